Background: an optimization exercise with open tools, aiming at small area, a short achievable clock period and few clock cycles. Do not read the settings as production practice. RTL that was checked went through simulation tests only; none was proved equivalent to the original. Runs are listed by start time; runs that overlapped did not see each other's results, and the first one shown may already differ from the original design. Not every run is shown, and edits may drop behaviour that the tests do not exercise. The RTL of runs 4 to 6 and 13 to 15 was laid out without a check of its function.

--- flow/run.sh ---
#!/bin/bash
# synth_recipe.tcl (not shown) runs the flow's synth.tcl, then flattens the netlist and writes it again
# the make line also repeats each setting of config.mk as NAME=value (left out here)
make -C /OpenROAD-flow-scripts/flow DESIGN_CONFIG=/design/flow/config.mk WORK_HOME=/design/flow/orfs CLKGATE_MAP_FILE= SYNTH_SCRIPT=/design/flow/synth_recipe.tcl finish
--- flow/config.mk ---
export PLATFORM = sky130hd
export DESIGN_NAME = prb_decomp
export DESIGN_NICKNAME = prb_decomp
export VERILOG_FILES = /design/flow/design.v
export SDC_FILE = /design/flow/constraint.sdc
export NUM_CORES = 4
export LEC_CHECK = 0
export CAP_MARGIN = 20
export CELL_PAD_IN_SITES_DETAIL_PLACEMENT = 1
export CELL_PAD_IN_SITES_GLOBAL_PLACEMENT = 2
export CORE_MARGIN = 2
export CORE_UTILIZATION = 30
export PLACE_DENSITY = 0.45
export SLEW_MARGIN = 20
--- flow/constraint.sdc ---
create_clock -name core_clock -period 30.0 [get_ports {clk}]
set_input_delay 6.0000 -clock core_clock [delete_from_list [all_inputs] [get_ports {clk}]]
set_output_delay 6.0000 -clock core_clock [all_outputs]
set_load 0.01 [all_outputs]
--- flow/design.v ---
module prb_comp_dec (
    input  wire [3:0]  meth,      
    input  wire [4:0]  w,         
    input  wire [7:0]  par,       
    input  wire [15:0] mc_scale,  
    input  wire        mc_csf,    
    input  wire [15:0] u,         
    output reg  [15:0] y,         
    output reg         sat        
);
    reg signed [17:0] m;
    reg signed [47:0] mx;
    reg signed [26:0] p2;
    reg signed [18:0] c4;
    reg signed [35:0] p4;
    reg signed [47:0] num;
    reg        [3:0]  rsh;
    reg signed [47:0] fl;
    reg signed [47:0] rem;
    reg signed [47:0] half;
    reg signed [47:0] r;
    reg [15:0] big;
    reg [2:0]  seg;
    reg [15:0] st;
    reg signed [47:0] mag;
    always @* begin
        if (u[w - 5'd1]) m = $signed({2'b00, u} - (18'd1 << w));
        else             m = $signed({2'b00, u});
        mx   = {{30{m[17]}}, m};
        p2   = m * $signed({1'b0, par});
        c4   = m * 19'sd2 + $signed({18'd0, mc_csf});
        p4   = c4 * $signed({1'b0, mc_scale});
        num  = 48'sd0;
        rsh  = 4'd0;
        big  = 16'd0;
        seg  = 3'd0;
        st   = 16'd0;
        mag  = 48'sd0;
        case (meth)
            4'd0: num = mx <<< (5'd16 - w);
            4'd1: num = mx <<< par[3:0];
            4'd2: begin
                num = {{21{p2[26]}}, p2};
                if (w <= 5'd9) num = num <<< (5'd9 - w);
                else           rsh = w - 5'd9;
            end
            4'd3: begin
                big = 16'd1 << (w - 5'd4);
                seg = (u >> (w - 5'd4)) & 16'd7;
                st  = u & (big - 16'd1);
                mag = ($signed({32'd0, big + st}) <<< seg) - $signed({32'd0, big});
                if ((u >> (w - 5'd1)) & 16'd1) mag = -mag;
                num = mag <<< par[3:0];
            end
            default: begin
                num = {{12{p4[35]}}, p4};
                rsh = w[3:0];
            end
        endcase
        fl   = num >>> rsh;
        rem  = num - (fl <<< rsh);
        half = (rsh == 4'd0) ? 48'sd0 : (48'sd1 <<< (rsh - 4'd1));
        if (rsh == 4'd0)      r = fl;
        else if (rem > half)  r = fl + 48'sd1;
        else if (rem < half)  r = fl;
        else                  r = fl + {47'd0, fl[0]};
        if (r > 48'sd32767) begin
            y = 16'h7fff; sat = 1'b1;
        end else if (r < -48'sd32768) begin
            y = 16'h8000; sat = 1'b1;
        end else begin
            y = r[15:0]; sat = 1'b0;
        end
    end
endmodule
module prb_decomp (
    input  wire        clk,
    input  wire        rst,           
    input  wire [3:0]  cfg_meth,      
    input  wire [3:0]  cfg_width,     
    input  wire [15:0] cfg_mc_scale,  
    input  wire        cfg_mc_csf,    
    input  wire        in_valid,
    output wire        in_ready,
    input  wire [7:0]  in_data,
    output reg         out_valid,
    input  wire        out_ready,
    output reg  [15:0] out_i,
    output reg  [15:0] out_q,
    output reg  [1:0]  out_sat,       
    output reg         out_bad,       
    output reg         out_last       
);
    localparam MAXB = 48;             
    localparam S_LOAD = 1'b0;
    localparam S_EMIT = 1'b1;
    reg              state;
    reg [MAXB*8-1:0] buf_q;           
    reg [7:0]        par_q;           
    reg [5:0]        cnt;             
    reg [3:0]        meth_q;
    reg [4:0]        w_q;
    reg [15:0]       scale_q;
    reg              csf_q;
    reg [3:0]        re_idx;          
    wire [4:0] in_w     = (cfg_width == 4'd0) ? 5'd16 : {1'b0, cfg_width};
    wire [3:0] cur_meth = (cnt == 6'd0) ? cfg_meth : meth_q;
    wire [4:0] cur_w    = (cnt == 6'd0) ? in_w     : w_q;
    wire       cur_par  = (cur_meth >= 4'd1) && (cur_meth <= 4'd3);
    wire [5:0] cur_b    = 6'd3 * {1'b0, cur_w} + {5'd0, cur_par};
    assign in_ready = (state == S_LOAD);
    wire take = in_valid && in_ready;
    wire has_par = (meth_q >= 4'd1) && (meth_q <= 4'd3);
    reg  fmt_ok;
    always @* begin
        case (meth_q)
            4'd0, 4'd1, 4'd2: fmt_ok = 1'b1;
            4'd3:             fmt_ok = (w_q >= 5'd4);
            4'd4:             fmt_ok = (w_q <= 5'd8);
            default:          fmt_ok = 1'b0;
        endcase
    end
    wire [7:0] par = has_par ? par_q : 8'd0;
    wire [31:0] win   = buf_q[MAXB*8-1 -: 32];
    wire [31:0] win_q = win << w_q;
    wire [15:0] u_i   = win[31:16]   >> (5'd16 - w_q);
    wire [15:0] u_q   = win_q[31:16] >> (5'd16 - w_q);
    wire [5:0] bpos = cnt - {5'd0, (cnt != 6'd0) && has_par};
    wire [15:0] y_i, y_q;
    wire        s_i, s_q;
    prb_comp_dec dec_i (
        .meth(meth_q), .w(w_q), .par(par), .mc_scale(scale_q), .mc_csf(csf_q),
        .u(u_i), .y(y_i), .sat(s_i)
    );
    prb_comp_dec dec_q (
        .meth(meth_q), .w(w_q), .par(par), .mc_scale(scale_q), .mc_csf(csf_q),
        .u(u_q), .y(y_q), .sat(s_q)
    );
    wire out_free = !out_valid || out_ready;
    always @(posedge clk) begin
        if (rst) begin
            state     <= S_LOAD;
            cnt       <= 6'd0;
            out_valid <= 1'b0;
        end else begin
            if (out_valid && out_ready)
                out_valid <= 1'b0;
            case (state)
                S_LOAD: begin
                    if (take) begin
                        if (cnt == 6'd0) begin
                            if (cur_par)
                                par_q <= in_data;
                            else
                                buf_q[MAXB*8-1 -: 8] <= in_data;
                            meth_q  <= cfg_meth;
                            w_q     <= in_w;
                            scale_q <= cfg_mc_scale;
                            csf_q   <= cfg_mc_csf;
                        end else begin
                            buf_q[MAXB*8-1 - {bpos, 3'b000} -: 8] <= in_data;
                        end
                        if (cnt == cur_b - 6'd1) begin
                            cnt    <= 6'd0;
                            state  <= S_EMIT;
                            re_idx <= 4'd0;
                        end else begin
                            cnt <= cnt + 6'd1;
                        end
                    end
                end
                S_EMIT: begin
                    if (out_free) begin
                        out_valid <= 1'b1;
                        out_i     <= fmt_ok ? y_i : 16'd0;
                        out_q     <= fmt_ok ? y_q : 16'd0;
                        out_sat   <= fmt_ok ? {s_i, s_q} : 2'b00;
                        out_bad   <= !fmt_ok;
                        out_last  <= (re_idx == 4'd11);
                        re_idx    <= re_idx + 4'd1;
                        buf_q     <= buf_q << {w_q, 1'b0};
                        if (re_idx == 4'd11)
                            state <= S_LOAD;
                    end
                end
            endcase
        end
    end
endmodule
==> impl_metrics.ini, run 1 <==
[place]
dp_hpwl_microns = 534000
port_buffers = 74
routabilityCongestion = 1.00

[sta]
setup_viol = 0
fin_skew_ps = 101
fin_crit_ps = 25870
relSlewSlack_pct = 9.56
finalCritPeriodShare_pct = 86.2
drv_slew = 0
worst_slew_pin_slew_ps = 1350
tns_ps = 0
max_freq_ghz = 0.0386
hold_viol = 0
rsz0062_at_grt = no

[route]
drt-total-wl_microns = 680000
drt-pass1-iter-count = 6
drcViolationCount = 0
via_per_inst = 6.16
vias = 123000
ant_nets = 0
drt_iter0_markers = 11200
wire_per_inst_microns = 34.1

[hold_path]
holdCritStartpoint = cnt[1]
hold_depth = 2
hold-path-endpoint = cnt[1]
hold_path.class = reg2reg

[yosys]
synthArstFlopShare_pct = 0
synth_enable_flop_cells = 458
syn_inst = 15200
synth-seq-cells = 466
yosysUniqueCellTypes = 133
synth-main-ff-cell = edfxtp_1
syn_area_sq_um = 119000
synth_warnings = 2
synth_top_area_share_pct = 14.2
synth.most_common_cell = nand2_1
synth_common_cells = nand2_1, nor2_1, inv_1
synth_area_leaders = fa_1, edfxtp_1, mux4_2, nand2_1, ha_1
synth_top_area_cell = fa_1
syn-mean-instance-area_sq_um = 7.86
ys_seq_area_share_pct = 11.7

[die]
row_count = 231
die_h_microns = 634
core_sq_um = 396000
die_area_sq_um = 402000
initial_core_util_pct = 30.1
die_w_microns = 634
ioPinCount = 75

[run_status]
status = complete, no violations

[worst_setup_path]
critPathKind = reg2reg
r2r.worst_path.cells = 80
worst_r2r_startpoint = w_q[2]
critPathArrivalTime_ps = 26400
cp.required_ps = 30530
critPathMaxFanout = 42
critPathMostFrequentCell = o21ai_0
slowest_delay_ps = 830
rr_endpoint = out_i[6]
rrSetupSlack_ps = 4130
endpoint_kind = flop
startpoint_type = flop
crit_path_top_delay_cell = a2111oi_0

[clock_tree]
postCtsResizedCells = 0
htree_levels = 3
clock-root-buffer = clkbuf_16
cts-hold-fix-buffers = 0
clock_path_buffers = 4
cts_sinks = 466
cts_buffers = 76
clkSlewWorstSetupHoldPaths_ps = 60
post_cts_buffers = 0
cts_tree = done
clk_latency_ps = 850

[flow_run]
max-cap-violations = 0

[layout]
drive_above_1_share_pct = 9.59
layout.nets = 16000
syn_to_final_growth_pct = 7.92

[global_routing]
grt_antenna_before_repair = 37
grt_max_degree = 174
grt_overflow_total = 0
grt_pass1_vias = 128000
grt_first_pass_wirelength_microns = 971000
grtUsageTotal_pct = 33.1
==> sequential cells by signal, summed over array words and instances, names as in the netlist, 2 cells and up <==
name / flops
scale_q: 16
meth_q: 4
re_idx: 4
cnt: 6
w_q: 5
out_q: 16
buf_q: 384
out_sat: 2
out_i: 16
par_q: 8
==> area by class of cell <==
type                       count  area (sq um)
antenna                       30          75.1
clock buffer                  91          1960
clock inverter                42           499
fill                       47100        267000
inverter                    1207          4550
multi-input combinational  12400         97000
sequential                   466         13900
tap                         5242          6560
timing repair buffer         506          4060
==> worst max-delay path by stage <==
| stage | from | to | slack, ps |
|---|---|---|---|
| 6_report | w_q[2] | out_i[6] | 4130 |
| 3_3_place_gp | w_q[2] | out_i[9] | 5020 |
| 5_1_grt | w_q[1] | out_q[11] | 2850 |
| 3_5_place_dp | w_q[2] | out_q[11] | 4500 |
| 4_1_cts | w_q[2] | out_q[11] | 4550 |
| 2_1_floorplan | w_q[0] | out_q[13] | 6760 |
==> layout by cell type (no fill, tap or decap), types with 39 or more instances in the layout <==
cell type and n:
fa_1 843, nand2b_1 69, and3_1 84, o31ai_1 82, a22oi_1 50, nor2_1 1361
nand2_1 2053, a31o_2 39, nor2b_1 373, o221ai_1 48, ha_1 544, clkdlybuf4s50_1 66
o21ai_0 630, edfxtp_1 458, o211ai_1 154, inv_1 1190, mux2i_1 669, mux4_2 425
o21bai_1 40, and2_1 478, or3_1 85, clkbuf_16 76, a31oi_1 453, nand3_1 212
o22ai_1 134, a21o_1 123, buf_4 422, a21oi_1 929, a21boi_0 56, o21a_1 95
a211oi_1 486, a221oi_1 58, xor2_1 107, nand4_1 89, a211o_1 41, nor4_1 83
xnor2_1 199, or2_2 47, nor3_1 225, mux2_2 111
==> cells by family after synthesis <==
group / Yosys count / synth area share, %
AND/OR/NAND/NOR: 5396 / 21.1
buffers and inverters: 2333 / 7.48
multiplexers: 1217 / 14.8
AO/OA/AOI/OAI: 4037 / 22.6
XOR/XNOR: 320 / 2.35
adder cells (fa/ha/maj): 1390 / 19.9
other: 2 / 0.00630
flip-flops: 466 / 11.7
==> worst max-delay path, delay by kind of cell (launching register included) <==
kind / cells / cell delay (ps)
AO/OA/AOI/OAI: 44 / 13660
buffers and inverters: 7 / 2230
multiplexers: 2 / 930
XOR/XNOR: 1 / 200
flip-flops: 1 / 430
adder cells (fa/ha/maj): 8 / 3650
AND/OR/NAND/NOR: 18 / 4380
==> stage by stage <==
step / utilization [%] / hold slack (ps) / area (sq um) / worst slack (ps) / cells
floorplan: - / 491 / 119000 / 6760 / 15200
global placement: 31.8 / 587 / 126000 / 5020 / 19800
detailed placement: 31.8 / 595 / 126000 / 4500 / 19800
CTS: 32.5 / 603 / 128000 / 4550 / 19900
global route: 32.5 / 615 / 129000 / 2850 / 19900
finish: 32.5 / 595 / 129000 / 4130 / 19900
==> routing by layer <==
metal  global-route usage (%)  wire (microns)
met1                     41.3          281000
met2                     55.3          319000
met3                     3.85           33800
met4                     19.0           46400
met5                        0             102
Testbench counts, summed over its fixed seeds: cycles 132,870.
Power of run 1 is left out: the tool's default activity adds up to more than one toggle a clock period on the data nets, which glitch-free logic cannot reach.
==> inputs of run 2 (changes only) <==
==> flow/design.v (replaced) <==
module prb_comp_dec (
    input  wire [3:0]  meth,      
    input  wire [4:0]  w,         
    input  wire [15:0] k,         
    input  wire        csf,       
    input  wire [15:0] u,         
    output wire [15:0] y,
    output wire        sat
);
    wire m0 = (meth == 4'd0);
    wire m3 = (meth == 4'd3);
    wire m2 = (meth == 4'd2);
    wire m4 = (meth == 4'd4);
    wire ok = (meth <= 4'd2) | (m3 & (w >= 5'd4)) | (m4 & (w <= 5'd8));
    wire [2:0]  seg  = u[14:12];
    wire [19:0] a    = {7'd0, 1'b1, u[11:0]} << seg;
    wire [20:0] v3   = u[15] ? (~{1'b0, a} + 21'd4097) : ({1'b0, a} - 21'd4096);
    wire [20:0] v    = m3 ? v3 : {{5{u[15]}}, u};
    wire [5:0]  d    = m0 ? 6'd0 : ({2'b00, k[3:0]} + {1'b0, w} - 6'd16);
    wire [3:0]  r    = d[5] ? (~d[3:0] + 4'd1) : 4'd0;
    wire [3:0]  l    = d[5] ? 4'd0 : d[3:0];
    wire signed [20:0] ws = $signed(v) >>> r;
    wire [20:0] wv   = ws;
    wire [20:0] dif  = wv ^ {21{wv[20]}};
    reg  [20:0] msk;
    integer i;
    always @* begin
        for (i = 0; i < 21; i = i + 1)
            msk[i] = (i + l >= 15);
    end
    wire        fit_s = ~|(dif & msk);
    wire [15:0] sh_s  = wv[15:0] << l;
    wire [15:0] y_s   = fit_s ? sh_s : (wv[20] ? 16'h8000 : 16'h7fff);
    wire [8:0]  c9   = {u[15:8], 1'b0} | ({8'd0, csf} << (5'd8 - w));
    wire signed [16:0] mx = m4 ? $signed({1'b0, k}) : $signed({u, 1'b0});
    wire signed [8:0]  my = m4 ? $signed(c9) : $signed({1'b0, k[7:0]});
    wire signed [25:0] p  = mx * my + 26'sd128;
    wire [17:0] yr   = p[25:8];
    wire        tie  = (p[7:0] == 8'd0);
    wire        fit_m = (yr[17:15] == 3'b000) | (yr[17:15] == 3'b111);
    wire [15:0] y_m  = fit_m ? {yr[15:1], yr[0] & ~tie} : (yr[17] ? 16'h8000 : 16'h7fff);
    wire mul = m2 | m4;
    assign y   = ~ok ? 16'd0 : (mul ? y_m : y_s);
    assign sat = ok & (mul ? ~fit_m : ~fit_s);
endmodule
module prb_decomp (
    input  wire        clk,
    input  wire        rst,           
    input  wire [3:0]  cfg_meth,      
    input  wire [3:0]  cfg_width,     
    input  wire [15:0] cfg_mc_scale,  
    input  wire        cfg_mc_csf,    
    input  wire        in_valid,
    output wire        in_ready,
    input  wire [7:0]  in_data,
    output reg         out_valid,
    input  wire        out_ready,
    output reg  [15:0] out_i,
    output reg  [15:0] out_q,
    output reg  [1:0]  out_sat,       
    output reg         out_bad,       
    output reg         out_last       
);
    reg        rdy_q;
    reg [31:0] acc;                   
    reg [5:0]  n;                     
    reg [5:0]  bcnt;                  
    reg        pend;                  
    reg [3:0]  fi_meth;
    reg [3:0]  fi_w;                  
    reg [15:0] fi_k;                  
    reg        fi_csf;
    assign in_ready = rdy_q;
    wire take    = in_valid & rdy_q;
    wire first   = (bcnt == 6'd0);
    wire cfg_par = (cfg_meth[3:2] == 2'b00) && (cfg_meth[1:0] != 2'b00);
    wire take_d  = take & ~(first & cfg_par);           
    wire [4:0] fi_w5  = {fi_w == 4'd0, fi_w};
    wire       fi_par = (fi_meth[3:2] == 2'b00) && (fi_meth[1:0] != 2'b00);
    wire [5:0] fi_bl  = {fi_w5, 1'b0} + {1'b0, fi_w5} - {5'd0, ~fi_par};  
    wire       blast  = (bcnt == fi_bl);
    reg [4:0]  xcnt;                  
    reg [15:0] u;                     
    reg        u_v, u_q, u_last;
    reg [3:0]  fd_meth;
    reg [3:0]  fd_w;
    reg [15:0] fd_k;
    reg        fd_csf;
    wire [4:0] fd_w5 = {fd_w == 4'd0, fd_w};
    wire       xnew  = (xcnt == 5'd0);
    wire [4:0] wx    = xnew ? fi_w5 : fd_w5;
    wire       have  = (n >= {1'b0, wx});
    wire       u_ok  = ~u_v | ~out_valid | out_ready;
    wire       ext   = have & u_ok;
    wire [46:0] ewin = {acc, 15'd0};
    wire [46:0] esh  = ewin >> (n - 6'd1);
    wire [15:0] umask = ~(16'hffff >> wx);
    wire [15:0] u_nx = esh[15:0] & umask;
    wire [5:0] n_x  = n - {1'b0, wx};
    wire [5:0] n_00 = n;
    wire [5:0] n_01 = n + 6'd8;
    wire [5:0] n_10 = n_x;
    wire [5:0] n_11 = n_x + 6'd8;
    wire [5:0] n_nx = ext ? (take_d ? n_11 : n_10) : (take_d ? n_01 : n_00);
    wire [5:0] bcnt_nx = take ? (first ? 6'd1 : (blast ? 6'd0 : bcnt + 6'd1)) : bcnt;
    wire       pend_nx = (pend & ~(ext & xnew)) | (take & first);
    wire       rdy_nx  = (n_nx <= 6'd24) & ~((bcnt_nx == 6'd0) & pend_nx);
    wire [15:0] y;
    wire        ys;
    prb_comp_dec dec (
        .meth(fd_meth), .w(fd_w5), .k(fd_k), .csf(fd_csf),
        .u(u), .y(y), .sat(ys)
    );
    wire out_free = ~out_valid | out_ready;
    wire wr_i = u_v & ~u_q & out_free;
    wire wr_q = u_v &  u_q & out_free;
    always @(posedge clk) begin
        if (rst) begin
            rdy_q     <= 1'b1;
            n         <= 6'd0;
            bcnt      <= 6'd0;
            pend      <= 1'b0;
            xcnt      <= 5'd0;
            u_v       <= 1'b0;
            out_valid <= 1'b0;
        end else begin
            rdy_q <= rdy_nx;
            n     <= n_nx;
            bcnt  <= bcnt_nx;
            pend  <= pend_nx;
            if (ext)
                xcnt <= (xcnt == 5'd23) ? 5'd0 : xcnt + 5'd1;
            if (ext)
                u_v <= 1'b1;
            else if (out_free)
                u_v <= 1'b0;
            if (wr_q)
                out_valid <= 1'b1;
            else if (out_ready)
                out_valid <= 1'b0;
        end
    end
    always @(posedge clk) begin
        if (take_d)
            acc <= {acc[23:0], in_data};
        if (take & first) begin
            fi_meth <= cfg_meth;
            fi_w    <= cfg_width;
            fi_k    <= (cfg_meth == 4'd4) ? cfg_mc_scale : {8'd0, in_data};
            fi_csf  <= cfg_mc_csf;
        end
        if (ext) begin
            u      <= u_nx;
            u_q    <= xcnt[0];
            u_last <= (xcnt == 5'd23);
        end
        if (ext & xnew) begin
            fd_meth <= fi_meth;
            fd_w    <= fi_w;
            fd_k    <= fi_k;
            fd_csf  <= fi_csf;
        end
        if (wr_i) begin
            out_i      <= y;
            out_sat[1] <= ys;
        end
        if (wr_q) begin
            out_q      <= y;
            out_sat[0] <= ys;
            out_bad    <= ~fd_ok;
            out_last   <= u_last;
        end
    end
    wire fd_ok = (fd_meth <= 4'd2) | ((fd_meth == 4'd3) & (fd_w5 >= 5'd4)) |
                 ((fd_meth == 4'd4) & (fd_w5 <= 5'd8));
endmodule
==> run 2 against run 1 <==
Largest cell class unchanged. Non-clock buffer count fell by 390. Routed wire length down 90%. Sequential share of layout area up 11 points. Setup slack better by 16000 ps. Critical path type unchanged.
==> impl_metrics.ini, run 2 <==
[sta]
drv_slew = 0
worst_slew_pin_slew_ps = 959
fin_crit_ps = 10140
finalCritPeriodShare_pct = 33.8
hold_viol = 0
max_freq_ghz = 0.0986
rsz0062_at_grt = no
tns_ps = 0
relSlewSlack_pct = 36.1
setup_slack_ps = 19860
setup_viol = 0
fin_skew_ps = 14.9

[place]
post_dp_cell_area_sq_um = 20500
dp_hpwl_microns = 56800
routabilityCongestion = 0.852
dp_slack_ps = 19390
port_buffers = 74

[route]
route.met3.wl_microns = 1990
drt-pass1-iter-count = 5
drt-total-wl_microns = 71000
drcViolationCount = 0
met1_length_microns = 33600
wl_met2_microns = 33800
via_per_inst = 5.40
vias = 16700
ant_nets = 0
wire_per_inst_microns = 23.0
highest_layer = met4
drt_iter0_markers = 779

[yosys]
ys_seq_area_share_pct = 23.8
synth_common_cells = nand2_1, nor2_1, inv_1
synth_area_leaders = edfxtp_1, fa_1, ha_1, nand2_1, nor2_1
syn-mean-instance-area_sq_um = 8.49
synth-main-ff-cell = edfxtp_1
synth_top_area_cell = edfxtp_1
synth_enable_flop_cells = 136
synth_warnings = 2
synth.most_common_cell = nand2_1
synthArstFlopShare_pct = 0
synth-seq-cells = 157
syn_area_sq_um = 18900
yosysUniqueCellTypes = 103
syn_inst = 2226
synth_top_area_share_pct = 21.6

[worst_setup_path]
rr_endpoint = out_i[1]
critPathMaxFanout = 18
endpoint_kind = flop
startpoint_type = flop
rrSetupSlack_ps = 19860
critPathKind = reg2reg
cp.required_ps = 30300
worst_r2r_startpoint = fd_meth[3]
r2r.worst_path.cells = 29
crit_path_top_delay_cell = o21ai_2
critPathArrivalTime_ps = 10440
slowest_delay_ps = 780

[clock_tree]
cts_sinks = 157
cts_buffers = 17
clkSlewWorstSetupHoldPaths_ps = 60
post_cts_buffers = 0
clock-root-buffer = clkbuf_16
cts_tree = done
clock_path_buffers = 2
postCtsResizedCells = 0
htree_levels = 4
cts-hold-fix-buffers = 0
clk_latency_ps = 480

[global_routing]
grt_antenna_before_repair = 1
grt_first_pass_wirelength_microns = 109000
grtUsageTotal_pct = 22.2
grt_overflow_total = 0
grt_pass1_vias = 17400
grt_max_degree = 53

[run_status]
status = complete, no violations

[layout]
layout.nets = 2496
n_antenna_cell = 0
layout_commonest_cell = nand2_1
num-fill-cells = 7370
largest_reg_flops = 32
final_cell_mix = nand2_1, nor2_1, inv_1
syn_to_final_growth_pct = 11.5
drive_above_1_share_pct = 8.04
top_register = acc
stdcell_area_sq_um = 21100

[die]
initial_core_util_pct = 30.5
die_w_microns = 255
die_h_microns = 255
die_area_sq_um = 65000
row_count = 91
core_sq_um = 61900
ioPinCount = 75

[hold_path]
hold-path-endpoint = fd_k[10]
holdCritStartpoint = fi_k[10]
hold_depth = 0
hold_path.class = reg2reg

[flow_run]
max-cap-violations = 0
[run 2: changes by cell type after synthesis, sizes merged, moves of 354 or more]
cell / delta
fa: -713
o21ai: -551
ha: -455
clkbuf: -777
nor2: -1123
and2: -453
nand2: -1770
nor2b: -354
mux4: -410
inv: -1049
mux2i: -614
a211oi: -457
a21oi: -797
a31oi: -436
[run 2: critical path, delay by kind of cell (launching register included)]
family	cells	cell delay, ps
AO/OA/AOI/OAI	11	4100
adder cells (fa/ha/maj)	6	2870
buffers and inverters	5	250
flip-flops	1	510
AND/OR/NAND/NOR	7	2210
[run 2: logic make-up after synthesis]
group | count (synthesis) | share of synthesized area [%]
AO/OA/AOI/OAI | 567 | 20.3
XOR/XNOR | 64 | 2.97
adder cells (fa/ha/maj) | 222 | 19.9
buffers and inverters | 284 | 6.21
flip-flops | 157 | 23.8
multiplexers | 99 | 6.58
AND/OR/NAND/NOR | 833 | 20.3
[run 2: area by class of cell]
| cell class | instances | area [sq um] | share of cell area [%] |
|---|---|---|---|
| multi-input cells | 1785 | 13300 | 63.1 |
| flip-flops and latches | 157 | 4500 | 21.4 |
| clock inverters | 11 | 76.3 | 0.362 |
| well taps | 837 | 1050 | 4.97 |
| clock buffers | 21 | 483 | 2.29 |
| inverters | 160 | 601 | 2.85 |
| repair buffers | 116 | 1060 | 5.01 |
[run 2: worst max path at each step]
| stage | from | endpoint | slack, ps | cells past startpoint |
|---|---|---|---|---|
| global route | fd_meth[3] | out_i[1] | 18890 | 29 |
| detailed placement | fd_meth[3] | out_i[1] | 19390 | 29 |
| global placement | fd_meth[3] | out_i[11] | 19650 | 29 |
| finish | fd_meth[3] | out_i[1] | 19860 | 29 |
| CTS | fd_meth[3] | out_i[1] | 19360 | 29 |
| floorplan | in_valid | rdy_q | 21230 | 8 |
[run 2: per-layer routing]
metal,vias up,track usage [%]
li1,7999,-
met1,8376,29.9
met2,241,37.4
met3,67,2.87
met4,0,6.10
met5,-,0
[run 2: stage by stage]
stage | hold WS, ps | util [%] | instances
2_1_floorplan | 400 | - | 2226
3_3_place_gp | 403 | 33.1 | 3055
3_5_place_dp | 406 | 33.1 | 3055
4_1_cts | 421 | 34.0 | 3087
5_1_grt | 432 | 34.0 | 3087
6_report | 419 | 34.0 | 3087
Testbench counts for the RTL of run 2, summed over its fixed seeds: cycles 102,509.
Power of run 2 is left out for the same reason.
==> inputs of run 3 (changes only) <==
--- a/flow/config.mk
+++ b/flow/config.mk
@@ -5,6 +5,7 @@
 export SDC_FILE = /design/flow/constraint.sdc
 export NUM_CORES = 4
 export LEC_CHECK = 0
+export ABC_CLOCK_PERIOD_IN_PS = 5000
 export CAP_MARGIN = 20
 export CELL_PAD_IN_SITES_DETAIL_PLACEMENT = 1
 export CELL_PAD_IN_SITES_GLOBAL_PLACEMENT = 2
==> run 3 against run 2 <==
Largest cell class unchanged. Clock skew did not move. Sequential share of layout area unchanged. Register-to-register slack about the same.
==> impl_metrics.ini, run 3 <==
[sta]
finalCritPeriodShare_pct = 33.8
hold_slack_ps = 419
worst_slew_pin_slew_ps = 959
hold_viol = 0
tns_ps = 0
relSlewSlack_pct = 36.1
max_freq_ghz = 0.0986
fin_crit_ps = 10140
drv_slew = 0
fin_skew_ps = 14.9
rsz0062_at_grt = no
setup_viol = 0

[die]
die_w_microns = 255
initial_core_util_pct = 30.5
row_count = 91
core_sq_um = 61900
die_area_sq_um = 65000
ioPinCount = 75
die_h_microns = 255

[layout]
stdcell_area_sq_um = 21100
top_register = acc
syn_to_final_growth_pct = 11.5
layout.nets = 2496
drive_above_1_share_pct = 8.04
final_cell_mix = nand2_1, nor2_1, inv_1
num-fill-cells = 7370
largest_reg_flops = 32
n_antenna_cell = 0
layout_commonest_cell = nand2_1

[route]
via_per_inst = 5.40
ant_nets = 0
drcViolationCount = 0
drt-pass1-iter-count = 5
vias = 16700
wire_per_inst_microns = 23.0
drt_iter0_markers = 779
drt-total-wl_microns = 71000

[clock_tree]
cts-hold-fix-buffers = 0
clk_latency_ps = 480
htree_levels = 4
postCtsResizedCells = 0
clock_path_buffers = 2
clock-root-buffer = clkbuf_16
clkSlewWorstSetupHoldPaths_ps = 60
cts_sinks = 157
cts_tree = done
cts_buffers = 17
post_cts_buffers = 0

[place]
post_dp_cell_area_sq_um = 20500
port_buffers = 74
routabilityCongestion = 0.852
dp_hpwl_microns = 56800

[global_routing]
grtUsageTotal_pct = 22.2
grt_max_degree = 53
grt_first_pass_wirelength_microns = 109000
grt_overflow_total = 0
grt_antenna_before_repair = 1
grt_pass1_vias = 17400

[hold_path]
hold-path-endpoint = fd_k[10]
hold_depth = 0
holdCritStartpoint = fi_k[10]
hold_path.class = reg2reg

[flow_run]
max-cap-violations = 0

[yosys]
synth_enable_flop_cells = 136
synth.most_common_cell = nand2_1
syn_inst = 2226
synth_top_area_share_pct = 21.6
synth_common_cells = nand2_1, nor2_1, inv_1
synth-seq-cells = 157
synth_warnings = 2
synth_top_area_cell = edfxtp_1
syn_area_sq_um = 18900
synth_area_leaders = edfxtp_1, fa_1, ha_1, nand2_1, nor2_1
synth-main-ff-cell = edfxtp_1
synthArstFlopShare_pct = 0
yosysUniqueCellTypes = 103
syn-mean-instance-area_sq_um = 8.49
ys_seq_area_share_pct = 23.8

[worst_setup_path]
slowest_delay_ps = 780
critPathMaxFanout = 18
rr_endpoint = out_i[1]
crit_path_top_delay_cell = o21ai_2
worst_r2r_startpoint = fd_meth[3]
endpoint_kind = flop
cp-startpoint = fd_meth[3]
critPathKind = reg2reg
r2r.worst_path.cells = 29
startpoint_type = flop
rrSetupSlack_ps = 19860
cp.required_ps = 30300
critPathArrivalTime_ps = 10440

[run_status]
status = complete, no violations
run 3: cell counts in the layout (fill, tap and decap cells not counted):
No cell type changed its count.
run 3: critical path, delay by kind of cell (launching register included):
kind / cells / cell delay, ps
flops: 1 / 510
fa+ha+maj: 6 / 2870
buf+inv: 5 / 250
simple gates: 7 / 2210
compound gates: 11 / 4100
run 3: cells by family (layout without fill, tap and decap cells):
logic type,Yosys count,in the layout,share of synthesized area [%]
AND/OR/NAND/NOR,833,833,20.3
AO/OA/AOI/OAI,567,567,20.3
buffers and inverters,284,308,6.21
adder cells (fa/ha/maj),222,222,19.9
flip-flops,157,157,23.8
multiplexers,99,99,6.58
XOR/XNOR,64,64,2.97
run 3: layout make-up:
| class | count | area (sq um) | share of cell area [%] |
|---|---|---|---|
| Multi-Input combinational cell | 1785 | 13300 | 63.1 |
| Sequential cell | 157 | 4500 | 21.4 |
| Inverter | 160 | 601 | 2.85 |
| Tap cell | 837 | 1050 | 4.97 |
| Timing Repair Buffer | 116 | 1060 | 5.01 |
| Clock buffer | 21 | 483 | 2.29 |
| Clock inverter | 11 | 76.3 | 0.362 |
run 3: worst max-delay path by stage:
stage	end	slack, ps
global placement	out_i[11]	19650
detailed placement	out_i[1]	19390
floorplan	rdy_q	21230
global route	out_i[1]	18890
CTS	out_i[1]	19360
finish	out_i[1]	19860
run 3: layer usage:
metal	wire [microns]	global-route usage [%]	vias to the layer above
met5	0	0	-
met4	1640	6.10	0
met3	1990	2.87	67
met2	33800	37.4	241
met1	33600	29.9	8376
li1	-	-	7999
run 3: stage by stage:
stage,std cells,worst slack [ps],utilization [%]
2_1_floorplan,2226,21230,-
3_3_place_gp,3055,19650,33.1
3_5_place_dp,3055,19390,33.1
4_1_cts,3087,19360,34.0
5_1_grt,3087,18890,34.0
6_report,3087,19860,34.0
Power of run 3 is left out for the same reason.
==> inputs of run 4 (changes only) <==
--- a/flow/design.v
+++ b/flow/design.v
@@ -1,47 +1,53 @@
 module prb_comp_dec (
-    input  wire [3:0]  meth,      
-    input  wire [4:0]  w,         
+    input  wire        bad,       
+    input  wire        m3,        
+    input  wire        mul,       
+    input  wire        m4,        
+    input  wire [4:0]  t,         
+    input  wire [3:0]  w,         
     input  wire [15:0] k,         
     input  wire        csf,       
     input  wire [15:0] u,         
     output wire [15:0] y,
     output wire        sat
 );
-    wire m0 = (meth == 4'd0);
-    wire m3 = (meth == 4'd3);
-    wire m2 = (meth == 4'd2);
-    wire m4 = (meth == 4'd4);
-    wire ok = (meth <= 4'd2) | (m3 & (w >= 5'd4)) | (m4 & (w <= 5'd8));
-    wire [2:0]  seg  = u[14:12];
-    wire [19:0] a    = {7'd0, 1'b1, u[11:0]} << seg;
-    wire [20:0] v3   = u[15] ? (~{1'b0, a} + 21'd4097) : ({1'b0, a} - 21'd4096);
-    wire [20:0] v    = m3 ? v3 : {{5{u[15]}}, u};
-    wire [5:0]  d    = m0 ? 6'd0 : ({2'b00, k[3:0]} + {1'b0, w} - 6'd16);
-    wire [3:0]  r    = d[5] ? (~d[3:0] + 4'd1) : 4'd0;
-    wire [3:0]  l    = d[5] ? 4'd0 : d[3:0];
-    wire signed [20:0] ws = $signed(v) >>> r;
-    wire [20:0] wv   = ws;
-    wire [20:0] dif  = wv ^ {21{wv[20]}};
+    wire [2:0]  seg = u[14:12];
+    wire [19:0] a   = {7'd0, 1'b1, u[11:0]} << seg;
+    wire [19:0] ml  = {a[19:12] - 8'd1, a[11:0]};
+    wire [20:0] v3  = u[15] ? (21'd0 - {1'b0, ml}) : {1'b0, ml};
+    wire [20:0] v   = m3 ? v3 : {{5{u[15]}}, u};
+    wire [50:0] g   = {{15{v[20]}}, v, 15'd0};
+    wire [50:0] gs  = g >> t;
+    wire [20:0] dif = v ^ {21{v[20]}};
     reg  [20:0] msk;
     integer i;
     always @* begin
         for (i = 0; i < 21; i = i + 1)
-            msk[i] = (i + l >= 15);
+            msk[i] = (t <= i);
     end
     wire        fit_s = ~|(dif & msk);
-    wire [15:0] sh_s  = wv[15:0] << l;
-    wire [15:0] y_s   = fit_s ? sh_s : (wv[20] ? 16'h8000 : 16'h7fff);
-    wire [8:0]  c9   = {u[15:8], 1'b0} | ({8'd0, csf} << (5'd8 - w));
-    wire signed [16:0] mx = m4 ? $signed({1'b0, k}) : $signed({u, 1'b0});
-    wire signed [8:0]  my = m4 ? $signed(c9) : $signed({1'b0, k[7:0]});
-    wire signed [25:0] p  = mx * my + 26'sd128;
-    wire [17:0] yr   = p[25:8];
-    wire        tie  = (p[7:0] == 8'd0);
+    wire [15:0] y_s   = fit_s ? gs[15:0] : (v[20] ? 16'h8000 : 16'h7fff);
+    wire [2:0]  cpos = 3'd0 - w[2:0];                     
+    wire [8:0]  c9   = {u[15:8], 1'b0} | ({8'd0, csf} << cpos);
+    wire [16:0] mx   = m4 ? {1'b0, k} : {u, 1'b0};
+    wire [8:0]  my   = m4 ? c9 : {1'b0, k[7:0]};
+    wire [17:0] yr;
+    wire        tie;
+    prb_mul mu (.x(mx), .y(my), .yr(yr), .tie(tie));
     wire        fit_m = (yr[17:15] == 3'b000) | (yr[17:15] == 3'b111);
     wire [15:0] y_m  = fit_m ? {yr[15:1], yr[0] & ~tie} : (yr[17] ? 16'h8000 : 16'h7fff);
-    wire mul = m2 | m4;
-    assign y   = ~ok ? 16'd0 : (mul ? y_m : y_s);
-    assign sat = ok & (mul ? ~fit_m : ~fit_s);
+    assign y   = bad ? 16'd0 : (mul ? y_m : y_s);
+    assign sat = ~bad & (mul ? ~fit_m : ~fit_s);
+endmodule
+module prb_mul (
+    input  wire [16:0] x,
+    input  wire [8:0]  y,
+    output wire [17:0] yr,
+    output wire        tie
+);
+    wire signed [25:0] p = $signed(x) * $signed(y) + 26'sd128;
+    assign yr  = p[25:8];
+    assign tie = (p[7:0] == 8'd0);
 endmodule
 module prb_decomp (
     input  wire        clk,
@@ -82,10 +88,16 @@
     reg [4:0]  xcnt;                  
     reg [15:0] u;                     
     reg        u_v, u_q, u_last;
-    reg [3:0]  fd_meth;
     reg [3:0]  fd_w;
     reg [15:0] fd_k;
     reg        fd_csf;
+    reg        fd_bad, fd_m3, fd_mul, fd_m4;
+    reg [4:0]  fd_t;                  
+    wire       fi_m0  = (fi_meth == 4'd0);
+    wire       fi_m3  = (fi_meth == 4'd3);
+    wire       fi_m4  = (fi_meth == 4'd4);
+    wire       fi_ok  = (fi_meth <= 4'd2) | (fi_m3 & (fi_w5 >= 5'd4)) | (fi_m4 & (fi_w5 <= 5'd8));
+    wire [4:0] fi_t   = fi_m0 ? 5'd15 : (5'd31 - {1'b0, fi_k[3:0]} - fi_w5);
     wire [4:0] fd_w5 = {fd_w == 4'd0, fd_w};
     wire       xnew  = (xcnt == 5'd0);
     wire [4:0] wx    = xnew ? fi_w5 : fd_w5;
@@ -108,7 +120,8 @@
     wire [15:0] y;
     wire        ys;
     prb_comp_dec dec (
-        .meth(fd_meth), .w(fd_w5), .k(fd_k), .csf(fd_csf),
+        .bad(fd_bad), .m3(fd_m3), .mul(fd_mul), .m4(fd_m4), .t(fd_t),
+        .w(fd_w), .k(fd_k), .csf(fd_csf),
         .u(u), .y(y), .sat(ys)
     );
     wire out_free = ~out_valid | out_ready;
@@ -155,10 +168,14 @@
             u_last <= (xcnt == 5'd23);
         end
         if (ext & xnew) begin
-            fd_meth <= fi_meth;
             fd_w    <= fi_w;
             fd_k    <= fi_k;
             fd_csf  <= fi_csf;
+            fd_bad  <= ~fi_ok;
+            fd_m3   <= fi_m3;
+            fd_mul  <= (fi_meth == 4'd2) | fi_m4;
+            fd_m4   <= fi_m4;
+            fd_t    <= fi_t;
         end
         if (wr_i) begin
             out_i      <= y;
@@ -167,10 +184,8 @@
         if (wr_q) begin
             out_q      <= y;
             out_sat[0] <= ys;
-            out_bad    <= ~fd_ok;
+            out_bad    <= fd_bad;
             out_last   <= u_last;
         end
     end
-    wire fd_ok = (fd_meth <= 4'd2) | ((fd_meth == 4'd3) & (fd_w5 >= 5'd4)) |
-                 ((fd_meth == 4'd4) & (fd_w5 <= 5'd8));
 endmodule
--- a/flow/config.mk
+++ b/flow/config.mk
@@ -5,7 +5,6 @@
 export SDC_FILE = /design/flow/constraint.sdc
 export NUM_CORES = 4
 export LEC_CHECK = 0
-export ABC_CLOCK_PERIOD_IN_PS = 5000
 export CAP_MARGIN = 20
 export CELL_PAD_IN_SITES_DETAIL_PLACEMENT = 1
 export CELL_PAD_IN_SITES_GLOBAL_PLACEMENT = 2
==> run 4 against run 3 <==
Register-to-register slack better by 1600 ps. Cell count down 8.4%. Die area down 3.9%. Clock skew up 9.0 ps. Sequential share of layout area up 1.5 points. Setup slack better by 1600 ps. First-iteration DRC count down 12%. Critical path depth down 1. Area after synthesis down 4.0%. Global-route usage down 0.64 points. Count of clock-buffer cells in the layout down 4. Critical endpoint is now out_i[7].
==> impl_metrics.ini, run 4 <==
[yosys]
syn-mean-instance-area_sq_um = 9.00
synth.most_common_cell = nand2_1
synth_warnings = 2
synth_enable_flop_cells = 141
synthArstFlopShare_pct = 0
synth_top_area_share_pct = 23.4
synth_common_cells = nand2_1, nor2_1, inv_1
synth_area_leaders = edfxtp_1, fa_1, ha_1, nand2_1, nor2_1
syn_inst = 2015
ys_seq_area_share_pct = 25.7
synth-main-ff-cell = edfxtp_1
yosysUniqueCellTypes = 87
synth-seq-cells = 162
synth_top_area_cell = edfxtp_1
syn_area_sq_um = 18100

[worst_setup_path]
rr_endpoint = out_i[7]
endpoint_kind = flop
crit_path_top_delay_cell = fa_1
critPathMaxFanout = 15
critPathArrivalTime_ps = 8720
critPathKind = reg2reg
crit_buf_inv = 5
slowest_delay_ps = 560
rrSetupSlack_ps = 21500
cp.required_ps = 30230
r2r.worst_path.cells = 28
crit_family = adder cells
startpoint_type = flop
worst_r2r_startpoint = fd_w[0]

[hold_path]
hold-path-endpoint = fd_k[6]
holdCritStartpoint = fi_k[6]
hold_path.class = reg2reg
hold_depth = 0

[die]
core_sq_um = 60000
row_count = 90
die_h_microns = 250
die_area_sq_um = 62400
die_w_microns = 250
ioPinCount = 75
initial_core_util_pct = 30.2

[clock_tree]
htree_levels = 4
post_cts_buffers = 0
cts-hold-fix-buffers = 0
clk_latency_ps = 490
cts_tree = done
clock-root-buffer = clkbuf_16
clock_path_buffers = 2
postCtsResizedCells = 0
cts_buffers = 17
cts_sinks = 162
clkSlewWorstSetupHoldPaths_ps = 70

[flow_run]
max-cap-violations = 0

[layout]
drive_above_1_share_pct = 8.90
top_register = acc
stdcell_area_sq_um = 20300
largest_reg_flops = 32
final_cell_mix = nand2_1, nor2_1, inv_1
syn_to_final_growth_pct = 12.0
multi_input_area_sq_um = 12400
layout.nets = 2285
regArea_sq_um = 4650
layout_commonest_cell = nand2_1
post-route-util_pct = 33.8
num-fill-cells = 6881

[global_routing]
grtUsageTotal_pct = 21.6
grt_first_pass_wirelength_microns = 102000
grt_max_degree = 60
grt_antenna_before_repair = 0
grt_overflow_total = 0
grt_pass1_vias = 16100

[place]
port_buffers = 74
post_dp_cell_area_sq_um = 19700
dp_hpwl_microns = 52400
routabilityCongestion = 0.820

[sta]
hold_viol = 0
relSlewSlack_pct = 28.8
max_freq_ghz = 0.118
hold_slack_ps = 425
drv_slew = 0
setup_viol = 0
rsz0062_at_grt = no
fin_skew_ps = 23.9
tns_ps = 0
worst_slew_pin_slew_ps = 1060
fin_crit_ps = 8500
finalCritPeriodShare_pct = 28.3

[route]
drt-pass1-iter-count = 5
vias = 15100
drcViolationCount = 0
wire_per_inst_microns = 23.4
drt_iter0_markers = 682
via_per_inst = 5.32
drt-total-wl_microns = 66300
ant_nets = 0

[run_status]
status = complete, no violations
-- run 4: cell type report --
class	instances	area share (%)
well taps	782	4.82
inverters	163	3.01
repair buffers	113	5.09
multi-input cells	1574	61.2
clock buffers	17	2.10
flip-flops and latches	162	22.9
clock inverters	15	0.814
diodes	1	0.0123
-- run 4: kinds of logic after synthesis --
logic type / Yosys count / share of synthesized area (%)
muxes: 141 / 9.87
and+or+nand+nor: 639 / 16.2
adders and majority gates: 219 / 20.5
xor gates and xnor gates: 75 / 3.62
AOI/OAI and AO/OA: 500 / 18.1
buffers and inverters: 279 / 6.02
DFF: 162 / 25.7
-- run 4: metal layers --
metal,vias to the layer above,global-route usage [%],routed length [microns]
met5,-,0,0
met4,0,6.21,1390
met3,60,2.60,1760
met2,214,36.1,31400
met1,7574,29.2,31700
li1,7204,-,-
-- run 4: stage by stage --
step | cells | setup slack (ps)
after floorplan | 2015 | 21230
after global placement | 2794 | 21650
after detailed placement | 2794 | 21510
after CTS | 2826 | 21460
after global routing | 2826 | 20760
final | 2827 | 21500
-- run 4: how the worst max path moves through the flow --
| stage | cells past startpoint | to | startpoint | slack, ps |
|---|---|---|---|---|
| after floorplan | 8 | rdy_q | in_valid | 21230 |
| after global placement | 7 | fd_k[14] | out_ready | 21650 |
| after detailed placement | 29 | out_i[7] | fd_w[0] | 21510 |
| final | 28 | out_i[7] | fd_w[0] | 21500 |
| after CTS | 29 | out_i[7] | fd_w[0] | 21460 |
| after global routing | 30 | out_q[5] | fd_w[0] | 20760 |
Power of run 4 is left out for the same reason.
==> inputs of run 5 (changes only) <==
--- a/flow/design.v
+++ b/flow/design.v
@@ -4,33 +4,42 @@
     input  wire        mul,       
     input  wire        m4,        
     input  wire [4:0]  t,         
-    input  wire [3:0]  w,         
     input  wire [15:0] k,         
-    input  wire        csf,       
     input  wire [15:0] u,         
     output wire [15:0] y,
     output wire        sat
 );
     wire [2:0]  seg = u[14:12];
     wire [19:0] a   = {7'd0, 1'b1, u[11:0]} << seg;
-    wire [19:0] ml  = {a[19:12] - 8'd1, a[11:0]};
-    wire [20:0] v3  = u[15] ? (21'd0 - {1'b0, ml}) : {1'b0, ml};
+    reg  [7:0]  ah;
+    reg         z;
+    integer j;
+    always @* begin
+        z = 1'b1;
+        for (j = 0; j < 8; j = j + 1) begin
+            ah[j] = a[12 + j] ^ z;
+            z = z & ~a[12 + j];
+        end
+    end
+    wire [19:0] ml  = {ah, a[11:0]};
+    reg  [20:0] v3;
+    reg         o;
+    always @* begin
+        o = 1'b0;
+        for (j = 0; j < 21; j = j + 1) begin
+            v3[j] = (j < 20 ? ml[j] : 1'b0) ^ (u[15] & o);
+            o = o | (j < 20 ? ml[j] : 1'b0);
+        end
+    end
     wire [20:0] v   = m3 ? v3 : {{5{u[15]}}, u};
     wire [50:0] g   = {{15{v[20]}}, v, 15'd0};
     wire [50:0] gs  = g >> t;
     wire [20:0] dif = v ^ {21{v[20]}};
-    reg  [20:0] msk;
-    integer i;
-    always @* begin
-        for (i = 0; i < 21; i = i + 1)
-            msk[i] = (t <= i);
-    end
-    wire        fit_s = ~|(dif & msk);
+    wire [31:0] tge = 32'hffffffff << t;                  
+    wire        fit_s = ~|(dif & tge[20:0]);
     wire [15:0] y_s   = fit_s ? gs[15:0] : (v[20] ? 16'h8000 : 16'h7fff);
-    wire [2:0]  cpos = 3'd0 - w[2:0];                     
-    wire [8:0]  c9   = {u[15:8], 1'b0} | ({8'd0, csf} << cpos);
     wire [16:0] mx   = m4 ? {1'b0, k} : {u, 1'b0};
-    wire [8:0]  my   = m4 ? c9 : {1'b0, k[7:0]};
+    wire [8:0]  my   = m4 ? u[15:7] : {1'b0, k[7:0]};
     wire [17:0] yr;
     wire        tie;
     prb_mul mu (.x(mx), .y(my), .yr(yr), .tie(tie));
@@ -107,7 +116,9 @@
     wire [46:0] ewin = {acc, 15'd0};
     wire [46:0] esh  = ewin >> (n - 6'd1);
     wire [15:0] umask = ~(16'hffff >> wx);
-    wire [15:0] u_nx = esh[15:0] & umask;
+    wire        csfx = xnew ? (fi_m4 & fi_csf) : (fd_m4 & fd_csf);
+    wire [15:0] cbit = {1'b0, umask[15:1]} & ~umask & {16{csfx}};
+    wire [15:0] u_nx = (esh[15:0] & umask) | cbit;
     wire [5:0] n_x  = n - {1'b0, wx};
     wire [5:0] n_00 = n;
     wire [5:0] n_01 = n + 6'd8;
@@ -121,7 +132,7 @@
     wire        ys;
     prb_comp_dec dec (
         .bad(fd_bad), .m3(fd_m3), .mul(fd_mul), .m4(fd_m4), .t(fd_t),
-        .w(fd_w), .k(fd_k), .csf(fd_csf),
+        .k(fd_k),
         .u(u), .y(y), .sat(ys)
     );
     wire out_free = ~out_valid | out_ready;
--- a/flow/config.mk
+++ b/flow/config.mk
@@ -5,6 +5,7 @@
 export SDC_FILE = /design/flow/constraint.sdc
 export NUM_CORES = 4
 export LEC_CHECK = 0
+export ABC_AREA = 1
 export CAP_MARGIN = 20
 export CELL_PAD_IN_SITES_DETAIL_PLACEMENT = 1
 export CELL_PAD_IN_SITES_GLOBAL_PLACEMENT = 2
==> run 5 against run 4 <==
Die area is 5.6% lower. Critical path depth is 4 higher. Worst hold slack hardly changed. Synthesized cell count rose by 13%. Sequential cell count unchanged. Via count shrank 1.5%. First-iteration DRC count fell by 2.6%. Clock skew decreased by 2.4 ps. Critical path type unchanged. Highest routed layer unchanged.
==> impl_metrics.ini, run 5 <==
[place]
routabilityCongestion = 0.809
port_buffers = 74
dp_hpwl_microns = 47400
placed_cells = 3037

[clock_tree]
clock_path_buffers = 2
cts_sinks = 162
clk_latency_ps = 500
clock-root-buffer = clkbuf_16
clkSlewWorstSetupHoldPaths_ps = 70
cts_tree = done
cts-hold-fix-buffers = 0
postCtsResizedCells = 0
post_cts_buffers = 0
cts_buffers = 17
htree_levels = 4

[yosys]
synth_top_area_share_pct = 24.8
syn_inst = 2273
synthMuxAreaShare_pct = 1.52
syn-mean-instance-area_sq_um = 7.52
synth-main-ff-cell = edfxtp_1
synth_top_area_cell = edfxtp_1
synthAdderAreaFrac_pct = 21.7
synth_warnings = 2
yosysUniqueCellTypes = 63
ys_seq_area_share_pct = 27.2
synth_area_leaders = edfxtp_1, fa_1, nand2_1, inv_1, ha_1
synthArstFlopShare_pct = 0
synth-seq-cells = 162
synth.most_common_cell = nand2_1
synthXorXnorAreaFrac_pct = 3.02
synth-simple-area-share_pct = 24.7
syn_area_sq_um = 17100
synth_common_cells = nand2_1, inv_1, nor2_1
synth-compound-area-share_pct = 11.9
synth_comb_area_leader = simple AND/OR/NAND/NOR gates
synth_enable_flop_cells = 141

[route]
drt-total-wl_microns = 58700
vias = 14800
via_per_inst = 4.83
ant_nets = 0
drcViolationCount = 0
wire_per_inst_microns = 19.1
route.met3.wl_microns = 1190
met1_length_microns = 27700
highest_layer = met4
drt-pass1-iter-count = 5
drt_iter0_markers = 664
wl_met2_microns = 29100

[worst_setup_path]
critPathArrivalTime_ps = 9020
startpoint_type = flop
crit_path_top_delay_cell = inv_1
critPathMaxFanout = 30
critPathKind = reg2reg
critPathMostFrequentCell = inv_1
slowest_delay_ps = 650
endpoint_kind = flop
cp.required_ps = 30240

[sta]
setup_viol = 0
finalCritPeriodShare_pct = 29.3
relSlewSlack_pct = 36.2
tns_ps = 0
hold_viol = 0
max_freq_ghz = 0.114
worst_slew_pin_slew_ps = 955
fin_crit_ps = 8780
fin_skew_ps = 21.5
hold_slack_ps = 424
rsz0062_at_grt = no
drv_slew = 0

[layout]
layout_commonest_cell = nand2_1
fin_cells = 3069
drive_above_1_share_pct = 4.89
top_register = acc
n_antenna_cell = 0
final_cell_mix = nand2_1, inv_1, nor2_1
syn_to_final_growth_pct = 12.5
layout.nets = 2556
largest_reg_flops = 32
post-route-util_pct = 34.1

[die]
die_h_microns = 243
row_count = 87
core_sq_um = 56400
die_area_sq_um = 58900
ioPinCount = 75
initial_core_util_pct = 30.3
die_w_microns = 243

[hold_path]
hold_path.class = reg2reg

[global_routing]
grt_first_pass_wirelength_microns = 92500
grt_overflow_total = 0
grtUsageTotal_pct = 20.3
grt_pass1_vias = 15700
grt_max_degree = 52
grt_antenna_before_repair = 0

[run_status]
status = complete, no violations

[flow_run]
max-cap-violations = 0
## run 5: through the flow
stage / setup WS, ps / area [sq um]
final: 21220 / 19200
after global routing: 20430 / 19200
after CTS: 20700 / 19200
after detailed placement: 20170 / 18600
after global placement: 20220 / 18600
after floorplan: 20850 / 17100
## run 5: layout make-up
class                   count  area, sq um
clock buffers              22          529
multi-input cells        1675        10800
fillers                  6979        37200
inverters                 349         1310
flip-flops and latches    162         4650
well taps                 756          946
repair buffers             95          898
clock inverters            10         96.3
## run 5: worst paths after layout
check           start          to  slack, ps  cells after the start
min          fi_k[14]    fd_k[14]        420                      0
max reg2reg     fd_m4  out_sat[1]      21220                     32
min reg2reg  fi_k[14]    fd_k[14]        420                      0
max             fd_m4  out_sat[1]      21220                     32
## run 5: cells by family after synthesis
kind of cell / Yosys count
xor+xnor: 58
mux: 25
buf+inv: 436
compound gates: 364
simple gates: 1009
fa+ha+maj: 219
flops: 162
## run 5: routing by layer
metal | vias up | GRT usage, %
li1 | 7380 | -
met5 | - | 0
met3 | 33 | 2.65
met2 | 135 | 36.1
met1 | 7273 | 26.6
met4 | 0 | 3.86
## run 5: critical path: cells and delay by family, from the launching register on
kind,cells,cell delay (ps)
adder cells (fa/ha/maj),6,2810
AND/OR/NAND/NOR,9,1000
flip-flops,1,360
buffers and inverters,7,1150
AO/OA/AOI/OAI,9,2630
XOR/XNOR,1,550
Power of run 5 is left out for the same reason.
==> inputs of run 6 (changes only) <==
--- a/flow/config.mk
+++ b/flow/config.mk
@@ -5,7 +5,6 @@
 export SDC_FILE = /design/flow/constraint.sdc
 export NUM_CORES = 4
 export LEC_CHECK = 0
-export ABC_AREA = 1
 export CAP_MARGIN = 20
 export CELL_PAD_IN_SITES_DETAIL_PLACEMENT = 1
 export CELL_PAD_IN_SITES_GLOBAL_PLACEMENT = 2
==> run 6 against run 5 <==
Highest routed layer unchanged. Global-route usage up 1.5 points. Critical path depth down 6. Still clean on timing, DRC and antenna. Cell count down 9.5%. Worst hold slack worse by 1.3 ps. Fmax down 1.9%. Non-clock buffer count up 20. Register-to-register slack worse by 170 ps. Design area up 4.2%.
==> impl_metrics.ini, run 6 <==
[layout]
n_antenna_cell = 0
fin_cells = 2778
layout_commonest_cell = nand2_1
final_cell_mix = nand2_1, inv_1, nor2_1
largest_reg_flops = 32
drive_above_1_share_pct = 8.83
top_register = acc
syn_to_final_growth_pct = 12.3
layout.nets = 2248

[place]
dp_hpwl_microns = 51800
routabilityCongestion = 0.796
placed_cells = 2746
port_buffers = 74

[yosys]
synth.most_common_cell = nand2_1
syn_inst = 1973
synthArstFlopShare_pct = 0
synth-main-ff-cell = edfxtp_1
synth_common_cells = nand2_1, inv_1, nor2_1
synth_top_area_cell = edfxtp_1
ys_seq_area_share_pct = 26.1
syn-mean-instance-area_sq_um = 9.04
synth-seq-cells = 162
syn_area_sq_um = 17800
yosysUniqueCellTypes = 86
synth_warnings = 2
synth_top_area_share_pct = 23.7
synth_area_leaders = edfxtp_1, fa_1, ha_1, nand2_1, mux2i_1
synth_enable_flop_cells = 141

[sta]
worst_slew_pin_slew_ps = 976
drv_slew = 0
rsz0062_at_grt = no
fin_crit_ps = 8950
tns_ps = 0
setup_viol = 0
relSlewSlack_pct = 33.1
finalCritPeriodShare_pct = 29.8
hold_viol = 0
fin_skew_ps = 17.7
hold_slack_ps = 423
max_freq_ghz = 0.112

[clock_tree]
cts-hold-fix-buffers = 0
post_cts_buffers = 0
htree_levels = 4
clk_latency_ps = 440
clock-root-buffer = clkbuf_16
postCtsResizedCells = 0
clkSlewWorstSetupHoldPaths_ps = 80
cts_tree = done
cts_sinks = 162
cts_buffers = 17
clock_path_buffers = 2

[global_routing]
grt_max_degree = 55
grt_first_pass_wirelength_microns = 101000
grtUsageTotal_pct = 21.8
grt_pass1_vias = 16000
grt_antenna_before_repair = 1
grt_overflow_total = 0

[die]
ioPinCount = 75
initial_core_util_pct = 30.3
die_area_sq_um = 61400
core_sq_um = 58900
die_w_microns = 248
row_count = 89
die_h_microns = 248

[worst_setup_path]
critPathMaxFanout = 54
endpoint_kind = flop
slowest_delay_ps = 840
critPathMostFrequentCell = fa_1
crit_path_top_delay_cell = mux2i_1
cp.required_ps = 30230
critPathKind = reg2reg
critPathArrivalTime_ps = 9170
rrSetupSlack_ps = 21050
startpoint_type = flop

[route]
vias = 14900
drt_iter0_markers = 749
drcViolationCount = 0
via_per_inst = 5.37
ant_nets = 0
drt-pass1-iter-count = 5
drt-total-wl_microns = 65300
wire_per_inst_microns = 23.5

[run_status]
status = complete, no violations

[hold_path]
hold_path.class = reg2reg

[flow_run]
max-cap-violations = 0
## run 6: cell count changes after synthesis, sizes merged, moves of 44 or more
cell,previous run,this run
nand3,151,35
mux2i,17,77
nor2,215,171
o21ai,200,104
inv,341,176
nand2,592,223
## run 6: worst paths after layout
path         startpoint         end  cells past startpoint
max reg2reg       fd_m4  out_sat[1]                     26
min reg2reg     fi_k[8]     fd_k[8]                      0
min             fi_k[8]     fd_k[8]                      0
max               fd_m4  out_sat[1]                     26
## run 6: final cells by class
cell class	count	area [sq um]
inverters	180	676
clock inverters	15	165
clock buffers	17	425
well taps	773	967
fillers	6683	38900
flip-flops and latches	162	4650
multi-input cells	1516	12100
repair buffers	115	1050
## run 6: layer usage
layer	up-vias	part of all wire [%]	global-route usage, %
met5	-	0	0
met1	7655	46	29.7
met2	195	50	38.5
met3	31	2.2	1.49
met4	0	0.97	3.63
li1	7032	-	-
## run 6: per-stage QoR
stage / setup WS (ps) / cell area, sq um / utilization [%]
2_1_floorplan: 22110 / 17800 / -
3_3_place_gp: 21090 / 19400 / 33.0
3_5_place_dp: 21030 / 19400 / 33.0
4_1_cts: 21080 / 20000 / 34.0
5_1_grt: 20410 / 20000 / 34.0
6_report: 21050 / 20000 / 34.0
## run 6: critical path: cells and delay by family, from the launching register on
family,cells,cell delay (ps)
AO/OA/AOI/OAI,7,2600
XOR/XNOR,1,130
adder cells (fa/ha/maj),6,2720
buffers and inverters,6,1210
flip-flops,1,320
multiplexers,1,840
AND/OR/NAND/NOR,5,860
## run 6: cell families after synthesis
| kind of cell | synth area share (%) |
|---|---|
| AOI/OAI and AO/OA | 16.7 |
| xor gates and xnor gates | 2.99 |
| adders and majority gates | 20.8 |
| buffers and inverters | 6.41 |
| DFF | 26.1 |
| muxes | 10.0 |
| and+or+nand+nor | 16.9 |
Power of run 6 is left out for the same reason.
==> inputs of run 7 (changes only) <==
--- a/flow/design.v
+++ b/flow/design.v
@@ -2,13 +2,13 @@
     input  wire        bad,       
     input  wire        m3,        
     input  wire        mul,       
-    input  wire        m4,        
     input  wire [4:0]  t,         
-    input  wire [15:0] k,         
-    input  wire [15:0] u,         
-    output wire [15:0] y,
+    input  wire [16:0] x,         
+    input  wire [8:0]  y,         
+    output wire [15:0] q,
     output wire        sat
 );
+    wire [15:0] u = x[16:1];
     wire [2:0]  seg = u[14:12];
     wire [19:0] a   = {7'd0, 1'b1, u[11:0]} << seg;
     reg  [7:0]  ah;
@@ -38,14 +38,12 @@
     wire [31:0] tge = 32'hffffffff << t;                  
     wire        fit_s = ~|(dif & tge[20:0]);
     wire [15:0] y_s   = fit_s ? gs[15:0] : (v[20] ? 16'h8000 : 16'h7fff);
-    wire [16:0] mx   = m4 ? {1'b0, k} : {u, 1'b0};
-    wire [8:0]  my   = m4 ? u[15:7] : {1'b0, k[7:0]};
     wire [17:0] yr;
     wire        tie;
-    prb_mul mu (.x(mx), .y(my), .yr(yr), .tie(tie));
+    prb_mul mu (.x(x), .y(y), .yr(yr), .tie(tie));
     wire        fit_m = (yr[17:15] == 3'b000) | (yr[17:15] == 3'b111);
     wire [15:0] y_m  = fit_m ? {yr[15:1], yr[0] & ~tie} : (yr[17] ? 16'h8000 : 16'h7fff);
-    assign y   = bad ? 16'd0 : (mul ? y_m : y_s);
+    assign q   = bad ? 16'd0 : (mul ? y_m : y_s);
     assign sat = ~bad & (mul ? ~fit_m : ~fit_s);
 endmodule
 module prb_mul (
@@ -54,7 +52,41 @@
     output wire [17:0] yr,
     output wire        tie
 );
-    wire signed [25:0] p = $signed(x) * $signed(y) + 26'sd128;
+    wire [10:0] yy = {y[8], y, 1'b0};
+    reg  [25:0] r0, r1, r2, r3, r4, r5;
+    reg  [25:0] rr;
+    reg  [17:0] sel;
+    reg         neg, one, two, pneg;
+    integer i;
+    always @* begin
+        pneg = 1'b0;
+        r0 = 26'd0; r1 = 26'd0; r2 = 26'd0; r3 = 26'd0; r4 = 26'd0;
+        for (i = 0; i < 5; i = i + 1) begin
+            neg = yy[2*i+2];
+            one = yy[2*i+1] ^ yy[2*i];
+            two = (yy[2*i+2] & ~yy[2*i+1] & ~yy[2*i]) | (~yy[2*i+2] & yy[2*i+1] & yy[2*i]);
+            sel = ({18{one}} & {x[16], x}) | ({18{two}} & {x, 1'b0});
+            sel = sel ^ {18{neg}};
+            rr  = ({7'd0, ~sel[17], sel} << (2*i)) | ({25'd0, pneg} << (2*i) >> 2);
+            case (i)
+                0: r0 = rr;
+                1: r1 = rr;
+                2: r2 = rr;
+                3: r3 = rr;
+                default: r4 = rr;
+            endcase
+            pneg = neg;
+        end
+        r5 = 26'h2ac_0080 | {17'd0, pneg, 8'd0};
+    end
+    function [51:0] csa(input [25:0] a, input [25:0] b, input [25:0] c);
+        csa = {a ^ b ^ c, ((a & b) | (a & c) | (b & c)) << 1};
+    endfunction
+    wire [51:0] l1a = csa(r0, r1, r2);
+    wire [51:0] l1b = csa(r3, r4, r5);
+    wire [51:0] l2  = csa(l1a[51:26], l1a[25:0], l1b[51:26]);
+    wire [51:0] l3  = csa(l2[51:26], l2[25:0], l1b[25:0]);
+    wire [25:0] p   = l3[51:26] + l3[25:0];
     assign yr  = p[25:8];
     assign tie = (p[7:0] == 8'd0);
 endmodule
@@ -95,11 +127,12 @@
     wire [5:0] fi_bl  = {fi_w5, 1'b0} + {1'b0, fi_w5} - {5'd0, ~fi_par};  
     wire       blast  = (bcnt == fi_bl);
     reg [4:0]  xcnt;                  
-    reg [15:0] u;                     
+    reg [16:0] rx;                    
+    reg [8:0]  ry;                    
     reg        u_v, u_q, u_last;
     reg [3:0]  fd_w;
     reg [15:0] fd_k;
-    reg        fd_csf;
+    reg        fd_c4;                 
     reg        fd_bad, fd_m3, fd_mul, fd_m4;
     reg [4:0]  fd_t;                  
     wire       fi_m0  = (fi_meth == 4'd0);
@@ -112,13 +145,17 @@
     wire [4:0] wx    = xnew ? fi_w5 : fd_w5;
     wire       have  = (n >= {1'b0, wx});
     wire       u_ok  = ~u_v | ~out_valid | out_ready;
-    wire       ext   = have & u_ok;
+    wire       ext   = have & (xnew ? (~u_v | ~out_valid) : u_ok);
     wire [46:0] ewin = {acc, 15'd0};
     wire [46:0] esh  = ewin >> (n - 6'd1);
     wire [15:0] umask = ~(16'hffff >> wx);
-    wire        csfx = xnew ? (fi_m4 & fi_csf) : (fd_m4 & fd_csf);
+    wire        csfx = xnew ? (fi_m4 & fi_csf) : fd_c4;
     wire [15:0] cbit = {1'b0, umask[15:1]} & ~umask & {16{csfx}};
     wire [15:0] u_nx = (esh[15:0] & umask) | cbit;
+    wire        m4x  = xnew ? fi_m4 : fd_m4;
+    wire [15:0] kx   = xnew ? fi_k : fd_k;
+    wire [16:0] rx_nx = m4x ? {1'b0, kx} : {u_nx, 1'b0};
+    wire [8:0]  ry_nx = m4x ? u_nx[15:7] : {1'b0, kx[7:0]};
     wire [5:0] n_x  = n - {1'b0, wx};
     wire [5:0] n_00 = n;
     wire [5:0] n_01 = n + 6'd8;
@@ -131,9 +168,8 @@
     wire [15:0] y;
     wire        ys;
     prb_comp_dec dec (
-        .bad(fd_bad), .m3(fd_m3), .mul(fd_mul), .m4(fd_m4), .t(fd_t),
-        .k(fd_k),
-        .u(u), .y(y), .sat(ys)
+        .bad(fd_bad), .m3(fd_m3), .mul(fd_mul), .t(fd_t),
+        .x(rx), .y(ry), .q(y), .sat(ys)
     );
     wire out_free = ~out_valid | out_ready;
     wire wr_i = u_v & ~u_q & out_free;
@@ -174,14 +210,15 @@
             fi_csf  <= cfg_mc_csf;
         end
         if (ext) begin
-            u      <= u_nx;
+            rx     <= rx_nx;
+            ry     <= ry_nx;
             u_q    <= xcnt[0];
             u_last <= (xcnt == 5'd23);
         end
         if (ext & xnew) begin
             fd_w    <= fi_w;
             fd_k    <= fi_k;
-            fd_csf  <= fi_csf;
+            fd_c4   <= fi_m4 & fi_csf;
             fd_bad  <= ~fi_ok;
             fd_m3   <= fi_m3;
             fd_mul  <= (fi_meth == 4'd2) | fi_m4;
==> run 7 against run 6 <==
Critical endpoint is now rdy_q. Sequential share of layout area rose by 1.2 points. Via count rose by 8.6%. Clock skew rose by 10 ps. Synthesized cell count rose by 9.7%. Still clean on timing, DRC and antenna. Fmax rose by 16%. Global-route usage fell by 0.80 points. Register-to-register slack improved by 1300 ps. Critical path depth fell by 16.
==> impl_metrics.ini, run 7 <==
[yosys]
synthArstFlopShare_pct = 0
synth.most_common_cell = nor2_1
synth-seq-cells = 172
syn_area_sq_um = 18200
syn-mean-instance-area_sq_um = 8.43
synth_common_cells = nor2_1, nand2_1, a21oi_1
ys_seq_area_share_pct = 27.2
synth_enable_flop_cells = 151
synth_top_area_cell = edfxtp_1
synth_warnings = 3
syn_inst = 2164
synth_top_area_share_pct = 24.9
yosysUniqueCellTypes = 109
synth-main-ff-cell = edfxtp_1
synth_area_leaders = edfxtp_1, ha_1, fa_1, nor2_1, mux2i_1

[layout]
top_regs = acc (32), rx (17)
top_register = acc
final_cell_mix = nand2_1, nor2_1, a21oi_1
drive_above_1_share_pct = 8.91
largest_reg_flops = 32
syn_to_final_growth_pct = 11.2
layout_commonest_cell = nand2_1
num-fill-cells = 7029
multi_input_area_sq_um = 12100
n_antenna_cell = 0
regArea_sq_um = 4950
post-route-util_pct = 33.6
layout.nets = 2321

[worst_setup_path]
critPathMaxFanout = 38
startpoint_type = primary input
critPathKind = in2reg
endpoint_kind = flop
critPathArrivalTime_ps = 8120
rrSetupSlack_ps = 22390
cp.required_ps = 30400

[sta]
hold_viol = 0
drv_slew = 0
finalCritPeriodShare_pct = 25.7
tns_ps = 0
fin_skew_ps = 27.7
rsz0062_at_grt = no
setup_viol = 0
worst_slew_pin_slew_ps = 1030
max_freq_ghz = 0.130
relSlewSlack_pct = 30.9
fin_crit_ps = 7720

[die]
ioPinCount = 75
die_w_microns = 251
initial_core_util_pct = 30.3
die_area_sq_um = 62800
die_h_microns = 251
row_count = 90
core_sq_um = 60200

[clock_tree]
clock-root-buffer = clkbuf_16
cts_sinks = 172
clock_path_buffers = 2
cts_buffers = 17
clkSlewWorstSetupHoldPaths_ps = 70
cts-hold-fix-buffers = 0
clk_latency_ps = 500
post_cts_buffers = 0
postCtsResizedCells = 0
cts_tree = done
htree_levels = 4

[route]
drt-total-wl_microns = 66000
drt_iter0_markers = 877
drcViolationCount = 0
drt-pass1-iter-count = 5
via_per_inst = 5.51
vias = 16200
ant_nets = 0
wire_per_inst_microns = 22.4

[global_routing]
grt_overflow_total = 0
grtUsageTotal_pct = 21.0
grt_max_degree = 51
grt_pass1_vias = 16200
grt_first_pass_wirelength_microns = 102000
grt_antenna_before_repair = 1

[flow_run]
max-cap-violations = 0

[place]
dp_hpwl_microns = 49600
routabilityCongestion = 0.824
port_buffers = 74

[hold_path]
hold_path.class = reg2reg

[run_status]
status = complete, no violations
[run 7: cell count changes in the layout (fill, tap and decap cells not counted), moves of 17 or more]
cell / previous run / this run
a221oi_1: 5 / 49
a22oi_1: 7 / 24
o21ai_0: 101 / 120
inv_1: 176 / 145
a21oi_1: 118 / 169
nor2_1: 169 / 234
fa_1: 130 / 52
[run 7: final timing paths]
kind                            startpoint  depth (start not counted)       end
worst max-delay path              in_valid                         10     rdy_q
worst min-delay path               fi_k[6]                          0   fd_k[6]
worst max register to register       ry[3]                         20  out_q[1]
worst min register to register     fi_k[6]                          0   fd_k[6]
[run 7: layer usage]
layer / part of all wire [%] / global-route usage (%) / vias to the layer above / routed length [microns]
met4: 1.6 / 4.93 / 0 / 1090
met5: 0 / 0 / - / 0
met1: 49 / 29.2 / 8009 / 32100
met2: 47 / 35.1 / 269 / 31100
li1: - / - / 7869 / -
met3: 2.6 / 2.20 / 49 / 1680
[run 7: worst max-delay path, stage by stage]
cell             delay [ps]
clkdlybuf4s50_1         480
nand2_1                 210
nor2_4                  160
buf_4                   410
nand2_1                 130
xnor2_1                 140
a21oi_1                 180
xor2_1                  170
nor2_1                   70
nor3_1                  150
[run 7: final cells by class]
type / instances / share of cell area [%]
multi-input combinational: 1674 / 59.5
sequential: 172 / 24.4
timing repair buffer: 128 / 5.65
tap: 782 / 4.83
inverter: 150 / 2.78
clock buffer: 17 / 2.10
clock inverter: 15 / 0.734
[run 7: cells by family (layout without fill, tap and decap cells)]
group	after synthesis	in the layout	share of synthesized area, %
simple gates	694	694	17.6
compound gates	632	632	23.4
buf+inv	318	310	7.07
flops	172	172	27.2
mux	145	145	9.94
fa+ha+maj	144	144	12.0
xor+xnor	59	59	2.83
[run 7: per-stage QoR]
stage	cells	setup slack, ps	cell area, sq um	hold WS (ps)
floorplan	2164	21310	18200	400
global placement	2906	21730	19700	444
detailed placement	2906	21720	19700	450
CTS	2938	22250	20300	467
global route	2938	21630	20300	477
finish	2938	22280	20300	460
Testbench counts for the RTL of run 7, summed over its fixed seeds: cycles 102,509.
Power of run 7 is left out for the same reason.
==> inputs of run 8 (changes only) <==
==> flow/flow/run.sh (new file) <==
#!/bin/bash
set -euo pipefail
margin=$(cat flow/margin.txt)
printf 'export SETUP_SLACK_MARGIN = %s\n' "$margin" >> config.mk
bash standard.sh > standard_make.log 2>&1
==> flow/flow/margin.txt (new file) <==
23
==> flow/standard.sh (new file) <==
#!/bin/bash
# synth_recipe.tcl (not shown) runs the flow's synth.tcl, then flattens the netlist and writes it again
# the make line also repeats each setting of config.mk as NAME=value (left out here)
make -C /OpenROAD-flow-scripts/flow DESIGN_CONFIG=/design/flow/config.mk WORK_HOME=/design/flow/orfs CLKGATE_MAP_FILE= SYNTH_SCRIPT=/design/flow/synth_recipe.tcl "${@:-finish}"
--- a/flow/config.mk
+++ b/flow/config.mk
@@ -5,6 +5,7 @@
 export SDC_FILE = /design/flow/constraint.sdc
 export NUM_CORES = 4
 export LEC_CHECK = 0
+export ABC_AREA = 1
 export CAP_MARGIN = 20
 export CELL_PAD_IN_SITES_DETAIL_PLACEMENT = 1
 export CELL_PAD_IN_SITES_GLOBAL_PLACEMENT = 2
@@ -12,3 +13,4 @@
 export CORE_UTILIZATION = 30
 export PLACE_DENSITY = 0.45
 export SLEW_MARGIN = 20
+export SETUP_SLACK_MARGIN = 23
removed: flow/run.sh
==> run 8 against run 7 <==
Register-to-register slack improved by 1100 ps. Via count decreased by 6.0%. Routed wire length decreased by 6.9%. Still clean. Largest cell class unchanged. Count of clock-buffer cells in the layout unchanged. Setup slack improved by 670 ps. Critical endpoint unchanged. Sequential share of layout area increased by 1.5 points. Clock skew decreased by 16 ps. Cell count increased by 4.3%. Area after synthesis decreased by 8.2%. Critical path depth unchanged.
==> impl_metrics.ini, run 8 <==
[run_status]
status = complete, no violations

[worst_setup_path]
critPathArrivalTime_ps = 7380
crit_path_top_delay_cell = or2_2
endpoint_kind = flop
slowest_delay_ps = 310
crit_family = compound AO/OA/AOI/OAI gates
startpoint_type = primary input
cp.required_ps = 30320
critPathMaxFanout = 8
crit_buf_inv = 3
cp_cell_sequence = buf_6 > nor2_4 > nor2_4 > a31oi_4 > buf_12 > buf_12 > a21oi_1 > or2_2 > a21oi_2 > a311oi_2
critPathKind = in2reg

[sta]
fin_skew_ps = 12.2
tns_ps = 0
finalCritPeriodShare_pct = 23.5
max_freq_ghz = 0.142
worst_slew_pin_slew_ps = 1110
drv_slew = 0
hold_viol = 0
relSlewSlack_pct = 26.0
setup_viol = 0
rsz0062_at_grt = yes
fin_crit_ps = 7050

[layout]
top_regs = acc (32), rx (17)
drive_above_1_share_pct = 10.4
n_antenna_cell = 0
final_cell_mix = nand2_1, inv_1, o21ai_0
top_register = acc
syn_to_final_growth_pct = 14.4
layout.nets = 2483
layout_commonest_cell = nand2_1
largest_reg_flops = 32

[clock_tree]
clock-root-buffer = clkbuf_16
cts_buffers = 17
clock_path_buffers = 2
clk_latency_ps = 450
cts-hold-fix-buffers = 0
cts_tree = done
cts_sinks = 172
htree_levels = 4
clkSlewWorstSetupHoldPaths_ps = 70

[global_routing]
grt_first_pass_wirelength_microns = 95600
grtUsageTotal_pct = 21.7
grt_pass1_vias = 15900
grt_max_degree = 48
grt_antenna_before_repair = 0
grt_overflow_total = 0

[place]
port_buffers = 74
dp_hpwl_microns = 47200
routabilityCongestion = 0.797

[route]
drcViolationCount = 0
vias = 15200
ant_nets = 0
drt-total-wl_microns = 61400
drt-pass1-iter-count = 4
via_per_inst = 4.97
drt_iter0_markers = 660
wire_per_inst_microns = 20.0

[die]
ioPinCount = 75
die_h_microns = 240
die_w_microns = 240
core_sq_um = 55100
row_count = 86
initial_core_util_pct = 30.4
die_area_sq_um = 57700

[hold_path]
hold_path.class = reg2reg

[yosys]
synth_enable_flop_cells = 151
syn_area_sq_um = 16700
synth-seq-cells = 172
synthArstFlopShare_pct = 0
syn_inst = 2271
synth.most_common_cell = nand2_1
synth_area_leaders = edfxtp_1, nand2_1, ha_1, o21ai_0, fa_1
synth_warnings = 3
synth_top_area_share_pct = 27.1
synth-main-ff-cell = edfxtp_1
synth_common_cells = nand2_1, inv_1, o21ai_0
syn-mean-instance-area_sq_um = 7.37
synth_top_area_cell = edfxtp_1
ys_seq_area_share_pct = 29.6
yosysUniqueCellTypes = 56

[flow_run]
max-cap-violations = 0
## run 8: changes by cell type after synthesis, moves of 58 or more
cell,change
a21oi_1,-89
mux2i_1,-58
nor2_1,-101
xor2_1,+73
nand2_1,+342
nand3_1,+98
o21ai_0,+98
inv_1,+131
## run 8: logic make-up (layout without fill, tap and decap cells)
logic type      after synthesis  count (layout)  synth area share, %
simple gates                920             922                 23.2
compound gates              464             464                 15.7
buf+inv                     407             451                 9.49
flops                       172             172                 29.6
fa+ha+maj                   141             141                 12.9
xor+xnor                    128             128                 6.70
mux                          39              39                 2.39
## run 8: path summary, 6_finish.rpt
check / cells after the start / end / startpoint / slack [ps]
worst max-delay path: 10 / rdy_q / cfg_meth[1] / 22950
worst min-delay path: 0 / acc[28] / acc[20] / 460
worst max register to register: 31 / out_q[5] / ry[3] / 23470
worst min register to register: 0 / acc[28] / acc[20] / 460
## run 8: area by class of cell
| cell class | count | area (sq um) |
|---|---|---|
| repair buffers | 124 | 1040 |
| inverters | 295 | 1140 |
| fillers | 6782 | 36000 |
| multi-input cells | 1694 | 10400 |
| clock inverters | 14 | 179 |
| flip-flops and latches | 172 | 4960 |
| well taps | 748 | 936 |
| repair inverters | 1 | 16.3 |
| clock buffers | 17 | 425 |
## run 8: timing repair
action | CTS | global route
pin swaps | 12 | 16
gates cloned | 5 | 0
resized for setup | 197 | 38
setup buffers | 17 | 6
endpoints found under the setup margin | 251 | 113
## run 8: metal layers
metal	global-route usage, %	vias up	part of all wire [%]
li1	-	7607	-
met1	29.1	7391	47
met2	37.4	174	48
met3	1.99	51	1.9
met4	6.12	0	2.4
met5	0	-	0
## run 8: through the flow
| step | area [sq um] | cells | utilization, % | hold WS, ps | worst slack [ps] |
|---|---|---|---|---|---|
| 3_3_place_gp | 18200 | 3006 | 33.1 | 440 | 21370 |
| 2_1_floorplan | 16800 | 2271 | - | 400 | 22230 |
| 3_5_place_dp | 18200 | 3006 | 33.1 | 441 | 21330 |
| 6_report | 19100 | 3065 | 34.7 | 457 | 22950 |
| 4_1_cts | 19000 | 3059 | 34.4 | 459 | 22910 |
| 5_1_grt | 19100 | 3065 | 34.7 | 481 | 22860 |
Power of run 8 is left out for the same reason.
==> inputs of run 9 (changes only) <==
==> flow/run.sh (new file) <==
#!/bin/bash
# synth_recipe.tcl (not shown) runs the flow's synth.tcl, then flattens the netlist and writes it again
# the make line also repeats each setting of config.mk as NAME=value (left out here)
make -C /OpenROAD-flow-scripts/flow DESIGN_CONFIG=/design/flow/config.mk WORK_HOME=/design/flow/orfs CLKGATE_MAP_FILE= SYNTH_SCRIPT=/design/flow/synth_recipe.tcl finish
--- a/flow/config.mk
+++ b/flow/config.mk
@@ -13,4 +13,3 @@
 export CORE_UTILIZATION = 30
 export PLACE_DENSITY = 0.45
 export SLEW_MARGIN = 20
-export SETUP_SLACK_MARGIN = 23
removed: flow/flow/run.sh
removed: flow/flow/margin.txt
removed: flow/standard.sh
==> run 9 against run 8 <==
Area after synthesis unchanged. Routed wire length fell by 3.6%. Setup slack got worse by 990 ps. Sequential share of layout area rose by 0.41 points. Global-route usage is 0.59 points lower. Die area unchanged. Critical path type unchanged.
==> impl_metrics.ini, run 9 <==
[run_status]
status = complete, no violations

[layout]
final_cell_mix = nand2_1, inv_1, o21ai_0
layout_commonest_cell = nand2_1
largest_reg_flops = 32
top_regs = acc (32), rx (17)
syn_to_final_growth_pct = 12.4
layout.nets = 2462
top_register = acc
drive_above_1_share_pct = 6.05
n_antenna_cell = 0

[worst_setup_path]
cp.required_ps = 30350
crit_path_top_delay_cell = clkdlybuf4s50_1
worst_r2r_startpoint = ry[7]
cp_cell_sequence = clkdlybuf4s50_1 > nor2_1 > nand2_1 > o31ai_1 > inv_1 > nand2_1 > clkinv_1 > buf_4 > nand2_1 > a21oi_1 > a311oi_1
critPathMostFrequentCell = nand2_1
rrSetupSlack_ps = 22170
critPathArrivalTime_ps = 8400
critPathMaxFanout = 32
startpoint_type = primary input
r2r.worst_path.cells = 28
rr_endpoint = out_i[9]
slowest_delay_ps = 430
critPathKind = in2reg
cp-startpoint = out_ready
endpoint_kind = flop

[sta]
relSlewSlack_pct = 32.6
worst_slew_pin_slew_ps = 1000
finalCritPeriodShare_pct = 26.8
fin_skew_ps = 14.4
drv_slew = 0
setup_slack_ps = 21950
max_freq_ghz = 0.124
rsz0062_at_grt = no
fin_crit_ps = 8050
setup_viol = 0
hold_viol = 0
tns_ps = 0

[yosys]
synth.most_common_cell = nand2_1
synth_comb_area_leader = simple AND/OR/NAND/NOR gates
synth_top_area_share_pct = 27.1
synth_enable_flop_cells = 151
syn_inst = 2271
synthMuxAreaShare_pct = 2.39
synth_area_leaders = edfxtp_1, nand2_1, ha_1, o21ai_0, fa_1
syn-mean-instance-area_sq_um = 7.37
ys_seq_area_share_pct = 29.6
synthXorXnorAreaFrac_pct = 6.70
synth-seq-cells = 172
synthArstFlopShare_pct = 0
syn_area_sq_um = 16700
synth-main-ff-cell = edfxtp_1
synth-simple-area-share_pct = 23.2
synth-compound-area-share_pct = 15.7
synth_common_cells = nand2_1, inv_1, o21ai_0
synthAdderAreaFrac_pct = 12.9
yosysUniqueCellTypes = 56
synth_warnings = 3
synth_top_area_cell = edfxtp_1

[global_routing]
grt_overflow_total = 0
grt_first_pass_wirelength_microns = 93600
grtUsageTotal_pct = 21.2
grt_pass1_vias = 15800
grt_max_degree = 48
grt_antenna_before_repair = 0

[route]
drt-pass1-iter-count = 5
drt-total-wl_microns = 59200
highest_layer = met4
drcViolationCount = 0
met1_length_microns = 28500
ant_nets = 0
via_per_inst = 4.91
drt_iter0_markers = 713
route.met3.wl_microns = 903
vias = 15000
wire_per_inst_microns = 19.4
wl_met2_microns = 28500

[clock_tree]
clkSlewWorstSetupHoldPaths_ps = 70
htree_levels = 4
clock_path_buffers = 2
cts_sinks = 172
clock-root-buffer = clkbuf_16
cts_buffers = 17
cts_tree = done
post_cts_buffers = 0
clk_latency_ps = 450
postCtsResizedCells = 0
cts-hold-fix-buffers = 0

[hold_path]
holdCritStartpoint = acc[16]
hold-path-endpoint = acc[24]
hold_path.class = reg2reg
hold_depth = 0

[place]
port_buffers = 74
dp_hpwl_microns = 47000
dp_slack_ps = 21460
routabilityCongestion = 0.813

[die]
ioPinCount = 75
core_sq_um = 55100
initial_core_util_pct = 30.4
die_h_microns = 240
row_count = 86
die_w_microns = 240
die_area_sq_um = 57700

[flow_run]
max-cap-violations = 0
[run 9: cell counts after synthesis]
Identical to the previous run, type by type.
[run 9: logic make-up (layout without fill, tap and decap cells)]
kind of cell / Yosys count / in the layout
simple gates: 920 / 920
compound gates: 464 / 464
buf+inv: 407 / 432
flops: 172 / 172
fa+ha+maj: 141 / 141
xor+xnor: 128 / 128
mux: 39 / 39
[run 9: layer usage]
layer | global-route usage, % | vias up
met5 | 0 | -
met4 | 5.87 | 0
met3 | 1.44 | 48
met2 | 36.3 | 161
met1 | 28.6 | 7191
li1 | - | 7556
[run 9: per-stage QoR]
stage                     area [sq um]  util, %  cells  hold WS [ps]
final                            18800     34.2   3044           452
after global routing             18800     34.2   3044           468
after detailed placement         18200     33.0   3012           439
after floorplan                  16700        -   2271           400
after global placement           18200     33.0   3012           439
after CTS                        18800     34.1   3043           454
[run 9: worst max path at each step]
stage | endpoint | cells past startpoint | slack (ps)
detailed placement | rdy_q | 11 | 21460
floorplan | rdy_q | 8 | 20820
CTS | rdy_q | 11 | 21940
global route | out_q[5] | 28 | 21640
finish | rdy_q | 11 | 21950
global placement | rdy_q | 11 | 21540
[run 9: layout make-up]
class,instances,area [sq um]
Fill cell,6775,36300
Clock inverter,14,159
Sequential cell,172,4950
Timing Repair Buffer,106,1000
Clock buffer,17,425
Inverter,295,1110
Tap cell,748,936
Multi-Input combinational cell,1692,10200
[run 9: worst max-delay path: cells and delay by family]
| kind | cells | cell delay [ps] |
|---|---|---|
| and+or+nand+nor | 4 | 880 |
| buffers and inverters | 4 | 1100 |
| AOI/OAI and AO/OA | 3 | 400 |
Power of run 9 is left out for the same reason.
==> inputs of run 10 (changes only) <==
--- a/flow/design.v
+++ b/flow/design.v
@@ -131,7 +131,6 @@
     reg [8:0]  ry;                    
     reg        u_v, u_q, u_last;
     reg [3:0]  fd_w;
-    reg [15:0] fd_k;
     reg        fd_c4;                 
     reg        fd_bad, fd_m3, fd_mul, fd_m4;
     reg [4:0]  fd_t;                  
@@ -147,15 +146,17 @@
     wire       u_ok  = ~u_v | ~out_valid | out_ready;
     wire       ext   = have & (xnew ? (~u_v | ~out_valid) : u_ok);
     wire [46:0] ewin = {acc, 15'd0};
-    wire [46:0] esh  = ewin >> (n - 6'd1);
+    wire [5:0]  nm1  = n - 6'd1;
+    wire [46:0] esh  = ewin >> nm1[4:0];
     wire [15:0] umask = ~(16'hffff >> wx);
     wire        csfx = xnew ? (fi_m4 & fi_csf) : fd_c4;
     wire [15:0] cbit = {1'b0, umask[15:1]} & ~umask & {16{csfx}};
     wire [15:0] u_nx = (esh[15:0] & umask) | cbit;
     wire        m4x  = xnew ? fi_m4 : fd_m4;
-    wire [15:0] kx   = xnew ? fi_k : fd_k;
-    wire [16:0] rx_nx = m4x ? {1'b0, kx} : {u_nx, 1'b0};
-    wire [8:0]  ry_nx = m4x ? u_nx[15:7] : {1'b0, kx[7:0]};
+    wire        ld_rx = xnew | ~m4x;
+    wire        ld_ry = xnew | m4x;
+    wire [16:0] rx_nx = m4x ? {1'b0, fi_k} : {u_nx, 1'b0};
+    wire [8:0]  ry_nx = m4x ? u_nx[15:7] : {1'b0, fi_k[7:0]};
     wire [5:0] n_x  = n - {1'b0, wx};
     wire [5:0] n_00 = n;
     wire [5:0] n_01 = n + 6'd8;
@@ -210,14 +211,15 @@
             fi_csf  <= cfg_mc_csf;
         end
         if (ext) begin
-            rx     <= rx_nx;
-            ry     <= ry_nx;
+            if (ld_rx)
+                rx <= rx_nx;
+            if (ld_ry)
+                ry <= ry_nx;
             u_q    <= xcnt[0];
             u_last <= (xcnt == 5'd23);
         end
         if (ext & xnew) begin
             fd_w    <= fi_w;
-            fd_k    <= fi_k;
             fd_c4   <= fi_m4 & fi_csf;
             fd_bad  <= ~fi_ok;
             fd_m3   <= fi_m3;
==> flow/flow/run.sh (new file) <==
#!/bin/bash
set -euo pipefail
margin=$(cat flow/margin.txt)
printf 'export SETUP_SLACK_MARGIN = %s\n' "$margin" >> config.mk
bash standard.sh > standard_make.log 2>&1
==> flow/flow/margin.txt (new file) <==
23
==> flow/standard.sh (new file) <==
#!/bin/bash
# synth_recipe.tcl (not shown) runs the flow's synth.tcl, then flattens the netlist and writes it again
# the make line also repeats each setting of config.mk as NAME=value (left out here)
make -C /OpenROAD-flow-scripts/flow DESIGN_CONFIG=/design/flow/config.mk WORK_HOME=/design/flow/orfs CLKGATE_MAP_FILE= SYNTH_SCRIPT=/design/flow/synth_recipe.tcl "${@:-finish}"
--- a/flow/config.mk
+++ b/flow/config.mk
@@ -10,6 +10,7 @@
 export CELL_PAD_IN_SITES_DETAIL_PLACEMENT = 1
 export CELL_PAD_IN_SITES_GLOBAL_PLACEMENT = 2
 export CORE_MARGIN = 2
-export CORE_UTILIZATION = 30
-export PLACE_DENSITY = 0.45
+export CORE_UTILIZATION = 50
+export PLACE_DENSITY = 0.65
 export SLEW_MARGIN = 20
+export SETUP_SLACK_MARGIN = 23
removed: flow/run.sh
==> run 10 against run 9 <==
The flow now stops in global placement. Area after synthesis is 5.9% lower. Synthesized cell count is 3.6% lower.
==> impl_metrics.ini, run 10 <==
[yosys]
synthArstFlopShare_pct = 0
syn_area_sq_um = 15800
synth_warnings = 3
ys_seq_area_share_pct = 28.4
syn_inst = 2189
synth-main-ff-cell = edfxtp_1
synth_top_area_cell = edfxtp_1
synth_enable_flop_cells = 135
yosysUniqueCellTypes = 62
syn-mean-instance-area_sq_um = 7.20
synth-seq-cells = 156
synth_top_area_share_pct = 25.7
synth_common_cells = nand2_1, inv_1, o21ai_0
synth.most_common_cell = nand2_1
synth_area_leaders = edfxtp_1, nand2_1, ha_1, fa_1, inv_1

[die]
die_w_microns = 181
row_count = 64
die_h_microns = 181
initial_core_util_pct = 51.1
ioPinCount = 75

[run_status]
status = aborted with a tool error
first-error = [ERROR GPL-0301] Utilization 100.209 % exceeds 100%.
haltStage = global placement

[place]
port_buffers = 74
## run 10: changes by cell type after synthesis, moves of 10 or more
cell      delta
mux2i_1     -23
edfxtp_1    -16
nand2_1     +15
nor2_2      -10
o21ai_0     -35
a21oi_1     +10
nand3_1     +11
## run 10: kinds of logic after synthesis
| group | Yosys count | share of synthesized area (%) |
|---|---|---|
| simple gates | 932 | 24.9 |
| compound gates | 430 | 15.5 |
| buf+inv | 393 | 9.78 |
| flops | 156 | 28.4 |
| fa+ha+maj | 139 | 13.5 |
| xor+xnor | 123 | 6.84 |
| mux | 16 | 1.08 |
Testbench counts for the RTL of run 10, summed over its fixed seeds: cycles 102,509.
==> inputs of run 11 (changes only) <==
--- a/flow/config.mk
+++ b/flow/config.mk
@@ -10,7 +10,7 @@
 export CELL_PAD_IN_SITES_DETAIL_PLACEMENT = 1
 export CELL_PAD_IN_SITES_GLOBAL_PLACEMENT = 2
 export CORE_MARGIN = 2
-export CORE_UTILIZATION = 50
-export PLACE_DENSITY = 0.65
+export CORE_UTILIZATION = 30
+export PLACE_DENSITY = 0.45
 export SLEW_MARGIN = 20
 export SETUP_SLACK_MARGIN = 23
==> run 11 against run 10 <==
Now clean on timing, DRC and antenna. Synthesized cell count unchanged. Area after synthesis unchanged.
==> impl_metrics.ini, run 11 <==
[clock_tree]
cts-hold-fix-buffers = 0
clock-root-buffer = clkbuf_16
cts_sinks = 156
cts_buffers = 17
clk_latency_ps = 440
clock_path_buffers = 2
clkSlewWorstSetupHoldPaths_ps = 70
htree_levels = 4
cts_tree = done

[yosys]
synth-seq-cells = 156
synth_top_area_share_pct = 25.7
syn_area_sq_um = 15800
synth_top_area_cell = edfxtp_1
yosysUniqueCellTypes = 62
synthArstFlopShare_pct = 0
synth_area_leaders = edfxtp_1, nand2_1, ha_1, fa_1, inv_1
syn_inst = 2189
synth_enable_flop_cells = 135
synth.most_common_cell = nand2_1
synth-main-ff-cell = edfxtp_1
ys_seq_area_share_pct = 28.4
synth_common_cells = nand2_1, inv_1, o21ai_0
syn-mean-instance-area_sq_um = 7.20
synth_warnings = 3

[place]
routabilityCongestion = 0.830
port_buffers = 74
dp_hpwl_microns = 44700

[worst_setup_path]
slowest_delay_ps = 400
endpoint_kind = output pin
cp_cell_sequence = buf_2
critPathArrivalTime_ps = 1010
critPathKind = reg2out
crit_family = flip-flops
crit_buf_inv = 1
critPathMaxFanout = 1
cp.required_ps = 24000
startpoint_type = flop
crit_path_top_delay_cell = edfxtp_1

[route]
drt-pass1-iter-count = 5
ant_nets = 0
drt-total-wl_microns = 57900
wire_per_inst_microns = 19.7
drcViolationCount = 0
vias = 14600
via_per_inst = 4.97
drt_iter0_markers = 593

[die]
initial_core_util_pct = 30.5
row_count = 83
die_w_microns = 233
core_sq_um = 51600
die_h_microns = 233
die_area_sq_um = 54400
ioPinCount = 75

[sta]
worst_slew_pin_slew_ps = 1020
relSlewSlack_pct = 32.0
setup_viol = 0
finalCritPeriodShare_pct = 23.4
fin_skew_ps = 12.2
fin_crit_ps = 7010
drv_slew = 0
hold_viol = 0
max_freq_ghz = 0.143
rsz0062_at_grt = yes
tns_ps = 0

[layout]
final_cell_mix = nand2_1, inv_1, o21ai_0
layout.nets = 2415
drive_above_1_share_pct = 10.5
regArea_sq_um = 4480
syn_to_final_growth_pct = 15.1
num-fill-cells = 6370
layout_commonest_cell = nand2_1
top_regs = acc (32), rx (17)
largest_reg_flops = 32
n_antenna_cell = 0
multi_input_area_sq_um = 9980
top_register = acc

[global_routing]
grt_antenna_before_repair = 0
grt_first_pass_wirelength_microns = 90200
grt_max_degree = 38
grt_overflow_total = 0
grtUsageTotal_pct = 21.6
grt_pass1_vias = 15200

[run_status]
status = complete, no violations

[hold_path]
hold_path.class = reg2reg

[flow_run]
max-cap-violations = 0
## run 11: cell counts after synthesis
Identical to the previous run, type by type.
## run 11: area by class of cell
class | count | area share, %
multi-input cells | 1640 | 55.1
clock buffers | 18 | 2.37
well taps | 680 | 4.69
flip-flops and latches | 156 | 24.7
inverters | 289 | 6.14
repair buffers | 135 | 6.07
clock inverters | 14 | 0.932
## run 11: cell families (layout without fill, tap and decap cells)
kind of cell	Yosys count	count (layout)	synth area share (%)
simple gates	932	932	24.9
compound gates	430	430	15.5
flops	156	156	28.4
fa+ha+maj	139	139	13.5
buf+inv	393	456	9.78
xor+xnor	123	123	6.84
mux	16	16	1.08
## run 11: stage by stage
stage,hold slack [ps],utilization (%),area (sq um),setup WS (ps),instances
after floorplan,400,-,15900,22250,2189
after global placement,461,33.4,17200,21390,2867
after detailed placement,467,33.4,17200,21360,2867
after CTS,483,34.8,17900,22880,2922
after global routing,473,35.1,18100,22930,2932
final,466,35.1,18100,22990,2932
## run 11: timing repair
action	CTS	global route
gates cloned	2	0
setup buffers	21	10
setup endpoints to repair	211	64
pin swaps	4	12
gates resized for setup	191	47
## run 11: metal layers
| layer | share of wire [%] | GRT usage (%) | vias up |
|---|---|---|---|
| li1 | - | - | 7346 |
| met1 | 48 | 29.2 | 7056 |
| met2 | 49 | 38.0 | 158 |
| met3 | 1.8 | 1.62 | 26 |
| met4 | 1.2 | 3.58 | 0 |
| met5 | 0 | 0 | - |
## run 11: path summary, 6_finish.rpt
check / start / end / slack (ps) / cells after the start
max: out_i[6] / out_i[6] / 22990 / 1
min: u_last / out_last / 470 / 0
max reg2reg: ry[3] / out_q[7] / 23440 / 30
min reg2reg: u_last / out_last / 470 / 0
Power of run 11 is left out for the same reason.
==> inputs of run 12 (changes only) <==
==> flow/config.mk (replaced) <==
export PLATFORM = sky130hd
export DESIGN_NAME = prb_decomp
export DESIGN_NICKNAME = prb_decomp
export VERILOG_FILES = /design/flow/design.v
export SDC_FILE = /design/flow/constraint.sdc
export NUM_CORES = 4
export LEC_CHECK = 0
export ABC_AREA = 1
export CAP_MARGIN = 20
export CELL_PAD_IN_SITES_DETAIL_PLACEMENT = 0
export CELL_PAD_IN_SITES_GLOBAL_PLACEMENT = 0
export CORE_MARGIN = 2
export CORE_UTILIZATION = 55
export CTS_BUF_LIST = sky130_fd_sc_hd__clkbuf_4 sky130_fd_sc_hd__clkbuf_8
export CTS_CLUSTER_SIZE = 30
export PLACE_DENSITY = 0.65
export SLEW_MARGIN = 20
export SETUP_SLACK_MARGIN = 23
==> run 12 against run 11 <==
Still clean on timing, DRC and antenna. Clock skew rose by 9.8 ps. First-iteration DRC count rose by 140%. Utilization rose by 27 points. Worst hold slack got worse by 43 ps. Critical endpoint is now out_last.
==> impl_metrics.ini, run 12 <==
[yosys]
synth-seq-cells = 156
synth_warnings = 3
syn_inst = 2189
synth-main-ff-cell = edfxtp_1
synth_top_area_cell = edfxtp_1
synthArstFlopShare_pct = 0
synth_common_cells = nand2_1, inv_1, o21ai_0
syn-mean-instance-area_sq_um = 7.20
synth_top_area_share_pct = 25.7
yosysUniqueCellTypes = 62
synth.most_common_cell = nand2_1
syn_area_sq_um = 15800
synth_enable_flop_cells = 135
ys_seq_area_share_pct = 28.4
synth_area_leaders = edfxtp_1, nand2_1, ha_1, fa_1, inv_1

[die]
die_w_microns = 173
ioPinCount = 75
core_sq_um = 28000
die_area_sq_um = 30000
initial_core_util_pct = 56.2
die_h_microns = 173
row_count = 61

[layout]
n_antenna_cell = 0
drive_above_1_share_pct = 9.05
top_register = acc
layout_commonest_cell = nand2_1
layout.nets = 2396
syn_to_final_growth_pct = 10.1
num-fill-cells = 2637
largest_reg_flops = 32
final_cell_mix = nand2_1, inv_1, o21ai_0
top_regs = acc (32), rx (17)

[sta]
max_freq_ghz = 0.141
relSlewSlack_pct = 37.0
drv_slew = 0
rsz0062_at_grt = yes
fin_skew_ps = 22.0
worst_slew_pin_slew_ps = 945
fin_crit_ps = 7080
tns_ps = 0
finalCritPeriodShare_pct = 23.6
hold_viol = 0
setup_viol = 0

[worst_setup_path]
critPathMaxFanout = 1
critPathArrivalTime_ps = 1080
critPathKind = reg2out
endpoint_kind = output pin
slowest_delay_ps = 450
crit_path_top_delay_cell = edfxtp_1
crit_family = flip-flops
crit_buf_inv = 1
startpoint_type = flop
cp_cell_sequence = buf_2
cp.required_ps = 24000

[hold_path]
hold_path.class = reg2reg

[clock_tree]
clk_latency_ps = 480
cts_tree = done
clkSlewWorstSetupHoldPaths_ps = 80
htree_levels = 4
cts_sinks = 156
cts_buffers = 17
clock_path_buffers = 2
clock-root-buffer = clkbuf_8

[route]
vias = 14700
via_per_inst = 5.64
drt-pass1-iter-count = 9
drt-total-wl_microns = 43400
wire_per_inst_microns = 16.6
drcViolationCount = 0
drt_iter0_markers = 1419
ant_nets = 0

[flow_run]
max-cap-violations = 0

[place]
dp_hpwl_microns = 32800
routabilityCongestion = 0.919
port_buffers = 74

[global_routing]
grt_overflow_total = 0
grt_first_pass_wirelength_microns = 70500
grt_pass1_vias = 13600
grtUsageTotal_pct = 29.0
grt_antenna_before_repair = 0
grt_max_degree = 38

[run_status]
status = complete, no violations
[run 12: layout make-up]
type	instances	area (sq um)	area share, %
multi-input cells	1640	9910	57.1
flip-flops and latches	156	4480	25.8
inverters	289	1110	6.41
repair buffers	116	943	5.44
well taps	378	473	2.73
clock buffers	18	241	1.39
clock inverters	14	184	1.06
[run 12: path summary, 6_finish.rpt]
kind | from | to | slack, ps | cells past startpoint
max | out_last | out_last | 22920 | 1
min | u_last | out_last | 420 | 0
max reg2reg | ry[5] | out_i[13] | 23530 | 26
min reg2reg | u_last | out_last | 420 | 0
[run 12: per-layer routing]
metal	part of all wire (%)	routed length [microns]	global-route usage [%]
met1	44	19000	39.4
met2	47	20400	48.3
met3	6.5	2840	3.57
met4	2.9	1270	9.25
met5	0	0	0
[run 12: metrics by stage]
step	cells	area, sq um	worst slack (ps)	hold slack (ps)	util, %
6_report	2611	17300	22920	423	61.9
5_1_grt	2611	17300	22880	447	61.9
4_1_cts	2600	17200	22810	424	61.4
3_5_place_dp	2553	16700	21530	420	59.8
3_3_place_gp	2553	16700	21530	404	59.8
2_1_floorplan	2189	15900	22250	400	-
[run 12: cells by family (layout without fill, tap and decap cells)]
family,after synthesis,in the layout,synth area share (%)
AND/OR/NAND/NOR,932,932,24.9
multiplexers,16,16,1.08
buffers and inverters,393,437,9.78
AO/OA/AOI/OAI,430,430,15.5
XOR/XNOR,123,123,6.84
adder cells (fa/ha/maj),139,139,13.5
flip-flops,156,156,28.4
[run 12: timing repair]
item | CTS | global route
gates cloned | 2 | 0
gates resized for setup | 173 | 35
pin swaps | 4 | 12
endpoints found under the hold margin | 0 | 0
hold buffers | 0 | 0
setup endpoints to repair | 198 | 106
setup buffers | 13 | 11
Power of run 12 is left out for the same reason.
==> inputs of run 13 (changes only) <==
--- a/flow/design.v
+++ b/flow/design.v
@@ -1,5 +1,4 @@
 module prb_comp_dec (
-    input  wire        bad,       
     input  wire        m3,        
     input  wire        mul,       
     input  wire [4:0]  t,         
@@ -37,14 +36,15 @@
     wire [20:0] dif = v ^ {21{v[20]}};
     wire [31:0] tge = 32'hffffffff << t;                  
     wire        fit_s = ~|(dif & tge[20:0]);
-    wire [15:0] y_s   = fit_s ? gs[15:0] : (v[20] ? 16'h8000 : 16'h7fff);
     wire [17:0] yr;
     wire        tie;
     prb_mul mu (.x(x), .y(y), .yr(yr), .tie(tie));
     wire        fit_m = (yr[17:15] == 3'b000) | (yr[17:15] == 3'b111);
-    wire [15:0] y_m  = fit_m ? {yr[15:1], yr[0] & ~tie} : (yr[17] ? 16'h8000 : 16'h7fff);
-    assign q   = bad ? 16'd0 : (mul ? y_m : y_s);
-    assign sat = ~bad & (mul ? ~fit_m : ~fit_s);
+    wire        fit  = mul ? fit_m : fit_s;
+    wire        sgn  = mul ? yr[17] : v[20];
+    wire [15:0] val  = mul ? {yr[15:1], yr[0] & ~tie} : gs[15:0];
+    assign q   = fit ? val : (sgn ? 16'h8000 : 16'h7fff);
+    assign sat = ~fit;
 endmodule
 module prb_mul (
     input  wire [16:0] x,
@@ -86,9 +86,13 @@
     wire [51:0] l1b = csa(r3, r4, r5);
     wire [51:0] l2  = csa(l1a[51:26], l1a[25:0], l1b[51:26]);
     wire [51:0] l3  = csa(l2[51:26], l2[25:0], l1b[25:0]);
-    wire [25:0] p   = l3[51:26] + l3[25:0];
-    assign yr  = p[25:8];
-    assign tie = (p[7:0] == 8'd0);
+    wire [25:0] sa  = l3[51:26];
+    wire [25:0] sb  = l3[25:0];
+    wire [8:0]  lo  = {1'b0, sa[7:0]} + {1'b0, sb[7:0]};
+    wire [7:0]  zb  = (sa[7:0] ^ sb[7:0]) ^ {sa[6:0] | sb[6:0], 1'b0};
+    wire [18:0] hi  = {sa[25:8], 1'b1} + {sb[25:8], lo[8]};
+    assign yr  = hi[18:1];
+    assign tie = ~|zb;
 endmodule
 module prb_decomp (
     input  wire        clk,
@@ -138,7 +142,7 @@
     wire       fi_m3  = (fi_meth == 4'd3);
     wire       fi_m4  = (fi_meth == 4'd4);
     wire       fi_ok  = (fi_meth <= 4'd2) | (fi_m3 & (fi_w5 >= 5'd4)) | (fi_m4 & (fi_w5 <= 5'd8));
-    wire [4:0] fi_t   = fi_m0 ? 5'd15 : (5'd31 - {1'b0, fi_k[3:0]} - fi_w5);
+    wire [4:0] fi_t   = (fi_m0 | ~fi_ok) ? 5'd15 : (5'd31 - {1'b0, fi_k[3:0]} - fi_w5);
     wire [4:0] fd_w5 = {fd_w == 4'd0, fd_w};
     wire       xnew  = (xcnt == 5'd0);
     wire [4:0] wx    = xnew ? fi_w5 : fd_w5;
@@ -149,10 +153,11 @@
     wire [5:0]  nm1  = n - 6'd1;
     wire [46:0] esh  = ewin >> nm1[4:0];
     wire [15:0] umask = ~(16'hffff >> wx);
-    wire        csfx = xnew ? (fi_m4 & fi_csf) : fd_c4;
+    wire        csfx = xnew ? (fi_m4 & fi_ok & fi_csf) : fd_c4;
+    wire        badx = xnew ? ~fi_ok : fd_bad;
     wire [15:0] cbit = {1'b0, umask[15:1]} & ~umask & {16{csfx}};
-    wire [15:0] u_nx = (esh[15:0] & umask) | cbit;
-    wire        m4x  = xnew ? fi_m4 : fd_m4;
+    wire [15:0] u_nx = (esh[15:0] & umask & {16{~badx}}) | cbit;
+    wire        m4x  = xnew ? (fi_m4 & fi_ok) : fd_m4;
     wire        ld_rx = xnew | ~m4x;
     wire        ld_ry = xnew | m4x;
     wire [16:0] rx_nx = m4x ? {1'b0, fi_k} : {u_nx, 1'b0};
@@ -169,7 +174,7 @@
     wire [15:0] y;
     wire        ys;
     prb_comp_dec dec (
-        .bad(fd_bad), .m3(fd_m3), .mul(fd_mul), .t(fd_t),
+        .m3(fd_m3), .mul(fd_mul), .t(fd_t),
         .x(rx), .y(ry), .q(y), .sat(ys)
     );
     wire out_free = ~out_valid | out_ready;
@@ -220,11 +225,11 @@
         end
         if (ext & xnew) begin
             fd_w    <= fi_w;
-            fd_c4   <= fi_m4 & fi_csf;
+            fd_c4   <= fi_m4 & fi_ok & fi_csf;
             fd_bad  <= ~fi_ok;
-            fd_m3   <= fi_m3;
-            fd_mul  <= (fi_meth == 4'd2) | fi_m4;
-            fd_m4   <= fi_m4;
+            fd_m3   <= fi_m3 & fi_ok;
+            fd_mul  <= ((fi_meth == 4'd2) | fi_m4) & fi_ok;
+            fd_m4   <= fi_m4 & fi_ok;
             fd_t    <= fi_t;
         end
         if (wr_i) begin
==> flow/config.mk (replaced) <==
export PLATFORM = sky130hd
export DESIGN_NAME = prb_decomp
export DESIGN_NICKNAME = prb_decomp
export VERILOG_FILES = /design/flow/design.v
export SDC_FILE = /design/flow/constraint.sdc
export NUM_CORES = 4
export LEC_CHECK = 0
export ABC_AREA = 1
export CAP_MARGIN = 20
export CELL_PAD_IN_SITES_DETAIL_PLACEMENT = 1
export CELL_PAD_IN_SITES_GLOBAL_PLACEMENT = 2
export CORE_MARGIN = 2
export CORE_UTILIZATION = 30
export PLACE_DENSITY = 0.45
export SLEW_MARGIN = 20
export SETUP_SLACK_MARGIN = 23
==> run 13 against run 12 <==
Synthesized cell count is 4.2% lower. Die area is 78% higher. Routed wire length is 33% higher. Sequential cell count stayed put. Fmax is 0.91% higher. Non-clock buffer count is 7 higher. Count of clock-buffer cells in the layout stayed put. Critical path type unchanged.
==> impl_metrics.ini, run 13 <==
[clock_tree]
htree_levels = 4
cts_sinks = 156
clk_latency_ps = 450
cts_tree = done
clock-root-buffer = clkbuf_16
cts-hold-fix-buffers = 0
clock_path_buffers = 2
clkSlewWorstSetupHoldPaths_ps = 70
cts_buffers = 17

[global_routing]
grtUsageTotal_pct = 21.8
grt_overflow_total = 0
grt_first_pass_wirelength_microns = 89300
grt_antenna_before_repair = 0
grt_pass1_vias = 15100
grt_max_degree = 39

[layout]
drive_above_1_share_pct = 10.7
layout_commonest_cell = nand2_1
n_antenna_cell = 0
layout.nets = 2320
largest_reg_flops = 32
top_regs = acc (32), rx (17)
syn_to_final_growth_pct = 14.8
final_cell_mix = nand2_1, inv_1, o21ai_0
top_register = acc

[die]
die_area_sq_um = 53400
initial_core_util_pct = 30.2
die_w_microns = 231
row_count = 83
die_h_microns = 231
ioPinCount = 75
core_sq_um = 51200

[yosys]
synth_common_cells = nand2_1, inv_1, o21ai_0
synth.most_common_cell = nand2_1
syn-mean-instance-area_sq_um = 7.38
synth_enable_flop_cells = 135
syn_inst = 2097
synth_top_area_cell = edfxtp_1
ys_seq_area_share_pct = 28.9
synthArstFlopShare_pct = 0
synth-main-ff-cell = edfxtp_1
synth_area_leaders = edfxtp_1, nand2_1, ha_1, fa_1, o21ai_0
synth_top_area_share_pct = 26.2
yosysUniqueCellTypes = 64
syn_area_sq_um = 15500
synth-seq-cells = 156
synth_warnings = 3

[sta]
hold_slack_ps = 434
fin_crit_ps = 7020
worst_slew_pin_slew_ps = 1010
rsz0062_at_grt = yes
relSlewSlack_pct = 32.8
max_freq_ghz = 0.142
hold_viol = 0
drv_slew = 0
fin_skew_ps = 12.5
finalCritPeriodShare_pct = 23.4
tns_ps = 0
setup_viol = 0

[place]
port_buffers = 74
dp_hpwl_microns = 45400
routabilityCongestion = 0.835

[worst_setup_path]
critPathArrivalTime_ps = 1020
critPathKind = reg2out
crit_family = flip-flops
slowest_delay_ps = 410
rrSetupSlack_ps = 23500
cp-startpoint = out_q[2]
worst_r2r_startpoint = ry[3]
cp.required_ps = 24000
crit_path_top_delay_cell = edfxtp_1
endpoint_kind = output pin
crit_buf_inv = 1
startpoint_type = flop
cp_cell_sequence = buf_2
critPathMaxFanout = 1

[hold_path]
holdCritStartpoint = u_last
hold_path.class = reg2reg

[route]
wire_per_inst_microns = 20.4
drt-total-wl_microns = 57900
via_per_inst = 5.07
drcViolationCount = 0
drt_iter0_markers = 708
ant_nets = 0
drt-pass1-iter-count = 7
vias = 14400

[run_status]
status = complete, no violations

[flow_run]
max-cap-violations = 0
[run 13: cell families (layout without fill, tap and decap cells)]
kind of cell             count (synthesis)  count (layout)  synth area share [%]
AO/OA/AOI/OAI                          427             427                  15.6
XOR/XNOR                               117             117                  6.62
adder cells (fa/ha/maj)                143             143                  14.1
buffers and inverters                  343             397                  8.69
flip-flops                             156             156                  28.9
multiplexers                            28              28                  1.88
AND/OR/NAND/NOR                        883             885                  24.2
[run 13: path summary, 6_finish.rpt]
| check | endpoint | depth (start not counted) |
|---|---|---|
| max | out_q[2] | 1 |
| min | out_last | 0 |
| max reg2reg | out_i[6] | 30 |
| min reg2reg | out_last | 0 |
[run 13: area by class of cell]
type	count	area, sq um
Clock buffer	18	429
Clock inverter	14	136
Multi-Input combinational cell	1600	9920
Tap cell	680	851
Sequential cell	156	4480
Fill cell	6186	33400
Inverter	242	945
Timing Repair Buffer	123	1010
[run 13: metrics by stage]
| step | util [%] | area, sq um | setup WS (ps) | cells |
|---|---|---|---|---|
| 6_report | 34.7 | 17800 | 22980 | 2833 |
| 3_5_place_dp | 33.1 | 17000 | 21140 | 2776 |
| 4_1_cts | 34.4 | 17600 | 22910 | 2824 |
| 3_3_place_gp | 33.1 | 17000 | 21200 | 2776 |
| 2_1_floorplan | - | 15600 | 22190 | 2097 |
| 5_1_grt | 34.7 | 17800 | 22890 | 2833 |
[run 13: per-layer routing]
layer	GRT usage [%]	wire (microns)	share of wire, %	vias up
li1	-	-	-	7102
met1	28.9	27000	47	7039
met2	38.2	28500	49	183
met3	1.98	1210	2.1	52
met4	5.69	1130	1.9	0
met5	0	0	0	-
[run 13: repair_timing]
action                     4_1_cts  5_1_grt
pin swaps                        9        9
cloned                           3        0
setup buffers                   13        9
gates resized for setup        204       37
setup endpoints to repair      226       66
Power of run 13 is left out for the same reason.
==> inputs of run 14 (changes only) <==
==> flow/config.mk (replaced) <==
export PLATFORM = sky130hd
export DESIGN_NAME = prb_decomp
export DESIGN_NICKNAME = prb_decomp
export VERILOG_FILES = /design/flow/design.v
export SDC_FILE = /design/flow/constraint.sdc
export NUM_CORES = 4
export LEC_CHECK = 0
export ABC_AREA = 1
export CAP_MARGIN = 20
export CELL_PAD_IN_SITES_DETAIL_PLACEMENT = 0
export CELL_PAD_IN_SITES_GLOBAL_PLACEMENT = 0
export CORE_MARGIN = 2
export CORE_UTILIZATION = 55
export CTS_BUF_LIST = sky130_fd_sc_hd__clkbuf_4 sky130_fd_sc_hd__clkbuf_8
export CTS_CLUSTER_SIZE = 30
export PLACE_DENSITY = 0.65
export SLEW_MARGIN = 20
export SETUP_SLACK_MARGIN = 23
==> run 14 against run 13 <==
Utilization is 27 points higher. Worst hold slack improved by 14 ps. Routed wire length fell by 22%. Critical path depth up 10. Critical endpoint is now rdy_q.
==> impl_metrics.ini, run 14 <==
[die]
ioPinCount = 75
die_area_sq_um = 29500
row_count = 61
core_sq_um = 27800
initial_core_util_pct = 55.7
die_h_microns = 172
die_w_microns = 172

[yosys]
yosysUniqueCellTypes = 64
synthArstFlopShare_pct = 0
synth_top_area_share_pct = 26.2
syn-mean-instance-area_sq_um = 7.38
synth_top_area_cell = edfxtp_1
synth-main-ff-cell = edfxtp_1
synth_common_cells = nand2_1, inv_1, o21ai_0
syn_inst = 2097
syn_area_sq_um = 15500
synth_area_leaders = edfxtp_1, nand2_1, ha_1, fa_1, o21ai_0
ys_seq_area_share_pct = 28.9
synth_enable_flop_cells = 135
synth_warnings = 3
synth-seq-cells = 156
synth.most_common_cell = nand2_1

[global_routing]
grt_overflow_total = 0
grt_pass1_vias = 13900
grt_max_degree = 39
grt_first_pass_wirelength_microns = 70900
grtUsageTotal_pct = 30.6
grt_antenna_before_repair = 0

[sta]
setup_viol = 0
fin_skew_ps = 21.3
drv_slew = 0
rsz0062_at_grt = yes
fin_crit_ps = 7060
tns_ps = 0
max_freq_ghz = 0.142
relSlewSlack_pct = 30.7
hold_viol = 0
worst_slew_pin_slew_ps = 1040
finalCritPeriodShare_pct = 23.5

[layout]
drive_above_1_share_pct = 9.38
num-fill-cells = 2667
final_cell_mix = nand2_1, inv_1, o21ai_0
top_regs = acc (32), rx (17)
layout_commonest_cell = nand2_1
stdcell_area_sq_um = 17000
syn_to_final_growth_pct = 9.93
layout.nets = 2310
top_register = acc
n_antenna_cell = 0
largest_reg_flops = 32

[clock_tree]
cts-hold-fix-buffers = 0
cts_tree = done
clock_path_buffers = 2
htree_levels = 4
clkSlewWorstSetupHoldPaths_ps = 100
cts_sinks = 156
clk_latency_ps = 460
clock-root-buffer = clkbuf_8
cts_buffers = 17

[route]
drcViolationCount = 0
via_per_inst = 5.79
wire_per_inst_microns = 17.8
drt-total-wl_microns = 44900
vias = 14600
ant_nets = 0
drt_iter0_markers = 1156
drt-pass1-iter-count = 6

[flow_run]
max-cap-violations = 0

[worst_setup_path]
endpoint_kind = flop
critPathMaxFanout = 5
cp-startpoint = out_ready
rrSetupSlack_ps = 23520
cp.depth = 11
worst_r2r_startpoint = ry[1]
cp.required_ps = 30350
crit_buf_inv = 3
r2r.worst_path.cells = 26
cp_cell_sequence = clkbuf_4 > inv_16 > o21ai_4 > nand2_4 > nor2_4 > inv_1 > a21oi_1 > nor2_1 > nand3_1 > nor3_2 > a311oi_1
critPathKind = in2reg
crit_family = simple AND/OR/NAND/NOR gates
endpoint = rdy_q
startpoint_type = primary input
crit_path_top_delay_cell = a311oi_1
rr_endpoint = out_i[6]
slowest_delay_ps = 250
critPathArrivalTime_ps = 7410

[run_status]
status = complete, no violations

[place]
port_buffers = 74
post_dp_cell_area_sq_um = 16500
dp_hpwl_microns = 34100
routabilityCongestion = 0.951

[hold_path]
hold_path.class = reg2reg
hold_depth = 0
[run 14: cell counts after synthesis]
No cell type changed its count.
[run 14: cells by family after synthesis]
logic type               count (synthesis)  share of synthesized area, %
buffers and inverters                  343                          8.69
flip-flops                             156                          28.9
AND/OR/NAND/NOR                        883                          24.2
AO/OA/AOI/OAI                          427                          15.6
XOR/XNOR                               117                          6.62
multiplexers                            28                          1.88
adder cells (fa/ha/maj)                143                          14.1
[run 14: through the flow]
step / setup WS, ps / utilization (%) / cells / hold slack, ps
after floorplan: 22190 / - / 2097 / 400
after global placement: 21350 / 59.4 / 2467 / 435
after detailed placement: 21300 / 59.4 / 2467 / 436
after CTS: 22890 / 60.9 / 2515 / 454
after global routing: 22900 / 61.3 / 2521 / 465
final: 22940 / 61.3 / 2521 / 448
[run 14: cell type report]
| class | count | area, sq um | area share (%) |
|---|---|---|---|
| Multi-Input combinational cell | 1600 | 9820 | 57.7 |
| Sequential cell | 156 | 4480 | 26.3 |
| Clock buffer | 17 | 234 | 1.37 |
| Timing Repair Buffer | 113 | 916 | 5.38 |
| Inverter | 242 | 942 | 5.54 |
| Clock inverter | 15 | 155 | 0.911 |
| Tap cell | 378 | 473 | 2.78 |
[run 14: per-layer routing]
metal	up-vias	global-route usage, %	wire (microns)
li1	7097	-	-
met1	6893	39.6	19200
met2	519	53.5	21900
met3	81	3.27	2480
met4	0	10.3	1240
met5	-	0	0
[run 14: what timing repair did]
| action | in CTS | in global routing |
|---|---|---|
| endpoints found under the setup margin | 224 | 103 |
| hold endpoints to repair | 0 | 0 |
| cloned | 3 | 0 |
| resized for setup | 189 | 17 |
| setup buffers | 13 | 6 |
| pin swaps | 9 | 8 |
[run 14: worst reg2reg max path, stage by stage, from the launching register on]
cell	delay, ps
edfxtp_1	430
nand2_1	120
nand2_1	380
o22ai_1	360
xor2_1	240
fa_1	470
fa_1	490
inv_1	50
fa_1	470
inv_1	40
ha_1	340
a21oi_1	160
nand3_1	180
fa_2	480
a31o_2	260
a31oi_1	230
o21ai_0	190
a21oi_1	160
nor2_1	50
nor2_1	110
xor2_1	240
nor2_1	80
nor2_1	210
inv_1	110
nand2_4	130
nand2_4	110
o21ai_0	190
[run 14: worst min path at each step]
stage | startpoint | end | slack (ps)
final | acc[14] | acc[22] | 450
after floorplan | u_last | out_last | 400
after global placement | acc[16] | acc[24] | 440
after global routing | u_last | out_last | 470
after detailed placement | acc[18] | acc[26] | 440
after CTS | acc[14] | acc[22] | 450
Power of run 14 is left out for the same reason.
==> inputs of run 15 (changes only) <==
==> flow/flow/run.sh (replaced) <==
#!/bin/bash
set -euo pipefail
cat flow/extra.mk >> config.mk
bash standard.sh > standard_make.log 2>&1
==> flow/flow/extra.mk (new file) <==
export SETUP_SLACK_MARGIN = 23
export BUFFER_PORTS_ARGS = -buffer_cell sky130_fd_sc_hd__buf_2
--- a/flow/config.mk
+++ b/flow/config.mk
@@ -16,3 +16,4 @@
 export PLACE_DENSITY = 0.65
 export SLEW_MARGIN = 20
 export SETUP_SLACK_MARGIN = 23
+export BUFFER_PORTS_ARGS = -buffer_cell sky130_fd_sc_hd__buf_2
removed: flow/flow/margin.txt
==> run 15 against run 14 <==
Still clean. First-iteration DRC count is 2.2% lower. Worst hold slack better by 5.8 ps. Critical path depth rose by 1. Fmax decreased by 0.13%. Synthesized cell count did not move. Critical path type unchanged. Highest routed layer unchanged.
==> impl_metrics.ini, run 15 <==
[run_status]
status = complete, no violations

[clock_tree]
clock_path_buffers = 2
htree_levels = 4
clk_latency_ps = 460
clock-root-buffer = clkbuf_8
cts_buffers = 17
clkSlewWorstSetupHoldPaths_ps = 90
cts_tree = done
cts_sinks = 156

[global_routing]
grt_overflow_total = 0
grt_first_pass_wirelength_microns = 71000
grtUsageTotal_pct = 30.6
grt_max_degree = 39
grt_pass1_vias = 13600
grt_antenna_before_repair = 0

[flow_run]
max-cap-violations = 0

[place]
placed_cells = 2467
port_buffers = 74
routabilityCongestion = 0.949
dp_hpwl_microns = 33900

[layout]
n_antenna_cell = 0
fin_cells = 2511
top_regs = acc (32), rx (17)
top_register = acc
final_cell_mix = nand2_1, inv_1, o21ai_0
syn_to_final_growth_pct = 8.28
post-route-util_pct = 60.3
drive_above_1_share_pct = 10.4
layout_commonest_cell = nand2_1
largest_reg_flops = 32
layout.nets = 2300

[hold_path]
hold_path.class = reg2reg
holdCritStartpoint = acc[14]

[route]
wire_per_inst_microns = 17.6
drt-pass1-iter-count = 5
ant_nets = 0
via_per_inst = 5.69
drcViolationCount = 0
drt_iter0_markers = 1131
vias = 14300
drt-total-wl_microns = 44100

[yosys]
syn-mean-instance-area_sq_um = 7.38
synthArstFlopShare_pct = 0
syn_area_sq_um = 15500
synth-main-ff-cell = edfxtp_1
yosysUniqueCellTypes = 64
synth_common_cells = nand2_1, inv_1, o21ai_0
synth_top_area_share_pct = 26.2
synth_area_leaders = edfxtp_1, nand2_1, ha_1, fa_1, o21ai_0
syn_inst = 2097
synth_top_area_cell = edfxtp_1
synth.most_common_cell = nand2_1
synth_enable_flop_cells = 135
ys_seq_area_share_pct = 28.9
synth_warnings = 3
synth-seq-cells = 156

[sta]
drv_slew = 0
finalCritPeriodShare_pct = 23.6
hold_slack_ps = 454
hold_viol = 0
fin_skew_ps = 12.4
fin_crit_ps = 7070
rsz0062_at_grt = yes
setup_viol = 0
relSlewSlack_pct = 27.9
tns_ps = 0
worst_slew_pin_slew_ps = 1080
max_freq_ghz = 0.141

[worst_setup_path]
worst_r2r_startpoint = ry[1]
slowest_delay_ps = 240
startpoint_type = primary input
cp_cell_sequence = buf_8 > nor2_4 > nor2_4 > a31oi_4 > buf_12 > nand2_4 > xor2_1 > xor2_1 > nand2_1 > o211ai_1 > inv_1 > a311oi_1
critPathKind = in2reg
cp.required_ps = 30370
crit_path_top_delay_cell = a311oi_1
endpoint_kind = flop
critPathArrivalTime_ps = 7440
critPathMaxFanout = 4
cp-startpoint = cfg_meth[0]

[die]
core_sq_um = 27800
die_w_microns = 172
row_count = 61
die_h_microns = 172
die_area_sq_um = 29500
ioPinCount = 75
initial_core_util_pct = 55.7
==> run 15: cell counts after synthesis <==
Identical to the previous run, type by type.
==> run 15: cells by family (layout without fill, tap and decap cells) <==
family,Yosys count,after routing,share of synthesized area (%)
adder cells (fa/ha/maj),143,143,14.1
AND/OR/NAND/NOR,883,884,24.2
multiplexers,28,28,1.88
flip-flops,156,156,28.9
XOR/XNOR,117,117,6.62
buffers and inverters,343,378,8.69
AO/OA/AOI/OAI,427,427,15.6
==> run 15: worst paths after layout <==
path | endpoint | slack (ps) | cells after the start
worst max-delay path | rdy_q | 22930 | 12
worst min-delay path | acc[22] | 450 | 0
worst max register to register | out_i[6] | 23470 | 29
worst min register to register | acc[22] | 450 | 0
==> run 15: area by class of cell <==
type,instances,area (sq um)
tap,378,473
timing repair buffer,104,673
sequential,156,4480
clock buffer,17,234
inverter,242,942
clock inverter,15,140
fill,2695,11000
multi-input combinational,1599,9820
==> run 15: critical path, delay by kind of cell <==
kind	cells	cell delay [ps]
compound gates	3	510
xor+xnor	2	330
buf+inv	3	320
simple gates	4	290
==> run 15: metal layers <==
layer,vias up,global-route usage (%),share of wire (%)
met5,-,0,0
met4,0,8.84,2.4
met3,77,3.54,5.0
met2,458,52.8,49
met1,6659,40.6,44
li1,7082,-,-
==> run 15: per-stage QoR <==
| step | cell area, sq um | setup slack (ps) |
|---|---|---|
| floorplan | 15600 | 22190 |
| CTS | 16600 | 22830 |
| global placement | 16100 | 21910 |
| global route | 16800 | 22860 |
| finish | 16800 | 22930 |
| detailed placement | 16100 | 21820 |
==> run 15: what timing repair did <==
item / in CTS / in global routing
endpoints found under the setup margin: 88 / 109
setup buffers: 5 / 5
resized for setup: 5 / 28
pin swaps: 2 / 6
gates cloned: 1 / 1
hold buffers: 0 / 0
Power of run 15 is left out for the same reason.
==> inputs of run 16 (changes only) <==
--- a/flow/design.v
+++ b/flow/design.v
@@ -32,7 +32,11 @@
     end
     wire [20:0] v   = m3 ? v3 : {{5{u[15]}}, u};
     wire [50:0] g   = {{15{v[20]}}, v, 15'd0};
-    wire [50:0] gs  = g >> t;
+    wire [30:0] g16 = t[4] ? g[46:16]   : g[30:0];
+    wire [22:0] g8  = t[3] ? g16[30:8]  : g16[22:0];
+    wire [18:0] g4  = t[2] ? g8[22:4]   : g8[18:0];
+    wire [16:0] g2  = t[1] ? g4[18:2]   : g4[16:0];
+    wire [15:0] gs  = t[0] ? g2[16:1]   : g2[15:0];
     wire [20:0] dif = v ^ {21{v[20]}};
     wire [31:0] tge = 32'hffffffff << t;                  
     wire        fit_s = ~|(dif & tge[20:0]);
@@ -151,7 +155,11 @@
     wire       ext   = have & (xnew ? (~u_v | ~out_valid) : u_ok);
     wire [46:0] ewin = {acc, 15'd0};
     wire [5:0]  nm1  = n - 6'd1;
-    wire [46:0] esh  = ewin >> nm1[4:0];
+    wire [30:0] es16 = nm1[4] ? ewin[46:16] : ewin[30:0];
+    wire [22:0] es8  = nm1[3] ? es16[30:8]  : es16[22:0];
+    wire [18:0] es4  = nm1[2] ? es8[22:4]   : es8[18:0];
+    wire [16:0] es2  = nm1[1] ? es4[18:2]   : es4[16:0];
+    wire [15:0] esh  = nm1[0] ? es2[16:1]   : es2[15:0];
     wire [15:0] umask = ~(16'hffff >> wx);
     wire        csfx = xnew ? (fi_m4 & fi_ok & fi_csf) : fd_c4;
     wire        badx = xnew ? ~fi_ok : fd_bad;
==> flow/flow/run.sh (replaced) <==
#!/bin/bash
set -euo pipefail
margin=$(cat flow/margin.txt)
printf 'export SETUP_SLACK_MARGIN = %s\n' "$margin" >> config.mk
bash standard.sh > standard_make.log 2>&1
==> flow/flow/margin.txt (new file) <==
23
==> flow/config.mk (replaced) <==
export PLATFORM = sky130hd
export DESIGN_NAME = prb_decomp
export DESIGN_NICKNAME = prb_decomp
export VERILOG_FILES = /design/flow/design.v
export SDC_FILE = /design/flow/constraint.sdc
export NUM_CORES = 4
export LEC_CHECK = 0
export ABC_AREA = 1
export CAP_MARGIN = 20
export CELL_PAD_IN_SITES_DETAIL_PLACEMENT = 1
export CELL_PAD_IN_SITES_GLOBAL_PLACEMENT = 2
export CORE_MARGIN = 2
export CORE_UTILIZATION = 30
export PLACE_DENSITY = 0.45
export SLEW_MARGIN = 20
export SETUP_SLACK_MARGIN = 23
removed: flow/flow/extra.mk
==> run 16 against run 15 <==
Sequential cell count unchanged. Worst hold slack worse by 4.6 ps. Synthesized cell count down 7.6%. Critical path type is now reg2out. Area after synthesis down 4.5%. Non-clock buffer count up 34. Global-route usage down 9.5 points. Cell count up 7.0%. Routed wire length up 18%. Utilization down 25 points. Count of clock-buffer cells in the layout up 5. First-iteration DRC count down 51%.
==> impl_metrics.ini, run 16 <==
[run_status]
status = complete, no violations

[place]
dp_slack_ps = 21510
dp_hpwl_microns = 40100
port_buffers = 74
routabilityCongestion = 0.787

[yosys]
synthAdderAreaFrac_pct = 14.8
syn-mean-instance-area_sq_um = 7.64
synth-compound-area-share_pct = 15.4
synth_enable_flop_cells = 135
synth_warnings = 3
syn_area_sq_um = 14800
synth_top_area_share_pct = 27.4
synthArstFlopShare_pct = 0
synth-main-ff-cell = edfxtp_1
synth-seq-cells = 156
synth.most_common_cell = nand2_1
synthMuxAreaShare_pct = 1.29
synth-simple-area-share_pct = 22.6
synthXorXnorAreaFrac_pct = 6.86
synth_area_leaders = edfxtp_1, nand2_1, ha_1, fa_1, xor2_1
synth_top_area_cell = edfxtp_1
synth_comb_area_leader = simple AND/OR/NAND/NOR gates
ys_seq_area_share_pct = 30.2
synth_common_cells = nand2_1, inv_1, o21ai_0
yosysUniqueCellTypes = 59
syn_inst = 1937

[sta]
setup_slack_ps = 22920
setup_viol = 0
fin_skew_ps = 11.2
max_freq_ghz = 0.141
tns_ps = 0
fin_crit_ps = 7080
rsz0062_at_grt = yes
hold_viol = 0
drv_slew = 0
finalCritPeriodShare_pct = 23.6
worst_slew_pin_slew_ps = 1050
relSlewSlack_pct = 29.0

[clock_tree]
clock_path_buffers = 2
htree_levels = 4
cts_buffers = 17
cts_tree = done
clock-root-buffer = clkbuf_16
clk_latency_ps = 480
cts_sinks = 156
cts-hold-fix-buffers = 0
clkSlewWorstSetupHoldPaths_ps = 70

[route]
via_per_inst = 4.99
vias = 13400
wire_per_inst_microns = 19.4
drt-pass1-iter-count = 5
drt_iter0_markers = 553
ant_nets = 0
drt-total-wl_microns = 52100
drcViolationCount = 0

[worst_setup_path]
critPathKind = reg2out
cp.depth = 1
cp.required_ps = 24000
critPathArrivalTime_ps = 1080
cp_cell_sequence = buf_2
r2r.worst_path.cells = 35
slowest_delay_ps = 440
startpoint_type = flop
crit_family = flip-flops
critPathMaxFanout = 1
endpoint_kind = output pin
crit_buf_inv = 1
crit_path_top_delay_cell = edfxtp_1

[flow_run]
max-cap-violations = 0

[layout]
layout_commonest_cell = nand2_1
drive_above_1_share_pct = 12.0
top_register = acc
layout.nets = 2189
final_cell_mix = nand2_1, inv_1, o21ai_0
n_antenna_cell = 0
largest_reg_flops = 32
num-fill-cells = 5923
syn_to_final_growth_pct = 17.0
top_regs = acc (32), rx (17)

[global_routing]
grt_max_degree = 30
grt_antenna_before_repair = 0
grtUsageTotal_pct = 21.1
grt_overflow_total = 0
grt_first_pass_wirelength_microns = 82000
grt_pass1_vias = 14100

[die]
row_count = 81
ioPinCount = 75
initial_core_util_pct = 30.3
die_area_sq_um = 51100
die_h_microns = 226
die_w_microns = 226
core_sq_um = 48800

[hold_path]
hold_path.class = reg2reg
hold_depth = 0
==> run 16: changes by cell type after synthesis, sizes merged, moves of 7 or more <==
cell | before | now
a21oi | 93 | 81
a31oi | 20 | 13
clkbuf | 77 | 59
inv | 228 | 217
mux2i | 19 | 10
nand2 | 541 | 464
nand3 | 158 | 140
nand4 | 15 | 24
nor2 | 139 | 129
o21ai | 200 | 180
o22ai | 65 | 72
==> run 16: stage by stage <==
step                      hold WS, ps  utilization (%)  cell area (sq um)  instances
after floorplan                   400                -              14900       1937
after global placement            430             33.2              16200       2612
after detailed placement          437             33.2              16200       2612
after CTS                         454             34.9              17100       2670
after global routing              467             35.4              17300       2686
final                             449             35.4              17300       2686
==> run 16: layout make-up <==
class	count	area [sq um]	share of cell area, %
Multi-Input combinational cell	1463	9300	53.7
Clock buffer	22	508	2.94
Sequential cell	156	4480	25.9
Clock inverter	10	75.1	0.434
Inverter	233	910	5.26
Tap cell	664	831	4.80
Timing Repair Buffer	138	1200	6.93
==> run 16: layer usage <==
layer / wire (microns) / vias to the layer above / GRT usage [%]
met5: 0 / - / 0
met4: 864 / 0 / 5.31
met3: 1130 / 37 / 2.86
met2: 26200 / 150 / 37.6
met1: 23900 / 6530 / 26.7
li1: - / 6696 / -
==> run 16: worst paths after layout <==
kind	startpoint	endpoint	slack [ps]
max	out_sat[1]	out_sat[1]	22920
min	acc[18]	acc[26]	450
max reg2reg	ry[1]	out_i[14]	23490
min reg2reg	acc[18]	acc[26]	450
==> run 16: what timing repair did <==
action                     in CTS  in global routing
pin swaps                      10                 18
gates cloned                    5                  1
resized for setup             216                 38
setup buffers                  21                 15
setup endpoints to repair     190                 90
==> run 16: cells by family after synthesis <==
group           count (synthesis)
compound gates                399
xor+xnor                      115
fa+ha+maj                     143
buf+inv                       320
flops                         156
mux                            18
simple gates                  786
==> run 16: worst reg2reg max path: cells and delay by family (launching register included) <==
family | cells | cell delay (ps)
AO/OA/AOI/OAI | 11 | 1470
XOR/XNOR | 2 | 380
adder cells (fa/ha/maj) | 5 | 2070
buffers and inverters | 4 | 450
flip-flops | 1 | 430
AND/OR/NAND/NOR | 13 | 1440
Testbench counts for the RTL of run 16, summed over its fixed seeds: cycles 102,509.
Power of run 16 is left out for the same reason.
==> inputs of run 17 (changes only) <==
==> flow/flow/run.sh (replaced) <==
#!/bin/bash
set -euo pipefail
cat flow/extra.mk >> config.mk
bash standard.sh > standard_make.log 2>&1
==> flow/flow/extra.mk (new file) <==
export SETUP_SLACK_MARGIN = 23
export BUFFER_PORTS_ARGS = -buffer_cell sky130_fd_sc_hd__buf_2
--- a/flow/config.mk
+++ b/flow/config.mk
@@ -14,3 +14,4 @@
 export PLACE_DENSITY = 0.45
 export SLEW_MARGIN = 20
 export SETUP_SLACK_MARGIN = 23
+export BUFFER_PORTS_ARGS = -buffer_cell sky130_fd_sc_hd__buf_2
removed: flow/flow/margin.txt
==> run 17 against run 16 <==
Still clean on timing, DRC and antenna. Utilization down 0.61 points. Worst hold slack worse by 5.4 ps. Design area down 1.7%. Critical path type unchanged. Largest cell class unchanged.
==> impl_metrics.ini, run 17 <==
[worst_setup_path]
startpoint_type = flop
endpoint_kind = output pin
crit_family = flip-flops
crit_path_top_delay_cell = edfxtp_1
critPathMaxFanout = 1
cp_cell_sequence = buf_2
crit_buf_inv = 1
critPathArrivalTime_ps = 1140
cp.required_ps = 24000
slowest_delay_ps = 470
critPathKind = reg2out

[layout]
layout_commonest_cell = nand2_1
final_cell_mix = nand2_1, inv_1, o21ai_0
top_register = acc
drive_above_1_share_pct = 12.7
top_regs = acc (32), rx (17)
n_antenna_cell = 0
num-fill-cells = 5934
layout.nets = 2175
syn_to_final_growth_pct = 15.0
largest_reg_flops = 32

[sta]
setup_viol = 0
worst_slew_pin_slew_ps = 970
fin_crit_ps = 7140
max_freq_ghz = 0.140
hold_viol = 0
hold_slack_ps = 444
rsz0062_at_grt = yes
tns_ps = 0
relSlewSlack_pct = 34.3
drv_slew = 0
fin_skew_ps = 18.4
finalCritPeriodShare_pct = 23.8

[route]
wl_met2_microns = 26000
highest_layer = met4
drt-pass1-iter-count = 5
wire_per_inst_microns = 19.8
drt-total-wl_microns = 52800
ant_nets = 0
drt_iter0_markers = 624
drcViolationCount = 0
vias = 13400
route.met3.wl_microns = 1250
met1_length_microns = 24200
via_per_inst = 5.00

[yosys]
synthArstFlopShare_pct = 0
synth_area_leaders = edfxtp_1, nand2_1, ha_1, fa_1, xor2_1
synth_top_area_share_pct = 27.4
synth.most_common_cell = nand2_1
syn_inst = 1937
syn-mean-instance-area_sq_um = 7.64
synth_top_area_cell = edfxtp_1
synth-seq-cells = 156
synth_common_cells = nand2_1, inv_1, o21ai_0
yosysUniqueCellTypes = 59
synth-main-ff-cell = edfxtp_1
synth_warnings = 3
ys_seq_area_share_pct = 30.2
syn_area_sq_um = 14800
synth_enable_flop_cells = 135

[global_routing]
grt_max_degree = 30
grt_overflow_total = 0
grt_antenna_before_repair = 0
grtUsageTotal_pct = 21.3
grt_pass1_vias = 13800
grt_first_pass_wirelength_microns = 82100

[place]
port_buffers = 74
routabilityCongestion = 0.833
dp_hpwl_microns = 40500

[clock_tree]
clock-root-buffer = clkbuf_16
clock_path_buffers = 2
cts-hold-fix-buffers = 0
cts_buffers = 17
cts_sinks = 156
clk_latency_ps = 490
cts_tree = done
clkSlewWorstSetupHoldPaths_ps = 70
htree_levels = 4

[die]
die_w_microns = 226
initial_core_util_pct = 30.3
row_count = 81
core_sq_um = 48800
ioPinCount = 75
die_h_microns = 226
die_area_sq_um = 51100

[flow_run]
max-cap-violations = 0

[hold_path]
hold_path.class = reg2reg

[run_status]
status = complete, no violations
-- run 17: cell counts after synthesis --
No cell type changed its count.
-- run 17: path summary, 6_finish.rpt --
path | slack, ps | from | to | depth (start not counted)
setup / recovery | 22860 | out_sat[1] | out_sat[1] | 1
hold reg to reg | 440 | acc[17] | acc[25] | 0
setup reg to reg | 23500 | rx[2] | out_q[9] | 31
hold / removal | 440 | acc[17] | acc[25] | 0
-- run 17: timing repair --
item | 4_1_cts | 5_1_grt
setup buffers | 9 | 15
hold endpoints to repair | 0 | 0
resized for setup | 36 | 40
cloned | 4 | 1
endpoints found under the setup margin | 133 | 87
pin swaps | 6 | 14
-- run 17: logic make-up after synthesis --
kind of cell	synth area share, %
fa+ha+maj	14.8
compound gates	15.4
buf+inv	8.73
flops	30.2
mux	1.29
xor+xnor	6.86
simple gates	22.6
-- run 17: through the flow --
stage	util (%)	std cells	instance area (sq um)	worst slack (ps)
after floorplan	-	1937	14900	22410
after global placement	32.4	2610	15800	21670
after detailed placement	32.4	2611	15800	21460
after CTS	34.1	2656	16700	22820
after global routing	34.8	2672	17000	22810
final	34.8	2672	17000	22860
-- run 17: per-layer routing --
| metal | track usage [%] | vias up |
|---|---|---|
| met5 | 0 | - |
| met4 | 7.30 | 0 |
| met3 | 3.33 | 53 |
| met2 | 37.2 | 144 |
| met1 | 26.7 | 6492 |
| li1 | - | 6669 |
-- run 17: final cells by class --
class                           instances  area (sq um)  share of cell area (%)
Clock buffer                           26           544                    3.20
Multi-Input combinational cell       1465          9330                    54.9
Clock inverter                          6          42.5                   0.250
Sequential cell                       156          4480                    26.3
Inverter                              233           917                    5.39
Tap cell                              664           831                    4.89
Timing Repair Buffer                  122           858                    5.05
Power of run 17 is left out for the same reason.
==> inputs of run 18 (changes only) <==
==> flow/config.mk (replaced) <==
export PLATFORM = sky130hd
export DESIGN_NAME = prb_decomp
export DESIGN_NICKNAME = prb_decomp
export VERILOG_FILES = /design/flow/design.v
export SDC_FILE = /design/flow/constraint.sdc
export NUM_CORES = 4
export LEC_CHECK = 0
export ABC_AREA = 1
export CAP_MARGIN = 20
export CELL_PAD_IN_SITES_DETAIL_PLACEMENT = 0
export CELL_PAD_IN_SITES_GLOBAL_PLACEMENT = 0
export CORE_MARGIN = 2
export CORE_UTILIZATION = 55
export CTS_BUF_LIST = sky130_fd_sc_hd__clkbuf_4 sky130_fd_sc_hd__clkbuf_8
export CTS_CLUSTER_SIZE = 30
export PLACE_DENSITY = 0.65
export SLEW_MARGIN = 20
export SETUP_SLACK_MARGIN = 23
export BUFFER_PORTS_ARGS = -buffer_cell sky130_fd_sc_hd__buf_2
==> run 18 against run 17 <==
Non-clock buffer count decreased by 6. Via count rose by 0.28%. Setup slack improved by 140 ps. Utilization increased by 26 points. Highest routed layer unchanged. Global-route usage rose by 8.5 points. Clock skew fell by 1.7 ps. Worst hold slack gained 3.8 ps. Largest cell class unchanged.
==> impl_metrics.ini, run 18 <==
[yosys]
ys_seq_area_share_pct = 30.2
syn_area_sq_um = 14800
syn-mean-instance-area_sq_um = 7.64
synth_top_area_cell = edfxtp_1
syn_inst = 1937
synth_area_leaders = edfxtp_1, nand2_1, ha_1, fa_1, xor2_1
synth_enable_flop_cells = 135
synthArstFlopShare_pct = 0
synth-main-ff-cell = edfxtp_1
synth_warnings = 3
yosysUniqueCellTypes = 59
synth_common_cells = nand2_1, inv_1, o21ai_0
synth.most_common_cell = nand2_1
synth-seq-cells = 156
synth_top_area_share_pct = 27.4

[worst_setup_path]
endpoint_kind = output pin
cp.required_ps = 24000
startpoint_type = flop
crit_buf_inv = 1
critPathKind = reg2out
cp_cell_sequence = buf_2
rrSetupSlack_ps = 23560
worst_r2r_startpoint = ry[3]
r2r.worst_path.cells = 34
rr_endpoint = out_i[14]
crit_family = flip-flops
crit_path_top_delay_cell = edfxtp_1
slowest_delay_ps = 400
critPathArrivalTime_ps = 1010
critPathMaxFanout = 1

[place]
port_buffers = 74
routabilityCongestion = 0.974
placed_cells = 2279
dp_hpwl_microns = 31700

[clock_tree]
clock-root-buffer = clkbuf_8
clock_path_buffers = 2
htree_levels = 4
cts_tree = done
clk_latency_ps = 450
clkSlewWorstSetupHoldPaths_ps = 100
cts_buffers = 17
cts_sinks = 156

[route]
drt-total-wl_microns = 41800
via_per_inst = 5.72
drt_iter0_markers = 1440
vias = 13400
drcViolationCount = 0
drt-pass1-iter-count = 5
wire_per_inst_microns = 17.8
ant_nets = 0

[layout]
top_register = acc
top_regs = acc (32), rx (17)
layout_commonest_cell = nand2_1
n_antenna_cell = 0
syn_to_final_growth_pct = 9.88
layout.nets = 2169
final_cell_mix = nand2_1, inv_1, o21ai_0
fin_cells = 2343
drive_above_1_share_pct = 12.0
post-route-util_pct = 61.0
largest_reg_flops = 32

[die]
ioPinCount = 75
core_sq_um = 26700
initial_core_util_pct = 55.5
die_area_sq_um = 28200
die_w_microns = 168
die_h_microns = 168
row_count = 60

[sta]
max_freq_ghz = 0.143
rsz0062_at_grt = yes
setup_viol = 0
tns_ps = 0
fin_skew_ps = 16.6
hold_viol = 0
relSlewSlack_pct = 30.7
finalCritPeriodShare_pct = 23.4
worst_slew_pin_slew_ps = 1030
hold_slack_ps = 448
drv_slew = 0
fin_crit_ps = 7010

[global_routing]
grt_first_pass_wirelength_microns = 66900
grtUsageTotal_pct = 29.8
grt_pass1_vias = 12900
grt_overflow_total = 0
grt_max_degree = 30
grt_antenna_before_repair = 0

[hold_path]
hold_depth = 0
hold-path-endpoint = out_last
holdCritStartpoint = u_last
hold_path.class = reg2reg

[flow_run]
max-cap-violations = 0

[run_status]
status = complete, no violations
[run 18: logic make-up (layout without fill, tap and decap cells)]
logic type / Yosys count / after routing / synth area share, %
AOI/OAI and AO/OA: 399 / 399 / 15.4
buffers and inverters: 320 / 381 / 8.73
and+or+nand+nor: 786 / 790 / 22.6
xor gates and xnor gates: 115 / 115 / 6.86
adders and majority gates: 143 / 143 / 14.8
DFF: 156 / 156 / 30.2
muxes: 18 / 18 / 1.29
[run 18: layout make-up]
class                      count  area [sq um]
multi-input combinational   1465          9270
clock buffer                  18           241
timing repair buffer         116           754
inverter                     233           910
sequential                   156          4480
fill                        2446         10400
clock inverter                14           176
tap                          341           427
[run 18: worst max path at each step]
stage / startpoint / to / slack, ps / cells past startpoint
6_report: out_i[2] / out_i[2] / 22990 / 1
3_5_place_dp: ry[5] / out_i[14] / 21610 / 32
3_3_place_gp: ry[5] / out_i[0] / 21800 / 32
5_1_grt: cfg_meth[2] / rdy_q / 22910 / 8
4_1_cts: out_i[2] / out_i[2] / 22960 / 1
2_1_floorplan: cfg_meth[1] / rdy_q / 22410 / 8
[run 18: timing repair]
item	in CTS	in global routing
setup buffers	8	19
hold endpoints to repair	0	0
hold buffers	0	0
gates resized for setup	19	26
pin swaps	5	15
gates cloned	4	1
setup endpoints to repair	105	104
[run 18: through the flow]
| stage | cell area (sq um) | setup slack [ps] |
|---|---|---|
| floorplan | 14900 | 22410 |
| global placement | 15400 | 21800 |
| detailed placement | 15400 | 21610 |
| CTS | 16000 | 22960 |
| global route | 16300 | 22910 |
| finish | 16300 | 22990 |
[run 18: per-layer routing]
metal  GRT usage (%)  share of wire (%)
met1            40.4                 44
met2            48.8                 46
met3            3.13                5.7
met4            13.0                3.7
met5               0                  0
Power of run 18 is left out for the same reason.
==> inputs of run 19 (changes only) <==
--- a/flow/config.mk
+++ b/flow/config.mk
@@ -10,10 +10,10 @@
 export CELL_PAD_IN_SITES_DETAIL_PLACEMENT = 0
 export CELL_PAD_IN_SITES_GLOBAL_PLACEMENT = 0
 export CORE_MARGIN = 2
-export CORE_UTILIZATION = 55
+export CORE_UTILIZATION = 65
 export CTS_BUF_LIST = sky130_fd_sc_hd__clkbuf_4 sky130_fd_sc_hd__clkbuf_8
 export CTS_CLUSTER_SIZE = 30
-export PLACE_DENSITY = 0.65
+export PLACE_DENSITY = 0.75
 export SLEW_MARGIN = 20
 export SETUP_SLACK_MARGIN = 23
 export BUFFER_PORTS_ARGS = -buffer_cell sky130_fd_sc_hd__buf_2
==> run 19 against run 18 <==
Clock skew grew 1.6 ps. Count of clock-buffer cells in the layout shrank 1. Worst hold slack lost 13 ps. Sequential cell count is the same. Sequential share of layout area shrank 0.057 points. Setup slack lost 22 ps. Critical path depth is the same. Fmax shrank 0.32%. Cell count shrank 1.8%. Critical endpoint is now out_i[4]. Largest cell class unchanged.
==> impl_metrics.ini, run 19 <==
[run_status]
status = complete, no violations

[yosys]
ys_seq_area_share_pct = 30.2
synth_top_area_cell = edfxtp_1
synth-main-ff-cell = edfxtp_1
syn_inst = 1937
synth-simple-area-share_pct = 22.6
synth.most_common_cell = nand2_1
synthAdderAreaFrac_pct = 14.8
syn-mean-instance-area_sq_um = 7.64
synth_common_cells = nand2_1, inv_1, o21ai_0
synth_area_leaders = edfxtp_1, nand2_1, ha_1, fa_1, xor2_1
synthMuxAreaShare_pct = 1.29
synth-compound-area-share_pct = 15.4
syn_area_sq_um = 14800
synthArstFlopShare_pct = 0
synth-seq-cells = 156
synthXorXnorAreaFrac_pct = 6.86
synth_top_area_share_pct = 27.4
synth_enable_flop_cells = 135
yosysUniqueCellTypes = 59
synth_warnings = 3
synth_comb_area_leader = simple AND/OR/NAND/NOR gates

[global_routing]
grt_antenna_before_repair = 0
grt_pass1_vias = 12700
grt_first_pass_wirelength_microns = 65400
grtUsageTotal_pct = 34.5
grt_max_degree = 30
grt_overflow_total = 0

[layout]
fin_cells = 2300
top_regs = acc (32), rx (17)
top_register = acc
final_cell_mix = nand2_1, inv_1, o21ai_0
num-fill-cells = 1882
largest_reg_flops = 32
regArea_sq_um = 4480
layout.nets = 2182
multi_input_area_sq_um = 9310
syn_to_final_growth_pct = 10.2
drive_above_1_share_pct = 13.0
n_antenna_cell = 0
layout_commonest_cell = nand2_1

[worst_setup_path]
startpoint_type = flop
critPathKind = reg2out
endpoint_kind = output pin
critPathArrivalTime_ps = 1030
cp.required_ps = 24000
slowest_delay_ps = 400
critPathMaxFanout = 1
cp_cell_sequence = buf_2
crit_family = flip-flops
crit_buf_inv = 1
crit_path_top_delay_cell = edfxtp_1

[route]
via_per_inst = 6.05
drt-pass1-iter-count = 8
vias = 13900
drt-total-wl_microns = 42100
ant_nets = 0
drcViolationCount = 0
wire_per_inst_microns = 18.3
drt_iter0_markers = 1653

[sta]
finalCritPeriodShare_pct = 23.4
fin_crit_ps = 7030
hold_viol = 0
worst_slew_pin_slew_ps = 1030
hold_slack_ps = 435
fin_skew_ps = 18.3
rsz0062_at_grt = yes
setup_slack_ps = 22970
max_freq_ghz = 0.142
drv_slew = 0
tns_ps = 0
setup_viol = 0
relSlewSlack_pct = 31.2

[die]
die_h_microns = 155
die_w_microns = 155
ioPinCount = 75
row_count = 55
die_area_sq_um = 24000
core_sq_um = 22500
initial_core_util_pct = 65.7

[clock_tree]
clock_path_buffers = 2
cts_buffers = 17
clk_latency_ps = 470
cts_sinks = 156
cts_tree = done
cts-hold-fix-buffers = 0
clkSlewWorstSetupHoldPaths_ps = 100
htree_levels = 4
clock-root-buffer = clkbuf_8

[place]
routabilityCongestion = 1.00
dp_hpwl_microns = 30900
port_buffers = 74
placed_cells = 2221
dp_slack_ps = 21900

[flow_run]
max-cap-violations = 0

[hold_path]
hold_path.class = reg2reg
-- run 19: changes by cell type in the layout (fill, tap and decap cells not counted), moves of 3 or more --
| cell | before | now |
|---|---|---|
| clkinvlp_4 | 4 | 7 |
| buf_2 | 73 | 68 |
| clkinv_1 | 14 | 10 |
| buf_4 | 36 | 52 |
| nand2_2 | 10 | 13 |
| inv_4 | 2 | 5 |
| inv_6 | 3 | 6 |
-- run 19: worst paths after layout --
check / end / start / slack, ps / cells after the start
max: out_i[4] / out_i[4] / 22970 / 1
min: out_last / u_last / 430 / 0
max reg2reg: out_i[7] / rx[4] / 23440 / 31
min reg2reg: out_last / u_last / 430 / 0
-- run 19: repair_timing --
item,CTS,global route
endpoints found under the setup margin,137,91
hold endpoints to repair,0,0
pin swaps,7,19
cloned,5,1
gates resized for setup,20,46
setup buffers,10,31
-- run 19: metrics by stage --
step / instance area (sq um) / util (%)
6_report: 16300 / 72.4
5_1_grt: 16300 / 72.4
4_1_cts: 15900 / 70.6
3_5_place_dp: 15300 / 67.9
3_3_place_gp: 15300 / 67.9
2_1_floorplan: 14900 / -
-- run 19: logic make-up after synthesis --
| kind of cell | count (synthesis) |
|---|---|
| buf+inv | 320 |
| fa+ha+maj | 143 |
| flops | 156 |
| simple gates | 786 |
| mux | 18 |
| xor+xnor | 115 |
| compound gates | 399 |
-- run 19: per-layer routing --
metal / vias to the layer above / GRT usage, % / routed length, microns / part of all wire, %
li1: 6670 / - / - / -
met3: 127 / 5.82 / 3340 / 7.9
met5: - / 0 / 0 / 0
met1: 6445 / 46.1 / 17400 / 41
met4: 0 / 13.4 / 1710 / 4.1
met2: 678 / 56.7 / 19700 / 47
-- run 19: layout make-up --
type | instances | share of cell area (%)
Timing Repair Buffer | 127 | 5.04
Tap cell | 285 | 2.19
Clock inverter | 15 | 1.06
Sequential cell | 156 | 27.5
Inverter | 233 | 5.66
Multi-Input combinational cell | 1467 | 57.1
Clock buffer | 17 | 1.44
Power of run 19 is left out for the same reason.
==> inputs of run 20 (changes only) <==
--- a/flow/design.v
+++ b/flow/design.v
@@ -57,44 +57,189 @@
     output wire        tie
 );
     wire [10:0] yy = {y[8], y, 1'b0};
-    reg  [25:0] r0, r1, r2, r3, r4, r5;
-    reg  [25:0] rr;
-    reg  [17:0] sel;
-    reg         neg, one, two, pneg;
-    integer i;
-    always @* begin
-        pneg = 1'b0;
-        r0 = 26'd0; r1 = 26'd0; r2 = 26'd0; r3 = 26'd0; r4 = 26'd0;
-        for (i = 0; i < 5; i = i + 1) begin
-            neg = yy[2*i+2];
-            one = yy[2*i+1] ^ yy[2*i];
-            two = (yy[2*i+2] & ~yy[2*i+1] & ~yy[2*i]) | (~yy[2*i+2] & yy[2*i+1] & yy[2*i]);
-            sel = ({18{one}} & {x[16], x}) | ({18{two}} & {x, 1'b0});
-            sel = sel ^ {18{neg}};
-            rr  = ({7'd0, ~sel[17], sel} << (2*i)) | ({25'd0, pneg} << (2*i) >> 2);
-            case (i)
-                0: r0 = rr;
-                1: r1 = rr;
-                2: r2 = rr;
-                3: r3 = rr;
-                default: r4 = rr;
-            endcase
-            pneg = neg;
-        end
-        r5 = 26'h2ac_0080 | {17'd0, pneg, 8'd0};
-    end
-    function [51:0] csa(input [25:0] a, input [25:0] b, input [25:0] c);
-        csa = {a ^ b ^ c, ((a & b) | (a & c) | (b & c)) << 1};
-    endfunction
-    wire [51:0] l1a = csa(r0, r1, r2);
-    wire [51:0] l1b = csa(r3, r4, r5);
-    wire [51:0] l2  = csa(l1a[51:26], l1a[25:0], l1b[51:26]);
-    wire [51:0] l3  = csa(l2[51:26], l2[25:0], l1b[25:0]);
-    wire [25:0] sa  = l3[51:26];
-    wire [25:0] sb  = l3[25:0];
-    wire [8:0]  lo  = {1'b0, sa[7:0]} + {1'b0, sb[7:0]};
-    wire [7:0]  zb  = (sa[7:0] ^ sb[7:0]) ^ {sa[6:0] | sb[6:0], 1'b0};
-    wire [18:0] hi  = {sa[25:8], 1'b1} + {sb[25:8], lo[8]};
+    wire [17:0] x1 = {x[16], x};
+    wire [17:0] x2 = {x, 1'b0};
+    wire        ng0 = yy[2];
+    wire        o0  = yy[1] ^ yy[0];
+    wire        t0  = (yy[2] & ~yy[1] & ~yy[0]) | (~yy[2] & yy[1] & yy[0]);
+    wire [17:0] pp0 = (({18{o0}} & x1) | ({18{t0}} & x2)) ^ {18{ng0}};
+    wire        ng1 = yy[4];
+    wire        o1  = yy[3] ^ yy[2];
+    wire        t1  = (yy[4] & ~yy[3] & ~yy[2]) | (~yy[4] & yy[3] & yy[2]);
+    wire [17:0] pp1 = (({18{o1}} & x1) | ({18{t1}} & x2)) ^ {18{ng1}};
+    wire        ng2 = yy[6];
+    wire        o2  = yy[5] ^ yy[4];
+    wire        t2  = (yy[6] & ~yy[5] & ~yy[4]) | (~yy[6] & yy[5] & yy[4]);
+    wire [17:0] pp2 = (({18{o2}} & x1) | ({18{t2}} & x2)) ^ {18{ng2}};
+    wire        ng3 = yy[8];
+    wire        o3  = yy[7] ^ yy[6];
+    wire        t3  = (yy[8] & ~yy[7] & ~yy[6]) | (~yy[8] & yy[7] & yy[6]);
+    wire [17:0] pp3 = (({18{o3}} & x1) | ({18{t3}} & x2)) ^ {18{ng3}};
+    wire        ng4 = yy[10];
+    wire        o4  = yy[9] ^ yy[8];
+    wire        t4  = (yy[10] & ~yy[9] & ~yy[8]) | (~yy[10] & yy[9] & yy[8]);
+    wire [17:0] pp4 = (({18{o4}} & x1) | ({18{t4}} & x2)) ^ {18{ng4}};
+    wire d1 = pp0[6] ^ pp1[4];
+    wire d2 = pp0[6] & pp1[4];
+    wire d3 = pp0[7] ^ pp1[5] ^ pp2[3];
+    wire d4 = (pp0[7] & pp1[5]) | (pp0[7] & pp2[3]) | (pp1[5] & pp2[3]);
+    wire d5 = pp0[8] ^ pp1[6] ^ pp2[4];
+    wire d6 = (pp0[8] & pp1[6]) | (pp0[8] & pp2[4]) | (pp1[6] & pp2[4]);
+    wire d7 = pp0[9] ^ pp1[7] ^ pp2[5];
+    wire d8 = (pp0[9] & pp1[7]) | (pp0[9] & pp2[5]) | (pp1[7] & pp2[5]);
+    wire d9 = pp0[10] ^ pp1[8] ^ pp2[6];
+    wire d10 = (pp0[10] & pp1[8]) | (pp0[10] & pp2[6]) | (pp1[8] & pp2[6]);
+    wire d11 = pp0[11] ^ pp1[9] ^ pp2[7];
+    wire d12 = (pp0[11] & pp1[9]) | (pp0[11] & pp2[7]) | (pp1[9] & pp2[7]);
+    wire d13 = pp0[12] ^ pp1[10] ^ pp2[8];
+    wire d14 = (pp0[12] & pp1[10]) | (pp0[12] & pp2[8]) | (pp1[10] & pp2[8]);
+    wire d15 = pp0[13] ^ pp1[11] ^ pp2[9];
+    wire d16 = (pp0[13] & pp1[11]) | (pp0[13] & pp2[9]) | (pp1[11] & pp2[9]);
+    wire d17 = pp0[14] ^ pp1[12] ^ pp2[10];
+    wire d18 = (pp0[14] & pp1[12]) | (pp0[14] & pp2[10]) | (pp1[12] & pp2[10]);
+    wire d19 = pp0[15] ^ pp1[13] ^ pp2[11];
+    wire d20 = (pp0[15] & pp1[13]) | (pp0[15] & pp2[11]) | (pp1[13] & pp2[11]);
+    wire d21 = pp0[16] ^ pp1[14] ^ pp2[12];
+    wire d22 = (pp0[16] & pp1[14]) | (pp0[16] & pp2[12]) | (pp1[14] & pp2[12]);
+    wire d23 = pp0[17] ^ pp1[15] ^ pp2[13];
+    wire d24 = (pp0[17] & pp1[15]) | (pp0[17] & pp2[13]) | (pp1[15] & pp2[13]);
+    wire d25 = ~pp0[17] ^ pp1[16] ^ pp2[14];
+    wire d26 = (~pp0[17] & pp1[16]) | (~pp0[17] & pp2[14]) | (pp1[16] & pp2[14]);
+    wire d27 = pp1[17] ^ pp2[15] ^ pp3[13];
+    wire d28 = (pp1[17] & pp2[15]) | (pp1[17] & pp3[13]) | (pp2[15] & pp3[13]);
+    wire d29 = ~pp1[17] ^ pp2[16];
+    wire d30 = ~pp1[17] & pp2[16];
+    wire d31 = pp2[17] ^ pp3[15];
+    wire d32 = pp2[17] & pp3[15];
+    wire d33 = pp0[4] ^ pp1[2];
+    wire d34 = pp0[4] & pp1[2];
+    wire d35 = pp0[5] ^ pp1[3];
+    wire d36 = pp0[5] & pp1[3];
+    wire d37 = pp2[2] ^ pp3[0] ^ ng3;
+    wire d38 = (pp2[2] & pp3[0]) | (pp2[2] & ng3) | (pp3[0] & ng3);
+    wire d39 = pp3[1] ^ 1'b1 ^ d3;
+    wire d40 = (pp3[1] & 1'b1) | (pp3[1] & d3) | (1'b1 & d3);
+    wire d41 = pp3[2] ^ pp4[0] ^ ng4;
+    wire d42 = (pp3[2] & pp4[0]) | (pp3[2] & ng4) | (pp4[0] & ng4);
+    wire d43 = pp3[3] ^ pp4[1] ^ d7;
+    wire d44 = (pp3[3] & pp4[1]) | (pp3[3] & d7) | (pp4[1] & d7);
+    wire d45 = pp3[4] ^ pp4[2] ^ d9;
+    wire d46 = (pp3[4] & pp4[2]) | (pp3[4] & d9) | (pp4[2] & d9);
+    wire d47 = pp3[5] ^ pp4[3] ^ d11;
+    wire d48 = (pp3[5] & pp4[3]) | (pp3[5] & d11) | (pp4[3] & d11);
+    wire d49 = pp3[6] ^ pp4[4] ^ d13;
+    wire d50 = (pp3[6] & pp4[4]) | (pp3[6] & d13) | (pp4[4] & d13);
+    wire d51 = pp3[7] ^ pp4[5] ^ d15;
+    wire d52 = (pp3[7] & pp4[5]) | (pp3[7] & d15) | (pp4[5] & d15);
+    wire d53 = pp3[8] ^ pp4[6] ^ d17;
+    wire d54 = (pp3[8] & pp4[6]) | (pp3[8] & d17) | (pp4[6] & d17);
+    wire d55 = pp3[9] ^ pp4[7] ^ d19;
+    wire d56 = (pp3[9] & pp4[7]) | (pp3[9] & d19) | (pp4[7] & d19);
+    wire d57 = pp3[10] ^ pp4[8] ^ d21;
+    wire d58 = (pp3[10] & pp4[8]) | (pp3[10] & d21) | (pp4[8] & d21);
+    wire d59 = pp3[11] ^ pp4[9] ^ d23;
+    wire d60 = (pp3[11] & pp4[9]) | (pp3[11] & d23) | (pp4[9] & d23);
+    wire d61 = pp3[12] ^ pp4[10] ^ 1'b1;
+    wire d62 = (pp3[12] & pp4[10]) | (pp3[12] & 1'b1) | (pp4[10] & 1'b1);
+    wire d63 = pp4[11] ^ 1'b1 ^ d27;
+    wire d64 = (pp4[11] & 1'b1) | (pp4[11] & d27) | (1'b1 & d27);
+    wire d65 = pp3[14] ^ pp4[12] ^ d29;
+    wire d66 = (pp3[14] & pp4[12]) | (pp3[14] & d29) | (pp4[12] & d29);
+    wire d67 = pp4[13] ^ 1'b1 ^ d31;
+    wire d68 = (pp4[13] & 1'b1) | (pp4[13] & d31) | (1'b1 & d31);
+    wire d69 = ~pp2[17] ^ pp3[16] ^ pp4[14];
+    wire d70 = (~pp2[17] & pp3[16]) | (~pp2[17] & pp4[14]) | (pp3[16] & pp4[14]);
+    wire d71 = pp3[17] ^ pp4[15];
+    wire d72 = pp3[17] & pp4[15];
+    wire d73 = pp0[2] ^ pp1[0];
+    wire d74 = pp0[2] & pp1[0];
+    wire d75 = pp0[3] ^ pp1[1];
+    wire d76 = pp0[3] & pp1[1];
+    wire d77 = pp2[0] ^ ng2 ^ d33;
+    wire d78 = (pp2[0] & ng2) | (pp2[0] & d33) | (ng2 & d33);
+    wire d79 = pp2[1] ^ d35 ^ d34;
+    wire d80 = (pp2[1] & d35) | (pp2[1] & d34) | (d35 & d34);
+    wire d81 = d1 ^ d37 ^ d36;
+    wire d82 = (d1 & d37) | (d1 & d36) | (d37 & d36);
+    wire d83 = d2 ^ d39 ^ d38;
+    wire d84 = (d2 & d39) | (d2 & d38) | (d39 & d38);
+    wire d85 = d5 ^ d4 ^ d41;
+    wire d86 = (d5 & d4) | (d5 & d41) | (d4 & d41);
+    wire d87 = d6 ^ d43 ^ d42;
+    wire d88 = (d6 & d43) | (d6 & d42) | (d43 & d42);
+    wire d89 = d8 ^ d45 ^ d44;
+    wire d90 = (d8 & d45) | (d8 & d44) | (d45 & d44);
+    wire d91 = d10 ^ d47 ^ d46;
+    wire d92 = (d10 & d47) | (d10 & d46) | (d47 & d46);
+    wire d93 = d12 ^ d49 ^ d48;
+    wire d94 = (d12 & d49) | (d12 & d48) | (d49 & d48);
+    wire d95 = d14 ^ d51 ^ d50;
+    wire d96 = (d14 & d51) | (d14 & d50) | (d51 & d50);
+    wire d97 = d16 ^ d53 ^ d52;
+    wire d98 = (d16 & d53) | (d16 & d52) | (d53 & d52);
+    wire d99 = d18 ^ d55 ^ d54;
+    wire d100 = (d18 & d55) | (d18 & d54) | (d55 & d54);
+    wire d101 = d20 ^ d57 ^ d56;
+    wire d102 = (d20 & d57) | (d20 & d56) | (d57 & d56);
+    wire d103 = d22 ^ d59 ^ d58;
+    wire d104 = (d22 & d59) | (d22 & d58) | (d59 & d58);
+    wire d105 = d25 ^ d24 ^ d61;
+    wire d106 = (d25 & d24) | (d25 & d61) | (d24 & d61);
+    wire d107 = d26 ^ d63 ^ d62;
+    wire d108 = (d26 & d63) | (d26 & d62) | (d63 & d62);
+    wire d109 = d28 ^ d65 ^ d64;
+    wire d110 = (d28 & d65) | (d28 & d64) | (d65 & d64);
+    wire d111 = d30 ^ d67 ^ d66;
+    wire d112 = (d30 & d67) | (d30 & d66) | (d67 & d66);
+    wire d113 = d32 ^ d69 ^ d68;
+    wire d114 = (d32 & d69) | (d32 & d68) | (d69 & d68);
+    wire d115 = 1'b1 ^ d71 ^ d70;
+    wire d116 = (1'b1 & d71) | (1'b1 & d70) | (d71 & d70);
+    wire d117 = ~pp3[17] ^ pp4[16] ^ d72;
+    wire d118 = (~pp3[17] & pp4[16]) | (~pp3[17] & d72) | (pp4[16] & d72);
+    wire d119 = pp4[17] ^ 1'b1;
+    wire d120 = pp4[17] & 1'b1;
+    wire d121 = d40 ^ d85;
+    wire d122 = d40 & d85;
+    wire d123 = d87 ^ d86;
+    wire d124 = d87 & d86;
+    wire d125 = d89 ^ d88;
+    wire d126 = d89 & d88;
+    wire d127 = d91 ^ d90;
+    wire d128 = d91 & d90;
+    wire d129 = d93 ^ d92;
+    wire d130 = d93 & d92;
+    wire d131 = d95 ^ d94;
+    wire d132 = d95 & d94;
+    wire d133 = d97 ^ d96;
+    wire d134 = d97 & d96;
+    wire d135 = d99 ^ d98;
+    wire d136 = d99 & d98;
+    wire d137 = d101 ^ d100;
+    wire d138 = d101 & d100;
+    wire d139 = d103 ^ d102;
+    wire d140 = d103 & d102;
+    wire d141 = d60 ^ d105 ^ d104;
+    wire d142 = (d60 & d105) | (d60 & d104) | (d105 & d104);
+    wire d143 = d107 ^ d106;
+    wire d144 = d107 & d106;
+    wire d145 = d109 ^ d108;
+    wire d146 = d109 & d108;
+    wire d147 = d111 ^ d110;
+    wire d148 = d111 & d110;
+    wire d149 = d113 ^ d112;
+    wire d150 = d113 & d112;
+    wire d151 = d115 ^ d114;
+    wire d152 = d115 & d114;
+    wire d153 = d117 ^ d116;
+    wire d154 = d117 & d116;
+    wire d155 = d119 ^ d118;
+    wire d156 = d119 & d118;
+    wire [25:0] sa = {d155, d153, d151, d149, d147, d145, d143, d141, d139, d137, d135, d133, d131, d129, d127, d125, d123, d84, d83, d81, d79, d77, d75, ng1, pp0[1], pp0[0]};
+    wire [25:0] sb = {d154, d152, d150, d148, d146, d144, d142, d140, d138, d136, d134, d132, d130, d128, d126, d124, d122, d121, d82, d80, d78, d76, d74, d73, 1'b0, ng0};
+    wire [8:0]  lo = {1'b0, sa[7:0]} + {1'b0, sb[7:0]};
+    wire [7:0]  zb = (sa[7:0] ^ sb[7:0]) ^ {sa[6:0] | sb[6:0], 1'b0};
+    wire [18:0] hi = {sa[25:8], 1'b1} + {sb[25:8], lo[8]};
     assign yr  = hi[18:1];
     assign tie = ~|zb;
 endmodule
--- a/flow/config.mk
+++ b/flow/config.mk
@@ -10,10 +10,10 @@
 export CELL_PAD_IN_SITES_DETAIL_PLACEMENT = 0
 export CELL_PAD_IN_SITES_GLOBAL_PLACEMENT = 0
 export CORE_MARGIN = 2
-export CORE_UTILIZATION = 65
+export CORE_UTILIZATION = 55
 export CTS_BUF_LIST = sky130_fd_sc_hd__clkbuf_4 sky130_fd_sc_hd__clkbuf_8
 export CTS_CLUSTER_SIZE = 30
-export PLACE_DENSITY = 0.75
+export PLACE_DENSITY = 0.65
 export SLEW_MARGIN = 20
 export SETUP_SLACK_MARGIN = 23
 export BUFFER_PORTS_ARGS = -buffer_cell sky130_fd_sc_hd__buf_2
==> run 20 against run 19 <==
Still clean on timing, DRC and antenna. Routed wire length decreased by 5.4%. Via count shrank 3.1%. Clock skew is 17 ps higher. Sequential share of layout area grew 0.31 points. Worst hold slack better by 6.3 ps. Design area decreased by 1.2%. Register-to-register slack improved by 50 ps. First-iteration DRC count fell by 21%. Area after synthesis shrank 0.63%. Count of clock-buffer cells in the layout rose by 2. Non-clock buffer count shrank 16. Die area rose by 17%.
==> impl_metrics.ini, run 20 <==
[run_status]
status = complete, no violations

[worst_setup_path]
endpoint_kind = output pin
slowest_delay_ps = 410
crit_path_top_delay_cell = dfxtp_1
cp.required_ps = 24000
crit_buf_inv = 1
crit_family = flip-flops
critPathArrivalTime_ps = 1020
critPathKind = reg2out
startpoint_type = flop
critPathMaxFanout = 2
cp_cell_sequence = buf_2

[clock_tree]
htree_levels = 4
clock-root-buffer = clkbuf_8
clkSlewWorstSetupHoldPaths_ps = 120
cts_buffers = 17
clk_latency_ps = 480
cts_sinks = 156
cts_tree = done
clock_path_buffers = 2

[die]
die_area_sq_um = 28000
ioPinCount = 75
die_w_microns = 167
row_count = 59
core_sq_um = 26100
initial_core_util_pct = 56.2
die_h_microns = 167

[route]
wl_met2_microns = 19400
wire_per_inst_microns = 17.1
ant_nets = 0
route.met3.wl_microns = 1970
highest_layer = met4
drt-pass1-iter-count = 18
drt-total-wl_microns = 39900
vias = 13500
drcViolationCount = 0
via_per_inst = 5.78
drt_iter0_markers = 1298
met1_length_microns = 17400

[global_routing]
grt_max_degree = 30
grt_antenna_before_repair = 0
grt_pass1_vias = 12500
grtUsageTotal_pct = 28.5
grt_overflow_total = 0
grt_first_pass_wirelength_microns = 64300

[yosys]
synth.most_common_cell = nand2_1
synth_warnings = 2
yosysUniqueCellTypes = 53
syn-mean-instance-area_sq_um = 7.58
syn_inst = 1938
synthArstFlopShare_pct = 0
synth-seq-cells = 156
syn_area_sq_um = 14700
synth-main-ff-cell = edfxtp_1
synth_area_leaders = edfxtp_1, nand2_1, ha_1, fa_1, xor2_1
synth_common_cells = nand2_1, inv_1, o21ai_0
ys_seq_area_share_pct = 30.4
synth_enable_flop_cells = 135
synth_top_area_cell = edfxtp_1
synth_top_area_share_pct = 27.6

[hold_path]
hold_path.class = reg2reg

[place]
dp_hpwl_microns = 29900
routabilityCongestion = 0.963
port_buffers = 74

[sta]
hold_viol = 0
drv_slew = 0
setup_viol = 0
finalCritPeriodShare_pct = 23.4
relSlewSlack_pct = 37.7
tns_ps = 0
fin_crit_ps = 7020
rsz0062_at_grt = yes
max_freq_ghz = 0.142
fin_skew_ps = 35.2
worst_slew_pin_slew_ps = 934

[layout]
layout.nets = 2165
final_cell_mix = nand2_1, inv_1, o21ai_0
top_register = acc
top_regs = acc (32), rx (17)
largest_reg_flops = 32
syn_to_final_growth_pct = 9.55
n_antenna_cell = 0
layout_commonest_cell = nand2_1
num-fill-cells = 2444
drive_above_1_share_pct = 11.1

[flow_run]
max-cap-violations = 0
## run 20: cell types whose count changed in the layout (fill, tap and decap cells not counted), sizes merged, moves of 4 or more
cell	change
clkinvlp	-4
nor2	-12
ha	+5
fa	-6
clkinv	+5
buf	-18
## run 20: area by class of cell
type / instances / area [sq um] / share of cell area, %
multi-input combinational: 1462 / 9150 / 56.8
sequential: 156 / 4480 / 27.8
inverter: 237 / 917 / 5.70
timing repair buffer: 111 / 737 / 4.58
tap: 335 / 419 / 2.60
clock buffer: 19 / 255 / 1.59
clock inverter: 13 / 145 / 0.901
timing repair inverter: 1 / 5.00 / 0.0311
## run 20: path summary, 6_finish.rpt
| check | from | to | slack (ps) | cells past startpoint |
|---|---|---|---|---|
| max | rdy_q | in_ready | 22980 | 1 |
| min | acc[4] | acc[12] | 440 | 0 |
| max reg2reg | ry[3] | out_q[6] | 23490 | 32 |
| min reg2reg | acc[4] | acc[12] | 440 | 0 |
## run 20: cell families after synthesis
group / share of synthesized area [%]
adders and majority gates: 14.5
muxes: 1.29
xor gates and xnor gates: 7.15
DFF: 30.4
and+or+nand+nor: 22.7
buffers and inverters: 8.50
AOI/OAI and AO/OA: 15.4
## run 20: through the flow
stage	util [%]	std cells	setup WS [ps]	hold slack, ps	cell area, sq um
2_1_floorplan	-	1938	22280	400	14800
6_report	61.6	2334	22980	441	16100
4_1_cts	60.9	2316	22960	439	15900
3_5_place_dp	58.5	2271	21900	430	15300
3_3_place_gp	58.5	2271	21990	427	15300
5_1_grt	61.6	2334	22900	454	16100
## run 20: per-layer routing
metal  global-route usage, %  vias up
li1                        -     6641
met1                    37.0     6290
met2                    50.1      470
met3                    2.86       81
met4                    9.60        0
met5                       0        -
## run 20: timing repair
item                                    CTS  global route
gates resized for setup                  17            20
hold buffers                              0             0
pin swaps                                 5             9
setup buffers                            10            17
endpoints found under the setup margin  133            61
gates cloned                              3             1
Testbench counts for the RTL of run 20, summed over its fixed seeds: cycles 102,509.
Power of run 20 is left out for the same reason.
==> inputs of run 21 (changes only) <==
--- a/flow/config.mk
+++ b/flow/config.mk
@@ -10,10 +10,10 @@
 export CELL_PAD_IN_SITES_DETAIL_PLACEMENT = 0
 export CELL_PAD_IN_SITES_GLOBAL_PLACEMENT = 0
 export CORE_MARGIN = 2
-export CORE_UTILIZATION = 55
+export CORE_UTILIZATION = 48
 export CTS_BUF_LIST = sky130_fd_sc_hd__clkbuf_4 sky130_fd_sc_hd__clkbuf_8
-export CTS_CLUSTER_SIZE = 30
-export PLACE_DENSITY = 0.65
+export CTS_CLUSTER_SIZE = 20
+export PLACE_DENSITY = 0.6
 export SLEW_MARGIN = 20
 export SETUP_SLACK_MARGIN = 23
 export BUFFER_PORTS_ARGS = -buffer_cell sky130_fd_sc_hd__buf_2
==> run 21 against run 20 <==
Critical path depth grew 9. Design area up 0.68%. Count of clock-buffer cells in the layout shrank 1. Utilization decreased by 8.2 points. Global-route usage is 3.3 points lower. Fmax shrank 0.35%. First-iteration DRC count fell by 20%.
==> impl_metrics.ini, run 21 <==
[run_status]
status = complete, no violations

[yosys]
synth-main-ff-cell = edfxtp_1
synthArstFlopShare_pct = 0
syn_area_sq_um = 14700
yosysUniqueCellTypes = 53
synth_warnings = 2
synth_top_area_cell = edfxtp_1
synth_enable_flop_cells = 135
synth_top_area_share_pct = 27.6
ys_seq_area_share_pct = 30.4
synth.most_common_cell = nand2_1
synth_area_leaders = edfxtp_1, nand2_1, ha_1, fa_1, xor2_1
syn-mean-instance-area_sq_um = 7.58
syn_inst = 1938
synth-seq-cells = 156
synth_common_cells = nand2_1, inv_1, o21ai_0

[flow_run]
max-cap-violations = 0

[route]
vias = 13400
ant_nets = 0
via_per_inst = 5.59
drt_iter0_markers = 1036
drt-pass1-iter-count = 5
wire_per_inst_microns = 16.8
drcViolationCount = 0
drt-total-wl_microns = 40300

[die]
die_area_sq_um = 32000
ioPinCount = 75
die_h_microns = 179
row_count = 64
core_sq_um = 30300
initial_core_util_pct = 48.4
die_w_microns = 179

[sta]
setup_viol = 0
finalCritPeriodShare_pct = 23.5
hold_viol = 0
fin_skew_ps = 17.3
fin_crit_ps = 7040
worst_slew_pin_slew_ps = 987
hold_slack_ps = 447
max_freq_ghz = 0.142
rsz0062_at_grt = yes
drv_slew = 0
relSlewSlack_pct = 34.2
tns_ps = 0

[clock_tree]
clock-root-buffer = clkbuf_8
htree_levels = 4
cts_sinks = 156
cts_buffers = 17
clkSlewWorstSetupHoldPaths_ps = 100
clk_latency_ps = 470
clock_path_buffers = 2
cts_tree = done

[worst_setup_path]
cp_cell_sequence = buf_8 > nor4_4 > nor2_4 > buf_12 > nand2_4 > xor2_2 > or2_4 > nand3_2 > a21oi_2 > a311oi_1
critPathMaxFanout = 6
slowest_delay_ps = 330
crit_path_top_delay_cell = nor4_4
crit_buf_inv = 2
cp.required_ps = 30370
critPathKind = in2reg
startpoint_type = primary input
critPathArrivalTime_ps = 7410
crit_family = simple AND/OR/NAND/NOR gates
endpoint_kind = flop

[global_routing]
grt_pass1_vias = 12400
grt_max_degree = 42
grt_overflow_total = 0
grtUsageTotal_pct = 25.3
grt_antenna_before_repair = 0
grt_first_pass_wirelength_microns = 64000

[layout]
drive_above_1_share_pct = 11.3
top_register = acc
top_regs = acc (32), rx (17)
syn_to_final_growth_pct = 10.3
largest_reg_flops = 32
final_cell_mix = nand2_1, inv_1, o21ai_0
layout.nets = 2170
layout_commonest_cell = nand2_1
n_antenna_cell = 0

[place]
port_buffers = 74
dp_hpwl_microns = 30500
routabilityCongestion = 0.953

[hold_path]
hold_path.class = reg2reg
[run 21: final timing paths]
kind,start,end,slack (ps),cells past startpoint
setup / recovery,cfg_meth[3],rdy_q,22960,10
hold / removal,acc[17],acc[25],450,0
setup reg to reg,ry[3],out_i[2],23560,34
hold reg to reg,acc[17],acc[25],450,0
[run 21: kinds of logic (layout without fill, tap and decap cells)]
group           Yosys count  in the layout  share of synthesized area, %
xor+xnor                120            120                          7.15
mux                      18             18                          1.29
simple gates            782            782                          22.7
flops                   156            156                          30.4
buf+inv                 321            387                          8.50
compound gates          399            399                          15.4
fa+ha+maj               142            142                          14.5
[run 21: worst register-to-register path: cells and delay by family, from the launching register on]
| family | cells | cell delay, ps |
|---|---|---|
| AOI/OAI and AO/OA | 9 | 1170 |
| xor gates and xnor gates | 2 | 410 |
| adders and majority gates | 5 | 2130 |
| buffers and inverters | 6 | 740 |
| DFF | 1 | 540 |
| and+or+nand+nor | 12 | 1230 |
[run 21: repair_timing]
| action | in CTS | in global routing |
|---|---|---|
| pin swaps | 1 | 10 |
| resized for setup | 8 | 31 |
| hold buffers | 0 | 0 |
| setup endpoints to repair | 103 | 72 |
| setup buffers | 3 | 25 |
| cloned | 0 | 3 |
[run 21: metrics by stage]
step                      utilization (%)  worst slack (ps)  cell area, sq um  instances
after floorplan                         -             22280             14800       1938
after global placement               50.7             21920             15400       2337
after detailed placement             50.8             21880             15400       2337
after CTS                            52.2             22800             15900       2372
after global routing                 53.4             22920             16200       2400
final                                53.4             22960             16200       2400
[run 21: area by class of cell]
type / count / area [sq um]
clock buffer: 18 / 241
clock inverter: 14 / 149
fill: 2984 / 14100
inverter: 237 / 921
multi-input combinational: 1461 / 9130
sequential: 156 / 4480
tap: 396 / 495
timing repair buffer: 117 / 788
timing repair inverter: 1 / 5.00
[run 21: metal layers]
layer / part of all wire [%] / vias to the layer above / global-route usage, %
met5: 0 / - / 0
met4: 2.5 / 0 / 7.86
met3: 4.2 / 55 / 2.78
met2: 49 / 376 / 43.6
met1: 45 / 6313 / 33.1
li1: - / 6665 / -
Power of run 21 is left out for the same reason.
==> inputs of run 22 (changes only) <==
--- a/flow/design.v
+++ b/flow/design.v
@@ -282,7 +282,9 @@
     reg [4:0]  xcnt;                  
     reg [16:0] rx;                    
     reg [8:0]  ry;                    
-    reg        u_v, u_q, u_last;
+    reg        u_v;
+    wire       u_q    = ~xcnt[0];
+    wire       u_last = (xcnt == 5'd0);
     reg [3:0]  fd_w;
     reg        fd_c4;                 
     reg        fd_bad, fd_m3, fd_mul, fd_m4;
@@ -373,8 +375,6 @@
                 rx <= rx_nx;
             if (ld_ry)
                 ry <= ry_nx;
-            u_q    <= xcnt[0];
-            u_last <= (xcnt == 5'd23);
         end
         if (ext & xnew) begin
             fd_w    <= fi_w;
==> run 22 against run 21 <==
Still clean on timing, DRC and antenna. Clock skew grew 3.7 ps. Worst hold slack gained 8.9 ps. Synthesized cell count grew 1.0%. Register-to-register slack is essentially flat. Count of clock-buffer cells in the layout is the same. Via count grew 0.34%. Cell count grew 0.46%. Fmax shrank 0.38%. Sequential share of layout area shrank 0.36 points. Design area is essentially flat. Critical path type is now reg2out.
==> impl_metrics.ini, run 22 <==
[run_status]
status = complete, no violations

[yosys]
yosysUniqueCellTypes = 58
synth_top_area_share_pct = 27.1
synth-seq-cells = 154
ys_seq_area_share_pct = 30.0
synth_enable_flop_cells = 133
syn-mean-instance-area_sq_um = 7.52
synth_common_cells = nand2_1, inv_1, o21ai_0
syn_area_sq_um = 14700
syn_inst = 1958
synth.most_common_cell = nand2_1
synth_area_leaders = edfxtp_1, nand2_1, ha_1, fa_1, inv_1
synthArstFlopShare_pct = 0
synth_top_area_cell = edfxtp_1
synth-main-ff-cell = edfxtp_1
synth_warnings = 2

[layout]
top_regs = acc (32), rx (17)
n_antenna_cell = 0
syn_to_final_growth_pct = 10.1
top_register = acc
drive_above_1_share_pct = 10.7
post-route-util_pct = 53.2
layout_commonest_cell = nand2_1
final_cell_mix = nand2_1, inv_1, o21ai_0, nand3_1, edfxtp_1
multi_input_area_sq_um = 9250
layout.nets = 2181
regArea_sq_um = 4420
num-fill-cells = 2995
largest_reg_flops = 32

[clock_tree]
cts_tree = done
clk_latency_ps = 480
clkSlewWorstSetupHoldPaths_ps = 100
cts_buffers = 17
cts_sinks = 154
clock_path_buffers = 2
clock-root-buffer = clkbuf_8
htree_levels = 4

[sta]
max_freq_ghz = 0.141
setup_viol = 0
fin_crit_ps = 7070
finalCritPeriodShare_pct = 23.6
tns_ps = 0
setup_slack_ps = 22930
fin_skew_ps = 21.0
hold_viol = 0
rsz0062_at_grt = yes
relSlewSlack_pct = 37.2
drv_slew = 0
hold_slack_ps = 456
worst_slew_pin_slew_ps = 942

[die]
die_w_microns = 179
die_h_microns = 179
row_count = 64
die_area_sq_um = 32100
ioPinCount = 75
initial_core_util_pct = 48.4
core_sq_um = 30400

[hold_path]
hold_path.class = reg2reg
hold_depth = 0
hold-path-endpoint = acc[25]
holdCritStartpoint = acc[17]

[worst_setup_path]
critPathArrivalTime_ps = 1070
rrSetupSlack_ps = 23570
crit_family = flip-flops
critPathKind = reg2out
critPathMaxFanout = 1
cp.depth = 1
cp-startpoint = out_bad
cp.required_ps = 24000
worst_r2r_startpoint = rx[16]
crit_path_top_delay_cell = edfxtp_1
crit_buf_inv = 1
startpoint_type = flop
cp_cell_sequence = buf_2
slowest_delay_ps = 440
rr_endpoint = out_q[0]
r2r.worst_path.cells = 25
endpoint_kind = output pin

[route]
drt-total-wl_microns = 40900
drcViolationCount = 0
vias = 13500
via_per_inst = 5.58
drt-pass1-iter-count = 6
wire_per_inst_microns = 17.0
ant_nets = 0
drt_iter0_markers = 1018

[global_routing]
grt_pass1_vias = 12600
grt_overflow_total = 0
grt_first_pass_wirelength_microns = 65400
grt_max_degree = 30
grtUsageTotal_pct = 26.0
grt_antenna_before_repair = 0

[place]
port_buffers = 74
dp_slack_ps = 21790
dp_hpwl_microns = 31200
routabilityCongestion = 0.929

[flow_run]
max-cap-violations = 0
## run 22: logic make-up after synthesis
family                   share of synthesized area (%)
AO/OA/AOI/OAI                                     15.2
XOR/XNOR                                          6.96
adder cells (fa/ha/maj)                           14.5
buffers and inverters                             8.78
flip-flops                                        30.0
multiplexers                                      1.50
AND/OR/NAND/NOR                                   23.1
## run 22: repair_timing
action	in CTS	in global routing
setup buffers	10	13
endpoints found under the setup margin	134	72
hold buffers	0	0
resized for setup	17	32
pin swaps	7	11
cloned	4	1
## run 22: routing by layer
metal / vias to the layer above / routed length (microns) / GRT usage (%)
met3: 61 / 1720 / 2.76
met2: 377 / 20300 / 45.3
met4: 0 / 1030 / 8.37
met5: - / 0 / 0
li1: 6700 / - / -
met1: 6317 / 17900 / 33.8
## run 22: worst max path at each step
stage	to	slack, ps
after global placement	rdy_q	21900
final	out_bad	22930
after CTS	out_bad	22910
after global routing	out_bad	22880
after floorplan	rdy_q	22300
after detailed placement	rdy_q	21790
## run 22: area by class of cell
type	count	share of cell area, %
repair buffers	106	4.12
multi-input cells	1472	57.1
clock inverters	14	0.996
repair inverters	1	0.0309
well taps	396	3.06
flip-flops and latches	154	27.3
inverters	250	5.95
clock buffers	18	1.49
## run 22: through the flow
step / instance area (sq um) / cells
floorplan: 14800 / 1958
CTS: 16000 / 2396
global placement: 15400 / 2350
detailed placement: 15400 / 2350
global route: 16200 / 2411
finish: 16200 / 2411
Testbench counts for the RTL of run 22, summed over its fixed seeds: cycles 102,509.
Power of run 22 is left out for the same reason.

re-timing with driven ports:
No port has a modelled driver above. Below, the same layouts with a new extraction and two added sets of constraints.
Step 1 sets driving cells, clkbuf_16 on the clock port and buf_2 on the other inputs (assumed; they add their load-dependent delay and slew).
Step 2, shift: input delay + t, output delay - t, t = (earliest + latest rising clock arrival at the registers) / 2. This alone moves slack from input paths to output paths.
Slacks: ideal / step 1 / step 2; pairs: ideal / step 1.
run	shift t [ns]	slack for setup (ns)	hold slack, ns	latest minus earliest clock arrival (ns)
run 1	0.923	4.126 / 4.126 / 4.126	0.595 / 0.595 / 0.595	0.122 / 0.122
run 2	0.535	19.858 / 19.858 / 19.858	0.419 / 0.419 / 0.419	0.018 / 0.018
run 3	0.535	19.858 / 19.858 / 19.858	0.419 / 0.419 / 0.419	0.018 / 0.018
run 4	0.542	21.503 / 21.503 / 21.503	0.425 / 0.425 / 0.425	0.025 / 0.025
run 5	0.546	21.224 / 21.224 / 20.757	0.424 / 0.424 / 0.424	0.021 / 0.021
run 6	0.489	21.054 / 21.054 / 21.054	0.423 / 0.423 / 0.423	0.018 / 0.018
run 7	0.546	22.281 / 22.319 / 21.774	0.460 / 0.460 / 0.460	0.028 / 0.027
run 8	0.497	22.946 / 22.917 / 22.467	0.457 / 0.457 / 0.457	0.012 / 0.013
run 9	0.490	21.954 / 21.983 / 21.493	0.452 / 0.452 / 0.452	0.015 / 0.015
run 11	0.488	22.993 / 22.943 / 22.550	0.466 / 0.466 / 0.466	0.012 / 0.012
run 12	0.514	22.918 / 22.870 / 22.488	0.423 / 0.423 / 0.423	0.022 / 0.022
run 13	0.493	22.982 / 22.932 / 22.510	0.434 / 0.434 / 0.434	0.013 / 0.013
run 14	0.489	22.937 / 22.899 / 22.467	0.448 / 0.448 / 0.448	0.021 / 0.022
run 15	0.494	22.928 / 22.887 / 22.434	0.454 / 0.454 / 0.454	0.012 / 0.012
run 16	0.528	22.919 / 22.862 / 22.501	0.449 / 0.449 / 0.449	0.012 / 0.012
run 17	0.539	22.856 / 22.798 / 22.544	0.444 / 0.444 / 0.444	0.018 / 0.018
run 18	0.487	22.992 / 22.952 / 22.556	0.448 / 0.448 / 0.448	0.017 / 0.017
run 19	0.500	22.970 / 22.926 / 22.541	0.435 / 0.435 / 0.435	0.018 / 0.018
run 20	0.508	22.981 / 22.934 / 22.486	0.441 / 0.441 / 0.441	0.035 / 0.035
run 21	0.508	22.956 / 22.949 / 22.449	0.447 / 0.447 / 0.447	0.018 / 0.018
run 22	0.514	22.929 / 22.882 / 22.521	0.456 / 0.456 / 0.456	0.021 / 0.021
After both steps setup and hold are still met in every run listed.
